This is an optimization exercise on Yosys and OpenROAD, whose aim is small area, a short achievable clock period and few clock cycles per item, not a production implementation. Where RTL was checked, it was by simulation tests only, not by an equivalence proof against the original. Order is by start time. A run may have started before the one above it ended, and the first run may already hold edits. Some runs may be left out. An edit can pass the tests and still lose a function that they never use. No functional check of the RTL was part of runs 1 and 2. Power and IR drop assume default switching activity.

$ cat design.v
module tally_shift_rom (
    input  wire [7:0]  k,
    output reg  [63:0] val
);
    always @(*) begin
        case (k)
            8'd0: val = 64'h0000000000000001;
            8'd1: val = 64'h5f6843ca540df020;
            8'd2: val = 64'h05cf79dea9ac37d6;
            8'd3: val = 64'hd6b62044b4220e89;
            8'd4: val = 64'h7f52691a60ddc70d;
            8'd5: val = 64'hc6c595871b7cf659;
            8'd6: val = 64'hbef8a9112e5d3e65;
            8'd7: val = 64'h21ea09c2460d1d80;
            8'd8: val = 64'h1c6ffb45e31ea184;
            8'd9: val = 64'h45cd16fbff4e1db5;
            8'd10: val = 64'h47440688fcca98a5;
            8'd11: val = 64'he6e7e5eed57042f8;
            8'd12: val = 64'h0d9f9899510eeff5;
            8'd13: val = 64'h20a8c24fcad2911e;
            8'd14: val = 64'h4950a58ebbe8ce38;
            8'd15: val = 64'h962c8d2a8333f02e;
            8'd16: val = 64'h4f3abb24f049ddb6;
            8'd17: val = 64'hedd2767a3ce1dfc5;
            8'd18: val = 64'hed36c26af01bc941;
            8'd19: val = 64'h8bc7373b7b2ccf10;
            8'd20: val = 64'hd1919dd6877d7d4e;
            8'd21: val = 64'h29d560452f5b8916;
            8'd22: val = 64'h9064ba06104fdc12;
            8'd23: val = 64'ha8c579e5124ae41c;
            8'd24: val = 64'h7b5e583745dfa914;
            8'd25: val = 64'h8a5e0cd0fd558556;
            8'd26: val = 64'h7566f66c7da271ef;
            8'd27: val = 64'hff0c3c6b46653951;
            8'd28: val = 64'h60dd22d2bbd292a9;
            8'd29: val = 64'hf397a7d82f030aaf;
            8'd30: val = 64'h637eebb8ff328bcf;
            8'd31: val = 64'he4afc6ff31309491;
            8'd32: val = 64'had7ab2db3f30285e;
            8'd33: val = 64'hd7938be97df348fa;
            8'd34: val = 64'h6f9bb3cc4bf7cd7c;
            8'd35: val = 64'ha398ad24e5937fab;
            8'd36: val = 64'h0679943a24ce5ac5;
            8'd37: val = 64'hb24f04173f86cae4;
            8'd38: val = 64'h2fc982ba7930a846;
            8'd39: val = 64'hfa5d3e9be2e9acfe;
            8'd40: val = 64'he59d5827b647e276;
            8'd41: val = 64'heb7ddcaa06f188e6;
            8'd42: val = 64'ha67367df8320d4aa;
            8'd43: val = 64'hc939c2b98a961e22;
            8'd44: val = 64'h1a6c035028ffd10f;
            8'd45: val = 64'hcf1ccac015004309;
            8'd46: val = 64'hfef8ce1ae78a6737;
            8'd47: val = 64'h2b2d94d20b2c66c6;
            8'd48: val = 64'h2c4bde843cdeb5f7;
            8'd49: val = 64'h56fc778a67d8ac51;
            8'd50: val = 64'h01318185a5a251af;
            8'd51: val = 64'h08b951097ffa4365;
            8'd52: val = 64'h1bc7efe4aa2fb6ab;
            8'd53: val = 64'hc79df3082e6004a4;
            8'd54: val = 64'h043039eab137f969;
            8'd55: val = 64'h852eb32325e1596b;
            8'd56: val = 64'h3c488121168a1ce1;
            8'd57: val = 64'h652a06b101c568b4;
            8'd58: val = 64'h45f00e3fc6f6f477;
            8'd59: val = 64'h880b0c0953667712;
            8'd60: val = 64'he136517f5dacef91;
            8'd61: val = 64'h34995e0dd9e385e5;
            8'd62: val = 64'h6d55d963ba23b807;
            8'd63: val = 64'hc10d934815e18d81;
            8'd64: val = 64'hdea023d37a0ecd82;
            8'd65: val = 64'h712416107d8c40f7;
            8'd66: val = 64'ha19d0d142aabdbb7;
            8'd67: val = 64'h39c1b67432a5a789;
            8'd68: val = 64'h778bf0ad0b52a6b1;
            8'd69: val = 64'h1468a1aa307f6f42;
            8'd70: val = 64'h0a972481fa68e3f6;
            8'd71: val = 64'had4199529b01a5a7;
            8'd72: val = 64'hc8c928681ecb02c7;
            8'd73: val = 64'h991e2bde09633ca2;
            8'd74: val = 64'he79a6eb085a53276;
            8'd75: val = 64'h015232b6c3081ab9;
            8'd76: val = 64'ha5a648670fbcaab9;
            8'd77: val = 64'h0c1750a12f2d6961;
            8'd78: val = 64'h596b264c78cd378b;
            8'd79: val = 64'h3a42463f9b840ec3;
            8'd80: val = 64'hf8cff92b86700164;
            8'd81: val = 64'h7284674595897561;
            8'd82: val = 64'ha3a3e76006bc699c;
            8'd83: val = 64'h8712933acb4d09a9;
            8'd84: val = 64'hd477a1eaa5f63cea;
            8'd85: val = 64'h2657602e3154ca2a;
            8'd86: val = 64'h7e641814dba6b35e;
            8'd87: val = 64'h0e6994dd04fde0b4;
            8'd88: val = 64'hc54efe8eb6a72ba6;
            8'd89: val = 64'h5786be7a6cd31fbe;
            8'd90: val = 64'h5e3b233af690c581;
            8'd91: val = 64'h4096d836997a6dc5;
            8'd92: val = 64'he55228a16fcfde88;
            8'd93: val = 64'hc57b7e1453398e57;
            8'd94: val = 64'h46b526ffba0b4d44;
            8'd95: val = 64'h2020f4780e6b92a8;
            8'd96: val = 64'h56b0aca53c0fd601;
            8'd97: val = 64'h06e704e1bab27243;
            8'd98: val = 64'h0fcd1660827c9688;
            8'd99: val = 64'h49dad825a3635ed6;
            8'd100: val = 64'h5549b6e1ca5821ca;
            8'd101: val = 64'h0c8a314b04883802;
            8'd102: val = 64'hcff2c24fedb56eeb;
            8'd103: val = 64'h25f825fe3cb24624;
            8'd104: val = 64'h81191cafbd2de249;
            8'd105: val = 64'h2edbdb484a45675a;
            8'd106: val = 64'h9d4a9b99cdeccab8;
            8'd107: val = 64'h99b46c24eee4fe8b;
            8'd108: val = 64'hea3d7e642e1f3155;
            8'd109: val = 64'hdc863b40c106ec45;
            8'd110: val = 64'hb976c63815330676;
            8'd111: val = 64'h9c04e5c732ee4a4b;
            8'd112: val = 64'h0c798cadc7057f3a;
            8'd113: val = 64'had5df27986dafe27;
            8'd114: val = 64'hbf8d155fb2b0fc1b;
            8'd115: val = 64'h7f48d5062fed904d;
            8'd116: val = 64'hea2b7a414b7f0b34;
            8'd117: val = 64'h8fed298d05fc3dc0;
            8'd118: val = 64'h346213beeeb8ffe8;
            8'd119: val = 64'h81f13627fd0fbb4f;
            8'd120: val = 64'h21e471eea0e24edf;
            8'd121: val = 64'hf28c57f7c1837837;
            8'd122: val = 64'hadedf57e25913faa;
            8'd123: val = 64'he5532d45276aedad;
            8'd124: val = 64'hacfcdab15fe28b95;
            8'd125: val = 64'hfdc84460de684976;
            8'd126: val = 64'h938e65c4a4bf08dc;
            8'd127: val = 64'h4adc286b30e6773e;
            8'd128: val = 64'h578353356a6d562b;
            8'd129: val = 64'h13e11beab08fd35f;
            8'd130: val = 64'hf88d447a9e596d7c;
            8'd131: val = 64'h708e5b94209373a5;
            8'd132: val = 64'hd13d2e1f610e69f7;
            8'd133: val = 64'hb6d7cdc4a0175e07;
            8'd134: val = 64'hdc78324d4d6f2bfb;
            8'd135: val = 64'h115bfef6c2d46af3;
            8'd136: val = 64'hd1a82ff9f78b3d0b;
            8'd137: val = 64'hb3952e4233ea8e80;
            8'd138: val = 64'h27eba3078edd80a4;
            8'd139: val = 64'h2314c03ef36506a7;
            8'd140: val = 64'hb481701ecd0b3f84;
            8'd141: val = 64'heefba38e5924d2d7;
            8'd142: val = 64'hf90512aca054fd79;
            8'd143: val = 64'he1128a424baa4f64;
            8'd144: val = 64'h896608f7378eb152;
            8'd145: val = 64'h93578efaeedb7beb;
            8'd146: val = 64'hca7325dda8d5c3a1;
            8'd147: val = 64'h9be87cb107fc0a93;
            8'd148: val = 64'h284b430c593aaaaf;
            8'd149: val = 64'h1bf0ce93f4e14521;
            8'd150: val = 64'h7b263d956d9d123e;
            8'd151: val = 64'hc36fb86e34770818;
            8'd152: val = 64'ha02f481caac34704;
            8'd153: val = 64'h1725e259290ec0ac;
            8'd154: val = 64'h9aabac843193f3a7;
            8'd155: val = 64'ha062d2f10135b424;
            8'd156: val = 64'h2e4aa0092642b64e;
            8'd157: val = 64'hee932cd7bfb5f5fa;
            8'd158: val = 64'hc7ab84256cde60e4;
            8'd159: val = 64'hac604bb4d1ab1cae;
            8'd160: val = 64'h0d244dd0eff0d896;
            8'd161: val = 64'h8f787dac53fd6190;
            8'd162: val = 64'h699eba679c8edd78;
            8'd163: val = 64'hff4ffc25237c9ea9;
            8'd164: val = 64'h0983e3119d562ebe;
            8'd165: val = 64'he513b187b3fe3282;
            8'd166: val = 64'h732f9cba8f47473d;
            8'd167: val = 64'he30ce239d19aad32;
            8'd168: val = 64'hd776bb63f2f65a51;
            8'd169: val = 64'h60b9ccd5090b9407;
            8'd170: val = 64'ha40b5a1c624c0e89;
            8'd171: val = 64'h6af8356dc7ea45ed;
            8'd172: val = 64'h78ea9afe02e245f8;
            8'd173: val = 64'h409406060875ae4d;
            8'd174: val = 64'hc8cb9c3d62df452c;
            8'd175: val = 64'hf7adaf3ed9badf29;
            8'd176: val = 64'hf2b3ef93fbe7db73;
            8'd177: val = 64'h314e4f6b34b11fe2;
            8'd178: val = 64'had82d23483648f1e;
            8'd179: val = 64'h336b8ec2137125c4;
            8'd180: val = 64'hb86eee8db52a3c60;
            8'd181: val = 64'h6771a1363d13d687;
            8'd182: val = 64'he3edbc786d6447e3;
            8'd183: val = 64'hdce004409cae28d2;
            8'd184: val = 64'h2a2dfae109d7ce13;
            8'd185: val = 64'h84ad76ff280db354;
            8'd186: val = 64'hb5a220f99bd751c9;
            8'd187: val = 64'hf0b0252616d7388d;
            8'd188: val = 64'hb2f39c229848bdcc;
            8'd189: val = 64'h1f9abfa1d158369b;
            8'd190: val = 64'h52c000d5aa197cb5;
            8'd191: val = 64'h815ea66849566017;
            8'd192: val = 64'h35608edc19b78a00;
            8'd193: val = 64'hd55ddb24d32e3f3c;
            8'd194: val = 64'h28369521d0b32c00;
            8'd195: val = 64'hea7ea640333241eb;
            8'd196: val = 64'h355282ffe36ce6b1;
            8'd197: val = 64'h3a1a9fa3de61f7f5;
            8'd198: val = 64'h0176e394ac4388ee;
            8'd199: val = 64'h9a2c9047f7376ec1;
            8'd200: val = 64'h398cd037400d4d09;
            8'd201: val = 64'h2c9ff44dfa2982c3;
            8'd202: val = 64'h8f365c22cf1a0954;
            8'd203: val = 64'hdd463ec1b040b049;
            8'd204: val = 64'haa404266e11d5ef4;
            8'd205: val = 64'h10f059a5dc23091e;
            8'd206: val = 64'h3824fdd831100954;
            8'd207: val = 64'hc7a00b07b614fbff;
            8'd208: val = 64'h7d986504ca7d91e8;
            8'd209: val = 64'h77e246cb50c2e2fa;
            8'd210: val = 64'hc536f530df686fae;
            8'd211: val = 64'h894a1e86e481e6d6;
            8'd212: val = 64'h48a62d3f845237cb;
            8'd213: val = 64'hb50ef98dd7bd8879;
            8'd214: val = 64'hb10112e66981c414;
            8'd215: val = 64'h569fa6561f0b0d09;
            8'd216: val = 64'hb56fb786bbe41f5a;
            8'd217: val = 64'h2cccbc354693dd6f;
            8'd218: val = 64'hcd4ecfb93c3c5122;
            8'd219: val = 64'hc63effa8ee2e741f;
            8'd220: val = 64'h5595e3a3ec2ba29c;
            8'd221: val = 64'he4adaac0e9ede1ef;
            8'd222: val = 64'h8899f994642f5fdd;
            8'd223: val = 64'h7ce4386162809ee3;
            8'd224: val = 64'h498760ea9d4bcf9f;
            8'd225: val = 64'h5124273a8478b09b;
            8'd226: val = 64'hb47783576fe89e50;
            8'd227: val = 64'h239a4ad0781880b0;
            8'd228: val = 64'hd44091b8e7e542a3;
            8'd229: val = 64'h13aae3e71a46621e;
            8'd230: val = 64'h333fed11014050f1;
            8'd231: val = 64'ha3626099b82951ac;
            8'd232: val = 64'h931d226aac0feb3e;
            8'd233: val = 64'hb51e1418dcef10ec;
            8'd234: val = 64'h70a1c60b9a98c63d;
            8'd235: val = 64'hf8c20226958a2a75;
            8'd236: val = 64'hc11df2581bf08a49;
            8'd237: val = 64'hda2e06593bdf6369;
            8'd238: val = 64'h1fdbfa86186eaf12;
            8'd239: val = 64'h6fa86b88b7c186f7;
            8'd240: val = 64'h1f81af7ee88fac70;
            8'd241: val = 64'h935f87b08437f9bf;
            8'd242: val = 64'hd6f155291028cba6;
            8'd243: val = 64'he1b53ead8bfde285;
            8'd244: val = 64'h581ca0679a4d19fd;
            8'd245: val = 64'hf68e7345460a20bf;
            8'd246: val = 64'h35dda533e27f4793;
            8'd247: val = 64'h2eb818de50f19c0a;
            8'd248: val = 64'h2e1f728512e7dd5b;
            8'd249: val = 64'h688da7102f45bdb2;
            8'd250: val = 64'h05751504d3f83f5c;
            8'd251: val = 64'h9d4940d6fe87b5f8;
            8'd252: val = 64'hee449f403b22545f;
            8'd253: val = 64'h242316f2aab3ae72;
            8'd254: val = 64'h835108a1c35c0b50;
            8'd255: val = 64'h2d7416424198616c;
            default: val = 64'h0;
        endcase
    end
endmodule
module tally_unit (
    input  wire        clk,
    input  wire        rst,
    input  wire        in_valid,
    output wire        in_ready,
    input  wire [7:0]  in_j,
    input  wire [63:0] in_crc_old,
    input  wire [63:0] in_old,
    input  wire [63:0] in_new,
    output wire        out_valid,
    input  wire        out_ready,
    output reg  [63:0] out_crc
);
    localparam [63:0] POLY = 64'h42F0_E1EB_A9EA_3693;
    localparam [1:0] S_LOAD = 2'd0,
                     S_MUL  = 2'd1,
                     S_OUT  = 2'd2;
    function [63:0] crc64_word;
        input [63:0] crc;
        input [63:0] data;
        integer i;
        reg [63:0] r;
        begin
            r = crc;
            for (i = 63; i >= 0; i = i - 1)
                r = {r[62:0], 1'b0} ^ ((r[63] ^ data[i]) ? POLY : 64'h0);
            crc64_word = r;
        end
    endfunction
    function [63:0] mulmod_step;
        input [63:0] r0;
        input [63:0] a;
        input [7:0]  d;
        integer i;
        reg [63:0] r;
        begin
            r = r0;
            for (i = 7; i >= 0; i = i - 1)
                r = {r[62:0], 1'b0} ^ (r[63] ? POLY : 64'h0) ^ (d[i] ? a : 64'h0);
            mulmod_step = r;
        end
    endfunction
    reg [1:0]  state;
    reg [2:0]  cnt;           
    reg [7:0]  j_q;
    reg [63:0] crc_old_q;
    reg [63:0] t_q;           
    reg [63:0] prod_q;        
    wire [63:0] shift_val;
    tally_shift_rom u_rom (
        .k   (8'd255 - j_q),
        .val (shift_val)
    );
    wire [7:0] shift_byte = shift_val[8*(7 - cnt) +: 8];
    assign in_ready  = (state == S_LOAD);
    assign out_valid = (state == S_OUT);
    wire [63:0] delta = in_old ^ in_new;
    always @(posedge clk) begin
        if (rst) begin
            state <= S_LOAD;
            cnt   <= 3'd0;
        end else begin
            case (state)
                S_LOAD: begin
                    if (in_valid) begin
                        if (cnt == 3'd0) begin
                            j_q       <= in_j;
                            crc_old_q <= in_crc_old;
                            t_q       <= crc64_word(64'h0, delta);
                        end else begin
                            t_q       <= crc64_word(t_q, delta);
                        end
                        cnt <= cnt + 3'd1;
                        if (cnt == 3'd7) begin
                            prod_q <= 64'h0;
                            state  <= S_MUL;
                        end
                    end
                end
                S_MUL: begin
                    prod_q <= mulmod_step(prod_q, t_q, shift_byte);
                    cnt    <= cnt + 3'd1;
                    if (cnt == 3'd7) begin
                        out_crc <= crc_old_q ^ mulmod_step(prod_q, t_q, shift_byte);
                        state   <= S_OUT;
                    end
                end
                S_OUT: begin
                    if (out_ready)
                        state <= S_LOAD;
                end
                default: state <= S_LOAD;
            endcase
        end
    end
endmodule
$ cat run.sh
#!/bin/bash
# synth_recipe.tcl (not shown) runs the flow's synth.tcl, then flattens the netlist and writes it again
# the make line also repeats each setting of config.mk as NAME=value (left out here)
make -C /OpenROAD-flow-scripts/flow DESIGN_CONFIG=/design/flow/config.mk WORK_HOME=/design/flow/orfs CLKGATE_MAP_FILE= SYNTH_SCRIPT=/design/flow/synth_recipe.tcl finish
$ cat config.mk
export PLATFORM = sky130hd
export DESIGN_NAME = tally_unit
export DESIGN_NICKNAME = tally_unit
export VERILOG_FILES = /design/flow/design.v
export SDC_FILE = /design/flow/constraint.sdc
export NUM_CORES = 4
export LEC_CHECK = 0
export CAP_MARGIN = 20
export CORE_MARGIN = 2
export CORE_UTILIZATION = 20
export PLACE_DENSITY = 0.35
export SLEW_MARGIN = 20
export SYNTH_MEMORY_MAX_BITS = 16384
$ cat constraint.sdc
create_clock -name core_clock -period 12.0 [get_ports {clk}]
set_input_delay 2.4000 -clock core_clock [delete_from_list [all_inputs] [get_ports {clk}]]
set_output_delay 2.4000 -clock core_clock [all_outputs]
set_load 0.01 [all_outputs]
==> results of run 1 <==
-- state kept, by name, summed over array words and instances, names as in the netlist --
name / count
crc_old_q: 64
out_crc: 64
prod_q: 64
t_q: 64
j_q: 8
cnt: 3
state: 2
-- placed cells by master, fill, tap and decap left out, drive strengths merged, types with 41 or more instances in the layout --
cell / Yosys / final
o311ai: 45 / 45
buf: 178 / 688
edfxtp: 264 / 264
nand3: 77 / 77
mux2i: 59 / 59
clkdlybuf4s50: 0 / 269
o211ai: 92 / 92
a21oi: 269 / 269
nor3: 111 / 111
ha: 41 / 41
nand2b: 65 / 65
a211oi: 89 / 89
o21ai: 313 / 313
xor2: 470 / 470
nor2: 400 / 400
xnor2: 1931 / 1931
clkbuf: 423 / 41
a311oi: 42 / 42
diode: 0 / 66
nand2: 829 / 829
xor3: 56 / 56
o22ai: 42 / 42
xnor3: 451 / 451
a31oi: 87 / 87
mux4: 119 / 119
-- per-layer routing --
layer	wire (µm)	share of wire (%)
met3	46200	9.0
met2	219000	43
met5	245	0.048
met4	46300	9.1
met1	199000	39
-- cells by family after synthesis --
logic type | count (synthesis)
compound gates | 1306
buf+inv | 637
xor+xnor | 2908
mux | 198
fa+ha+maj | 41
flops | 269
simple gates | 1629
-- area by class of cell --
| class | count | area [µm²] | share of cell area [%] |
|---|---|---|---|
| Sequential cell | 269 | 8030 | 10.5 |
| Clock inverter | 28 | 317 | 0.415 |
| Timing Repair Buffer | 958 | 8080 | 10.6 |
| Inverter | 36 | 146 | 0.192 |
| Multi-Input combinational cell | 6082 | 53400 | 70.0 |
| Tap cell | 4160 | 5200 | 6.83 |
| Clock buffer | 40 | 958 | 1.26 |
| Antenna cell | 66 | 165 | 0.217 |
-- through the flow --
| step | util (%) | setup slack [ns] | area [µm²] | TNS, ns | hold slack (ns) |
|---|---|---|---|---|---|
| detailed placement | 23.7 | -0.0598 | 74700 | -0.173 | 0.535 |
| global route | 24.2 | 0.318 | 76200 | 0 | 0.559 |
| global placement | 23.7 | -0.173 | 74600 | -0.309 | 0.536 |
| finish | 24.2 | 0.425 | 76300 | 0 | 0.545 |
| CTS | 24.1 | 0.614 | 76000 | 0 | 0.548 |
| floorplan | - | 1.41 | 63500 | 0 | 0.501 |
-- worst register-to-register path: cells and delay by family (launching register included) --
family    cells  cell delay, ns
xor+xnor     17            7.91
flops         1            1.04
buf+inv       4            0.87
mux           1            0.13
-- final timing paths --
check                    start    endpoint  slack [ns]  depth (start not counted)
setup / recovery    in_new[58]     t_q[39]        0.42                         21
hold / removal    crc_old_q[6]  out_crc[6]        0.54                          1
setup reg to reg       t_q[60]     t_q[39]        1.80                         22
hold reg to reg   crc_old_q[6]  out_crc[6]        0.54                          1
==> run notes, run 1 <==
Yosys cell types = 85
run status = finished clean
TritonCTS clock tree = built
critical path cell sequence = clkdlybuf4s50_1 > xnor3_2 > xnor2_2 > xnor3_1 > xor2_1 > xnor3_1 > xnor3_1 > xnor3_1 > xor2_1 > xnor3_1 > xnor2_2 > xnor3_1 > xor3_2 > xnor3_2 > xnor3_2 > xor2_2 > xor2_2 > buf_4 > buf_4 > xnor2_1 > mux2i_1
area grow syn2layout = 20.2%
adder-cell share of the synthesized area = 0.808%
vias = 62,800
vias per std cell = 5.39
Seq/Total Area, Yosys = 12.6%
latest clock arrival within the worst-skew pair = 0.70 ns
RSZ-0062 raised after global routing = no
wire length per cell = 43.8 µm
cell count after placement = 11,500
top post-synthesis cells by count = 1,874 x xnor2_1, 829 x nand2_1, 445 x xor2_1
largest cells by area after synthesis = xnor2_1 26%, xnor3_1 15%, edfxtp_1 12%
f_max = 86.4 MHz
Worst-Margin Slew = 1.37 ns
gr busiest metal = met2
Placer Congestion = 1.09
DPL Wire Length = 396,000 µm
most used cell, CP = xnor3_1
Req. time, crit path = 12.36 ns
# DRC = 0
final max-slew violation count = 0
met2 GRT Util = 46.0%
Post-synth EDFFs = 264
Startpoint Class = input port
Die Ht = 567 µm
Period minus WS final = 11.58 ns
Avg Cell Area, Syn = 9.08 µm²
CP Class = input port to flop
Die X = 567 µm
main combinational cell family by area after synthesis = XOR/XNOR gates
crit path capture type = flop
met3 usage in global routing = 8.77%
Iteration-0 DRC Markers = 8,989
nets = 7,630
# fillers = 34,200
met1 usage = 37.1%
dominant synthesized flop cell = edfxtp_1
total CTS buffers = 38
final setup fails = 0
most common cell in the netlist = xnor2_1
Core ar. = 0.315 mm²
CTS resizes = 0
1st-pass router iterations = 6
compound-gate portion of the synthesized area = 13.7%
first-pass GRT wire length = 655,000 µm
Final Hold Violating Endpoints = 0
Worst Path Buf+Inv = 3
GRT overflow = 0
Clock Sinks = 269
Yosys reg bits = 269
Worst Path Max Fanout = 12
CP max-delay cell = xnor3_1
simple-gate share of the synthesized area = 10.9%
final worst-path cycle share = 96.5%
CTS root buf = clkbuf_16
Die Area = 0.322 mm²
area fraction of the dominant cell type after synthesis = 25.9%
largest net degree at the start of global routing = 140
I/O Pins = 270
initial cell density of the core = 20.1%
CTS Buffer Depth = 3
crit path DAT = 11.93 ns
max_slew headroom = 8.13%
antenna violations before repair = 80
XOR/XNOR Fraction of Synth Area = 52.5%
Async SR Flop Fraction = 0%
clk_skew = 0.0810 ns
# Max-Cap Violations = 0
Post-Synthesis Cells = 6,988
Setup Buffers After CTS = 0
slowest cell delay on critical path = 0.71 ns
CTS Hold Bufs = 0
standard-cell rows = 206
Non-Filler Instances = 11,600
Final ANT Viol Nets = 0
gr usage total = 30.8%
WL final = 510,000 µm
depth of the CTS H-tree = 2
clk slew on worst S/H paths = 0.06 ns
vias in the first global route = 60,800
syn_nets = 7,233
warnings from Yosys = 2
largest area contributor in the netlist = xnor2_1
PortBufs = 269
crit-path leading delay family = XOR/XNOR gates
hold crit path type = flop to flop
Netlist Area Pre-Place = 0.0635 mm²
share of layout cells above drive strength 1 = 15.4%
post-synthesis mux area share = 5.51%
Power of run 1 is not shown: default switching activity piles up to over one toggle a cycle in this logic, so the estimate is an artifact.
==> inputs of run 2 (changes only) <==
==> design.v (replaced) <==
module tally_shift_rom (
    input  wire [7:0]  j,
    output reg  [63:0] val
);
    always @(*) begin
        case (j)
            8'd0: val = 64'h2d7416424198616c;
            8'd1: val = 64'h835108a1c35c0b50;
            8'd2: val = 64'h242316f2aab3ae72;
            8'd3: val = 64'hee449f403b22545f;
            8'd4: val = 64'h9d4940d6fe87b5f8;
            8'd5: val = 64'h05751504d3f83f5c;
            8'd6: val = 64'h688da7102f45bdb2;
            8'd7: val = 64'h2e1f728512e7dd5b;
            8'd8: val = 64'h2eb818de50f19c0a;
            8'd9: val = 64'h35dda533e27f4793;
            8'd10: val = 64'hf68e7345460a20bf;
            8'd11: val = 64'h581ca0679a4d19fd;
            8'd12: val = 64'he1b53ead8bfde285;
            8'd13: val = 64'hd6f155291028cba6;
            8'd14: val = 64'h935f87b08437f9bf;
            8'd15: val = 64'h1f81af7ee88fac70;
            8'd16: val = 64'h6fa86b88b7c186f7;
            8'd17: val = 64'h1fdbfa86186eaf12;
            8'd18: val = 64'hda2e06593bdf6369;
            8'd19: val = 64'hc11df2581bf08a49;
            8'd20: val = 64'hf8c20226958a2a75;
            8'd21: val = 64'h70a1c60b9a98c63d;
            8'd22: val = 64'hb51e1418dcef10ec;
            8'd23: val = 64'h931d226aac0feb3e;
            8'd24: val = 64'ha3626099b82951ac;
            8'd25: val = 64'h333fed11014050f1;
            8'd26: val = 64'h13aae3e71a46621e;
            8'd27: val = 64'hd44091b8e7e542a3;
            8'd28: val = 64'h239a4ad0781880b0;
            8'd29: val = 64'hb47783576fe89e50;
            8'd30: val = 64'h5124273a8478b09b;
            8'd31: val = 64'h498760ea9d4bcf9f;
            8'd32: val = 64'h7ce4386162809ee3;
            8'd33: val = 64'h8899f994642f5fdd;
            8'd34: val = 64'he4adaac0e9ede1ef;
            8'd35: val = 64'h5595e3a3ec2ba29c;
            8'd36: val = 64'hc63effa8ee2e741f;
            8'd37: val = 64'hcd4ecfb93c3c5122;
            8'd38: val = 64'h2cccbc354693dd6f;
            8'd39: val = 64'hb56fb786bbe41f5a;
            8'd40: val = 64'h569fa6561f0b0d09;
            8'd41: val = 64'hb10112e66981c414;
            8'd42: val = 64'hb50ef98dd7bd8879;
            8'd43: val = 64'h48a62d3f845237cb;
            8'd44: val = 64'h894a1e86e481e6d6;
            8'd45: val = 64'hc536f530df686fae;
            8'd46: val = 64'h77e246cb50c2e2fa;
            8'd47: val = 64'h7d986504ca7d91e8;
            8'd48: val = 64'hc7a00b07b614fbff;
            8'd49: val = 64'h3824fdd831100954;
            8'd50: val = 64'h10f059a5dc23091e;
            8'd51: val = 64'haa404266e11d5ef4;
            8'd52: val = 64'hdd463ec1b040b049;
            8'd53: val = 64'h8f365c22cf1a0954;
            8'd54: val = 64'h2c9ff44dfa2982c3;
            8'd55: val = 64'h398cd037400d4d09;
            8'd56: val = 64'h9a2c9047f7376ec1;
            8'd57: val = 64'h0176e394ac4388ee;
            8'd58: val = 64'h3a1a9fa3de61f7f5;
            8'd59: val = 64'h355282ffe36ce6b1;
            8'd60: val = 64'hea7ea640333241eb;
            8'd61: val = 64'h28369521d0b32c00;
            8'd62: val = 64'hd55ddb24d32e3f3c;
            8'd63: val = 64'h35608edc19b78a00;
            8'd64: val = 64'h815ea66849566017;
            8'd65: val = 64'h52c000d5aa197cb5;
            8'd66: val = 64'h1f9abfa1d158369b;
            8'd67: val = 64'hb2f39c229848bdcc;
            8'd68: val = 64'hf0b0252616d7388d;
            8'd69: val = 64'hb5a220f99bd751c9;
            8'd70: val = 64'h84ad76ff280db354;
            8'd71: val = 64'h2a2dfae109d7ce13;
            8'd72: val = 64'hdce004409cae28d2;
            8'd73: val = 64'he3edbc786d6447e3;
            8'd74: val = 64'h6771a1363d13d687;
            8'd75: val = 64'hb86eee8db52a3c60;
            8'd76: val = 64'h336b8ec2137125c4;
            8'd77: val = 64'had82d23483648f1e;
            8'd78: val = 64'h314e4f6b34b11fe2;
            8'd79: val = 64'hf2b3ef93fbe7db73;
            8'd80: val = 64'hf7adaf3ed9badf29;
            8'd81: val = 64'hc8cb9c3d62df452c;
            8'd82: val = 64'h409406060875ae4d;
            8'd83: val = 64'h78ea9afe02e245f8;
            8'd84: val = 64'h6af8356dc7ea45ed;
            8'd85: val = 64'ha40b5a1c624c0e89;
            8'd86: val = 64'h60b9ccd5090b9407;
            8'd87: val = 64'hd776bb63f2f65a51;
            8'd88: val = 64'he30ce239d19aad32;
            8'd89: val = 64'h732f9cba8f47473d;
            8'd90: val = 64'he513b187b3fe3282;
            8'd91: val = 64'h0983e3119d562ebe;
            8'd92: val = 64'hff4ffc25237c9ea9;
            8'd93: val = 64'h699eba679c8edd78;
            8'd94: val = 64'h8f787dac53fd6190;
            8'd95: val = 64'h0d244dd0eff0d896;
            8'd96: val = 64'hac604bb4d1ab1cae;
            8'd97: val = 64'hc7ab84256cde60e4;
            8'd98: val = 64'hee932cd7bfb5f5fa;
            8'd99: val = 64'h2e4aa0092642b64e;
            8'd100: val = 64'ha062d2f10135b424;
            8'd101: val = 64'h9aabac843193f3a7;
            8'd102: val = 64'h1725e259290ec0ac;
            8'd103: val = 64'ha02f481caac34704;
            8'd104: val = 64'hc36fb86e34770818;
            8'd105: val = 64'h7b263d956d9d123e;
            8'd106: val = 64'h1bf0ce93f4e14521;
            8'd107: val = 64'h284b430c593aaaaf;
            8'd108: val = 64'h9be87cb107fc0a93;
            8'd109: val = 64'hca7325dda8d5c3a1;
            8'd110: val = 64'h93578efaeedb7beb;
            8'd111: val = 64'h896608f7378eb152;
            8'd112: val = 64'he1128a424baa4f64;
            8'd113: val = 64'hf90512aca054fd79;
            8'd114: val = 64'heefba38e5924d2d7;
            8'd115: val = 64'hb481701ecd0b3f84;
            8'd116: val = 64'h2314c03ef36506a7;
            8'd117: val = 64'h27eba3078edd80a4;
            8'd118: val = 64'hb3952e4233ea8e80;
            8'd119: val = 64'hd1a82ff9f78b3d0b;
            8'd120: val = 64'h115bfef6c2d46af3;
            8'd121: val = 64'hdc78324d4d6f2bfb;
            8'd122: val = 64'hb6d7cdc4a0175e07;
            8'd123: val = 64'hd13d2e1f610e69f7;
            8'd124: val = 64'h708e5b94209373a5;
            8'd125: val = 64'hf88d447a9e596d7c;
            8'd126: val = 64'h13e11beab08fd35f;
            8'd127: val = 64'h578353356a6d562b;
            8'd128: val = 64'h4adc286b30e6773e;
            8'd129: val = 64'h938e65c4a4bf08dc;
            8'd130: val = 64'hfdc84460de684976;
            8'd131: val = 64'hacfcdab15fe28b95;
            8'd132: val = 64'he5532d45276aedad;
            8'd133: val = 64'hadedf57e25913faa;
            8'd134: val = 64'hf28c57f7c1837837;
            8'd135: val = 64'h21e471eea0e24edf;
            8'd136: val = 64'h81f13627fd0fbb4f;
            8'd137: val = 64'h346213beeeb8ffe8;
            8'd138: val = 64'h8fed298d05fc3dc0;
            8'd139: val = 64'hea2b7a414b7f0b34;
            8'd140: val = 64'h7f48d5062fed904d;
            8'd141: val = 64'hbf8d155fb2b0fc1b;
            8'd142: val = 64'had5df27986dafe27;
            8'd143: val = 64'h0c798cadc7057f3a;
            8'd144: val = 64'h9c04e5c732ee4a4b;
            8'd145: val = 64'hb976c63815330676;
            8'd146: val = 64'hdc863b40c106ec45;
            8'd147: val = 64'hea3d7e642e1f3155;
            8'd148: val = 64'h99b46c24eee4fe8b;
            8'd149: val = 64'h9d4a9b99cdeccab8;
            8'd150: val = 64'h2edbdb484a45675a;
            8'd151: val = 64'h81191cafbd2de249;
            8'd152: val = 64'h25f825fe3cb24624;
            8'd153: val = 64'hcff2c24fedb56eeb;
            8'd154: val = 64'h0c8a314b04883802;
            8'd155: val = 64'h5549b6e1ca5821ca;
            8'd156: val = 64'h49dad825a3635ed6;
            8'd157: val = 64'h0fcd1660827c9688;
            8'd158: val = 64'h06e704e1bab27243;
            8'd159: val = 64'h56b0aca53c0fd601;
            8'd160: val = 64'h2020f4780e6b92a8;
            8'd161: val = 64'h46b526ffba0b4d44;
            8'd162: val = 64'hc57b7e1453398e57;
            8'd163: val = 64'he55228a16fcfde88;
            8'd164: val = 64'h4096d836997a6dc5;
            8'd165: val = 64'h5e3b233af690c581;
            8'd166: val = 64'h5786be7a6cd31fbe;
            8'd167: val = 64'hc54efe8eb6a72ba6;
            8'd168: val = 64'h0e6994dd04fde0b4;
            8'd169: val = 64'h7e641814dba6b35e;
            8'd170: val = 64'h2657602e3154ca2a;
            8'd171: val = 64'hd477a1eaa5f63cea;
            8'd172: val = 64'h8712933acb4d09a9;
            8'd173: val = 64'ha3a3e76006bc699c;
            8'd174: val = 64'h7284674595897561;
            8'd175: val = 64'hf8cff92b86700164;
            8'd176: val = 64'h3a42463f9b840ec3;
            8'd177: val = 64'h596b264c78cd378b;
            8'd178: val = 64'h0c1750a12f2d6961;
            8'd179: val = 64'ha5a648670fbcaab9;
            8'd180: val = 64'h015232b6c3081ab9;
            8'd181: val = 64'he79a6eb085a53276;
            8'd182: val = 64'h991e2bde09633ca2;
            8'd183: val = 64'hc8c928681ecb02c7;
            8'd184: val = 64'had4199529b01a5a7;
            8'd185: val = 64'h0a972481fa68e3f6;
            8'd186: val = 64'h1468a1aa307f6f42;
            8'd187: val = 64'h778bf0ad0b52a6b1;
            8'd188: val = 64'h39c1b67432a5a789;
            8'd189: val = 64'ha19d0d142aabdbb7;
            8'd190: val = 64'h712416107d8c40f7;
            8'd191: val = 64'hdea023d37a0ecd82;
            8'd192: val = 64'hc10d934815e18d81;
            8'd193: val = 64'h6d55d963ba23b807;
            8'd194: val = 64'h34995e0dd9e385e5;
            8'd195: val = 64'he136517f5dacef91;
            8'd196: val = 64'h880b0c0953667712;
            8'd197: val = 64'h45f00e3fc6f6f477;
            8'd198: val = 64'h652a06b101c568b4;
            8'd199: val = 64'h3c488121168a1ce1;
            8'd200: val = 64'h852eb32325e1596b;
            8'd201: val = 64'h043039eab137f969;
            8'd202: val = 64'hc79df3082e6004a4;
            8'd203: val = 64'h1bc7efe4aa2fb6ab;
            8'd204: val = 64'h08b951097ffa4365;
            8'd205: val = 64'h01318185a5a251af;
            8'd206: val = 64'h56fc778a67d8ac51;
            8'd207: val = 64'h2c4bde843cdeb5f7;
            8'd208: val = 64'h2b2d94d20b2c66c6;
            8'd209: val = 64'hfef8ce1ae78a6737;
            8'd210: val = 64'hcf1ccac015004309;
            8'd211: val = 64'h1a6c035028ffd10f;
            8'd212: val = 64'hc939c2b98a961e22;
            8'd213: val = 64'ha67367df8320d4aa;
            8'd214: val = 64'heb7ddcaa06f188e6;
            8'd215: val = 64'he59d5827b647e276;
            8'd216: val = 64'hfa5d3e9be2e9acfe;
            8'd217: val = 64'h2fc982ba7930a846;
            8'd218: val = 64'hb24f04173f86cae4;
            8'd219: val = 64'h0679943a24ce5ac5;
            8'd220: val = 64'ha398ad24e5937fab;
            8'd221: val = 64'h6f9bb3cc4bf7cd7c;
            8'd222: val = 64'hd7938be97df348fa;
            8'd223: val = 64'had7ab2db3f30285e;
            8'd224: val = 64'he4afc6ff31309491;
            8'd225: val = 64'h637eebb8ff328bcf;
            8'd226: val = 64'hf397a7d82f030aaf;
            8'd227: val = 64'h60dd22d2bbd292a9;
            8'd228: val = 64'hff0c3c6b46653951;
            8'd229: val = 64'h7566f66c7da271ef;
            8'd230: val = 64'h8a5e0cd0fd558556;
            8'd231: val = 64'h7b5e583745dfa914;
            8'd232: val = 64'ha8c579e5124ae41c;
            8'd233: val = 64'h9064ba06104fdc12;
            8'd234: val = 64'h29d560452f5b8916;
            8'd235: val = 64'hd1919dd6877d7d4e;
            8'd236: val = 64'h8bc7373b7b2ccf10;
            8'd237: val = 64'hed36c26af01bc941;
            8'd238: val = 64'hedd2767a3ce1dfc5;
            8'd239: val = 64'h4f3abb24f049ddb6;
            8'd240: val = 64'h962c8d2a8333f02e;
            8'd241: val = 64'h4950a58ebbe8ce38;
            8'd242: val = 64'h20a8c24fcad2911e;
            8'd243: val = 64'h0d9f9899510eeff5;
            8'd244: val = 64'he6e7e5eed57042f8;
            8'd245: val = 64'h47440688fcca98a5;
            8'd246: val = 64'h45cd16fbff4e1db5;
            8'd247: val = 64'h1c6ffb45e31ea184;
            8'd248: val = 64'h21ea09c2460d1d80;
            8'd249: val = 64'hbef8a9112e5d3e65;
            8'd250: val = 64'hc6c595871b7cf659;
            8'd251: val = 64'h7f52691a60ddc70d;
            8'd252: val = 64'hd6b62044b4220e89;
            8'd253: val = 64'h05cf79dea9ac37d6;
            8'd254: val = 64'h5f6843ca540df020;
            8'd255: val = 64'h0000000000000001;
            default: val = 64'h0;
        endcase
    end
endmodule
module tally_unit (
    input  wire        clk,
    input  wire        rst,
    input  wire        in_valid,
    output wire        in_ready,
    input  wire [7:0]  in_j,
    input  wire [63:0] in_crc_old,
    input  wire [63:0] in_old,
    input  wire [63:0] in_new,
    output wire        out_valid,
    input  wire        out_ready,
    output reg  [63:0] out_crc
);
    localparam [63:0] POLY = 64'h42F0_E1EB_A9EA_3693;
    function [63:0] mulmod_step;
        input [63:0] r0;
        input [63:0] a;
        input [7:0]  d;
        integer i;
        reg [63:0] r;
        begin
            r = r0;
            for (i = 7; i >= 0; i = i - 1)
                r = {r[62:0], 1'b0} ^ (r[63] ? POLY : 64'h0) ^ (d[i] ? a : 64'h0);
            mulmod_step = r;
        end
    endfunction
    reg  [2:0]  bcnt;         
    reg  [63:0] d_q;
    reg         v_q;          
    reg         f_q;          
    reg         l_q;          
    reg  [63:0] t_a;          
    reg  [7:0]  j_a;
    reg  [63:0] crc_old_a;
    reg         b_busy;
    reg  [2:0]  k;            
    reg  [63:0] t_b;
    reg  [7:0]  j_b;
    reg  [63:0] crc_old_b;
    reg  [7:0]  s_q;          
    reg  [63:0] prod;         
    reg         ov;
    wire b_last  = b_busy && (k == 3'd7);
    wire b_done  = b_last && (!ov || out_ready);
    wire b_step  = b_busy && !b_last;
    assign in_ready  = (bcnt != 3'd7) || !b_busy || (k[2:1] == 2'b11 && !ov);
    assign out_valid = ov;
    wire take  = in_valid && in_ready;
    wire start = v_q && l_q;
    wire [63:0] crc_in = (f_q ? 64'h0 : t_a) ^ d_q;
    wire [63:0] crc_out;
    tally_crc_word u_crc (.x(crc_in), .y(crc_out));
    wire [63:0] shift_val;
    tally_shift_rom u_rom (
        .j   (start ? j_a : j_b),
        .val (shift_val)
    );
    wire [2:0] k_next = start ? 3'd0 : k + 3'd1;
    wire [7:0] s_next = shift_val[8*(7 - k_next) +: 8];
    wire [63:0] step = mulmod_step(prod, t_b, s_q);
    always @(posedge clk) begin
        if (rst) begin
            bcnt   <= 3'd0;
            v_q    <= 1'b0;
            b_busy <= 1'b0;
            k      <= 3'd0;
            ov     <= 1'b0;
        end else begin
            if (take)
                bcnt <= bcnt + 3'd1;
            v_q <= take;
            if (start) begin
                b_busy <= 1'b1;
                k      <= 3'd0;
            end else if (b_step) begin
                k      <= k + 3'd1;
            end else if (b_done) begin
                b_busy <= 1'b0;
            end
            if (b_done)
                ov <= 1'b1;
            else if (out_ready)
                ov <= 1'b0;
        end
    end
    always @(posedge clk) begin
        d_q <= in_old ^ in_new;
        f_q <= (bcnt == 3'd0);
        l_q <= (bcnt == 3'd7);
        if (take && bcnt == 3'd0) begin
            j_a       <= in_j;
            crc_old_a <= in_crc_old;
        end
        if (v_q && !l_q)
            t_a <= crc_out;
        if (start) begin
            t_b       <= crc_out;
            j_b       <= j_a;
            crc_old_b <= crc_old_a;
        end
        if (start || b_step)
            s_q <= s_next;
        if (start)
            prod <= 64'h0;
        else if (b_step)
            prod <= step;
        if (b_done)
            out_crc <= crc_old_b ^ step;
    end
endmodule
module tally_crc_word (
    input  wire [63:0] x,
    output wire [63:0] y
);
    wire c64 = x[4] ^ x[24];
    wire c65 = x[0] ^ x[63];
    wire c66 = x[5] ^ x[16];
    wire c67 = x[10] ^ x[17];
    wire c68 = x[11] ^ x[18];
    wire c69 = x[19] ^ x[54];
    wire c70 = x[20] ^ x[55];
    wire c71 = x[37] ^ x[42];
    wire c72 = x[7] ^ x[12];
    wire c73 = x[36] ^ x[41];
    wire c74 = x[9] ^ x[13];
    wire c75 = x[2] ^ x[22];
    wire c76 = x[3] ^ x[23];
    wire c77 = x[1] ^ x[59];
    wire c78 = x[29] ^ x[43];
    wire c79 = x[30] ^ x[44];
    wire c80 = x[31] ^ x[45];
    wire c81 = x[8] ^ x[15];
    wire c82 = x[51] ^ x[58];
    wire c83 = x[14] ^ x[50];
    wire c84 = x[28] ^ x[53];
    wire c85 = x[35] ^ x[47];
    wire c86 = x[32] ^ x[57];
    wire c87 = x[33] ^ x[56];
    wire c88 = x[21] ^ x[46];
    wire c89 = x[6] ^ x[39];
    wire c90 = x[34] ^ x[40];
    wire c91 = x[48] ^ c72;
    wire c92 = x[38] ^ c80;
    wire c93 = c67 ^ c81;
    wire c94 = x[26] ^ c65;
    wire c95 = x[25] ^ c66;
    wire c96 = x[27] ^ c73;
    wire c97 = x[52] ^ c64;
    wire c98 = x[49] ^ c77;
    wire c99 = x[61] ^ c69;
    wire c100 = x[62] ^ c70;
    wire c101 = c68 ^ c71;
    wire c102 = c74 ^ c79;
    wire c103 = c76 ^ c78;
    wire c104 = x[60] ^ c75;
    wire c105 = c82 ^ c83;
    wire c106 = x[12] ^ c93;
    wire c107 = x[34] ^ c88;
    wire c108 = x[41] ^ c84;
    wire c109 = x[5] ^ x[18];
    wire c110 = x[17] ^ x[21];
    wire c111 = x[32] ^ c85;
    wire c112 = x[39] ^ c86;
    wire c113 = x[49] ^ c89;
    wire c114 = x[52] ^ c91;
    wire c115 = x[16] ^ x[24];
    wire c116 = x[1] ^ x[53];
    wire c117 = x[27] ^ x[35];
    wire c118 = x[15] ^ c68;
    wire c119 = x[8] ^ c87;
    wire c120 = x[50] ^ x[51];
    wire c121 = x[10] ^ c92;
    wire c122 = x[14] ^ c94;
    wire c123 = x[47] ^ c66;
    wire c124 = x[57] ^ x[58];
    wire c125 = x[46] ^ c75;
    wire c126 = x[38] ^ c90;
    wire c127 = x[28] ^ c101;
    wire c128 = x[48] ^ c95;
    wire c129 = x[63] ^ c86;
    wire c130 = x[59] ^ c97;
    wire c131 = x[2] ^ x[7];
    wire c132 = x[13] ^ x[37];
    wire c133 = x[9] ^ c69;
    wire c134 = x[6] ^ c80;
    wire c135 = x[34] ^ x[53];
    wire c136 = x[33] ^ c71;
    wire c137 = x[19] ^ c87;
    wire c138 = x[16] ^ c96;
    wire c139 = x[56] ^ c67;
    wire c140 = c64 ^ c73;
    wire c141 = c69 ^ c98;
    wire c142 = c82 ^ c100;
    wire c143 = c84 ^ c102;
    wire c144 = x[0] ^ x[26];
    wire c145 = x[4] ^ x[31];
    wire c146 = x[7] ^ x[30];
    wire c147 = x[22] ^ x[37];
    wire c148 = x[29] ^ x[40];
    wire c149 = x[18] ^ x[56];
    wire c150 = x[23] ^ x[52];
    wire c151 = x[33] ^ x[45];
    wire c152 = x[3] ^ c78;
    wire c153 = x[20] ^ x[62];
    wire c154 = x[40] ^ x[44];
    wire c155 = x[43] ^ x[45];
    wire c156 = x[25] ^ c70;
    wire c157 = x[21] ^ c76;
    wire c158 = x[11] ^ c91;
    wire c159 = x[35] ^ c71;
    wire c160 = x[57] ^ c65;
    wire c161 = x[48] ^ c83;
    wire c162 = x[60] ^ c74;
    wire c163 = x[54] ^ c89;
    wire c164 = x[46] ^ c105;
    wire c165 = c76 ^ c90;
    wire c166 = c88 ^ c99;
    wire c167 = c74 ^ c118;
    wire c168 = c82 ^ c114;
    wire c169 = x[8] ^ x[19];
    wire c170 = x[13] ^ x[30];
    wire c171 = x[14] ^ x[36];
    wire c172 = x[14] ^ x[42];
    wire c173 = x[22] ^ x[47];
    wire c174 = x[2] ^ c78;
    wire c175 = x[7] ^ c79;
    wire c176 = x[21] ^ c70;
    wire c177 = x[39] ^ x[55];
    wire c178 = x[6] ^ c96;
    wire c179 = x[44] ^ c65;
    wire c180 = x[1] ^ c113;
    wire c181 = x[59] ^ x[61];
    wire c182 = x[36] ^ c86;
    wire c183 = x[38] ^ c85;
    wire c184 = x[42] ^ c85;
    wire c185 = c64 ^ c75;
    wire c186 = x[31] ^ c108;
    wire c187 = x[60] ^ c79;
    wire c188 = x[37] ^ c103;
    wire c189 = x[58] ^ c84;
    wire c190 = x[29] ^ c116;
    wire c191 = x[3] ^ c143;
    wire c192 = x[43] ^ c111;
    wire c193 = x[49] ^ c107;
    wire c194 = x[23] ^ c136;
    wire c195 = x[51] ^ c109;
    wire c196 = x[56] ^ c110;
    wire c197 = c72 ^ c94;
    wire c198 = x[26] ^ c141;
    wire c199 = c81 ^ c87;
    wire c200 = c77 ^ c97;
    wire c201 = x[50] ^ c132;
    wire c202 = c91 ^ c92;
    wire c203 = c71 ^ c112;
    wire c204 = c83 ^ c104;
    wire c205 = c100 ^ c104;
    wire c206 = x[58] ^ c152;
    wire c207 = c98 ^ c120;
    wire c208 = c68 ^ c151;
    wire c209 = c103 ^ c123;
    wire c210 = c112 ^ c122;
    wire c211 = c121 ^ c124;
    wire c212 = c115 ^ c133;
    wire c213 = c106 ^ c149;
    wire c214 = c105 ^ c159;
    wire c215 = x[4] ^ x[9];
    wire c216 = x[15] ^ x[22];
    wire c217 = x[9] ^ x[38];
    wire c218 = x[4] ^ x[43];
    wire c219 = x[0] ^ x[49];
    wire c220 = x[11] ^ x[40];
    wire c221 = x[24] ^ x[32];
    wire c222 = x[28] ^ x[32];
    wire c223 = x[28] ^ x[36];
    wire c224 = x[5] ^ c68;
    wire c225 = x[17] ^ c65;
    wire c226 = x[6] ^ c77;
    wire c227 = x[29] ^ x[54];
    wire c228 = x[26] ^ x[59];
    wire c229 = x[34] ^ x[54];
    wire c230 = x[35] ^ x[57];
    wire c231 = x[28] ^ c67;
    wire c232 = x[3] ^ c93;
    wire c233 = x[41] ^ x[55];
    wire c234 = x[49] ^ x[53];
    wire c235 = x[17] ^ c85;
    wire c236 = x[25] ^ c79;
    wire c237 = x[12] ^ c92;
    wire c238 = x[22] ^ c87;
    wire c239 = x[51] ^ c66;
    wire c240 = x[44] ^ c75;
    wire c241 = x[58] ^ x[62];
    wire c242 = x[27] ^ c95;
    wire c243 = x[16] ^ c108;
    wire c244 = x[46] ^ c78;
    wire c245 = x[52] ^ c72;
    wire c246 = x[20] ^ c107;
    wire c247 = x[20] ^ c109;
    wire c248 = c64 ^ c66;
    wire c249 = c65 ^ c66;
    wire c250 = x[5] ^ c127;
    wire c251 = x[8] ^ c125;
    wire c252 = x[50] ^ c90;
    wire c253 = x[38] ^ c102;
    wire c254 = x[42] ^ c99;
    wire c255 = x[40] ^ c101;
    wire c256 = c68 ^ c73;
    wire c257 = x[18] ^ c129;
    wire c258 = x[17] ^ c131;
    wire c259 = x[48] ^ c101;
    wire c260 = x[23] ^ c128;
    wire c261 = x[48] ^ c106;
    wire c262 = x[63] ^ c95;
    wire c263 = c76 ^ c83;
    wire c264 = c77 ^ c82;
    wire c265 = x[39] ^ c121;
    wire c266 = x[30] ^ c140;
    wire c267 = x[34] ^ c138;
    wire c268 = x[9] ^ c165;
    wire c269 = c78 ^ c97;
    wire c270 = c80 ^ c96;
    wire c271 = c86 ^ c95;
    wire c272 = c64 ^ c117;
    wire c273 = c74 ^ c108;
    wire c274 = x[4] ^ c183;
    wire c275 = c73 ^ c119;
    wire c276 = x[61] ^ c137;
    wire c277 = x[63] ^ c139;
    wire c278 = c72 ^ c130;
    wire c279 = c85 ^ c122;
    wire c280 = c98 ^ c109;
    wire c281 = x[45] ^ c163;
    wire c282 = c93 ^ c117;
    wire c283 = x[21] ^ c197;
    wire c284 = c94 ^ c131;
    wire c285 = x[51] ^ c178;
    wire c286 = c104 ^ c126;
    wire c287 = x[61] ^ c169;
    wire c288 = c89 ^ c142;
    wire c289 = c110 ^ c126;
    wire c290 = x[33] ^ c216;
    wire c291 = c81 ^ c168;
    wire c292 = c105 ^ c144;
    wire c293 = c107 ^ c147;
    wire c294 = c111 ^ c145;
    wire c295 = c98 ^ c158;
    wire c296 = c89 ^ c175;
    wire c297 = c67 ^ c198;
    wire c298 = c99 ^ c167;
    wire c299 = c113 ^ c154;
    wire c300 = c134 ^ c135;
    wire c301 = c69 ^ c204;
    wire c302 = c96 ^ c180;
    wire c303 = c128 ^ c167;
    wire c304 = c103 ^ c202;
    wire c305 = c114 ^ c191;
    wire c306 = c150 ^ c170;
    wire c307 = c156 ^ c173;
    wire c308 = c118 ^ c212;
    wire c309 = c162 ^ c174;
    wire c310 = c146 ^ c205;
    wire c311 = c129 ^ c227;
    wire c312 = c155 ^ c203;
    wire c313 = c157 ^ c210;
    wire c314 = c166 ^ c214;
    wire c315 = c188 ^ c208;
    wire c316 = c172 ^ c230;
    wire c317 = c200 ^ c241;
    wire c318 = c185 ^ c276;
    assign y[0] = x[6] ^ x[25] ^ x[38] ^ c130 ^ c162 ^ c169 ^ c193 ^ c214 ^ c243 ^ c284;
    assign y[1] = x[15] ^ c65 ^ c99 ^ c123 ^ c132 ^ c185 ^ c206 ^ c231 ^ c246 ^ c302;
    assign y[2] = c75 ^ c100 ^ c110 ^ c127 ^ c128 ^ c148 ^ c175 ^ c226 ^ c263 ^ c274;
    assign y[3] = x[19] ^ x[26] ^ x[63] ^ c81 ^ c104 ^ c113 ^ c195 ^ c196 ^ c266 ^ c304;
    assign y[4] = c79 ^ c82 ^ c117 ^ c181 ^ c186 ^ c247 ^ c286 ^ c313;
    assign y[5] = x[35] ^ x[60] ^ c89 ^ c148 ^ c157 ^ c222 ^ c254 ^ c270 ^ c290 ^ c317;
    assign y[6] = x[32] ^ c84 ^ c90 ^ c140 ^ c181 ^ c194 ^ c244 ^ c262 ^ c310;
    assign y[7] = x[52] ^ x[59] ^ x[62] ^ c87 ^ c99 ^ c143 ^ c145 ^ c164 ^ c209 ^ c219 ^ c258;
    assign y[8] = x[47] ^ c100 ^ c161 ^ c187 ^ c195 ^ c200 ^ c232 ^ c300 ^ c311;
    assign y[9] = c92 ^ c144 ^ c161 ^ c170 ^ c181 ^ c199 ^ c221 ^ c229 ^ c233 ^ c250;
    assign y[10] = x[27] ^ x[55] ^ c112 ^ c174 ^ c186 ^ c199 ^ c201 ^ c283 ^ c317;
    assign y[11] = c119 ^ c172 ^ c191 ^ c242 ^ c264 ^ c286 ^ c311;
    assign y[12] = x[13] ^ x[25] ^ c92 ^ c93 ^ c103 ^ c115 ^ c120 ^ c136 ^ c146 ^ c160 ^ c166 ^ c177 ^ c234;
    assign y[13] = x[13] ^ c65 ^ c141 ^ c186 ^ c192 ^ c196 ^ c205 ^ c255 ^ c296;
    assign y[14] = x[1] ^ c154 ^ c176 ^ c204 ^ c254 ^ c257 ^ c275 ^ c304;
    assign y[15] = x[41] ^ c76 ^ c81 ^ c102 ^ c142 ^ c193 ^ c312 ^ c318;
    assign y[16] = x[43] ^ x[44] ^ c83 ^ c88 ^ c130 ^ c153 ^ c184 ^ c211 ^ c238 ^ c262 ^ c268;
    assign y[17] = x[7] ^ x[11] ^ x[19] ^ x[38] ^ c74 ^ c93 ^ c123 ^ c150 ^ c161 ^ c219 ^ c223 ^ c240 ^ c312;
    assign y[18] = x[20] ^ c115 ^ c116 ^ c164 ^ c217 ^ c261 ^ c299 ^ c315;
    assign y[19] = c106 ^ c187 ^ c189 ^ c255 ^ c279 ^ c281;
    assign y[20] = x[40] ^ x[55] ^ c77 ^ c138 ^ c202 ^ c244 ^ c298;
    assign y[21] = x[50] ^ c111 ^ c130 ^ c135 ^ c139 ^ c217 ^ c236 ^ c283 ^ c288;
    assign y[22] = x[0] ^ c87 ^ c90 ^ c125 ^ c127 ^ c133 ^ c161 ^ c211 ^ c248 ^ c302;
    assign y[23] = c97 ^ c106 ^ c116 ^ c162 ^ c176 ^ c209 ^ c210 ^ c220;
    assign y[24] = x[46] ^ c94 ^ c99 ^ c114 ^ c126 ^ c187 ^ c207 ^ c238 ^ c250 ^ c282;
    assign y[25] = x[57] ^ c68 ^ c84 ^ c85 ^ c100 ^ c120 ^ c150 ^ c180 ^ c237 ^ c267 ^ c287 ^ c309;
    assign y[26] = x[2] ^ x[36] ^ x[39] ^ c148 ^ c153 ^ c221 ^ c277 ^ c305 ^ c314;
    assign y[27] = x[10] ^ x[33] ^ x[46] ^ c124 ^ c134 ^ c144 ^ c152 ^ c184 ^ c223 ^ c252 ^ c308 ^ c310;
    assign y[28] = c79 ^ c107 ^ c138 ^ c156 ^ c158 ^ c188 ^ c264 ^ c277 ^ c287 ^ c294;
    assign y[29] = c79 ^ c91 ^ c137 ^ c153 ^ c164 ^ c173 ^ c225 ^ c256 ^ c271 ^ c300;
    assign y[30] = x[13] ^ c134 ^ c194 ^ c198 ^ c235 ^ c246 ^ c257 ^ c291;
    assign y[31] = x[18] ^ x[48] ^ c94 ^ c136 ^ c218 ^ c222 ^ c285 ^ c307;
    assign y[32] = x[41] ^ x[53] ^ c119 ^ c164 ^ c179 ^ c226 ^ c260 ^ c272 ^ c309;
    assign y[33] = x[45] ^ c73 ^ c79 ^ c116 ^ c124 ^ c166 ^ c201 ^ c232 ^ c249 ^ c274;
    assign y[34] = x[17] ^ c77 ^ c92 ^ c123 ^ c125 ^ c142 ^ c163 ^ c171 ^ c215 ^ c259;
    assign y[35] = x[42] ^ c64 ^ c128 ^ c165 ^ c177 ^ c192 ^ c213 ^ c273 ^ c292;
    assign y[36] = c87 ^ c154 ^ c269 ^ c285 ^ c297 ^ c303 ^ c316;
    assign y[37] = x[36] ^ x[51] ^ x[59] ^ c70 ^ c88 ^ c106 ^ c155 ^ c160 ^ c224 ^ c253 ^ c272;
    assign y[38] = x[8] ^ x[56] ^ c135 ^ c140 ^ c184 ^ c197 ^ c207 ^ c224 ^ c240 ^ c265;
    assign y[39] = x[54] ^ c96 ^ c126 ^ c155 ^ c189 ^ c248 ^ c295 ^ c313;
    assign y[40] = x[27] ^ x[44] ^ c122 ^ c133 ^ c177 ^ c190 ^ c239 ^ c245 ^ c289 ^ c290;
    assign y[41] = x[1] ^ c70 ^ c75 ^ c90 ^ c149 ^ c243 ^ c281 ^ c282 ^ c306;
    assign y[42] = x[31] ^ x[55] ^ x[56] ^ c76 ^ c84 ^ c88 ^ c148 ^ c212 ^ c256 ^ c258 ^ c316;
    assign y[43] = c69 ^ c71 ^ c86 ^ c206 ^ c213 ^ c266 ^ c307;
    assign y[44] = x[43] ^ c101 ^ c124 ^ c137 ^ c145 ^ c176 ^ c228 ^ c253 ^ c260;
    assign y[45] = x[20] ^ c80 ^ c95 ^ c117 ^ c120 ^ c139 ^ c179 ^ c203 ^ c218 ^ c245 ^ c251 ^ c273;
    assign y[46] = x[60] ^ c67 ^ c85 ^ c131 ^ c140 ^ c141 ^ c179 ^ c252 ^ c271 ^ c315;
    assign y[47] = x[61] ^ c70 ^ c98 ^ c110 ^ c171 ^ c208 ^ c249 ^ c305;
    assign y[48] = x[4] ^ x[62] ^ c132 ^ c134 ^ c190 ^ c193 ^ c213 ^ c301;
    assign y[49] = c70 ^ c125 ^ c129 ^ c146 ^ c183 ^ c239 ^ c263 ^ c298;
    assign y[50] = x[16] ^ x[31] ^ x[47] ^ c97 ^ c137 ^ c157 ^ c171 ^ c261 ^ c288;
    assign y[51] = x[7] ^ x[20] ^ c90 ^ c129 ^ c130 ^ c147 ^ c196 ^ c234 ^ c303;
    assign y[52] = c74 ^ c125 ^ c160 ^ c194 ^ c195 ^ c229 ^ c231 ^ c278;
    assign y[53] = x[10] ^ c88 ^ c127 ^ c207 ^ c209 ^ c215 ^ c233 ^ c284;
    assign y[54] = c102 ^ c108 ^ c139 ^ c206 ^ c242 ^ c279 ^ c293 ^ c295;
    assign y[55] = x[23] ^ x[47] ^ c67 ^ c160 ^ c168 ^ c190 ^ c236 ^ c270 ^ c293 ^ c308;
    assign y[56] = c111 ^ c115 ^ c156 ^ c189 ^ c237 ^ c251 ^ c259 ^ c297 ^ c306;
    assign y[57] = c70 ^ c103 ^ c119 ^ c127 ^ c163 ^ c168 ^ c225 ^ c267 ^ c294;
    assign y[58] = x[19] ^ x[55] ^ c91 ^ c119 ^ c143 ^ c159 ^ c182 ^ c269 ^ c280 ^ c289;
    assign y[59] = x[25] ^ x[35] ^ x[37] ^ c78 ^ c102 ^ c113 ^ c135 ^ c211 ^ c247 ^ c275 ^ c301;
    assign y[60] = x[11] ^ x[15] ^ c70 ^ c121 ^ c182 ^ c228 ^ c268 ^ c296 ^ c314;
    assign y[61] = x[60] ^ c88 ^ c138 ^ c142 ^ c147 ^ c192 ^ c199 ^ c220 ^ c265 ^ c278;
    assign y[62] = x[5] ^ x[23] ^ c158 ^ c182 ^ c235 ^ c292 ^ c299 ^ c318;
    assign y[63] = x[24] ^ x[25] ^ x[57] ^ c151 ^ c153 ^ c165 ^ c178 ^ c201 ^ c280 ^ c291;
endmodule
==> run notes, run 2 <==
most common cell in the netlist = xnor2_1
Netlist Area Pre-Place = 0.0479 mm² (-25%)
slowest cell delay on critical path = 1.18 ns (+0.47 ns)
latest clock arrival within the worst-skew pair = 0.73 ns (+0.03 ns)
share of layout cells above drive strength 1 = 13.0% (-2.4 points)
PortBufs = 269 (unchanged)
# fillers = 26,100 (-24%)
1st-pass router iterations = 6 (unchanged)
Iteration-0 DRC Markers = 8,590 (-4.4%)
warnings from Yosys = 2 (unchanged)
hold crit path type = flop to flop
adder-cell share of the synthesized area = 0.758% (-0.051 points)
Yosys cell types = 83 (-2.4%)
Yosys reg bits = 483 (+80%)
Async SR Flop Fraction = 0% (unchanged)
largest cells by area after synthesis = edfxtp_1 21%, xnor2_1 20%, xor2_1 7.1%
final setup fails = 0 (unchanged)
most used cell, CP = buf_4
Setup Buffers After CTS = 0 (unchanged)
critical path cell sequence = buf_4 > nand2_2 > buf_4 > mux2i_1 > inv_1 > ha_2 > or3_2 > buf_4 > nand2_1 > nand2_1 > a2111oi_1 > buf_4 > nor3_1 > o21ai_0 > o31ai_1 > a311o_1
area fraction of the dominant cell type after synthesis = 21.1% (-4.8 points)
nets = 6,180 (-19%)
Hold WS = 0.414 ns (-0.131 ns)
Startpoint Class = flop
final max-slew violation count = 0 (unchanged)
area grow syn2layout = 22.4%
RSZ-0062 raised after global routing = no
depth of the CTS H-tree = 2 (unchanged)
# Max-Cap Violations = 0 (unchanged)
dominant synthesized flop cell = edfxtp_1
DPL Wire Length = 356,000 µm (-9.9%)
Post-Synthesis Cells = 5,742 (-18%)
TritonCTS clock tree = built
CTS Buffer Depth = 3 (unchanged)
GRT overflow = 0 (unchanged)
multi-input logic area = 0.0335 mm² (-37%)
Worst Path Max Fanout = 35 (+23)
CP max-delay cell = a2111oi_1
Power Dens Cells = 396 mW/mm²
final worst-path cycle share = 62.4% (-34 points)
crit path capture type = flop
wire length per cell = 52.5 µm (+20%)
CTS Hold Bufs = 0 (unchanged)
vias in the first global route = 50,600 (-17%)
Die X = 493 µm (-13%)
f_max = 133 MHz (+54%)
total CTS buffers = 60 (+58%)
CP Class = flop to flop
Clock Sinks = 483 (+80%)
initial cell density of the core = 20.1% (about the same)
Final ANT Viol Nets = 0 (unchanged)
top post-synthesis cells by count = 1,110 x xnor2_1, 833 x nand2_1, 402 x nand3_1
Die Area = 0.243 mm² (-24%)
I/O Pins = 270 (unchanged)
Core ar. = 0.238 mm² (-24%)
VDD IR max = 600 µV
Die Ht = 493 µm (-13%)
sequential share of power = 15.7%
gr usage total = 38.4% (+7.6 points)
clk slew on worst S/H paths = 0.10 ns (+0.04 ns)
crit path DAT = 7.99 ns (-3.94 ns)
main combinational cell family by area after synthesis = XOR/XNOR gates
compound-gate portion of the synthesized area = 19.2% (+5.5 points)
leakage = 19.2 nW
run status = finished clean
register area = 0.0130 mm² (+62%)
Post-synth EDFFs = 336 (+27%)
Internal = 10.1 mW
syn_nets = 5,975 (-17%)
Avg Cell Area, Syn = 8.34 µm² (-8.2%)
WL final = 485,000 µm (-4.9%)
Worst-Margin Slew = 1.39 ns (+0.0243 ns)
antenna violations before repair = 115 (+44%)
largest net degree at the start of global routing = 127 (-9.3%)
Req. time, crit path = 12.50 ns (+0.14 ns)
first-pass GRT wire length = 604,000 µm (-7.8%)
standard-cell rows = 179 (-13%)
most frequent cells in the layout = 1,104 x xnor2_1, 822 x nand2_1, 397 x nand3_1, 390 x xor2_1, 370 x buf_4
most common cell after layout, fill and taps aside = xnor2_1
Final Hold Violating Endpoints = 0 (unchanged)
Placer Congestion = 1.11 (+1.2%)
CTS root buf = clkbuf_16
XOR/XNOR Fraction of Synth Area = 32.3% (-20 points)
post-synthesis mux area share = 0.489% (-5.0 points)
NetSw = 13.1 mW
vias = 55,900 (-11%)
largest area contributor in the netlist = edfxtp_1
Seq/Total Area, Yosys = 27.2% (+15 points)
Total Neg Setup Slack = 0 ns (unchanged)
switch share = 56.4%
part of the power in combinational logic = 76.0%
Clock power frac = 8.3%
Period minus WS final = 7.49 ns (-4.08 ns)
simple-gate share of the synthesized area = 15.5% (+4.6 points)
# DRC = 0 (unchanged)
clk_skew = 0.0472 ns (-0.0337 ns)
max_slew headroom = 6.72% (-1.4 points)
vias per std cell = 6.04 (+12%)
final core utilization = 24.6% (+0.42 points)
CTS resizes = 0 (unchanged)
[run 2: cell count changes after synthesis, moves of 79 or more]
cell,previous run,this run
nor2_1,400,183
dfxtp_1,5,147
xnor3_1,424,2
mux4_2,119,1
clkbuf_1,422,323
a32oi_1,6,85
nand3_1,77,402
xnor2_1,1874,1110
[run 2: worst max-delay path: cells and delay by family, from the launching register on]
family | cells | cell delay (ns)
multiplexers | 1 | 0.57
AND/OR/NAND/NOR | 5 | 2.29
flip-flops | 1 | 0.30
buffers and inverters | 5 | 1.61
adder cells (fa/ha/maj) | 1 | 0.41
AO/OA/AOI/OAI | 4 | 2.00
[run 2: final timing paths]
check / cells after the start / start / slack (ns) / to
max reg2reg: 16 / l_q / 4.51 / s_q[4]
min: 0 / crc_old_a[43] / 0.41 / crc_old_b[43]
max: 16 / l_q / 4.51 / s_q[4]
min reg2reg: 0 / crc_old_a[43] / 0.41 / crc_old_b[43]
[run 2: cells by family after synthesis]
family          after synthesis
simple gates               1672
mux                          22
flops                       483
buf+inv                     538
xor+xnor                   1626
compound gates             1372
fa+ha+maj                    29
[run 2: final cells by class]
type / instances / area share, %
Inverter: 26 / 0.216
Tap cell: 3167 / 6.76
Antenna cell: 81 / 0.346
Sequential cell: 483 / 22.2
Clock buffer: 70 / 2.63
Timing Repair Buffer: 655 / 9.79
Multi-Input combinational cell: 4721 / 57.2
Clock inverter: 42 / 0.843
[run 2: stage by stage]
stage	worst slack [ns]	instance area [µm²]	cells	power [mW]
6_report	4.51	58600	9245	23.2
5_1_grt	4.62	58400	9169	23.7
4_1_cts	4.73	58300	9160	22.9
3_5_place_dp	4.75	56300	9048	20.8
3_3_place_gp	4.09	56100	9042	21.0
2_1_floorplan	6.16	47900	5742	13.0
[run 2: per-layer routing]
metal,GRT usage (%),wire (µm),up-vias
met3,18.2,59400,1289
met4,23.0,32700,44
li1,-,-,20900
met1,51.2,212000,28900
met5,0,344,-
met2,48.9,180000,4765
[run 2: power groups by stage]
stage | Sequential (mW) | Clock [mW] | Combinational, mW
after CTS | 3.66 | 1.99 | 17.2
after floorplan | 3.61 | 0 | 9.39
final | 3.65 | 1.92 | 17.6
after detailed placement | 3.69 | 0 | 17.1
after global routing | 3.67 | 2.03 | 18.0
after global placement | 3.69 | 0 | 17.3
==> run 3: too many edits to list; what changed since run 2 <==
design.v: 701 -> 27263 lines; modules unchanged: 0
  tally_shift_rom: edited, 266 -> 26360 lines, shown in part
  tally_unit: edited, 111 -> 111 lines
  tally_crc_word: edited, 324 -> 792 lines
==> module tally_shift_rom as of run 3, first 110 of 26360 lines <==
module tally_shift_rom(j, val);
  input [7:0] j;
  wire [7:0] j;
  output [63:0] val;
  wire [63:0] val;
  wire _00000_;
  wire _00001_;
  wire _00002_;
  wire _00003_;
  wire _00004_;
  wire _00005_;
  wire _00006_;
  wire _00007_;
  wire _00008_;
  wire _00009_;
  wire _00010_;
  wire _00011_;
  wire _00012_;
  wire _00013_;
  wire _00014_;
  wire _00015_;
  wire _00016_;
  wire _00017_;
  wire _00018_;
  wire _00019_;
  wire _00020_;
  wire _00021_;
  wire _00022_;
  wire _00023_;
  wire _00024_;
  wire _00025_;
  wire _00026_;
  wire _00027_;
  wire _00028_;
  wire _00029_;
  wire _00030_;
  wire _00031_;
  wire _00032_;
  wire _00033_;
  wire _00034_;
  wire _00035_;
  wire _00036_;
  wire _00037_;
  wire _00038_;
  wire _00039_;
  wire _00040_;
  wire _00041_;
  wire _00042_;
  wire _00043_;
  wire _00044_;
  wire _00045_;
  wire _00046_;
  wire _00047_;
  wire _00048_;
  wire _00049_;
  wire _00050_;
  wire _00051_;
  wire _00052_;
  wire _00053_;
  wire _00054_;
  wire _00055_;
  wire _00056_;
  wire _00057_;
  wire _00058_;
  wire _00059_;
  wire _00060_;
  wire _00061_;
  wire _00062_;
  wire _00063_;
  wire _00064_;
  wire _00065_;
  wire _00066_;
  wire _00067_;
  wire _00068_;
  wire _00069_;
  wire _00070_;
  wire _00071_;
  wire _00072_;
  wire _00073_;
  wire _00074_;
  wire _00075_;
  wire _00076_;
  wire _00077_;
  wire _00078_;
  wire _00079_;
  wire _00080_;
  wire _00081_;
  wire _00082_;
  wire _00083_;
  wire _00084_;
  wire _00085_;
  wire _00086_;
  wire _00087_;
  wire _00088_;
  wire _00089_;
  wire _00090_;
  wire _00091_;
  wire _00092_;
  wire _00093_;
  wire _00094_;
  wire _00095_;
  wire _00096_;
  wire _00097_;
  wire _00098_;
  wire _00099_;
  wire _00100_;
  wire _00101_;
  wire _00102_;
  wire _00103_;
  wire _00104_;
==> module tally_unit as of run 3 <==
module tally_unit (
    input  wire        clk,
    input  wire        rst,
    input  wire        in_valid,
    output wire        in_ready,
    input  wire [7:0]  in_j,
    input  wire [63:0] in_crc_old,
    input  wire [63:0] in_old,
    input  wire [63:0] in_new,
    output wire        out_valid,
    input  wire        out_ready,
    output reg  [63:0] out_crc
);
    localparam [63:0] POLY = 64'h42F0_E1EB_A9EA_3693;
    function [63:0] mulmod_step;
        input [63:0] r0;
        input [63:0] a;
        input [7:0]  d;
        integer i;
        reg [63:0] r;
        begin
            r = r0;
            for (i = 7; i >= 0; i = i - 1)
                r = {r[62:0], 1'b0} ^ (r[63] ? POLY : 64'h0) ^ (d[i] ? a : 64'h0);
            mulmod_step = r;
        end
    endfunction
    reg  [2:0]  bcnt;         
    reg         rdy;          
    reg         rdy0;         
    reg  [63:0] d_q;
    reg         v_q;          
    reg         l_q;          
    reg  [63:0] t_a;          
    reg  [7:0]  j_a;
    reg  [63:0] crc_old_a;
    reg         b_busy;
    reg  [2:0]  k;            
    reg  [63:0] t_b;
    reg  [63:0] crc_old_b;
    reg  [7:0]  j_r;          
    reg  [7:0]  s_q;          
    reg  [63:0] prod;         
    reg         ov;
    wire b_last  = b_busy && (k == 3'd7);
    wire b_done  = b_last && !ov;
    wire b_step  = b_busy && !b_last;
    assign in_ready  = rdy;
    assign out_valid = ov;
    wire take  = in_valid && rdy;
    wire start = v_q && l_q;
    wire [2:0] bcnt_n   = take ? bcnt + 3'd1 : bcnt;
    wire       b_busy_n = start || (b_busy && !b_done);
    wire [2:0] k_n      = start ? 3'd0 : (b_step ? k + 3'd1 : k);
    wire       ov_n     = b_done || (ov && !out_ready);
    wire       rdy_n    = (bcnt_n != 3'd7) || !b_busy_n || (k_n[2:1] == 2'b11 && !ov_n);
    wire [63:0] crc_in = t_a ^ d_q;
    wire [63:0] crc_out;
    tally_crc_word u_crc (.x(crc_in), .y(crc_out));
    wire [63:0] shift_val;
    tally_shift_rom u_rom (
        .j   (j_r),
        .val (shift_val)
    );
    wire [7:0] s_next = shift_val[8*(7 - k_n) +: 8];
    wire [63:0] step = mulmod_step(prod, t_b, s_q);
    always @(posedge clk) begin
        if (rst) begin
            bcnt   <= 3'd0;
            rdy    <= 1'b1;
            rdy0   <= 1'b1;
            v_q    <= 1'b0;
            b_busy <= 1'b0;
            k      <= 3'd0;
            ov     <= 1'b0;
        end else begin
            bcnt   <= bcnt_n;
            rdy    <= rdy_n;
            rdy0   <= rdy_n && (bcnt_n == 3'd0);
            v_q    <= take;
            b_busy <= b_busy_n;
            k      <= k_n;
            ov     <= ov_n;
        end
    end
    always @(posedge clk) begin
        d_q <= in_old ^ in_new;
        l_q <= (bcnt == 3'd7);
        if (rdy0) begin
            j_a       <= in_j;
            crc_old_a <= in_crc_old;
        end
        if (rst || start)
            t_a <= 64'h0;             
        else if (v_q)
            t_a <= crc_out;
        if (!b_busy || k[2:1] == 2'b11)
            j_r <= j_a;
        if (start || b_step)
            s_q <= s_next;
        if (start) begin
            t_b       <= crc_out;
            crc_old_b <= crc_old_a;
            prod      <= 64'h0;
        end else if (b_step) begin
            prod      <= step;
        end
        if (b_done)
            out_crc <= crc_old_b ^ step;
    end
endmodule
==> module tally_crc_word as of run 3 <==
module tally_crc_word (
    input  wire [63:0] x,
    output wire [63:0] y
);
    wire c64 = x[0] ^ x[63];
    wire c65 = x[4] ^ x[24];
    wire c66 = x[9] ^ x[16];
    wire c67 = x[10] ^ x[17];
    wire c68 = x[11] ^ x[18];
    wire c69 = x[37] ^ x[42];
    wire c70 = x[19] ^ x[54];
    wire c71 = x[5] ^ x[59];
    wire c72 = x[20] ^ x[55];
    wire c73 = x[36] ^ x[41];
    wire c74 = x[7] ^ x[12];
    wire c75 = x[2] ^ x[22];
    wire c76 = x[29] ^ x[43];
    wire c77 = x[3] ^ x[23];
    wire c78 = x[30] ^ x[44];
    wire c79 = x[31] ^ x[45];
    wire c80 = x[8] ^ x[13];
    wire c81 = x[51] ^ x[58];
    wire c82 = x[14] ^ x[50];
    wire c83 = x[28] ^ x[53];
    wire c84 = x[1] ^ x[48];
    wire c85 = x[35] ^ x[47];
    wire c86 = x[32] ^ x[57];
    wire c87 = x[33] ^ x[56];
    wire c88 = x[21] ^ x[46];
    wire c89 = x[15] ^ c67;
    wire c90 = x[34] ^ x[49];
    wire c91 = x[6] ^ x[39];
    wire c92 = x[38] ^ x[40];
    wire c93 = x[52] ^ c74;
    wire c94 = c66 ^ c68;
    wire c95 = x[26] ^ c64;
    wire c96 = x[27] ^ c73;
    wire c97 = c70 ^ c79;
    wire c98 = c65 ^ c71;
    wire c99 = x[62] ^ c72;
    wire c100 = c69 ^ c75;
    wire c101 = c76 ^ c77;
    wire c102 = c78 ^ c81;
    wire c103 = x[25] ^ c80;
    wire c104 = c82 ^ c87;
    wire c105 = x[41] ^ c83;
    wire c106 = c84 ^ c92;
    wire c107 = x[12] ^ c89;
    wire c108 = x[17] ^ x[21];
    wire c109 = x[1] ^ x[60];
    wire c110 = x[22] ^ x[25];
    wire c111 = x[37] ^ c88;
    wire c112 = c65 ^ c91;
    wire c113 = x[16] ^ c85;
    wire c114 = x[39] ^ c86;
    wire c115 = x[34] ^ c102;
    wire c116 = x[57] ^ c94;
    wire c117 = x[13] ^ x[61];
    wire c118 = x[8] ^ x[60];
    wire c119 = x[19] ^ x[48];
    wire c120 = x[38] ^ x[51];
    wire c121 = x[27] ^ x[35];
    wire c122 = x[15] ^ x[59];
    wire c123 = x[7] ^ x[40];
    wire c124 = c69 ^ c88;
    wire c125 = x[58] ^ c76;
    wire c126 = x[18] ^ c75;
    wire c127 = x[63] ^ c86;
    wire c128 = x[14] ^ c95;
    wire c129 = x[46] ^ c100;
    wire c130 = x[47] ^ x[52];
    wire c131 = x[34] ^ x[54];
    wire c132 = x[32] ^ x[48];
    wire c133 = x[5] ^ x[53];
    wire c134 = x[7] ^ c82;
    wire c135 = x[20] ^ c90;
    wire c136 = x[4] ^ c71;
    wire c137 = c68 ^ c78;
    wire c138 = x[6] ^ c84;
    wire c139 = x[56] ^ c85;
    wire c140 = x[45] ^ c80;
    wire c141 = x[44] ^ c66;
    wire c142 = x[28] ^ c96;
    wire c143 = x[49] ^ c101;
    wire c144 = x[50] ^ c93;
    wire c145 = x[15] ^ x[30];
    wire c146 = x[21] ^ x[31];
    wire c147 = x[0] ^ x[26];
    wire c148 = x[24] ^ x[33];
    wire c149 = x[32] ^ x[59];
    wire c150 = x[9] ^ x[35];
    wire c151 = x[19] ^ c90;
    wire c152 = x[3] ^ c70;
    wire c153 = c73 ^ c74;
    wire c154 = x[61] ^ c77;
    wire c155 = x[2] ^ c83;
    wire c156 = x[57] ^ c64;
    wire c157 = c69 ^ c87;
    wire c158 = x[11] ^ c74;
    wire c159 = x[47] ^ c110;
    wire c160 = x[17] ^ c81;
    wire c161 = c81 ^ c103;
    wire c162 = x[5] ^ c112;
    wire c163 = c97 ^ c122;
    wire c164 = c76 ^ c98;
    wire c165 = c79 ^ c99;
    wire c166 = c72 ^ c101;
    wire c167 = x[43] ^ c114;
    wire c168 = x[33] ^ c93;
    wire c169 = x[35] ^ x[52];
    wire c170 = x[56] ^ x[63];
    wire c171 = x[29] ^ x[42];
    wire c172 = x[40] ^ x[62];
    wire c173 = x[16] ^ x[30];
    wire c174 = x[23] ^ x[61];
    wire c175 = x[18] ^ x[51];
    wire c176 = x[29] ^ x[53];
    wire c177 = x[1] ^ x[55];
    wire c178 = x[42] ^ x[44];
    wire c179 = x[34] ^ x[42];
    wire c180 = x[23] ^ x[38];
    wire c181 = x[36] ^ x[49];
    wire c182 = x[37] ^ x[45];
    wire c183 = x[10] ^ x[50];
    wire c184 = c65 ^ c66;
    wire c185 = c73 ^ c123;
    wire c186 = x[31] ^ c70;
    wire c187 = x[46] ^ c117;
    wire c188 = x[3] ^ c78;
    wire c189 = c68 ^ c79;
    wire c190 = c65 ^ c87;
    wire c191 = x[14] ^ c87;
    wire c192 = x[54] ^ c83;
    wire c193 = x[10] ^ c92;
    wire c194 = x[25] ^ c67;
    wire c195 = c80 ^ c109;
    wire c196 = x[51] ^ c70;
    wire c197 = x[36] ^ c150;
    wire c198 = c75 ^ c85;
    wire c199 = x[43] ^ c72;
    wire c200 = x[2] ^ c95;
    wire c201 = x[1] ^ c89;
    wire c202 = c99 ^ c100;
    wire c203 = c105 ^ c121;
    wire c204 = x[62] ^ c104;
    wire c205 = c97 ^ c103;
    wire c206 = c105 ^ c139;
    wire c207 = c90 ^ c106;
    wire c208 = x[4] ^ c111;
    wire c209 = c68 ^ c113;
    wire c210 = x[7] ^ c143;
    wire c211 = x[8] ^ c107;
    wire c212 = x[40] ^ c107;
    wire c213 = c97 ^ c116;
    wire c214 = c67 ^ c129;
    wire c215 = x[6] ^ x[60];
    wire c216 = x[21] ^ x[58];
    wire c217 = x[22] ^ x[32];
    wire c218 = x[24] ^ x[55];
    wire c219 = x[28] ^ x[41];
    wire c220 = x[38] ^ x[61];
    wire c221 = x[39] ^ x[53];
    wire c222 = x[13] ^ x[49];
    wire c223 = x[52] ^ x[58];
    wire c224 = x[20] ^ x[46];
    wire c225 = x[28] ^ x[46];
    wire c226 = x[29] ^ x[39];
    wire c227 = x[8] ^ x[31];
    wire c228 = x[18] ^ x[55];
    wire c229 = x[39] ^ x[43];
    wire c230 = x[25] ^ x[26];
    wire c231 = x[52] ^ x[56];
    wire c232 = x[16] ^ c64;
    wire c233 = c120 ^ c145;
    wire c234 = c71 ^ c92;
    wire c235 = x[33] ^ c109;
    wire c236 = x[0] ^ c130;
    wire c237 = c82 ^ c176;
    wire c238 = c131 ^ c175;
    wire c239 = c69 ^ c132;
    wire c240 = c145 ^ c147;
    wire c241 = x[27] ^ c177;
    wire c242 = x[27] ^ c66;
    wire c243 = x[50] ^ c120;
    wire c244 = c64 ^ c91;
    wire c245 = c108 ^ c123;
    wire c246 = x[61] ^ c118;
    wire c247 = x[9] ^ c88;
    wire c248 = x[20] ^ c79;
    wire c249 = x[57] ^ c77;
    wire c250 = c119 ^ c180;
    wire c251 = x[44] ^ c182;
    wire c252 = c85 ^ c91;
    wire c253 = c82 ^ c132;
    wire c254 = c84 ^ c149;
    wire c255 = c86 ^ c119;
    wire c256 = x[2] ^ c64;
    wire c257 = x[58] ^ c78;
    wire c258 = c73 ^ c133;
    wire c259 = x[14] ^ c84;
    wire c260 = x[38] ^ c91;
    wire c261 = x[5] ^ c77;
    wire c262 = x[16] ^ c77;
    wire c263 = c72 ^ c91;
    wire c264 = x[30] ^ c72;
    wire c265 = c83 ^ c108;
    wire c266 = x[13] ^ c110;
    wire c267 = c124 ^ c134;
    wire c268 = c111 ^ c125;
    wire c269 = c117 ^ c152;
    wire c270 = x[28] ^ c134;
    wire c271 = c126 ^ c153;
    wire c272 = x[60] ^ c126;
    wire c273 = c114 ^ c146;
    wire c274 = x[17] ^ c155;
    wire c275 = c89 ^ c138;
    wire c276 = c98 ^ c127;
    wire c277 = x[37] ^ c125;
    wire c278 = c122 ^ c190;
    wire c279 = c140 ^ c247;
    wire c280 = c141 ^ c248;
    wire c281 = x[53] ^ c94;
    wire c282 = x[45] ^ c192;
    wire c283 = c76 ^ c96;
    wire c284 = c94 ^ c187;
    wire c285 = c95 ^ c139;
    wire c286 = c99 ^ c112;
    wire c287 = x[10] ^ c104;
    wire c288 = x[22] ^ c196;
    wire c289 = c121 ^ c137;
    wire c290 = x[24] ^ c93;
    wire c291 = c96 ^ c113;
    wire c292 = x[6] ^ c159;
    wire c293 = c153 ^ c189;
    wire c294 = x[18] ^ c135;
    wire c295 = x[23] ^ c138;
    wire c296 = x[47] ^ c94;
    wire c297 = c98 ^ c120;
    wire c298 = c71 ^ c188;
    wire c299 = c93 ^ c157;
    wire c300 = c86 ^ c197;
    wire c301 = x[11] ^ c193;
    wire c302 = c105 ^ c200;
    wire c303 = c161 ^ c184;
    wire c304 = c142 ^ c162;
    wire c305 = c137 ^ c202;
    wire c306 = c115 ^ c154;
    wire c307 = x[60] ^ c164;
    wire c308 = c186 ^ c274;
    wire c309 = c118 ^ c165;
    wire c310 = x[21] ^ c166;
    wire c311 = c128 ^ c282;
    wire c312 = c115 ^ c194;
    wire c313 = c128 ^ c133;
    wire c314 = c71 ^ c144;
    wire c315 = c166 ^ c227;
    wire c316 = x[26] ^ c163;
    wire c317 = x[4] ^ c142;
    wire c318 = c140 ^ c201;
    wire c319 = c136 ^ c296;
    wire c320 = c116 ^ c230;
    wire c321 = c124 ^ c210;
    wire c322 = c81 ^ c211;
    wire u0_0 = x[38] ^ x[59];
    wire u0_1 = c169 ^ c215;
    wire u0_2 = u0_0 ^ c151;
    wire u0_3 = u0_1 ^ c267;
    wire u0_4 = u0_2 ^ c302;
    wire u0_5 = c303 ^ u0_3;
    assign y[0] = u0_4 ^ u0_5;
    wire u1_6 = x[47] ^ c75;
    wire u1_7 = c135 ^ c232;
    wire u1_8 = u1_6 ^ c201;
    wire u1_9 = c268 ^ c269;
    wire u1_10 = u1_7 ^ c304;
    wire u1_11 = u1_8 ^ u1_9;
    assign y[1] = u1_10 ^ u1_11;
    wire u2_12 = x[25] ^ x[29];
    wire u2_13 = x[6] ^ c108;
    wire u2_14 = c77 ^ u2_12;
    wire u2_15 = c106 ^ c113;
    wire u2_16 = c136 ^ u2_13;
    wire u2_17 = u2_14 ^ c270;
    wire u2_18 = u2_15 ^ u2_16;
    wire u2_19 = c305 ^ u2_17;
    assign y[2] = u2_18 ^ u2_19;
    wire u3_20 = x[26] ^ c108;
    wire u3_21 = c118 ^ c119;
    wire u3_22 = c170 ^ c79;
    wire u3_23 = c233 ^ u3_20;
    wire u3_24 = u3_21 ^ u3_22;
    wire u3_25 = c143 ^ c162;
    wire u3_26 = c271 ^ u3_23;
    wire u3_27 = u3_24 ^ u3_25;
    assign y[3] = u3_26 ^ u3_27;
    wire u4_28 = x[20] ^ c234;
    wire u4_29 = c128 ^ c203;
    wire u4_30 = c272 ^ c273;
    wire u4_31 = u4_28 ^ c306;
    wire u4_32 = u4_29 ^ u4_30;
    assign y[4] = u4_31 ^ u4_32;
    wire u5_33 = c169 ^ c171;
    wire u5_34 = c172 ^ c216;
    wire u5_35 = c217 ^ c112;
    wire u5_36 = c154 ^ c235;
    wire u5_37 = u5_33 ^ u5_34;
    wire u5_38 = c142 ^ c163;
    wire u5_39 = u5_35 ^ u5_36;
    wire u5_40 = u5_37 ^ u5_38;
    assign y[5] = u5_39 ^ u5_40;
    wire u6_41 = x[25] ^ x[32];
    wire u6_42 = x[33] ^ x[34];
    wire u6_43 = x[63] ^ c173;
    wire u6_44 = c174 ^ c83;
    wire u6_45 = u6_41 ^ u6_42;
    wire u6_46 = c185 ^ c99;
    wire u6_47 = u6_43 ^ u6_44;
    wire u6_48 = u6_45 ^ c129;
    wire u6_49 = u6_46 ^ u6_47;
    wire u6_50 = c307 ^ u6_48;
    assign y[6] = u6_49 ^ u6_50;
    wire u7_51 = c66 ^ c102;
    wire u7_52 = c136 ^ c187;
    wire u7_53 = c236 ^ c204;
    wire u7_54 = u7_51 ^ u7_52;
    wire u7_55 = c210 ^ c308;
    wire u7_56 = u7_53 ^ u7_54;
    assign y[7] = u7_55 ^ u7_56;
    wire u8_57 = c130 ^ c188;
    wire u8_58 = c237 ^ c238;
    wire u8_59 = c275 ^ c276;
    wire u8_60 = u8_57 ^ u8_58;
    wire u8_61 = c309 ^ u8_59;
    assign y[8] = u8_60 ^ u8_61;
    wire u9_62 = c131 ^ c218;
    wire u9_63 = c219 ^ c220;
    wire u9_64 = c71 ^ c80;
    wire u9_65 = c104 ^ c189;
    wire u9_66 = c239 ^ c240;
    wire u9_67 = u9_62 ^ u9_63;
    wire u9_68 = u9_64 ^ u9_65;
    wire u9_69 = u9_66 ^ u9_67;
    assign y[9] = u9_68 ^ u9_69;
    wire u10_70 = x[62] ^ c80;
    wire u10_71 = c241 ^ u10_70;
    wire u10_72 = c144 ^ c273;
    wire u10_73 = c277 ^ c278;
    wire u10_74 = u10_71 ^ c302;
    wire u10_75 = u10_72 ^ u10_73;
    assign y[10] = u10_74 ^ u10_75;
    wire u11_76 = x[3] ^ c109;
    wire u11_77 = c171 ^ c75;
    wire u11_78 = c103 ^ c127;
    wire u11_79 = c191 ^ c192;
    wire u11_80 = c234 ^ c242;
    wire u11_81 = u11_76 ^ u11_77;
    wire u11_82 = c115 ^ u11_78;
    wire u11_83 = u11_79 ^ u11_80;
    wire u11_84 = u11_81 ^ u11_82;
    assign y[11] = u11_83 ^ u11_84;
    wire u12_85 = x[55] ^ x[61];
    wire u12_86 = c148 ^ c173;
    wire u12_87 = c221 ^ u12_85;
    wire u12_88 = c156 ^ c243;
    wire u12_89 = c89 ^ u12_86;
    wire u12_90 = u12_87 ^ c205;
    wire u12_91 = u12_88 ^ u12_89;
    wire u12_92 = u12_90 ^ u12_91;
    assign y[12] = c321 ^ u12_92;
    wire u13_93 = x[43] ^ c109;
    wire u13_94 = c149 ^ c222;
    wire u13_95 = c186 ^ c244;
    wire u13_96 = c245 ^ u13_93;
    wire u13_97 = u13_94 ^ c206;
    wire u13_98 = u13_95 ^ u13_96;
    wire u13_99 = c305 ^ u13_97;
    assign y[13] = u13_98 ^ u13_99;
    wire u14_100 = c178 ^ c104;
    wire u14_101 = c106 ^ c127;
    wire u14_102 = c246 ^ c97;
    wire u14_103 = c271 ^ u14_100;
    wire u14_104 = u14_101 ^ u14_102;
    wire u14_105 = c310 ^ u14_103;
    assign y[14] = u14_104 ^ u14_105;
    wire u15_106 = x[15] ^ x[41];
    wire u15_107 = u15_106 ^ c102;
    wire u15_108 = c151 ^ c154;
    wire u15_109 = c190 ^ c167;
    wire u15_110 = c202 ^ c279;
    wire u15_111 = u15_107 ^ u15_108;
    wire u15_112 = u15_109 ^ u15_110;
    assign y[15] = u15_111 ^ u15_112;
    wire u16_113 = x[43] ^ x[63];
    wire u16_114 = c110 ^ c179;
    wire u16_115 = c223 ^ c85;
    wire u16_116 = c88 ^ u16_113;
    wire u16_117 = c193 ^ c249;
    wire u16_118 = c98 ^ u16_114;
    wire u16_119 = u16_115 ^ u16_116;
    wire u16_120 = c204 ^ c280;
    wire u16_121 = u16_117 ^ u16_118;
    wire u16_122 = u16_119 ^ u16_120;
    assign y[16] = u16_121 ^ u16_122;
    wire u17_123 = x[11] ^ x[5];
    wire u17_124 = c181 ^ u17_123;
    wire u17_125 = c100 ^ c140;
    wire u17_126 = c141 ^ c236;
    wire u17_127 = c250 ^ c89;
    wire u17_128 = u17_124 ^ c167;
    wire u17_129 = c270 ^ u17_125;
    wire u17_130 = u17_126 ^ u17_127;
    wire u17_131 = u17_128 ^ u17_129;
    assign y[17] = u17_130 ^ u17_131;
    wire u18_132 = c148 ^ c224;
    wire u18_133 = c82 ^ c91;
    wire u18_134 = c106 ^ c251;
    wire u18_135 = u18_132 ^ u18_133;
    wire u18_136 = c143 ^ c281;
    wire u18_137 = u18_134 ^ u18_135;
    wire u18_138 = u18_136 ^ u18_137;
    assign y[18] = c322 ^ u18_138;
    wire u19_139 = x[58] ^ c118;
    wire u19_140 = c69 ^ c137;
    wire u19_141 = c252 ^ u19_139;
    wire u19_142 = u19_140 ^ u19_141;
    wire u19_143 = c212 ^ c311;
    assign y[19] = u19_142 ^ u19_143;
    wire u20_144 = x[55] ^ c74;
    wire u20_145 = c106 ^ u20_144;
    wire u20_146 = c163 ^ c283;
    wire u20_147 = c284 ^ u20_145;
    assign y[20] = u20_146 ^ u20_147;
    wire u21_148 = x[21] ^ x[38];
    wire u21_149 = x[53] ^ x[9];
    wire u21_150 = c149 ^ u21_148;
    wire u21_151 = u21_149 ^ u21_150;
    wire u21_152 = c144 ^ c285;
    wire u21_153 = c286 ^ u21_151;
    wire u21_154 = c312 ^ u21_152;
    assign y[21] = u21_153 ^ u21_154;
    wire u22_155 = x[0] ^ x[58];
    wire u22_156 = u22_155 ^ c129;
    wire u22_157 = c207 ^ c287;
    wire u22_158 = c213 ^ c304;
    wire u22_159 = u22_156 ^ u22_157;
    assign y[22] = u22_158 ^ u22_159;
    wire u23_160 = x[11] ^ c130;
    wire u23_161 = c114 ^ c184;
    wire u23_162 = c195 ^ u23_160;
    wire u23_163 = u23_161 ^ u23_162;
    wire u23_164 = c212 ^ c310;
    wire u23_165 = c313 ^ u23_163;
    assign y[23] = u23_164 ^ u23_165;
    wire u24_166 = c225 ^ c157;
    wire u24_167 = c246 ^ c89;
    wire u24_168 = c95 ^ c207;
    wire u24_169 = c288 ^ c289;
    wire u24_170 = u24_166 ^ u24_167;
    wire u24_171 = c314 ^ u24_168;
    wire u24_172 = u24_169 ^ u24_170;
    assign y[24] = u24_171 ^ u24_172;
    wire u25_173 = x[12] ^ x[52];
    wire u25_174 = c174 ^ u25_173;
    wire u25_175 = c151 ^ c155;
    wire u25_176 = c195 ^ c243;
    wire u25_177 = c252 ^ u25_174;
    wire u25_178 = c116 ^ c165;
    wire u25_179 = c283 ^ u25_175;
    wire u25_180 = u25_176 ^ u25_177;
    wire u25_181 = u25_178 ^ u25_179;
    assign y[25] = u25_180 ^ u25_181;
    wire u26_182 = x[20] ^ c170;
    wire u26_183 = c172 ^ c226;
    wire u26_184 = c67 ^ c102;
    wire u26_185 = c124 ^ c155;
    wire u26_186 = c197 ^ c253;
    wire u26_187 = u26_182 ^ u26_183;
    wire u26_188 = c269 ^ c290;
    wire u26_189 = u26_184 ^ u26_185;
    wire u26_190 = u26_186 ^ u26_187;
    wire u26_191 = u26_188 ^ u26_189;
    assign y[26] = u26_190 ^ u26_191;
    wire u27_192 = x[36] ^ x[3];
    wire u27_193 = c123 ^ c148;
    wire u27_194 = c179 ^ c183;
    wire u27_195 = c215 ^ c225;
    wire u27_196 = u27_192 ^ c125;
    wire u27_197 = c198 ^ c240;
    wire u27_198 = c99 ^ u27_193;
    wire u27_199 = u27_194 ^ u27_195;
    wire u27_200 = u27_196 ^ u27_197;
    wire u27_201 = u27_198 ^ u27_199;
    wire u27_202 = c213 ^ u27_200;
    assign y[27] = u27_201 ^ u27_202;
    wire u28_203 = x[19] ^ x[61];
    wire u28_204 = c170 ^ u28_203;
    wire u28_205 = c158 ^ c254;
    wire u28_206 = u28_204 ^ c208;
    wire u28_207 = c291 ^ u28_205;
    wire u28_208 = c312 ^ c315;
    wire u28_209 = u28_206 ^ u28_207;
    assign y[28] = u28_208 ^ u28_209;
    wire u29_210 = x[17] ^ c133;
    wire u29_211 = c224 ^ c232;
    wire u29_212 = c255 ^ u29_210;
    wire u29_213 = c115 ^ c204;
    wire u29_214 = c292 ^ c293;
    wire u29_215 = u29_211 ^ u29_212;
    wire u29_216 = u29_213 ^ u29_214;
    assign y[29] = u29_215 ^ u29_216;
    wire u30_217 = c80 ^ c85;
    wire u30_218 = c124 ^ c127;
    wire u30_219 = c160 ^ u30_217;
    wire u30_220 = c168 ^ c294;
    wire u30_221 = c295 ^ u30_218;
    wire u30_222 = u30_219 ^ c316;
    wire u30_223 = u30_220 ^ u30_221;
    assign y[30] = u30_222 ^ u30_223;
    wire u31_224 = x[33] ^ c175;
    wire u31_225 = c199 ^ c239;
    wire u31_226 = c95 ^ u31_224;
    wire u31_227 = c292 ^ u31_225;
    wire u31_228 = u31_226 ^ c317;
    assign y[31] = u31_227 ^ u31_228;
    wire u32_229 = x[41] ^ x[46];
    wire u32_230 = x[53] ^ c121;
    wire u32_231 = u32_229 ^ c104;
    wire u32_232 = c141 ^ c256;
    wire u32_233 = u32_230 ^ c161;
    wire u32_234 = c295 ^ u32_231;
    wire u32_235 = u32_232 ^ c307;
    wire u32_236 = u32_233 ^ u32_234;
    assign y[32] = u32_235 ^ u32_236;
    wire u33_237 = x[50] ^ c220;
    wire u33_238 = c113 ^ c152;
    wire u33_239 = c156 ^ c257;
    wire u33_240 = c258 ^ u33_237;
    wire u33_241 = c208 ^ u33_238;
    wire u33_242 = u33_239 ^ u33_240;
    wire u33_243 = c318 ^ u33_241;
    assign y[33] = u33_242 ^ u33_243;
    wire u34_244 = x[36] ^ x[54];
    wire u34_245 = u34_244 ^ c160;
    wire u34_246 = c259 ^ c260;
    wire u34_247 = c129 ^ c165;
    wire u34_248 = u34_245 ^ u34_246;
    wire u34_249 = c319 ^ u34_247;
    assign y[34] = u34_248 ^ u34_249;
    wire u35_250 = c147 ^ c179;
    wire u35_251 = c228 ^ c229;
    wire u35_252 = c253 ^ c261;
    wire u35_253 = u35_250 ^ u35_251;
    wire u35_254 = c206 ^ u35_252;
    wire u35_255 = u35_253 ^ c212;
    wire u35_256 = c303 ^ u35_254;
    assign y[35] = u35_255 ^ u35_256;
    wire u36_257 = x[40] ^ c169;
    wire u36_258 = c178 ^ c222;
    wire u36_259 = c191 ^ c196;
    wire u36_260 = c96 ^ u36_257;
    wire u36_261 = u36_258 ^ c164;
    wire u36_262 = c275 ^ u36_259;
    wire u36_263 = u36_260 ^ c320;
    wire u36_264 = u36_261 ^ u36_262;
    assign y[36] = u36_263 ^ u36_264;
    wire u37_265 = x[36] ^ c156;
    wire u37_266 = c199 ^ c107;
    wire u37_267 = c279 ^ c289;
    wire u37_268 = c297 ^ u37_265;
    wire u37_269 = u37_266 ^ u37_267;
    assign y[37] = u37_268 ^ u37_269;
    wire u38_270 = x[1] ^ x[8];
    wire u38_271 = c178 ^ c183;
    wire u38_272 = c221 ^ c75;
    wire u38_273 = c90 ^ u38_270;
    wire u38_274 = u38_271 ^ u38_272;
    wire u38_275 = u38_273 ^ c285;
    wire u38_276 = c293 ^ c297;
    wire u38_277 = u38_274 ^ u38_275;
    assign y[38] = u38_276 ^ u38_277;
    wire u39_278 = c216 ^ c158;
    wire u39_279 = c262 ^ c96;
    wire u39_280 = c98 ^ c167;
    wire u39_281 = c207 ^ u39_278;
    wire u39_282 = u39_279 ^ c311;
    wire u39_283 = u39_280 ^ u39_281;
    assign y[39] = u39_282 ^ u39_283;
    wire u40_284 = x[15] ^ x[34];
    wire u40_285 = c108 ^ c226;
    wire u40_286 = c92 ^ u40_284;
    wire u40_287 = c141 ^ c241;
    wire u40_288 = u40_285 ^ u40_286;
    wire u40_289 = c168 ^ c288;
    wire u40_290 = u40_287 ^ u40_288;
    wire u40_291 = c313 ^ u40_289;
    assign y[40] = u40_290 ^ u40_291;
    wire u41_292 = x[23] ^ x[40];
    wire u41_293 = c131 ^ c173;
    wire u41_294 = c231 ^ u41_292;
    wire u41_295 = c126 ^ c263;
    wire u41_296 = u41_293 ^ u41_294;
    wire u41_297 = c203 ^ u41_295;
    wire u41_298 = u41_296 ^ c318;
    assign y[41] = u41_297 ^ u41_298;
    wire u42_299 = x[14] ^ x[35];
    wire u42_300 = x[56] ^ c171;
    wire u42_301 = c218 ^ c77;
    wire u42_302 = c88 ^ u42_299;
    wire u42_303 = c185 ^ u42_300;
    wire u42_304 = u42_301 ^ u42_302;
    wire u42_305 = c116 ^ u42_303;
    wire u42_306 = u42_304 ^ c308;
    assign y[42] = u42_305 ^ u42_306;
    wire u43_307 = x[18] ^ x[56];
    wire u43_308 = c65 ^ c69;
    wire u43_309 = c73 ^ c86;
    wire u43_310 = u43_307 ^ c125;
    wire u43_311 = c152 ^ c159;
    wire u43_312 = c264 ^ u43_308;
    wire u43_313 = u43_309 ^ u43_310;
    wire u43_314 = u43_311 ^ u43_312;
    wire u43_315 = c211 ^ u43_313;
    assign y[43] = u43_314 ^ u43_315;
    wire u44_316 = x[13] ^ c146;
    wire u44_317 = c136 ^ c157;
    wire u44_318 = c199 ^ c250;
    wire u44_319 = c257 ^ u44_316;
    wire u44_320 = u44_317 ^ u44_318;
    wire u44_321 = u44_319 ^ c320;
    assign y[44] = u44_320 ^ u44_321;
    wire u45_322 = x[4] ^ x[51];
    wire u45_323 = x[56] ^ x[5];
    wire u45_324 = c64 ^ u45_322;
    wire u45_325 = u45_323 ^ c103;
    wire u45_326 = u45_324 ^ c144;
    wire u45_327 = c167 ^ c203;
    wire u45_328 = c280 ^ u45_325;
    wire u45_329 = c214 ^ u45_326;
    wire u45_330 = u45_327 ^ u45_328;
    assign y[45] = u45_329 ^ u45_330;
    wire u46_331 = x[50] ^ c70;
    wire u46_332 = c86 ^ c90;
    wire u46_333 = c101 ^ c185;
    wire u46_334 = c194 ^ c235;
    wire u46_335 = c251 ^ c256;
    wire u46_336 = c98 ^ u46_331;
    wire u46_337 = u46_332 ^ c209;
    wire u46_338 = u46_333 ^ u46_334;
    wire u46_339 = u46_335 ^ u46_336;
    wire u46_340 = u46_337 ^ u46_338;
    assign y[46] = u46_339 ^ u46_340;
    wire u47_341 = x[45] ^ c117;
    wire u47_342 = c181 ^ c64;
    wire u47_343 = c72 ^ c259;
    wire u47_344 = c265 ^ c94;
    wire u47_345 = u47_341 ^ u47_342;
    wire u47_346 = c168 ^ c298;
    wire u47_347 = u47_343 ^ u47_344;
    wire u47_348 = u47_345 ^ u47_346;
    assign y[47] = u47_347 ^ u47_348;
    wire u48_349 = x[56] ^ x[62];
    wire u48_350 = x[6] ^ c90;
    wire u48_351 = u48_349 ^ c126;
    wire u48_352 = c195 ^ c237;
    wire u48_353 = c97 ^ u48_350;
    wire u48_354 = c107 ^ c208;
    wire u48_355 = u48_351 ^ u48_352;
    wire u48_356 = u48_353 ^ u48_354;
    assign y[48] = u48_355 ^ u48_356;
    wire u49_357 = c70 ^ c72;
    wire u49_358 = c127 ^ c134;
    wire u49_359 = c198 ^ c233;
    wire u49_360 = c261 ^ u49_357;
    wire u49_361 = c284 ^ u49_358;
    wire u49_362 = u49_359 ^ u49_360;
    assign y[49] = u49_361 ^ u49_362;
    wire u50_363 = x[36] ^ c119;
    wire u50_364 = c130 ^ c146;
    wire u50_365 = c191 ^ c262;
    wire u50_366 = u50_363 ^ u50_364;
    wire u50_367 = c286 ^ u50_365;
    wire u50_368 = u50_366 ^ u50_367;
    assign y[50] = c322 ^ u50_368;
    wire u51_369 = x[15] ^ x[37];
    wire u51_370 = x[48] ^ c231;
    wire u51_371 = u51_369 ^ c135;
    wire u51_372 = c245 ^ c266;
    wire u51_373 = u51_370 ^ c276;
    wire u51_374 = c281 ^ u51_371;
    wire u51_375 = u51_372 ^ u51_373;
    assign y[51] = u51_374 ^ u51_375;
    wire u52_376 = x[13] ^ x[23];
    wire u52_377 = x[28] ^ x[9];
    wire u52_378 = u52_376 ^ u52_377;
    wire u52_379 = c156 ^ c238;
    wire u52_380 = c98 ^ u52_378;
    wire u52_381 = c168 ^ u52_379;
    wire u52_382 = u52_380 ^ c214;
    assign y[52] = u52_381 ^ u52_382;
    wire u53_383 = x[51] ^ c177;
    wire u53_384 = c183 ^ c219;
    wire u53_385 = u53_383 ^ u53_384;
    wire u53_386 = c200 ^ u53_385;
    wire u53_387 = c319 ^ u53_386;
    assign y[53] = c321 ^ u53_387;
    wire u54_388 = c67 ^ c84;
    wire u54_389 = c90 ^ c158;
    wire u54_390 = c242 ^ c266;
    wire u54_391 = u54_388 ^ c128;
    wire u54_392 = c206 ^ c268;
    wire u54_393 = c298 ^ u54_389;
    wire u54_394 = u54_390 ^ u54_391;
    wire u54_395 = u54_392 ^ u54_393;
    assign y[54] = u54_394 ^ u54_395;
    wire u55_396 = x[23] ^ c176;
    wire u55_397 = c64 ^ c84;
    wire u55_398 = c111 ^ c159;
    wire u55_399 = c89 ^ c96;
    wire u55_400 = u55_396 ^ u55_397;
    wire u55_401 = c115 ^ c290;
    wire u55_402 = u55_398 ^ u55_399;
    wire u55_403 = u55_400 ^ c213;
    wire u55_404 = u55_401 ^ u55_402;
    assign y[55] = u55_403 ^ u55_404;
    wire u56_405 = x[12] ^ x[24];
    wire u56_406 = x[26] ^ x[49];
    wire u56_407 = c180 ^ c223;
    wire u56_408 = c83 ^ u56_405;
    wire u56_409 = u56_406 ^ c254;
    wire u56_410 = c264 ^ u56_407;
    wire u56_411 = u56_408 ^ c205;
    wire u56_412 = c209 ^ u56_409;
    wire u56_413 = u56_410 ^ c214;
    wire u56_414 = u56_411 ^ u56_412;
    assign y[56] = u56_413 ^ u56_414;
    wire u57_415 = c131 ^ c132;
    wire u57_416 = c160 ^ c244;
    wire u57_417 = u57_415 ^ c209;
    wire u57_418 = c299 ^ u57_416;
    wire u57_419 = c315 ^ c317;
    wire u57_420 = u57_417 ^ u57_418;
    assign y[57] = u57_419 ^ u57_420;
    wire u58_421 = c228 ^ c78;
    wire u58_422 = c80 ^ c106;
    wire u58_423 = c151 ^ c265;
    wire u58_424 = u58_421 ^ c164;
    wire u58_425 = c299 ^ c300;
    wire u58_426 = u58_422 ^ u58_423;
    wire u58_427 = u58_424 ^ u58_425;
    assign y[58] = u58_426 ^ u58_427;
    wire u59_428 = x[57] ^ c150;
    wire u59_429 = c78 ^ c135;
    wire u59_430 = c258 ^ c260;
    wire u59_431 = u59_428 ^ c205;
    wire u59_432 = c272 ^ c277;
    wire u59_433 = c287 ^ u59_429;
    wire u59_434 = u59_430 ^ u59_431;
    wire u59_435 = u59_432 ^ u59_433;
    assign y[59] = u59_434 ^ u59_435;
    wire u60_436 = c263 ^ c267;
    wire u60_437 = c300 ^ c301;
    wire u60_438 = c306 ^ c316;
    wire u60_439 = u60_436 ^ u60_437;
    assign y[60] = u60_438 ^ u60_439;
    wire u61_440 = c217 ^ c229;
    wire u61_441 = c81 ^ c111;
    wire u61_442 = c93 ^ u61_440;
    wire u61_443 = c278 ^ c291;
    wire u61_444 = c301 ^ u61_441;
    wire u61_445 = u61_442 ^ c309;
    wire u61_446 = u61_443 ^ u61_444;
    assign y[61] = u61_445 ^ u61_446;
    wire u62_447 = x[40] ^ x[44];
    wire u62_448 = c147 ^ c174;
    wire u62_449 = c181 ^ u62_447;
    wire u62_450 = c104 ^ c158;
    wire u62_451 = c160 ^ c198;
    wire u62_452 = c255 ^ u62_448;
    wire u62_453 = u62_449 ^ c162;
    wire u62_454 = u62_450 ^ u62_451;
    wire u62_455 = u62_452 ^ u62_453;
    assign y[62] = u62_454 ^ u62_455;
    wire u63_456 = x[15] ^ c148;
    wire u63_457 = c172 ^ c182;
    wire u63_458 = c138 ^ c249;
    wire u63_459 = c96 ^ u63_456;
    wire u63_460 = u63_457 ^ c161;
    wire u63_461 = c294 ^ u63_458;
    wire u63_462 = u63_459 ^ c314;
    wire u63_463 = u63_460 ^ u63_461;
    assign y[63] = u63_462 ^ u63_463;
endmodule
removed: run.sh
==> flow/run.sh (new file) <==
#!/bin/bash
# The standard layout (the design's SDC unchanged), with two changes to how
# it is made: timing repair aims 8.5 ns below the clock period, and the port
# buffers are buf_1 cells.
set -euo pipefail
bash standard.sh "BUFFER_PORTS_ARGS=-buffer_cell sky130_fd_sc_hd__buf_1" SETUP_SLACK_MARGIN=8.5 finish > make_finish.log 2>&1
==> standard.sh (new file) <==
#!/bin/bash
# synth_recipe.tcl (not shown) runs the flow's synth.tcl, then flattens the netlist and writes it again
# the make line also repeats each setting of config.mk as NAME=value (left out here)
make -C /OpenROAD-flow-scripts/flow DESIGN_CONFIG=/design/flow/config.mk WORK_HOME=/design/flow/orfs CLKGATE_MAP_FILE= SYNTH_SCRIPT=/design/flow/synth_recipe.tcl "${@:-finish}"
--- a/config.mk
+++ b/config.mk
@@ -7,7 +7,7 @@
 export LEC_CHECK = 0
 export CAP_MARGIN = 20
 export CORE_MARGIN = 2
-export CORE_UTILIZATION = 20
-export PLACE_DENSITY = 0.35
+export CORE_UTILIZATION = 28
+export PLACE_DENSITY = 0.45
 export SLEW_MARGIN = 20
 export SYNTH_MEMORY_MAX_BITS = 16384
==> run notes, run 3 <==
run status = stopped before the end
Fail Step = global routing (5_1_grt)
Halt Reason = [ERROR GRT-0232] Routing congestion too high. Check the congestion heatmap in the GUI.
Post-Synthesis Cells = 5,795 (+0.92%)
warnings from Yosys = 1 (-1)
largest net degree at the start of global routing = 69
CTS Hold Bufs = 0 (unchanged)
area fraction of the dominant cell type after synthesis = 22.7% (+1.6 points)
largest cells by area after synthesis = xnor2_1 23%, edfxtp_1 18%, dfxtp_1 8.7%
standard-cell rows = 150 (-16%)
CTS root buf = clkbuf_16
PortBufs = 269 (unchanged)
Die Ht = 413 µm (-16%)
Clock Sinks = 484 (+0.21%)
Post-synth EDFFs = 280 (-17%)
Die X = 413 µm (-16%)
Avg Cell Area, Syn = 8.07 µm² (-3.2%)
DPL Wire Length = 328,000 µm (-8.0%)
Yosys reg bits = 484 (+0.21%)
syn_nets = 6,022 (+0.79%)
depth of the CTS H-tree = 2 (unchanged)
Yosys cell types = 86 (+3.6%)
initial cell density of the core = 28.1% (+8.0 points)
Netlist Area Pre-Place = 0.0468 mm² (-2.3%)
Seq/Total Area, Yosys = 26.7% (-0.50 points)
CTS Buffer Depth = 3 (unchanged)
total CTS buffers = 52 (-13%)
largest area contributor in the netlist = xnor2_1
dominant synthesized flop cell = edfxtp_1
most common cell in the netlist = xnor2_1
top post-synthesis cells by count = 1,212 x xnor2_1, 835 x nand2_1, 455 x nor2_1
I/O Pins = 270 (unchanged)
Placer Congestion = 1.26 (+14%)
Async SR Flop Fraction = 0% (unchanged)
## run 3: cell count changes after synthesis, moves of 41 or more
| cell | previous run | this run |
|---|---|---|
| clkbuf_1 | 323 | 388 |
| o21ai_0 | 253 | 300 |
| nor3_1 | 47 | 141 |
| a31oi_1 | 163 | 93 |
| a32oi_1 | 85 | 23 |
| a221oi_1 | 83 | 29 |
| nand3_1 | 402 | 93 |
| nand2b_1 | 14 | 55 |
| xor2_1 | 390 | 318 |
| nor2_1 | 183 | 455 |
| xnor2_1 | 1110 | 1212 |
| dfxtp_1 | 147 | 204 |
| buf_2 | 79 | 13 |
| edfxtp_1 | 336 | 280 |
## run 3: worst max-delay path by stage
stage	endpoint	slack (ns)	cells after the start
2_1_floorplan	s_q[2]	8.51	13
3_3_place_gp	s_q[5]	5.09	14
3_5_place_dp	s_q[5]	5.65	15
4_1_cts	s_q[5]	8.28	15
## run 3: cells by family after synthesis
family                   synth area share [%]
AO/OA/AOI/OAI                            19.0
XOR/XNOR                                 31.9
adder cells (fa/ha/maj)                 0.615
buffers and inverters                    4.26
flip-flops                               26.7
multiplexers                            0.875
AND/OR/NAND/NOR                          16.6
## run 3: through the flow
stage                     setup WS [ns]  hold WS [ns]  std cells  utilization (%)  cell area [µm²]
after floorplan                    8.51         0.400       5795                -            46800
after global placement             5.09         0.401       8149             31.2            52000
after detailed placement           5.65         0.405       8156             31.4            52200
after CTS                          8.28         0.416       8531             37.3            62200
## run 3: repair_timing
item | 4_1_cts
pin swaps | 113
gates resized for setup | 1041
cloned | 25
setup buffers | 252
setup endpoints to repair | 295
Testbench counts for the RTL of run 3, summed over its fixed seeds: cycles 19,280, items 2,400.
==> inputs of run 4 (changes only) <==
--- a/config.mk
+++ b/config.mk
@@ -7,7 +7,7 @@
 export LEC_CHECK = 0
 export CAP_MARGIN = 20
 export CORE_MARGIN = 2
-export CORE_UTILIZATION = 28
-export PLACE_DENSITY = 0.45
+export CORE_UTILIZATION = 24
+export PLACE_DENSITY = 0.4
 export SLEW_MARGIN = 20
 export SYNTH_MEMORY_MAX_BITS = 16384
==> run notes, run 4 <==
Die X = 445 µm (+7.9%)
I/O Pins = 270 (unchanged)
Total Neg Setup Slack = 0 ns
Die Ht = 445 µm (+7.9%)
Die Area = 0.198 mm²
latest clock arrival within the worst-skew pair = 0.70 ns
CTS Buffer Depth = 3 (unchanged)
standard-cell rows = 162 (+8.0%)
vias = 60,900
flop2flop setup slack = 7.86 ns
Startpoint Class = flop
Post-synth EDFFs = 280 (unchanged)
CP Class = flop to flop
most used cell, CP = buf_4
max_slew headroom = 6.87%
Netlist Area Pre-Place = 0.0468 mm² (unchanged)
critical path cell sequence = buf_4 > buf_12 > buf_4 > o211ai_1 > a311oi_1 > buf_4 > o22ai_1 > mux2i_1
top layer in use = met5
vias in the first global route = 52,400
clk slew on worst S/H paths = 0.07 ns
clk_skew = 0.0688 ns
# Max-Cap Violations = 0
Yosys reg bits = 484 (unchanged)
Worst Path Buf+Inv = 4
area fraction of the dominant cell type after synthesis = 22.7% (unchanged)
area grow syn2layout = 41.3%
slowest cell delay on critical path = 0.70 ns
CTS Hold Bufs = 0 (unchanged)
syn_nets = 6,022 (unchanged)
Placer Congestion = 1.19 (-5.2%)
Reg2Reg Depth = 8
antenna violations before repair = 118
run status = finished clean
met3 WL = 83,800 µm
hold path cells = 0
Worst-Margin Slew = 1.39 ns
WP depth = 8
warnings from Yosys = 1 (unchanged)
Period minus WS final = 4.14 ns
final max-slew violation count = 0
1st-pass router iterations = 11
vias per std cell = 6.65
crit path capture type = flop
Iteration-0 DRC Markers = 11,300
crit path DAT = 4.62 ns
depth of the CTS H-tree = 2 (unchanged)
largest cells by area after synthesis = xnor2_1 23%, edfxtp_1 18%, dfxtp_1 8.7%
nets = 6,668
most common cell in the netlist = xnor2_1
top post-synthesis cells by count = 1,212 x xnor2_1, 835 x nand2_1, 455 x nor2_1
CP max-delay cell = o211ai_1
hold crit path type = flop to flop
Post-Synthesis Cells = 5,795 (unchanged)
Final ANT Viol Nets = 0
TritonCTS clock tree = built
Async SR Flop Fraction = 0% (unchanged)
Seq/Total Area, Yosys = 26.7% (unchanged)
# fillers = 20,200
Avg Cell Area, Syn = 8.07 µm² (unchanged)
Worst Path Max Fanout = 56
Req. time, crit path = 12.49 ns
most common cell after layout, fill and taps aside = xnor2_1
Core ar. = 0.194 mm²
share of layout cells above drive strength 1 = 28.3%
M1 WL = 204,000 µm
Clock Sinks = 484 (unchanged)
dominant synthesized flop cell = edfxtp_1
final worst-path cycle share = 34.5%
DPL Wire Length = 358,000 µm (+9.1%)
WL final = 516,000 µm
Final Hold Violating Endpoints = 0
first-pass GRT wire length = 629,000 µm
CTS root buf = clkbuf_16
Met2 Wirelength = 179,000 µm
crit-path leading delay family = buffers and inverters
Yosys cell types = 86 (unchanged)
final setup fails = 0
GRT overflow = 0
gr usage total = 49.6%
most frequent cells in the layout = 1,122 x xnor2_1, 752 x nand2_1, 553 x buf_4, 340 x nor2_1, 310 x xor2_1
f_max = 242 MHz
largest net degree at the start of global routing = 80
RSZ-0062 raised after global routing = yes
initial cell density of the core = 24.1% (-4.0 points)
total CTS buffers = 54 (+3.8%)
# DRC = 0
PortBufs = 269 (unchanged)
largest area contributor in the netlist = xnor2_1
wire length per cell = 56.3 µm
-- run 4: worst paths after layout --
check / start / to
worst max-delay path: j_r[5] / s_q[7]
worst min-delay path: crc_old_a[53] / crc_old_b[53]
worst max register to register: j_r[5] / s_q[7]
worst min register to register: crc_old_a[53] / crc_old_b[53]
-- run 4: logic make-up (layout without fill, tap and decap cells) --
| family | count (synthesis) | count (layout) | synth area share (%) |
|---|---|---|---|
| AO/OA/AOI/OAI | 1329 | 1329 | 19.0 |
| AND/OR/NAND/NOR | 1791 | 1791 | 16.6 |
| adder cells (fa/ha/maj) | 23 | 23 | 0.615 |
| buffers and inverters | 518 | 1208 | 4.26 |
| flip-flops | 484 | 484 | 26.7 |
| multiplexers | 38 | 38 | 0.875 |
| XOR/XNOR | 1612 | 1612 | 31.9 |
| other | 0 | 133 | 0 |
-- run 4: worst reg2reg max path, delay by kind of cell, from the launching register on --
kind	cells	cell delay, ns
multiplexers	1	0.19
buffers and inverters	4	1.99
AO/OA/AOI/OAI	3	1.32
flip-flops	1	0.48
-- run 4: cell type report --
| type | count | area, µm² | area share, % |
|---|---|---|---|
| repair buffers | 1084 | 10500 | 15.8 |
| inverters | 24 | 158 | 0.239 |
| clock inverters | 31 | 328 | 0.496 |
| clock buffers | 69 | 1500 | 2.27 |
| diodes | 133 | 333 | 0.504 |
| well taps | 2542 | 3180 | 4.81 |
| flip-flops and latches | 484 | 12500 | 18.9 |
| multi-input cells | 4793 | 37600 | 56.9 |
-- run 4: what timing repair did --
| action | 4_1_cts | 5_1_grt |
|---|---|---|
| setup buffers | 237 | 110 |
| endpoints found under the setup margin | 294 | 157 |
| cloned | 40 | 12 |
| resized for setup | 1026 | 320 |
| pin swaps | 114 | 94 |
-- run 4: per-layer routing --
| layer | vias to the layer above | GRT usage, % |
|---|---|---|
| li1 | 21800 | - |
| met3 | 2013 | 32.0 |
| met4 | 109 | 32.1 |
| met1 | 30700 | 61.1 |
| met2 | 6338 | 60.4 |
| met5 | - | 14.2 |
-- run 4: stage by stage --
step	instance area (µm²)	std cells	hold WS [ns]	setup slack, ns	util, %
after CTS	62900	8905	0.419	8.02	32.4
after global placement	52800	8518	0.400	5.23	27.2
after floorplan	46800	5795	0.400	8.51	-
final	66100	9160	0.416	7.86	34.0
after global routing	65900	9103	0.421	8.07	33.9
after detailed placement	53000	8528	0.405	5.97	27.3
Power of run 4 is not shown: the default activity estimate is doubtful for this run.
==> inputs of run 5 (changes only) <==
==> flow/run.sh (replaced) <==
#!/bin/bash
# The standard layout (the design's SDC unchanged), with two changes to how
# it is made: timing repair aims 8 ns below the clock period, and the port
# buffers are buf_1 cells.
set -euo pipefail
bash standard.sh "BUFFER_PORTS_ARGS=-buffer_cell sky130_fd_sc_hd__buf_1" SETUP_SLACK_MARGIN=8 finish > make_finish.log 2>&1
==> config.mk (replaced) <==
export PLATFORM = sky130hd
export DESIGN_NAME = tally_unit
export DESIGN_NICKNAME = tally_unit
export VERILOG_FILES = /design/flow/design.v
export SDC_FILE = /design/flow/constraint.sdc
export NUM_CORES = 4
export LEC_CHECK = 0
export CAP_MARGIN = 30
export CORE_MARGIN = 2
export CORE_UTILIZATION = 26
export PLACE_DENSITY = 0.42
export SLEW_MARGIN = 30
export SYNTH_MEMORY_MAX_BITS = 16384
==> run notes, run 5 <==
Core ar. = 0.179 mm² (-8.1%)
# fillers = 18,900 (-6.7%)
Async SR Flop Fraction = 0% (unchanged)
depth of the CTS H-tree = 2 (unchanged)
most frequent cells in the layout = 1,177 x xnor2_1, 786 x nand2_1, 400 x buf_4, 365 x nor2_1, 316 x xor2_1
share of layout cells above drive strength 1 = 19.8% (-8.5 points)
final core utilization = 33.3% (-0.65 points)
clk slew on worst S/H paths = 0.07 ns (about the same)
largest net degree at the start of global routing = 78 (-2.5%)
CP Class = flop to flop
Netlist Area Pre-Place = 0.0468 mm² (unchanged)
Avg Cell Area, Syn = 8.07 µm² (unchanged)
CTS Buffer Depth = 3 (unchanged)
Placer Congestion = 1.22 (+2.2%)
Yosys cell types = 86 (unchanged)
top post-synthesis cells by count = 1,212 x xnor2_1, 835 x nand2_1, 455 x nor2_1
vias in the first global route = 51,000 (-2.7%)
Die Area = 0.183 mm² (-7.6%)
hold_sp = crc_old_a[40]
# DRC = 0 (unchanged)
most common cell in the netlist = xnor2_1
f_max = 222 MHz (-8.4%)
final setup fails = 0 (unchanged)
clk_skew = 0.0485 ns (-0.0203 ns)
# Max-Cap Violations = 0 (unchanged)
flop2flop setup slack = 7.49 ns (-0.38 ns)
WHS Endpoint = crc_old_b[40]
Clock Sinks = 484 (unchanged)
worst r2r src = j_r[3]
area grow syn2layout = 27.3%
Iteration-0 DRC Markers = 11,300 (+0.73%)
RSZ-0062 raised after global routing = yes
slowest cell delay on critical path = 0.62 ns (-0.08 ns)
Post-synth EDFFs = 280 (unchanged)
largest area contributor in the netlist = xnor2_1
Post-Synthesis Cells = 5,795 (unchanged)
PortBufs = 269 (unchanged)
antenna violations before repair = 126 (+6.8%)
Die Ht = 428 µm (-3.9%)
wire length per cell = 54.6 µm (-3.1%)
Yosys reg bits = 484 (unchanged)
hold crit path type = flop to flop
gr usage total = 49.1% (-0.56 points)
critical path cell sequence = buf_12 > buf_8 > buf_12 > nand2b_1 > buf_4 > nor2_4 > o31ai_1 > o22ai_4 > o21ai_0 > nor3_1 > o22ai_1 > a32oi_1
reg2reg end = s_q[4]
most used cell, CP = buf_12
first-pass GRT wire length = 586,000 µm (-6.9%)
1st-pass router iterations = 14 (+3)
Final Hold Violating Endpoints = 0 (unchanged)
hold path cells = 0 (unchanged)
initial cell density of the core = 26.2% (+2.1 points)
Req. time, crit path = 12.50 ns (about the same)
I/O Pins = 270 (unchanged)
latest clock arrival within the worst-skew pair = 0.68 ns (-0.02 ns)
Worst-Margin Slew = 1.20 ns (-0.196 ns)
final worst-path cycle share = 37.6% (+3.1 points)
max_slew headroom = 20.3% (+13 points)
nets = 6,388 (-4.2%)
Seq/Total Area, Yosys = 26.7% (unchanged)
Reg2Reg Depth = 12 (+4)
run status = finished clean
crit path capture type = flop
total CTS buffers = 54 (unchanged)
CP max-delay cell = o22ai_4
vias = 59,300 (-2.7%)
warnings from Yosys = 1 (unchanged)
TritonCTS clock tree = built
Die X = 428 µm (-3.9%)
syn_nets = 6,022 (unchanged)
Startpoint Class = flop
Worst Path Max Fanout = 34 (-39%)
CTS root buf = clkbuf_16
final max-slew violation count = 0 (unchanged)
most common cell after layout, fill and taps aside = xnor2_1
largest cells by area after synthesis = xnor2_1 23%, edfxtp_1 18%, dfxtp_1 8.7%
GRT overflow = 0 (unchanged)
dominant synthesized flop cell = edfxtp_1
area fraction of the dominant cell type after synthesis = 22.7% (unchanged)
Total Neg Setup Slack = 0 ns (unchanged)
Period minus WS final = 4.51 ns (+0.378 ns)
Final ANT Viol Nets = 0 (unchanged)
WL final = 474,000 µm (-8.0%)
vias per std cell = 6.82 (+2.6%)
DPL Wire Length = 346,000 µm (-3.3%)
standard-cell rows = 155 (-4.3%)
crit path DAT = 5.02 ns (+0.40 ns)
run 5: how the worst max path moves through the flow:
stage                      start  slack, ns  depth (start not counted)     end
final                     j_r[3]       7.49                         12  s_q[4]
after global routing      j_r[3]       7.79                         12  s_q[4]
after CTS                 j_r[1]       7.75                         13  s_q[3]
after global placement    j_r[2]       5.40                         15  s_q[2]
after detailed placement  j_r[1]       5.66                         14  s_q[2]
after floorplan           j_r[0]       8.17                         16  s_q[5]
run 5: critical path, delay by kind of cell (launching register included):
family | cells | cell delay (ns)
buf+inv | 4 | 1.29
simple gates | 3 | 1.18
compound gates | 5 | 1.35
flops | 1 | 0.39
run 5: cells by family (layout without fill, tap and decap cells):
group	Yosys count	after routing	share of synthesized area (%)
and+or+nand+nor	1791	1791	16.6
xor gates and xnor gates	1612	1612	31.9
AOI/OAI and AO/OA	1329	1329	19.0
buffers and inverters	518	930	4.26
DFF	484	484	26.7
muxes	38	38	0.875
adders and majority gates	23	23	0.615
other	0	130	0
run 5: through the flow:
| step | setup WS, ns | hold slack (ns) | area [µm²] | cells |
|---|---|---|---|---|
| 2_1_floorplan | 8.17 | 0.400 | 46800 | 5795 |
| 3_3_place_gp | 5.40 | 0.401 | 52400 | 8322 |
| 3_5_place_dp | 5.66 | 0.405 | 52800 | 8329 |
| 4_1_cts | 7.75 | 0.415 | 57200 | 8491 |
| 5_1_grt | 7.79 | 0.424 | 59400 | 8622 |
| 6_report | 7.49 | 0.411 | 59600 | 8692 |
run 5: layout make-up:
class / count / area, µm² / share of cell area, %
tap: 2355 / 2950 / 4.95
sequential: 484 / 12500 / 21.0
antenna: 130 / 325 / 0.546
clock inverter: 28 / 340 / 0.571
multi-input combinational: 4793 / 35500 / 59.5
timing repair buffer: 804 / 6370 / 10.7
clock buffer: 74 / 1500 / 2.52
inverter: 24 / 124 / 0.208
run 5: what timing repair did:
action | CTS | global route
hold buffers | 0 | 0
resized for setup | 426 | 272
endpoints found under the setup margin | 68 | 32
setup buffers | 55 | 59
cloned | 5 | 9
pin swaps | 36 | 48
run 5: layer usage:
layer	vias to the layer above	track usage [%]	wire length (µm)
met2	6540	59.4	165000
met4	84	31.7	39800
li1	21100	-	-
met5	-	11.1	3040
met3	1982	31.5	78000
met1	29600	61.1	188000
Power of run 5 is not shown: the default activity estimate is doubtful for this run.
==> inputs of run 6 (changes only) <==
==> config.mk (replaced) <==
export PLATFORM = sky130hd
export DESIGN_NAME = tally_unit
export DESIGN_NICKNAME = tally_unit
export VERILOG_FILES = /design/flow/design.v
export SDC_FILE = /design/flow/constraint.sdc
export NUM_CORES = 4
export LEC_CHECK = 0
export CAP_MARGIN = 25
export CORE_MARGIN = 2
export CORE_UTILIZATION = 24
export PLACE_DENSITY = 0.4
export SLEW_MARGIN = 25
export SYNTH_MEMORY_MAX_BITS = 16384
==> run notes, run 6 <==
nets = 6,395 (+0.11%)
most common cell after layout, fill and taps aside = xnor2_1
most used cell, CP = a21oi_1
pre-CTS setup slack = 5.50 ns (-0.158 ns)
final instance area = 0.0596 mm² (+0.11%)
area fraction of the dominant cell type after synthesis = 22.7% (unchanged)
CTS Buffer Depth = 3 (unchanged)
placed inst area = 0.0532 mm² (+0.76%)
vias = 57,700 (-2.8%)
Seq/Total Area, Yosys = 26.7% (unchanged)
most common cell in the netlist = xnor2_1
first-pass GRT wire length = 603,000 µm (+2.9%)
critical path cell sequence = buf_12 > ha_1 > buf_6 > buf_8 > nand2b_2 > a21oi_1 > o21ai_2 > a21oi_1 > or4_1 > nand3_1 > o211ai_1 > a31oi_1
vias per std cell = 6.48 (-5.0%)
Placer Congestion = 1.17 (-3.6%)
TritonCTS clock tree = built
GRT overflow = 0 (unchanged)
Final ANT Viol Nets = 0 (unchanged)
adder-cell share of the synthesized area = 0.615% (unchanged)
Final Hold Violating Endpoints = 0 (unchanged)
run status = finished clean
largest net degree at the start of global routing = 119 (+53%)
WL final = 488,000 µm (+2.9%)
# DRC = 0 (unchanged)
Core ar. = 0.194 mm² (+8.8%)
f_max = 221 MHz (-0.20%)
standard-cell rows = 162 (+4.5%)
I/O Pins = 270 (unchanged)
Worst Path Max Fanout = 20 (-41%)
Yosys cell types = 86 (unchanged)
depth of the CTS H-tree = 2 (unchanged)
clk_skew = 0.0537 ns (+0.00516 ns)
Met2 Wirelength = 173,000 µm (+4.7%)
XOR/XNOR Fraction of Synth Area = 31.9% (unchanged)
met3 WL = 74,300 µm (-4.7%)
largest area contributor in the netlist = xnor2_1
Period minus WS final = 4.52 ns (+0.00910 ns)
RSZ-0062 raised after global routing = yes
vias in the first global route = 50,700 (-0.73%)
latest clock arrival within the worst-skew pair = 0.68 ns (about the same)
dominant synthesized flop cell = edfxtp_1
M1 WL = 201,000 µm (+6.6%)
main combinational cell family by area after synthesis = XOR/XNOR gates
hold path cells = 0 (unchanged)
Iteration-0 DRC Markers = 10,300 (-9.5%)
wire length per cell = 54.8 µm (+0.51%)
Startpoint Class = flop
final worst-path cycle share = 37.7% (+0.076 points)
Worst-Margin Slew = 1.32 ns (+0.125 ns)
final core utilization = 30.7% (-2.7 points)
compound-gate portion of the synthesized area = 19.0% (unchanged)
gr usage total = 47.4% (-1.7 points)
CP Class = flop to flop
slowest cell delay on critical path = 0.51 ns (-0.11 ns)
Total Neg Setup Slack = 0 ns (unchanged)
hold crit path type = flop to flop
top post-synthesis cells by count = 1,212 x xnor2_1, 835 x nand2_1, 455 x nor2_1
final setup fails = 0 (unchanged)
share of layout cells above drive strength 1 = 19.5% (-0.24 points)
crit path DAT = 5.00 ns (-0.02 ns)
CTS root buf = clkbuf_16
post-synthesis mux area share = 0.875% (unchanged)
area grow syn2layout = 27.5%
warnings from Yosys = 1 (unchanged)
final setup margin = 7.48 ns (-0.00910 ns)
CP max-delay cell = or4_1
Async SR Flop Fraction = 0% (unchanged)
Post-synth EDFFs = 280 (unchanged)
Reg2Reg Depth = 12 (unchanged)
Yosys reg bits = 484 (unchanged)
Die Area = 0.198 mm² (+8.3%)
clk slew on worst S/H paths = 0.06 ns (about the same)
most frequent cells in the layout = 1,169 x xnor2_1, 790 x nand2_1, 420 x buf_4, 372 x nor2_1, 314 x xor2_1
largest cells by area after synthesis = xnor2_1 23%, edfxtp_1 18%, dfxtp_1 8.7%
DPL Wire Length = 358,000 µm (+3.5%)
PortBufs = 269 (unchanged)
syn_nets = 6,022 (unchanged)
Die X = 445 µm (+4.0%)
final max-slew violation count = 0 (unchanged)
simple-gate share of the synthesized area = 16.6% (unchanged)
Die Ht = 445 µm (+4.0%)
# Max-Cap Violations = 0 (unchanged)
crit path capture type = flop
Clock Sinks = 484 (unchanged)
total CTS buffers = 53 (-1.9%)
antenna violations before repair = 141 (+12%)
Avg Cell Area, Syn = 8.07 µm² (unchanged)
CTS Hold Bufs = 0 (unchanged)
max_slew headroom = 10.8% (-9.5 points)
Post-Synthesis Cells = 5,795 (unchanged)
top layer in use = met5
Netlist Area Pre-Place = 0.0468 mm² (unchanged)
1st-pass router iterations = 9 (-5)
Req. time, crit path = 12.48 ns (-0.02 ns)
initial cell density of the core = 24.1% (-2.1 points)
run 6: cell types whose count changed in the layout (fill, tap and decap cells not counted), moves of 9 or more:
cell,previous run,this run
bufbuf_16,5,14
buf_4,400,420
xnor2_2,79,89
o21ai_0,237,248
a31oi_2,12,3
diode_2,130,142
nand2_4,19,9
nor2_4,40,29
run 6: worst paths after layout:
check,startpoint,slack (ns),endpoint
max,j_r[1],7.48,s_q[1]
min,j_a[3],0.42,j_r[3]
max reg2reg,j_r[1],7.48,s_q[1]
min reg2reg,j_a[3],0.42,j_r[3]
run 6: final cells by class:
class	count	area [µm²]
clock inverters	33	400
diodes	142	355
flip-flops and latches	484	12500
repair buffers	812	6420
clock buffers	67	1470
fillers	20800	135000
inverters	24	156
multi-input cells	4793	35100
well taps	2542	3180
run 6: metal layers:
metal | GRT usage [%] | vias to the layer above
met4 | 29.4 | 80
met3 | 28.6 | 1567
met1 | 60.1 | 29200
met5 | 6.50 | -
met2 | 58.2 | 5598
li1 | - | 21200
run 6: timing repair:
item | 4_1_cts | 5_1_grt
pin swaps | 49 | 25
gates resized for setup | 498 | 121
setup buffers | 82 | 20
hold endpoints to repair | 0 | 0
setup endpoints to repair | 139 | 41
cloned | 14 | 1
run 6: stage by stage:
step / hold WS (ns) / std cells
final: 0.418 / 8897
after global routing: 0.425 / 8830
after CTS: 0.418 / 8732
after detailed placement: 0.405 / 8536
after global placement: 0.401 / 8528
after floorplan: 0.400 / 5795
run 6: logic make-up after synthesis:
| family | after synthesis |
|---|---|
| AOI/OAI and AO/OA | 1329 |
| xor gates and xnor gates | 1612 |
| adders and majority gates | 23 |
| buffers and inverters | 518 |
| DFF | 484 |
| muxes | 38 |
| and+or+nand+nor | 1791 |
run 6: worst max-delay path, delay by kind of cell (launching register included):
kind / cells / cell delay (ns)
adders and majority gates: 1 / 0.19
buffers and inverters: 3 / 0.91
AOI/OAI and AO/OA: 5 / 1.73
and+or+nand+nor: 3 / 1.07
DFF: 1 / 0.39
Power of run 6 is not shown: the default activity estimate is doubtful for this run.
==> inputs of run 7 (changes only) <==
--- a/design.v
+++ b/design.v
@@ -26398,7 +26398,7 @@
     reg  [2:0]  k;            
     reg  [63:0] t_b;
     reg  [63:0] crc_old_b;
-    reg  [7:0]  j_r;          
+    reg  [63:0] s_r;          
     reg  [7:0]  s_q;          
     reg  [63:0] prod;         
     reg         ov;
@@ -26419,10 +26419,10 @@
     tally_crc_word u_crc (.x(crc_in), .y(crc_out));
     wire [63:0] shift_val;
     tally_shift_rom u_rom (
-        .j   (j_r),
+        .j   (j_a),
         .val (shift_val)
     );
-    wire [7:0] s_next = shift_val[8*(7 - k_n) +: 8];
+    wire [7:0] s_next = s_r[8*(7 - k_n) +: 8];
     wire [63:0] step = mulmod_step(prod, t_b, s_q);
     always @(posedge clk) begin
         if (rst) begin
@@ -26455,7 +26455,7 @@
         else if (v_q)
             t_a <= crc_out;
         if (!b_busy || k[2:1] == 2'b11)
-            j_r <= j_a;
+            s_r <= shift_val;
         if (start || b_step)
             s_q <= s_next;
         if (start) begin
==> flow/run.sh (replaced) <==
#!/bin/bash
# The standard layout (the design's SDC unchanged), with changes to how it
# is made: timing repair aims 8.5 ns below the clock period, the port buffers
# are buf_1 cells, and antenna repair after detailed routing may take up to
# 8 rounds.
set -euo pipefail
bash standard.sh "BUFFER_PORTS_ARGS=-buffer_cell sky130_fd_sc_hd__buf_1" SETUP_SLACK_MARGIN=8.5 MAX_REPAIR_ANTENNAS_ITER_DRT=8 finish > make_finish.log 2>&1
--- a/config.mk
+++ b/config.mk
@@ -5,9 +5,9 @@
 export SDC_FILE = /design/flow/constraint.sdc
 export NUM_CORES = 4
 export LEC_CHECK = 0
-export CAP_MARGIN = 25
+export CAP_MARGIN = 20
 export CORE_MARGIN = 2
 export CORE_UTILIZATION = 24
 export PLACE_DENSITY = 0.4
-export SLEW_MARGIN = 25
+export SLEW_MARGIN = 20
 export SYNTH_MEMORY_MAX_BITS = 16384
==> run notes, run 7 <==
run status = finished clean
1st-pass router iterations = 9 (unchanged)
Reg2Reg Depth = 11 (-1)
Worst Path Buf+Inv = 3 (unchanged)
Iteration-0 DRC Markers = 10,500 (+2.6%)
WL final = 510,000 µm (+4.6%)
area grow syn2layout = 32.5%
Final Hold Violating Endpoints = 0 (unchanged)
final worst-path cycle share = 32.0% (-5.7 points)
final setup fails = 0 (unchanged)
Die Ht = 456 µm (+2.3%)
vias in the first global route = 53,100 (+4.9%)
# DRC = 0 (unchanged)
Avg Cell Area, Syn = 8.03 µm² (-0.56%)
clk_skew = 0.0629 ns (+0.00925 ns)
Async SR Flop Fraction = 0% (unchanged)
cell count after placement = 8,936 (+4.7%)
warnings from Yosys = 1 (unchanged)
total CTS buffers = 74 (+40%)
Yosys cell types = 83 (-3.5%)
CTS Buffer Depth = 3 (unchanged)
flop2flop setup slack = 8.16 ns (+0.68 ns)
Die Area = 0.208 mm² (+4.7%)
Yosys reg bits = 540 (+12%)
f_max = 260 MHz (+18%)
Final ANT Viol Nets = 0 (unchanged)
RSZ-0062 raised after global routing = yes
gr usage total = 46.7% (-0.66 points)
antenna violations before repair = 118 (-16%)
critical path cell sequence = buf_12 > buf_16 > ha_2 > buf_8 > nor2_4 > nand2_1 > a21oi_1 > o21ai_0 > o311ai_1 > a221oi_1 > o21ai_0
Post-Synthesis Cells = 6,106 (+5.4%)
hold crit path type = flop to flop
Period minus WS final = 3.84 ns (-0.679 ns)
Netlist Area Pre-Place = 0.0490 mm² (+4.8%)
most common cell after layout, fill and taps aside = xnor2_1
hold path cells = 0 (unchanged)
latest clock arrival within the worst-skew pair = 0.79 ns (+0.11 ns)
CP Class = flop to flop
CP max-delay cell = a21oi_1
initial cell density of the core = 24.2% (+0.14 points)
crit path capture type = flop
vias = 60,800 (+5.5%)
TritonCTS clock tree = built
largest cells by area after synthesis = xnor2_1 22%, edfxtp_1 21%, dfxtp_1 8.3%
CTS root buf = clkbuf_16
area fraction of the dominant cell type after synthesis = 22.0% (-0.66 points)
vias per std cell = 6.48 (about the same)
hold_sp = crc_old_a[54]
Total Neg Setup Slack = 0 ns (unchanged)
nets = 6,775 (+5.9%)
share of layout cells above drive strength 1 = 21.8% (+2.3 points)
most frequent cells in the layout = 1,138 x xnor2_1, 909 x nand2_1, 412 x buf_4, 411 x nor2_1, 336 x edfxtp_1
largest area contributor in the netlist = xnor2_1
dominant synthesized flop cell = edfxtp_1
Post-synth EDFFs = 336 (+20%)
max_slew headroom = 16.0% (+5.2 points)
most common cell in the netlist = xnor2_1
DPL Wire Length = 365,000 µm (+1.9%)
Worst Path Max Fanout = 11 (-45%)
Core ar. = 0.203 mm² (+4.2%)
wire length per cell = 54.4 µm (-0.82%)
worst r2r src = j_a[0]
standard-cell rows = 165 (+1.9%)
crit-path leading delay family = compound AO/OA/AOI/OAI gates
reg2reg end = s_r[58]
Non-Filler Instances = 9,381 (+5.4%)
first-pass GRT wire length = 627,000 µm (+4.0%)
I/O Pins = 270 (unchanged)
most used cell, CP = o21ai_0
final core utilization = 32.1% (+1.4 points)
syn_nets = 6,333 (+5.2%)
Clock Sinks = 540 (+12%)
GRT overflow = 0 (unchanged)
final max-slew violation count = 0 (unchanged)
PortBufs = 269 (unchanged)
Worst-Margin Slew = 1.26 ns (-0.0617 ns)
Placer Congestion = 1.19 (+1.9%)
CTS Hold Bufs = 0 (unchanged)
# Max-Cap Violations = 0 (unchanged)
WHS Endpoint = crc_old_b[54]
Die X = 456 µm (+2.3%)
clk slew on worst S/H paths = 0.07 ns (about the same)
Startpoint Class = flop
largest net degree at the start of global routing = 112 (-5.9%)
Req. time, crit path = 12.61 ns (+0.13 ns)
crit path DAT = 4.46 ns (-0.54 ns)
Seq/Total Area, Yosys = 28.9% (+2.2 points)
depth of the CTS H-tree = 3 (+1)
top post-synthesis cells by count = 1,233 x xnor2_1, 990 x nand2_1, 543 x nor2_1
slowest cell delay on critical path = 0.62 ns (+0.11 ns)
==> run 7: cell count changes in the layout (fill, tap and decap cells not counted), moves of 40 or more <==
cell,previous run,this run
edfxtp_1,280,336
nor3_1,120,72
nand2_1,790,909
buf_1,269,213
diode_2,142,100
o21ai_0,248,322
a21oi_1,244,308
clkbuf_2,0,40
==> run 7: repair_timing <==
action | in CTS | in global routing
cloned | 19 | 12
hold endpoints to repair | 0 | 0
setup buffers | 104 | 73
pin swaps | 36 | 46
endpoints found under the setup margin | 399 | 214
gates resized for setup | 708 | 266
==> run 7: cell families (layout without fill, tap and decap cells) <==
family	Yosys count	in the layout	share of synthesized area, %
other	0	100	0
buffers and inverters	538	1041	4.19
xor gates and xnor gates	1620	1620	30.2
AOI/OAI and AO/OA	1413	1413	18.4
DFF	540	540	28.9
and+or+nand+nor	1904	1904	16.0
muxes	68	68	1.62
adders and majority gates	23	23	0.587
==> run 7: worst max-delay path by stage <==
stage | from | endpoint | slack [ns] | cells after the start
floorplan | j_a[1] | s_r[61] | 8.51 | 14
global placement | j_a[2] | s_r[43] | 4.82 | 9
detailed placement | j_a[2] | s_r[63] | 6.25 | 9
CTS | out_crc[32] | out_crc[32] | 8.27 | 1
global route | out_crc[32] | out_crc[32] | 8.27 | 1
finish | j_a[0] | s_r[58] | 8.16 | 11
==> run 7: final cells by class <==
| type | count | area (µm²) |
|---|---|---|
| inverters | 29 | 190 |
| repair buffers | 874 | 7830 |
| fillers | 21500 | 138000 |
| diodes | 100 | 250 |
| clock buffers | 89 | 1940 |
| clock inverters | 48 | 542 |
| well taps | 2672 | 3340 |
| multi-input cells | 5028 | 36700 |
| flip-flops and latches | 540 | 14200 |
| repair inverters | 1 | 5.00 |
==> run 7: layer usage <==
layer  global-route usage (%)  part of all wire [%]
met1                     58.7                    40
met2                     59.3                    36
met3                     26.2                    15
met4                     30.4                   8.2
met5                     4.32                  0.35
==> run 7: metrics by stage <==
| step | worst slack (ns) | hold WS (ns) | area, µm² |
|---|---|---|---|
| 3_3_place_gp | 4.82 | 0.402 | 55000 |
| 6_report | 8.16 | 0.407 | 64900 |
| 5_1_grt | 8.27 | 0.426 | 64700 |
| 4_1_cts | 8.27 | 0.418 | 62500 |
| 3_5_place_dp | 6.25 | 0.405 | 55200 |
| 2_1_floorplan | 8.51 | 0.400 | 49000 |
Testbench counts for the RTL of run 7, summed over its fixed seeds: cycles 19,280, items 2,400.
Power of run 7 is not shown: the default activity estimate is doubtful for this run.
==> inputs of run 8 (changes only) <==
==> flow/run.sh (replaced) <==
#!/bin/bash
# The standard layout (the design's SDC unchanged), with changes to how it
# is made: timing repair aims 8 ns below the clock period, the port buffers
# are buf_1 cells, and antenna repair after detailed routing may take up to
# 8 rounds.
set -euo pipefail
bash standard.sh "BUFFER_PORTS_ARGS=-buffer_cell sky130_fd_sc_hd__buf_1" SETUP_SLACK_MARGIN=8 MAX_REPAIR_ANTENNAS_ITER_DRT=8 finish > make_finish.log 2>&1
==> run notes, run 8 <==
run status = finished clean
simple-gate share of the synthesized area = 16.0% (unchanged)
RSZ-0062 raised after global routing = yes
hold crit path type = flop to flop
dominant synthesized flop cell = edfxtp_1
antenna violations before repair = 121 (+2.5%)
Post-synth EDFFs = 336 (unchanged)
Worst Path Max Fanout = 38 (+27)
pre-CTS setup slack = 6.15 ns (-0.0975 ns)
most common cell in the netlist = xnor2_1
largest area contributor in the netlist = xnor2_1
clk_skew = 0.0633 ns (+0.000357 ns)
Total Neg Setup Slack = 0 ns (unchanged)
Post-Synthesis Cells = 6,106 (unchanged)
largest net degree at the start of global routing = 112 (unchanged)
crit path DAT = 4.82 ns (+0.36 ns)
flop2flop setup slack = 7.66 ns (-0.50 ns)
Placer Congestion = 1.19 (-0.10%)
Worst setup endpoint = s_r[58]
Die Area = 0.208 mm² (unchanged)
Core ar. = 0.203 mm² (unchanged)
vias per std cell = 6.34 (-2.2%)
critical path cell sequence = buf_6 > buf_8 > nor2_4 > buf_4 > nand2_2 > nand4_1 > o311ai_0 > a221oi_1 > o21ai_0
Worst-Margin Slew = 1.42 ns (+0.162 ns)
share of layout cells above drive strength 1 = 16.3% (-5.5 points)
placed inst area = 0.0553 mm² (+0.17%)
Iteration-0 DRC Markers = 10,400 (-1.2%)
slowest cell delay on critical path = 0.87 ns (+0.25 ns)
most common cell after layout, fill and taps aside = xnor2_1
Final ANT Viol Nets = 0 (unchanged)
latest clock arrival within the worst-skew pair = 0.77 ns (-0.02 ns)
TritonCTS clock tree = built
Die Ht = 456 µm (unchanged)
top post-synthesis cells by count = 1,233 x xnor2_1, 990 x nand2_1, 543 x nor2_1
final instance area = 0.0605 mm² (-6.9%)
Seq/Total Area, Yosys = 28.9% (unchanged)
main combinational cell family by area after synthesis = XOR/XNOR gates
warnings from Yosys = 1 (unchanged)
CP max-delay cell = nand4_1
XOR/XNOR Fraction of Synth Area = 30.2% (unchanged)
area fraction of the dominant cell type after synthesis = 22.0% (unchanged)
Final Hold Violating Endpoints = 0 (unchanged)
DPL Wire Length = 361,000 µm (-1.3%)
Async SR Flop Fraction = 0% (unchanged)
max_slew headroom = 5.10% (-11 points)
Period minus WS final = 4.34 ns (+0.496 ns)
Netlist Area Pre-Place = 0.0490 mm² (unchanged)
CTS Buffer Depth = 3 (unchanged)
final setup fails = 0 (unchanged)
Yosys cell types = 83 (unchanged)
# DRC = 0 (unchanged)
worst r2r src = j_a[3]
nets = 6,647 (-1.9%)
I/O Pins = 270 (unchanged)
hold_sp = crc_old_a[61]
Die X = 456 µm (unchanged)
PortBufs = 269 (unchanged)
crit path capture type = flop
final worst-path cycle share = 36.2% (+4.1 points)
largest cells by area after synthesis = xnor2_1 22%, edfxtp_1 21%, dfxtp_1 8.3%
Critical path origin = j_a[3]
CTS root buf = clkbuf_16
Clock Sinks = 540 (unchanged)
# Max-Cap Violations = 0 (unchanged)
vias in the first global route = 52,400 (-1.4%)
wire length per cell = 53.3 µm (-2.0%)
GRT overflow = 0 (unchanged)
final max-slew violation count = 0 (unchanged)
reg2reg end = s_r[58]
syn_nets = 6,333 (unchanged)
standard-cell rows = 165 (unchanged)
Hold WS = 0.403 ns (-0.00377 ns)
f_max = 230 MHz (-11%)
CTS Hold Bufs = 0 (unchanged)
depth of the CTS H-tree = 3 (unchanged)
Reg2Reg Depth = 9 (-2)
total CTS buffers = 74 (unchanged)
Yosys reg bits = 540 (unchanged)
Req. time, crit path = 12.48 ns (-0.13 ns)
adder-cell share of the synthesized area = 0.587% (unchanged)
CP Class = flop to flop
initial cell density of the core = 24.2% (unchanged)
compound-gate portion of the synthesized area = 18.4% (unchanged)
1st-pass router iterations = 9 (unchanged)
most frequent cells in the layout = 1,194 x xnor2_1, 938 x nand2_1, 449 x nor2_1, 399 x buf_4, 343 x o21ai_0
Avg Cell Area, Syn = 8.03 µm² (unchanged)
Startpoint Class = flop
clk slew on worst S/H paths = 0.06 ns (about the same)
post-synthesis mux area share = 1.62% (unchanged)
first-pass GRT wire length = 611,000 µm (-2.5%)
gr usage total = 45.4% (-1.3 points)
vias = 58,500 (-3.8%)
area grow syn2layout = 23.4%
WL final = 492,000 µm (-3.5%)
final setup margin = 7.66 ns (-0.496 ns)
## run 8: final cells by class
cell class,count,area (µm²)
inverters,29,145
multi-input cells,5028,34700
flip-flops and latches,540,14200
fillers,22000,142000
clock buffers,90,1960
diodes,81,203
well taps,2672,3340
repair buffers,747,5300
clock inverters,47,656
## run 8: worst max-delay path: cells and delay by family (launching register included)
kind | cells | cell delay, ns
AOI/OAI and AO/OA | 3 | 0.82
and+or+nand+nor | 3 | 1.64
buffers and inverters | 3 | 1.05
DFF | 1 | 0.44
## run 8: cell families (layout without fill, tap and decap cells)
logic type | after synthesis | after routing
adders and majority gates | 23 | 23
AOI/OAI and AO/OA | 1413 | 1413
muxes | 68 | 68
xor gates and xnor gates | 1620 | 1620
buffers and inverters | 538 | 913
and+or+nand+nor | 1904 | 1904
DFF | 540 | 540
other | 0 | 81
## run 8: through the flow
step | instances | util [%]
after floorplan | 6106 | -
after global placement | 8954 | 27.3
after detailed placement | 8957 | 27.3
after CTS | 9128 | 29.4
after global routing | 9177 | 29.8
final | 9234 | 29.9
## run 8: repair_timing
| action | in CTS | in global routing |
|---|---|---|
| pin swaps | 14 | 15 |
| gates resized for setup | 279 | 121 |
| setup endpoints to repair | 106 | 89 |
| hold endpoints to repair | 0 | 0 |
| gates cloned | 1 | 5 |
| setup buffers | 33 | 17 |
## run 8: worst min path at each step
stage / end / cells after the start
floorplan: crc_old_b[0] / 0
global route: crc_old_b[49] / 0
CTS: crc_old_b[12] / 0
detailed placement: crc_old_b[25] / 0
global placement: crc_old_b[16] / 0
finish: crc_old_b[61] / 0
## run 8: layer usage
| layer | track usage (%) | vias up | wire length, µm |
|---|---|---|---|
| met5 | 2.78 | - | 792 |
| met4 | 29.6 | 42 | 39400 |
| met3 | 24.2 | 1573 | 69800 |
| met1 | 57.8 | 29600 | 202000 |
| li1 | - | 21900 | - |
| met2 | 57.8 | 5365 | 181000 |
Power of run 8 is not shown: the default activity estimate is doubtful for this run.
==> inputs of run 9 (changes only) <==
==> run.sh (new file) <==
#!/bin/bash
# synth_recipe.tcl (not shown) runs the flow's synth.tcl, then flattens the netlist and writes it again
# the make line also repeats each setting of config.mk as NAME=value (left out here)
make -C /OpenROAD-flow-scripts/flow DESIGN_CONFIG=/design/flow/config.mk WORK_HOME=/design/flow/orfs CLKGATE_MAP_FILE= SYNTH_SCRIPT=/design/flow/synth_recipe.tcl finish
--- a/config.mk
+++ b/config.mk
@@ -5,9 +5,10 @@
 export SDC_FILE = /design/flow/constraint.sdc
 export NUM_CORES = 4
 export LEC_CHECK = 0
-export CAP_MARGIN = 20
+export CAP_MARGIN = 30
 export CORE_MARGIN = 2
 export CORE_UTILIZATION = 24
 export PLACE_DENSITY = 0.4
-export SLEW_MARGIN = 20
+export SETUP_SLACK_MARGIN = 5
+export SLEW_MARGIN = 30
 export SYNTH_MEMORY_MAX_BITS = 16384
removed: flow/run.sh
removed: standard.sh
==> run notes, run 9 <==
top post-synthesis cells by count = 1,233 x xnor2_1, 990 x nand2_1, 543 x nor2_1
Startpoint Class = flop
wire length per cell = 52.5 µm (-1.5%)
latest clock arrival within the worst-skew pair = 0.79 ns (+0.02 ns)
Req. time, crit path = 12.58 ns (+0.10 ns)
final worst-path cycle share = 46.3% (+10 points)
Yosys cell types = 83 (unchanged)
Worst Path Max Fanout = 23 (-39%)
Avg Cell Area, Syn = 8.03 µm² (unchanged)
Die Ht = 456 µm (unchanged)
WL final = 482,000 µm (-2.1%)
PortBufs = 269 (unchanged)
final max-slew violation count = 0 (unchanged)
TritonCTS clock tree = built
largest area contributor in the netlist = xnor2_1
met3 WL = 66,400 µm (-4.9%)
GRT overflow = 0 (unchanged)
CTS Buffer Depth = 3 (unchanged)
Die X = 456 µm (unchanged)
Worst-Margin Slew = 1.23 ns (-0.191 ns)
area grow syn2layout = 23.0%
most common cell after layout, fill and taps aside = xnor2_1
vias per std cell = 6.25 (-1.4%)
Setup Buffers After CTS = 0 (-100%)
clk slew on worst S/H paths = 0.07 ns (about the same)
critical path cell sequence = buf_4 > clkinv_1 > buf_4 > ha_2 > buf_4 > buf_4 > nor2_2 > buf_4 > o21ai_0 > o31ai_1 > o21ai_0 > nor2_1 > a21oi_2 > o2111ai_1 > o211ai_1
standard-cell rows = 165 (unchanged)
Async SR Flop Fraction = 0% (unchanged)
Final Hold Violating Endpoints = 0 (unchanged)
placed inst area = 0.0573 mm² (+3.6%)
Die Area = 0.208 mm² (unchanged)
Core ar. = 0.203 mm² (unchanged)
DPL Wire Length = 362,000 µm (+0.41%)
Period minus WS final = 5.55 ns (+1.21 ns)
Final ANT Viol Nets = 0 (unchanged)
Placer Congestion = 1.17 (-2.4%)
# DRC = 0 (unchanged)
slowest cell delay on critical path = 0.72 ns (-0.15 ns)
CTS root buf = clkbuf_16
XOR/XNOR Fraction of Synth Area = 30.2% (unchanged)
crit path DAT = 6.13 ns (+1.31 ns)
f_max = 180 MHz (-22%)
most common cell in the netlist = xnor2_1
CTS resizes = 0 (-100%)
Netlist Area Pre-Place = 0.0490 mm² (unchanged)
initial cell density of the core = 24.2% (unchanged)
crit path capture type = flop
hold crit path type = flop to flop
clk_skew = 0.0642 ns (+0.000938 ns)
gr usage total = 44.7% (-0.70 points)
largest cells by area after synthesis = xnor2_1 22%, edfxtp_1 21%, dfxtp_1 8.3%
warnings from Yosys = 1 (unchanged)
first-pass GRT wire length = 603,000 µm (-1.4%)
Post-synth EDFFs = 336 (unchanged)
top layer in use = met5
Met2 Wirelength = 180,000 µm (about the same)
post-synthesis mux area share = 1.62% (unchanged)
final instance area = 0.0603 mm² (-0.35%)
most used cell, CP = buf_4
1st-pass router iterations = 9 (unchanged)
Total Neg Setup Slack = 0 ns (unchanged)
compound-gate portion of the synthesized area = 18.4% (unchanged)
# fillers = 21,900 (-0.032%)
simple-gate share of the synthesized area = 16.0% (unchanged)
largest net degree at the start of global routing = 117 (+4.5%)
max_slew headroom = 17.8% (+13 points)
depth of the CTS H-tree = 3 (unchanged)
syn_nets = 6,333 (unchanged)
most frequent cells in the layout = 1,211 x xnor2_1, 975 x nand2_1, 472 x nor2_1, 407 x buf_4, 359 x o21ai_0
CTS Hold Bufs = 0 (unchanged)
# Max-Cap Violations = 0 (unchanged)
run status = finished clean
main combinational cell family by area after synthesis = XOR/XNOR gates
CP Class = flop to flop
RSZ-0062 raised after global routing = no
area fraction of the dominant cell type after synthesis = 22.0% (unchanged)
CP max-delay cell = o21ai_0
vias in the first global route = 51,800 (-1.2%)
Iteration-0 DRC Markers = 10,100 (-2.7%)
final setup fails = 0 (unchanged)
antenna violations before repair = 122 (+0.83%)
share of layout cells above drive strength 1 = 13.1% (-3.2 points)
total CTS buffers = 75 (+1.4%)
Seq/Total Area, Yosys = 28.9% (unchanged)
Hold WS = 0.414 ns (+0.0102 ns)
vias = 57,300 (-2.0%)
Clock Sinks = 540 (unchanged)
adder-cell share of the synthesized area = 0.587% (unchanged)
Yosys reg bits = 540 (unchanged)
Post-Synthesis Cells = 6,106 (unchanged)
M1 WL = 198,000 µm (-1.9%)
dominant synthesized flop cell = edfxtp_1
I/O Pins = 270 (unchanged)
nets = 6,598 (-0.74%)
## run 9: cell counts after synthesis
Identical to the previous run, type by type.
## run 9: final timing paths
| kind | from | cells past startpoint | endpoint | slack [ns] |
|---|---|---|---|---|
| max | j_a[2] | 15 | s_r[38] | 6.45 |
| min | crc_old_a[45] | 0 | crc_old_b[45] | 0.41 |
| max reg2reg | j_a[2] | 15 | s_r[38] | 6.45 |
| min reg2reg | crc_old_a[45] | 0 | crc_old_b[45] | 0.41 |
## run 9: kinds of logic (layout without fill, tap and decap cells)
family                     after synthesis  after routing
other                                    0             68
buffers and inverters                  538            863
DFF                                    540            540
muxes                                   68             68
adders and majority gates               23             23
AOI/OAI and AO/OA                     1413           1413
and+or+nand+nor                       1904           1904
xor gates and xnor gates              1620           1620
## run 9: area by class of cell
| cell class | count | area (µm²) | area share [%] |
|---|---|---|---|
| antenna | 68 | 170 | 0.282 |
| clock buffer | 92 | 2020 | 3.35 |
| clock inverter | 45 | 597 | 0.990 |
| inverter | 29 | 121 | 0.201 |
| multi-input combinational | 5028 | 33800 | 56.0 |
| sequential | 540 | 14200 | 23.5 |
| tap | 2672 | 3340 | 5.55 |
| timing repair buffer | 697 | 6080 | 10.1 |
## run 9: worst max-delay path: cells and delay by family, from the launching register on
family          cells  cell delay (ns)
compound gates      6             2.29
buf+inv             6             1.88
fa+ha+maj           1             0.41
simple gates        2             0.39
flops               1             0.33
## run 9: per-stage QoR
step           instances  utilization, %  setup slack, ns
2_1_floorplan       6106               -             6.90
3_3_place_gp        8947            28.1             6.10
3_5_place_dp        8963            28.3             6.84
4_1_cts             9100            29.6             6.81
5_1_grt             9117            29.7             6.33
6_report            9171            29.8             6.45
## run 9: metal layers
layer	vias up	GRT usage, %
met4	48	28.5
met1	29000	56.7
met2	5123	57.9
li1	21800	-
met5	-	0.666
met3	1404	23.4
Power of run 9 is not shown: the default activity estimate is doubtful for this run.
--- run 10: outline of the changes from run 9 ---
design.v: 27263 -> 23852 lines; modules unchanged: 1
  tally_shift_rom: edited, 26360 -> 22946 lines, shown in part
  tally_unit: edited, 111 -> 114 lines
==> module tally_shift_rom, changes in run 10, first 101 of 21737 lines <==
@@ -1,12 +1,12 @@
-module tally_shift_rom(j, val);
-  input [7:0] j;
-  wire [7:0] j;
+module tally_shift_rom(j0, j1, val);
+  input [7:0] j0;
+  wire [7:0] j0;
+  input [7:0] j1;
+  wire [7:0] j1;
   output [63:0] val;
   wire [63:0] val;
   wire _00000_;
-  wire _00001_;
   wire _00002_;
-  wire _00003_;
   wire _00004_;
   wire _00005_;
   wire _00006_;
@@ -17,9 +17,7 @@
   wire _00011_;
   wire _00012_;
   wire _00013_;
-  wire _00014_;
   wire _00015_;
-  wire _00016_;
   wire _00017_;
   wire _00018_;
   wire _00019_;
@@ -59,7 +57,6 @@
   wire _00053_;
   wire _00054_;
   wire _00055_;
-  wire _00056_;
   wire _00057_;
   wire _00058_;
   wire _00059_;
@@ -105,7 +102,6 @@
   wire _00099_;
   wire _00100_;
   wire _00101_;
-  wire _00102_;
   wire _00103_;
   wire _00104_;
   wire _00105_;
@@ -165,7 +161,6 @@
   wire _00159_;
   wire _00160_;
   wire _00161_;
-  wire _00162_;
   wire _00163_;
   wire _00164_;
   wire _00165_;
@@ -349,7 +344,6 @@
   wire _00343_;
   wire _00344_;
   wire _00345_;
-  wire _00346_;
   wire _00347_;
   wire _00348_;
   wire _00349_;
@@ -2064,86 +2058,36 @@
   wire _02058_;
   wire _02059_;
   wire _02060_;
-  wire _02061_;
-  wire _02062_;
-  wire _02063_;
-  wire _02064_;
-  wire _02065_;
-  wire _02066_;
-  wire _02067_;
-  wire _02068_;
-  wire _02069_;
-  wire _02070_;
   wire _02071_;
   wire _02072_;
-  wire _02073_;
-  wire _02074_;
   wire _02075_;
   wire _02076_;
-  wire _02077_;
   wire _02078_;
   wire _02079_;
   wire _02080_;
-  wire _02081_;
-  wire _02082_;
   wire _02083_;
   wire _02084_;
-  wire _02085_;
   wire _02086_;
-  wire _02087_;
-  wire _02088_;
-  wire _02089_;
-  wire _02090_;
-  wire _02091_;
   wire _02092_;
-  wire _02093_;
   wire _02094_;
-  wire _02095_;
   wire _02096_;
   wire _02097_;
==> module tally_unit, changes in run 10 <==
@@ -32,7 +32,8 @@
     reg         v_q;          
     reg         l_q;          
     reg  [63:0] t_a;          
-    reg  [7:0]  j_a;
+    reg  [7:0]  j_a;          
+    reg  [7:0]  j_a1;         
     reg  [63:0] crc_old_a;
     reg         b_busy;
     reg  [2:0]  k;            
@@ -59,7 +60,8 @@
     tally_crc_word u_crc (.x(crc_in), .y(crc_out));
     wire [63:0] shift_val;
     tally_shift_rom u_rom (
-        .j   (j_a),
+        .j0  (j_a),
+        .j1  (j_a1),
         .val (shift_val)
     );
     wire [7:0] s_next = s_r[8*(7 - k_n) +: 8];
@@ -88,6 +90,7 @@
         l_q <= (bcnt == 3'd7);
         if (rdy0) begin
             j_a       <= in_j;
+            j_a1      <= ~in_j;
             crc_old_a <= in_crc_old;
         end
         if (rst || start)
removed: run.sh
==> flow/run.sh (new file) <==
#!/bin/bash
# The standard layout (the design's SDC unchanged), with changes to how it
# is made: timing repair aims 8.5 ns below the clock period, the port buffers
# are buf_1 cells, and antenna repair after detailed routing may take up to
# 8 rounds.
set -euo pipefail
bash standard.sh "BUFFER_PORTS_ARGS=-buffer_cell sky130_fd_sc_hd__buf_1" SETUP_SLACK_MARGIN=8.5 MAX_REPAIR_ANTENNAS_ITER_DRT=8 finish > make_finish.log 2>&1
==> standard.sh (new file) <==
#!/bin/bash
# synth_recipe.tcl (not shown) runs the flow's synth.tcl, then flattens the netlist and writes it again
# the make line also repeats each setting of config.mk as NAME=value (left out here)
make -C /OpenROAD-flow-scripts/flow DESIGN_CONFIG=/design/flow/config.mk WORK_HOME=/design/flow/orfs CLKGATE_MAP_FILE= SYNTH_SCRIPT=/design/flow/synth_recipe.tcl "${@:-finish}"
--- a/config.mk
+++ b/config.mk
@@ -5,10 +5,9 @@
 export SDC_FILE = /design/flow/constraint.sdc
 export NUM_CORES = 4
 export LEC_CHECK = 0
-export CAP_MARGIN = 30
+export CAP_MARGIN = 20
 export CORE_MARGIN = 2
 export CORE_UTILIZATION = 24
 export PLACE_DENSITY = 0.4
-export SETUP_SLACK_MARGIN = 5
-export SLEW_MARGIN = 30
+export SLEW_MARGIN = 20
 export SYNTH_MEMORY_MAX_BITS = 16384
==> run notes, run 10 <==
run status = complete, but fails checks
SO Viols = capacitance limit, slew limit
syn_nets = 6,558 (+3.6%)
largest cells by area after synthesis = xnor2_1 21%, edfxtp_1 20%, dfxtp_1 8.1%
GRT overflow = 0 (unchanged)
Yosys cell types = 85 (+2.4%)
area fraction of the dominant cell type after synthesis = 21.1% (-0.94 points)
hold crit path type = flop to flop
Reg2Reg Depth = 10 (-5)
Period minus WS final = 3.97 ns (-1.58 ns)
final setup fails = 0 (unchanged)
Clock Sinks = 548 (+1.5%)
most frequent cells in the layout = 1,161 x xnor2_1, 1,007 x nand2_1, 486 x buf_4, 344 x edfxtp_1, 337 x a21oi_1
top post-synthesis cells by count = 1,217 x xnor2_1, 1,086 x nand2_1, 460 x clkbuf_1
CTS Buffer Depth = 3 (unchanged)
Seq/Total Area, Yosys = 28.5% (-0.40 points)
max_slew headroom = -10.3% (-28 points)
TritonCTS clock tree = built
most common cell in the netlist = xnor2_1
clk slew on worst S/H paths = 0.06 ns (about the same)
dominant synthesized flop cell = edfxtp_1
latest clock arrival within the worst-skew pair = 0.82 ns (+0.03 ns)
initial cell density of the core = 24.1% (-0.061 points)
wire length per cell = 57.4 µm (+9.3%)
Worst Path Max Fanout = 10 (-57%)
DPL Wire Length = 409,000 µm (+13%)
first-pass GRT wire length = 694,000 µm (+15%)
Total Neg Setup Slack = 0 ns (unchanged)
most used cell, CP = buf_4
Core ar. = 0.209 mm² (+3.4%)
# DRC = 0 (unchanged)
Worst-Margin Slew = 1.65 ns (+0.420 ns)
RSZ-0062 raised after global routing = yes
critical path cell sequence = buf_4 > buf_4 > nand2_1 > buf_4 > nand2_2 > o21ai_1 > o31ai_4 > o21ai_0 > o22ai_1 > o31ai_1
warnings from Yosys = 1 (unchanged)
CP max-delay cell = o21ai_0
area grow syn2layout = 32.3%
share of layout cells above drive strength 1 = 21.9% (+8.9 points)
CP Class = flop to flop
CTS Hold Bufs = 0 (unchanged)
slowest cell delay on critical path = 0.92 ns (+0.20 ns)
nets = 7,036 (+6.6%)
Async SR Flop Fraction = 0% (unchanged)
I/O Pins = 270 (unchanged)
gr usage total = 50.4% (+5.7 points)
largest area contributor in the netlist = xnor2_1
Avg Cell Area, Syn = 7.96 µm² (-0.85%)
Final Hold Violating Endpoints = 0 (unchanged)
Post-Synthesis Cells = 6,350 (+4.0%)
largest net degree at the start of global routing = 72 (-38%)
Die Area = 0.214 mm² (+3.1%)
standard-cell rows = 168 (+1.8%)
Post-synth EDFFs = 344 (+2.4%)
# fillers = 22,400 (+2.3%)
Worst Path Buf+Inv = 3 (-3)
Yosys reg bits = 548 (+1.5%)
f_max = 252 MHz (+40%)
CTS root buf = clkbuf_16
vias per std cell = 6.91 (+10%)
WP depth = 10 (-5)
antenna violations before repair = 146 (+20%)
WL final = 569,000 µm (+18%)
total CTS buffers = 72 (-4.0%)
crit path capture type = flop
Die Ht = 463 µm (+1.5%)
crit-path leading delay family = compound AO/OA/AOI/OAI gates
Die X = 463 µm (+1.5%)
Placer Congestion = 1.24 (+6.5%)
most common cell after layout, fill and taps aside = xnor2_1
vias = 68,400 (+19%)
Netlist Area Pre-Place = 0.0505 mm² (+3.1%)
Final ANT Viol Nets = 0 (unchanged)
Iteration-0 DRC Markers = 13,200 (+31%)
# Max-Cap Violations = 1 (+1)
clk_skew = 0.0803 ns (+0.0161 ns)
final max-slew violation count = 16 (+16)
hold path cells = 0 (unchanged)
PortBufs = 269 (unchanged)
1st-pass router iterations = 13 (+4)
depth of the CTS H-tree = 3 (unchanged)
Startpoint Class = flop
crit path DAT = 4.54 ns (-1.59 ns)
vias in the first global route = 57,500 (+11%)
final worst-path cycle share = 33.1% (-13 points)
Req. time, crit path = 12.57 ns (about the same)
-- run 10: changes by cell type after synthesis, sizes merged, moves of 53 or more --
cell	previous run	this run
or2	21	74
nand2	990	1086
xnor2	1281	1228
nor2	543	404
clkbuf	393	462
o211a	4	60
mux2i	59	3
-- run 10: metrics by stage --
step	hold WS, ns	utilization (%)	area, µm²	setup slack, ns	cells
3_3_place_gp	0.401	27.4	57300	5.79	9352
5_1_grt	0.414	31.8	66600	8.24	9809
6_report	0.411	31.9	66800	8.03	9906
4_1_cts	0.413	30.6	64000	8.22	9581
3_5_place_dp	0.405	27.6	57700	6.33	9365
2_1_floorplan	0.400	-	50500	8.67	6350
-- run 10: final cells by class --
cell class | count | area [µm²] | share of cell area, %
well taps | 2805 | 3510 | 5.25
repair buffers | 944 | 8160 | 12.2
clock buffers | 94 | 1990 | 2.97
inverters | 29 | 133 | 0.198
diodes | 213 | 533 | 0.797
multi-input cells | 5233 | 37600 | 56.3
flip-flops and latches | 548 | 14400 | 21.6
clock inverters | 40 | 478 | 0.715
-- run 10: what timing repair did --
item | 4_1_cts | 5_1_grt
setup endpoints to repair | 405 | 189
cloned | 13 | 14
pin swaps | 38 | 38
setup buffers | 69 | 95
resized for setup | 649 | 297
-- run 10: path summary, 6_finish.rpt --
path,from,end,slack [ns]
worst min register to register,crc_old_a[15],crc_old_b[15],0.41
worst max register to register,j_a1[2],s_r[62],8.03
worst max-delay path,j_a1[2],s_r[62],8.03
worst min-delay path,crc_old_a[15],crc_old_b[15],0.41
-- run 10: metal layers --
metal  share of wire, %  global-route usage [%]  wire [µm]
met5               0.94                    17.9       5330
met4                9.1                    34.0      51700
met3                 16                    34.1      92200
met2                 35                    60.7     197000
met1                 39                    60.8     223000
-- run 10: logic make-up (layout without fill, tap and decap cells) --
| kind of cell | count (synthesis) | in the layout | share of synthesized area [%] |
|---|---|---|---|
| AO/OA/AOI/OAI | 1586 | 1586 | 20.7 |
| other | 0 | 213 | 0 |
| AND/OR/NAND/NOR | 2035 | 2035 | 17.2 |
| flip-flops | 548 | 548 | 28.5 |
| multiplexers | 4 | 4 | 0.0817 |
| adder cells (fa/ha/maj) | 4 | 4 | 0.0990 |
| XOR/XNOR | 1604 | 1604 | 29.1 |
| buffers and inverters | 569 | 1107 | 4.26 |
-- run 10: worst reg2reg max path, stage by stage (launching register included) --
cell and delay, ns:
edfxtp_1 0.44, buf_4 0.18, buf_4 0.19, nand2_1 0.09, buf_4 0.41, nand2_2 0.43
o21ai_1 0.47, o31ai_4 0.27, o21ai_0 0.93, o22ai_1 0.22, o31ai_1 0.14
Testbench counts for the RTL of run 10, summed over its fixed seeds: cycles 19,280, items 2,400.
Power of run 10 is not shown: the default activity estimate is doubtful for this run.

==> afterwards: timing with drivers on the ports <==
How much do the figures lean on ideal ports? The routed layouts below were timed once more, with nothing changed but the port constraints. Step 1 (the two cells are an assumption about what drives the block):
set clk [get_ports {clk}]
set_driving_cell -lib_cell sky130_fd_sc_hd__clkbuf_16 $clk
set_driving_cell -lib_cell sky130_fd_sc_hd__buf_2 [delete_from_list [all_inputs] $clk]
Step 2 times the ports against the registers' clock, not the clock port: input delays grow and output delays shrink by t, the midpoint of the rising clock arrivals with the driver on. Slacks: no drivers / after step 1 / after step 2; pairs: no drivers / after step 1.
run | t, ns | slack for setup (ns) | hold slack, ns | slew at the worst register clock pin (ns) | worst slew at a driven data input, ns
run 1 | 0.754 | 0.425 / 0.481 / -0.273 | 0.545 / 0.545 / 0.545 | 0.08 / 0.08 | 0.09
run 2 | 0.811 | 4.508 / 4.508 / 4.508 | 0.414 / 0.414 / 0.414 | 0.10 / 0.10 | 0.17
run 4 | 0.736 | 7.864 / 7.864 / 7.864 | 0.416 / 0.416 / 0.416 | 0.08 / 0.08 | 0.07
run 5 | 0.719 | 7.487 / 7.487 / 7.487 | 0.411 / 0.411 / 0.411 | 0.07 / 0.07 | 0.07
run 6 | 0.731 | 7.477 / 7.477 / 7.477 | 0.418 / 0.418 / 0.418 | 0.08 / 0.08 | 0.07
run 7 | 0.858 | 8.157 / 8.157 / 7.906 | 0.407 / 0.407 / 0.407 | 0.08 / 0.08 | 0.13
run 8 | 0.855 | 7.661 / 7.661 / 7.661 | 0.403 / 0.403 / 0.403 | 0.09 / 0.09 | 0.12
run 9 | 0.863 | 6.448 / 6.448 / 6.448 | 0.414 / 0.414 / 0.414 | 0.07 / 0.07 | 0.12
run 10 | 0.869 | 8.030 / 8.030 / 7.975 | 0.411 / 0.411 / 0.411 | 0.09 / 0.09 | 0.14
With both steps, setup timing fails in run 1, where it was met with ideal ports. For run 1, which loses most, drivers alone change the setup slack by +0.056 ns; drivers and shift together by -0.698 ns.
